This is an optimization exercise on Yosys and OpenROAD, whose aim is small area, a short achievable clock period and few clock cycles per item, not a production implementation.
RTL that was checked went through simulation tests only; none was proved equivalent to the original.
Order is by start time. A run may have started before the one above it ended, and the first run may already hold edits.
The series may have gaps, and a smaller design here may also do less where the tests do not look.
Only the layout flow was run in run 1; the RTL was not checked for function there.

## flow/design.v

```verilog
module sx12_fir (
    input  wire        clk,
    input  wire        rst,           
    input  wire [4:0]  cfg_taps,      
    input  wire [4:0]  cfg_dec,       
    input  wire        coef_we,       
    input  wire [4:0]  coef_tap,
    input  wire [31:0] coef_val,
    input  wire [4:0]  coef_shift,
    input  wire        in_valid,
    output wire        in_ready,
    input  wire [31:0] in_data,
    output reg         out_valid,
    output reg  [31:0] out_data,
    output reg         out_sat
);
    localparam S_IDLE = 2'd0;
    localparam S_MAC  = 2'd1;
    localparam S_RND  = 2'd2;
    reg  [31:0] hist   [0:31];    
    reg  [31:0] cmant  [0:31];
    reg  [4:0]  cshift [0:31];
    reg  [1:0]  state;
    reg  [4:0]  phase;            
    reg  [4:0]  k;                
    reg  signed [71:0] acc;
    integer i;
    assign in_ready = (state == S_IDLE);
    always @(posedge clk) begin
        if (coef_we) begin
            cmant[coef_tap]  <= coef_val;
            cshift[coef_tap] <= coef_shift;
        end
    end
    wire signed [31:0] x_k    = hist[k];
    wire signed [31:0] c_k    = cmant[k];
    wire signed [63:0] prod   = x_k * c_k;
    wire signed [63:0] term   = prod >>> cshift[k];
    wire signed [71:0] acc_nx = acc + {{8{term[63]}}, term};
    wire signed [71:0] rnd    = acc + 72'sd1073741824;    
    wire signed [40:0] y      = rnd[71:31];
    wire               y_hi   = (y > 41'sd2147483647);
    wire               y_lo   = (y < -41'sd2147483648);
    always @(posedge clk) begin
        if (rst) begin
            state     <= S_IDLE;
            phase     <= 5'd0;
            k         <= 5'd0;
            acc       <= 72'sd0;
            out_valid <= 1'b0;
            out_data  <= 32'd0;
            out_sat   <= 1'b0;
            for (i = 0; i < 32; i = i + 1)
                hist[i] <= 32'd0;
        end else begin
            out_valid <= 1'b0;
            case (state)
                S_IDLE: begin
                    if (in_valid) begin
                        for (i = 31; i > 0; i = i - 1)
                            hist[i] <= hist[i-1];
                        hist[0] <= in_data;
                        if (phase == cfg_dec) begin
                            phase <= 5'd0;
                            k     <= 5'd0;
                            acc   <= 72'sd0;
                            state <= S_MAC;
                        end else begin
                            phase <= phase + 5'd1;
                        end
                    end
                end
                S_MAC: begin
                    acc <= acc_nx;
                    k   <= k + 5'd1;
                    if (k == cfg_taps)
                        state <= S_RND;
                end
                default: begin
                    out_valid <= 1'b1;
                    out_sat   <= y_hi | y_lo;
                    if (y_hi)
                        out_data <= 32'h7fffffff;
                    else if (y_lo)
                        out_data <= 32'h80000000;
                    else
                        out_data <= y[31:0];
                    state <= S_IDLE;
                end
            endcase
        end
    end
endmodule
```

## flow/run.sh

```bash
#!/bin/bash
# synth_recipe.tcl (not shown) runs the flow's synth.tcl, then flattens the netlist and writes it again
# the make line also repeats each setting of config.mk as NAME=value (left out here)
make -C /OpenROAD-flow-scripts/flow DESIGN_CONFIG=/design/flow/config.mk WORK_HOME=/design/flow/orfs CLKGATE_MAP_FILE= SYNTH_SCRIPT=/design/flow/synth_recipe.tcl finish
```

## flow/config.mk

```make
export PLATFORM = sky130hd
export DESIGN_NAME = sx12_fir
export DESIGN_NICKNAME = sx12_fir
export VERILOG_FILES = /design/flow/design.v
export SDC_FILE = /design/flow/constraint.sdc
export NUM_CORES = 4
export LEC_CHECK = 0
export CAP_MARGIN = 20
export CORE_MARGIN = 2
export CORE_UTILIZATION = 40
export SLEW_MARGIN = 20
```

## flow/constraint.sdc

```tcl
create_clock -name core_clock -period 14.0 [get_ports {clk}]
set_input_delay 2.8000 -clock core_clock [delete_from_list [all_inputs] [get_ports {clk}]]
set_output_delay 2.8000 -clock core_clock [all_outputs]
set_load 0.01 [all_outputs]
```

==> flow_results.xml, run 1 <==
<?xml version="1.0" encoding="UTF-8"?>
<metrics>
  <group name="sta">
    <metric name="clock_skew" unit="ps">145</metric>
    <metric name="finalCritPeriodShare" unit="%">98.1</metric>
    <metric name="max-slew-margin-rel" unit="%">15.1</metric>
    <metric name="timing_max_transition_violations_final" unit="">0</metric>
    <metric name="setup_viol" unit="">0</metric>
    <metric name="maxClockFrequency" unit="MHz">72.8</metric>
    <metric name="post-route-min-period" unit="ps">13730</metric>
    <metric name="finalHoldViolations" unit="">0</metric>
    <metric name="timing_worst_slew_pin_value" unit="ps">1270</metric>
  </group>
  <group name="hold_path">
    <metric name="hold_path_startpoint" unit="">hist[23][8]</metric>
    <metric name="min_path_type" unit="">reg -&gt; reg</metric>
    <metric name="min_path_cells" unit="">2</metric>
    <metric name="min_delay_worst_endpoint" unit="">hist[24][8]</metric>
  </group>
  <group name="yosys">
    <metric name="synth_commonest_cells" unit="">sky130_fd_sc_hd__nand2_1 (2737), sky130_fd_sc_hd__a21oi_1 (1220), sky130_fd_sc_hd__edfxtp_1 (1184)</metric>
    <metric name="synth_top_area_cell" unit="">sky130_fd_sc_hd__edfxtp_1</metric>
    <metric name="proportion_of_register_bits_with_asynchronous_set_or_reset_after_synthesis" unit="%">0</metric>
    <metric name="dominantRegCellSynth" unit="">sky130_fd_sc_hd__edfxtp_1</metric>
    <metric name="post_synth_edffs" unit="">1184</metric>
    <metric name="synthesis.area" unit="um^2">135000</metric>
    <metric name="synth_largest_type_area_fraction" unit="%">26.3</metric>
    <metric name="yosys_warnings" unit="">2</metric>
    <metric name="yosys.cell_count.top_type" unit="">sky130_fd_sc_hd__nand2_1</metric>
    <metric name="postSynthCellCount" unit="">12700</metric>
    <metric name="synth_sequential_area_ratio" unit="%">43.3</metric>
    <metric name="ys_top_cells_by_area" unit="">sky130_fd_sc_hd__edfxtp_1 (26%), sky130_fd_sc_hd__dfxtp_1 (17%), sky130_fd_sc_hd__fa_1 (16%)</metric>
    <metric name="netlist-cell-type-count" unit="">116</metric>
    <metric name="avgSynthCellArea" unit="um^2">10.6</metric>
    <metric name="ys_ff_latch" unit="">2331</metric>
    <metric name="postSynthNetCount" unit="">14200</metric>
  </group>
  <group name="clock_network">
    <metric name="max-clock-path-buffers" unit="">4</metric>
    <metric name="tritoncts" unit="">done</metric>
    <metric name="numClockSinks" unit="">2331</metric>
    <metric name="cts.htree.levels" unit="">4</metric>
    <metric name="clock_tree.root_cell" unit="">sky130_fd_sc_hd__clkbuf_16</metric>
    <metric name="clk_pin_slew_worst_paths" unit="ps">60</metric>
    <metric name="postCtsHoldBufs" unit="">0</metric>
    <metric name="worst_skew_pair.late_latency" unit="ps">980</metric>
    <metric name="cts-buffers-inserted" unit="">241</metric>
  </group>
  <group name="placed_design">
    <metric name="io_buffer_count" unit="">122</metric>
    <metric name="place_hpwl" unit="um">268000</metric>
    <metric name="gp_congestion" unit="">0.896</metric>
  </group>
  <group name="critical_path">
    <metric name="startpoint_type" unit="">flop</metric>
    <metric name="worst_path_largest_cell_delay" unit="ps">600</metric>
    <metric name="reg2reg_slack" unit="ps">270</metric>
    <metric name="ff2ff_path_depth" unit="">45</metric>
    <metric name="timing.critical_path.required" unit="ps">14760</metric>
    <metric name="critPathSlowestCell" unit="">sky130_fd_sc_hd__dfxtp_4</metric>
    <metric name="worst-setup-path-type" unit="">reg -&gt; reg</metric>
    <metric name="worst_setup_path_end_kind" unit="">flop</metric>
    <metric name="worst_path_most_repeated_cell" unit="">sky130_fd_sc_hd__fa_1</metric>
    <metric name="critical_path.reg2reg.endpoint" unit="">acc[71]</metric>
    <metric name="peak_fanout_along_the_critical_path" unit="">38</metric>
    <metric name="worst_ep_arrival_time" unit="ps">14480</metric>
  </group>
  <group name="floorplan">
    <metric name="number_of_placement_rows" unit="">213</metric>
    <metric name="dieWidth" unit="um">585</metric>
    <metric name="core-area" unit="um^2">336000</metric>
    <metric name="design.die.area" unit="um^2">342000</metric>
    <metric name="floorplan.die.height" unit="um">585</metric>
    <metric name="io_pins" unit="">123</metric>
    <metric name="starting_density_of_the_core" unit="%">40.2</metric>
  </group>
  <group name="global_route">
    <metric name="grt_antenna_before_repair" unit="">12</metric>
    <metric name="grt_pass1_wl" unit="um">617000</metric>
    <metric name="groute.usage.overall" unit="%">23.6</metric>
    <metric name="grt_pass1_vias" unit="">97100</metric>
    <metric name="grt_start_max_net_pins" unit="">240</metric>
    <metric name="grt.overflow.total" unit="">0</metric>
  </group>
  <group name="routing">
    <metric name="total_vias_in_the_final_route" unit="">97700</metric>
    <metric name="dr.pass1.iters" unit="">8</metric>
    <metric name="postRouteWirelength" unit="um">406000</metric>
    <metric name="drt_iter0_markers" unit="">10600</metric>
    <metric name="routedWlPerCell" unit="um">23.1</metric>
    <metric name="route.detailed.vias_per_inst" unit="">5.57</metric>
    <metric name="drcViolationCount" unit="">0</metric>
    <metric name="post_detailed_route_count_of_antenna_violating_nets" unit="">0</metric>
  </group>
  <group name="finish">
    <metric name="layout.core_utilization" unit="%">45.7</metric>
    <metric name="final.fill_count" unit="">31200</metric>
    <metric name="layout-drive-gt1-share" unit="%">13.0</metric>
    <metric name="area.growth.synth_to_final" unit="%">13.8</metric>
    <metric name="area_taken_by_multi_input_logic_gates" unit="um^2">70800</metric>
    <metric name="seq_area" unit="um^2">58500</metric>
    <metric name="final_nets" unit="">14300</metric>
  </group>
  <group name="job">
    <metric name="cap_viol_max_count" unit="">0</metric>
  </group>
  <group name="run_status">
    <metric name="status" unit="">complete, no violations</metric>
  </group>
</metrics>
[final cells by class]
cell class,count,share of cell area (%)
Inverter,1030,2.52
Sequential cell,2331,38.1
Tap cell,4515,3.68
Timing Repair Buffer,707,4.43
Multi-Input combinational cell,8506,46.1
Clock buffer,315,4.35
Antenna cell,6,0.00977
Clock inverter,133,0.864
[logic make-up (layout without fill, tap and decap cells)]
family                     Yosys count  count (layout)  synth area share [%]
muxes                              575             575                  7.75
xor gates and xnor gates           182             182                  1.18
buffers and inverters             1895            2185                  5.46
and+or+nand+nor                   4065            4065                  12.8
AOI/OAI and AO/OA                 2333            2333                  11.0
adders and majority gates         1351            1351                  18.5
other                                0               6                     0
DFF                               2331            2331                  43.3
[worst max-delay path by stage]
stage | slack [ps] | to | depth (start not counted)
finish | 270 | acc[71] | 45
global route | -120 | acc[71] | 53
CTS | 10 | acc[71] | 46
detailed placement | -220 | acc[71] | 47
global placement | -90 | acc[71] | 47
floorplan | 1 | acc[71] | 51
[cell usage in the layout (no fill, tap or decap), types with 140 or more instances in the layout]
cell	synthesis	routed
sky130_fd_sc_hd__nor2b_1	264	262
sky130_fd_sc_hd__a22o_1	140	140
sky130_fd_sc_hd__a22oi_1	234	234
sky130_fd_sc_hd__a21oi_1	1220	1199
sky130_fd_sc_hd__inv_1	1025	1023
sky130_fd_sc_hd__ha_1	267	255
sky130_fd_sc_hd__nor2_1	489	426
sky130_fd_sc_hd__clkbuf_16	0	244
sky130_fd_sc_hd__mux4_2	370	370
sky130_fd_sc_hd__a221oi_1	149	141
sky130_fd_sc_hd__nand2_1	2737	2730
sky130_fd_sc_hd__fa_1	1084	1079
sky130_fd_sc_hd__buf_4	12	482
sky130_fd_sc_hd__edfxtp_1	1184	1184
sky130_fd_sc_hd__dfxtp_1	1147	1139
[metal layers]
layer / GRT usage [%] / wire length (um) / part of all wire, % / vias to the layer above
met5: 0 / 59 / 0.015 / -
met4: 6.48 / 12400 / 3.1 / 10
met3: 3.39 / 32300 / 8.0 / 643
met2: 37.8 / 189000 / 47 / 3758
met1: 33.3 / 172000 / 42 / 49600
li1: - / - / - / 43800
[through the flow]
| step | instance area (um^2) | hold WS, ps | instances | worst slack, ps | TNS (ps) |
|---|---|---|---|---|---|
| CTS | 152000 | 391 | 17500 | 13.9 | 0 |
| global placement | 144000 | 444 | 17000 | -85.8 | -111 |
| floorplan | 135000 | 436 | 12700 | 1.42 | 0 |
| global route | 154000 | 412 | 17500 | -120 | -311 |
| detailed placement | 144000 | 449 | 17000 | -223 | -463 |
| finish | 154000 | 393 | 17500 | 271 | 0 |
[repair_timing]
action | CTS | global route
setup buffers | 6 | 47
hold endpoints to repair | 0 | 0
gates resized for setup | 11 | 172
pin swaps | 1 | 34
endpoints found under the setup margin | 6 | 44
[registers in the layout, summed over array words and instances, names as in the netlist, named ones only]
name,count
state,2
phase,5
acc,72
out_data,32
hist,1024
cmant,1024
cshift,160
k,5
out_sat,1
out_valid,1
[worst max-delay path, delay by kind of cell, from the launching register on]
| kind | cells | cell delay, ps |
|---|---|---|
| buffers and inverters | 10 | 1660 |
| multiplexers | 4 | 1430 |
| flip-flops | 1 | 600 |
| adder cells (fa/ha/maj) | 10 | 4600 |
| AO/OA/AOI/OAI | 15 | 3660 |
| AND/OR/NAND/NOR | 6 | 1470 |
Power of run 1 is not shown: default switching activity piles up to over one toggle a cycle in this logic, so the estimate is an artifact.
==> run 2: too many edits to list; what changed since run 1 <==
flow/design.v: 93 -> 1783 lines; modules unchanged: 0
  sx12_fir: edited, 93 -> 238 lines
  sx12_mul: new, 1545 lines, shown in part
==> module sx12_fir as of run 2 <==
module sx12_fir (
    input  wire        clk,
    input  wire        rst,           
    input  wire [4:0]  cfg_taps,      
    input  wire [4:0]  cfg_dec,       
    input  wire        coef_we,       
    input  wire [4:0]  coef_tap,
    input  wire [31:0] coef_val,
    input  wire [4:0]  coef_shift,
    input  wire        in_valid,
    output wire        in_ready,
    input  wire [31:0] in_data,
    output reg         out_valid,
    output reg  [31:0] out_data,
    output reg         out_sat
);
    reg  [4:0]  taps_r, dec_r;
    reg         we_r;
    reg  [4:0]  wtap_r, wsh_r;
    reg  [31:0] wval_r;
    reg         v_r;              
    reg  [31:0] x_r;              
    reg         ir;               
    assign in_ready = ir;
    always @(posedge clk) begin
        taps_r <= cfg_taps;
        dec_r  <= cfg_dec;
        we_r   <= coef_we;
        wtap_r <= coef_tap;
        wsh_r  <= coef_shift;
        wval_r <= coef_val;
        x_r    <= in_data;
        v_r    <= in_valid & ir & ~rst;
    end
    reg  [31:0] hmem0 [0:7];
    reg  [31:0] hmem1 [0:7];
    reg  [31:0] hmem2 [0:7];
    reg  [31:0] hmem3 [0:7];
    reg  [31:0] cmem0 [0:7];
    reg  [31:0] cmem1 [0:7];
    reg  [31:0] cmem2 [0:7];
    reg  [31:0] cmem3 [0:7];
    reg  [4:0]  smem0 [0:7];
    reg  [4:0]  smem1 [0:7];
    reg  [4:0]  smem2 [0:7];
    reg  [4:0]  smem3 [0:7];
    reg  [4:0]  wptr;             
    always @(posedge clk) begin
        if (v_r) begin
            case (wptr[1:0])
                2'd0: hmem0[wptr[4:2]] <= x_r;
                2'd1: hmem1[wptr[4:2]] <= x_r;
                2'd2: hmem2[wptr[4:2]] <= x_r;
                default: hmem3[wptr[4:2]] <= x_r;
            endcase
        end
        if (we_r) begin
            case (wtap_r[1:0])
                2'd0: begin cmem0[wtap_r[4:2]] <= wval_r; smem0[wtap_r[4:2]] <= wsh_r; end
                2'd1: begin cmem1[wtap_r[4:2]] <= wval_r; smem1[wtap_r[4:2]] <= wsh_r; end
                2'd2: begin cmem2[wtap_r[4:2]] <= wval_r; smem2[wtap_r[4:2]] <= wsh_r; end
                default: begin cmem3[wtap_r[4:2]] <= wval_r; smem3[wtap_r[4:2]] <= wsh_r; end
            endcase
        end
    end
    reg  [4:0]  phase;            
    reg  [4:0]  nsamp;            
    reg         act;              
    reg  [4:0]  a_base;           
    reg  [4:0]  a_kmax;           
    reg  [2:0]  a_g;              
    reg         pnd;              
    reg  [4:0]  p_base, p_kmax;
    wire [2:0]  glast  = taps_r[4:2];             
    wire [3:0]  gsteps = {1'b0, glast} + 4'd1;    
    wire        nj      = v_r & (phase == dec_r);
    wire [4:0]  nj_kmax = (nsamp < taps_r) ? nsamp : taps_r;
    wire [4:0]  phase1  = v_r ? (nj ? 5'd0 : phase + 5'd1) : phase;
    wire [3:0]  rem     = act ? {1'b0, a_g} + 4'd1 : 4'd0;
    wire [4:0]  ebusy   = {1'b0, rem} + (pnd ? {1'b0, gsteps} : 5'd0);
    wire [4:0]  vstart  = (ebusy == 5'd0) ? 5'd1 : ebusy;
    wire        ok_noa  = nj ? (ebusy <= 5'd2) : (pnd ? (rem <= 4'd2) : 1'b1);
    wire        ok_a    = nj ? (vstart + {1'b0, gsteps} <= 5'd2) : (ebusy <= 5'd2);
    wire        may_a   = (phase1 == dec_r);
    always @(posedge clk) begin
        if (rst) begin
            ir    <= 1'b1;
            phase <= 5'd0;
            nsamp <= 5'd0;
            wptr  <= 5'd0;
            act   <= 1'b0;
            pnd   <= 1'b0;
        end else begin
            ir <= (in_valid & ir & may_a) ? ok_a : ok_noa;
            if (v_r) begin
                wptr  <= wptr + 5'd1;
                phase <= phase1;
                if (nsamp != 5'd31)
                    nsamp <= nsamp + 5'd1;
            end
            if (act && a_g != 3'd0) begin
                a_g <= a_g - 3'd1;
                if (nj) begin
                    pnd    <= 1'b1;
                    p_base <= wptr;
                    p_kmax <= nj_kmax;
                end
            end else if (pnd) begin
                act    <= 1'b1;
                a_base <= p_base;
                a_kmax <= p_kmax;
                a_g    <= glast;
                pnd    <= nj;
                p_base <= wptr;
                p_kmax <= nj_kmax;
            end else begin
                act    <= nj;
                a_base <= wptr;
                a_kmax <= nj_kmax;
                a_g    <= glast;
            end
        end
    end
    wire [1:0]  beta = a_base[1:0];
    wire [2:0]  bB   = a_base[4:2];
    wire [2:0]  ha0  = bB - a_g;
    wire [2:0]  ha1  = bB - a_g - {2'd0, (beta < 2'd1)};
    wire [2:0]  ha2  = bB - a_g - {2'd0, (beta < 2'd2)};
    wire [2:0]  ha3  = bB - a_g - {2'd0, (beta < 2'd3)};
    wire [31:0] hb0  = hmem0[ha0];
    wire [31:0] hb1  = hmem1[ha1];
    wire [31:0] hb2  = hmem2[ha2];
    wire [31:0] hb3  = hmem3[ha3];
    reg  [31:0] rx0, rx1, rx2, rx3;
    reg  [31:0] rc0, rc1, rc2, rc3;
    reg  [4:0]  rs0, rs1, rs2, rs3;
    reg         r_v, r_first, r_last;
    function [31:0] pick;
        input [1:0]  sel;
        input [31:0] d0, d1, d2, d3;
        begin
            case (sel)
                2'd0: pick = d0;
                2'd1: pick = d1;
                2'd2: pick = d2;
                default: pick = d3;
            endcase
        end
    endfunction
    wire [4:0]  k0 = {a_g, 2'd0};
    wire        ok0 = (k0 <= a_kmax);
    wire        ok1 = ((k0 | 5'd1) <= a_kmax);
    wire        ok2 = ((k0 | 5'd2) <= a_kmax);
    wire        ok3 = ((k0 | 5'd3) <= a_kmax);
    always @(posedge clk) begin
        rx0 <= pick(beta,         hb0, hb1, hb2, hb3);
        rx1 <= pick(beta - 2'd1,  hb0, hb1, hb2, hb3);
        rx2 <= pick(beta - 2'd2,  hb0, hb1, hb2, hb3);
        rx3 <= pick(beta - 2'd3,  hb0, hb1, hb2, hb3);
        rc0 <= ok0 ? cmem0[a_g] : 32'd0;
        rc1 <= ok1 ? cmem1[a_g] : 32'd0;
        rc2 <= ok2 ? cmem2[a_g] : 32'd0;
        rc3 <= ok3 ? cmem3[a_g] : 32'd0;
        rs0 <= ok0 ? smem0[a_g] : 5'd0;
        rs1 <= ok1 ? smem1[a_g] : 5'd0;
        rs2 <= ok2 ? smem2[a_g] : 5'd0;
        rs3 <= ok3 ? smem3[a_g] : 5'd0;
        r_first <= (a_g == glast);
        r_last  <= (a_g == 3'd0);
    end
    wire [63:0] ps0, pc0, ps1, pc1, ps2, pc2, ps3, pc3;
    sx12_mul mul0 (.a(rx0), .b(rc0), .s(ps0), .c(pc0));
    sx12_mul mul1 (.a(rx1), .b(rc1), .s(ps1), .c(pc1));
    sx12_mul mul2 (.a(rx2), .b(rc2), .s(ps2), .c(pc2));
    sx12_mul mul3 (.a(rx3), .b(rc3), .s(ps3), .c(pc3));
    reg  [63:0] ms0, mc0, ms1, mc1, ms2, mc2, ms3, mc3;
    reg  [4:0]  msh0, msh1, msh2, msh3;
    reg         m_v, m_first, m_last;
    always @(posedge clk) begin
        ms0 <= ps0; mc0 <= pc0; msh0 <= rs0;
        ms1 <= ps1; mc1 <= pc1; msh1 <= rs1;
        ms2 <= ps2; mc2 <= pc2; msh2 <= rs2;
        ms3 <= ps3; mc3 <= pc3; msh3 <= rs3;
        m_first <= r_first;
        m_last  <= r_last;
    end
    wire signed [63:0] pr0 = ms0 + mc0;
    wire signed [63:0] pr1 = ms1 + mc1;
    wire signed [63:0] pr2 = ms2 + mc2;
    wire signed [63:0] pr3 = ms3 + mc3;
    reg  signed [63:0] t0, t1, t2, t3;
    reg         t_v, t_first, t_last;
    always @(posedge clk) begin
        t0 <= pr0 >>> msh0;
        t1 <= pr1 >>> msh1;
        t2 <= pr2 >>> msh2;
        t3 <= pr3 >>> msh3;
        t_first <= m_first;
        t_last  <= m_last;
    end
    reg  [68:0] acc;              
    reg         a_done;
    wire [68:0] e0 = {{5{t0[63]}}, t0};
    wire [68:0] e1 = {{5{t1[63]}}, t1};
    wire [68:0] e2 = {{5{t2[63]}}, t2};
    wire [68:0] e3 = {{5{t3[63]}}, t3};
    wire [68:0] e4 = t_first ? 69'h40000000 : acc;
    wire [68:0] q1s = e0 ^ e1 ^ e2;
    wire [68:0] q1c = ((e0 & e1) | (e0 & e2) | (e1 & e2)) << 1;
    wire [68:0] q2s = q1s ^ q1c ^ e3;
    wire [68:0] q2c = ((q1s & q1c) | (q1s & e3) | (q1c & e3)) << 1;
    wire [68:0] q3s = q2s ^ q2c ^ e4;
    wire [68:0] q3c = ((q2s & q2c) | (q2s & e4) | (q2c & e4)) << 1;
    always @(posedge clk) begin
        if (t_v)
            acc <= q3s + q3c;
    end
    wire        inrange = (acc[68:62] == {7{acc[68]}});
    always @(posedge clk) begin
        if (rst) begin
            r_v       <= 1'b0;
            m_v       <= 1'b0;
            t_v       <= 1'b0;
            a_done    <= 1'b0;
            out_valid <= 1'b0;
        end else begin
            r_v       <= act;
            m_v       <= r_v;
            t_v       <= m_v;
            a_done    <= t_v & t_last;
            out_valid <= a_done;
        end
        if (a_done) begin
            out_sat  <= ~inrange;
            out_data <= inrange ? acc[62:31] : (acc[68] ? 32'h80000000 : 32'h7fffffff);
        end
    end
endmodule
==> module sx12_mul as of run 2, first 35 of 1545 lines <==
module sx12_mul (
    input  wire [31:0] a,
    input  wire [31:0] b,
    output wire [63:0] s,
    output wire [63:0] c
);
    wire neg0 = b[1];
    wire one0 = b[0] ^ 1'b0;
    wire two0 = (b[1] & ~b[0] & ~1'b0) | (~b[1] & b[0] & 1'b0);
    wire pp0_0 = ((one0 & a[0]) | (two0 & 1'b0)) ^ neg0;
    wire pp0_1 = ((one0 & a[1]) | (two0 & a[0])) ^ neg0;
    wire pp0_2 = ((one0 & a[2]) | (two0 & a[1])) ^ neg0;
    wire pp0_3 = ((one0 & a[3]) | (two0 & a[2])) ^ neg0;
    wire pp0_4 = ((one0 & a[4]) | (two0 & a[3])) ^ neg0;
    wire pp0_5 = ((one0 & a[5]) | (two0 & a[4])) ^ neg0;
    wire pp0_6 = ((one0 & a[6]) | (two0 & a[5])) ^ neg0;
    wire pp0_7 = ((one0 & a[7]) | (two0 & a[6])) ^ neg0;
    wire pp0_8 = ((one0 & a[8]) | (two0 & a[7])) ^ neg0;
    wire pp0_9 = ((one0 & a[9]) | (two0 & a[8])) ^ neg0;
    wire pp0_10 = ((one0 & a[10]) | (two0 & a[9])) ^ neg0;
    wire pp0_11 = ((one0 & a[11]) | (two0 & a[10])) ^ neg0;
    wire pp0_12 = ((one0 & a[12]) | (two0 & a[11])) ^ neg0;
    wire pp0_13 = ((one0 & a[13]) | (two0 & a[12])) ^ neg0;
    wire pp0_14 = ((one0 & a[14]) | (two0 & a[13])) ^ neg0;
    wire pp0_15 = ((one0 & a[15]) | (two0 & a[14])) ^ neg0;
    wire pp0_16 = ((one0 & a[16]) | (two0 & a[15])) ^ neg0;
    wire pp0_17 = ((one0 & a[17]) | (two0 & a[16])) ^ neg0;
    wire pp0_18 = ((one0 & a[18]) | (two0 & a[17])) ^ neg0;
    wire pp0_19 = ((one0 & a[19]) | (two0 & a[18])) ^ neg0;
    wire pp0_20 = ((one0 & a[20]) | (two0 & a[19])) ^ neg0;
    wire pp0_21 = ((one0 & a[21]) | (two0 & a[20])) ^ neg0;
    wire pp0_22 = ((one0 & a[22]) | (two0 & a[21])) ^ neg0;
    wire pp0_23 = ((one0 & a[23]) | (two0 & a[22])) ^ neg0;
    wire pp0_24 = ((one0 & a[24]) | (two0 & a[23])) ^ neg0;
    wire pp0_25 = ((one0 & a[25]) | (two0 & a[24])) ^ neg0;
==> flow_results.xml, run 2 <==
<?xml version="1.0" encoding="UTF-8"?>
<metrics>
  <group name="placed_design">
    <metric name="place_hpwl" unit="um">788000</metric>
    <metric name="io_buffer_count" unit="">122</metric>
    <metric name="gp_congestion" unit="">1.02</metric>
  </group>
  <group name="finish">
    <metric name="layout_commonest_cell" unit="">sky130_fd_sc_hd__a21oi_1</metric>
    <metric name="final_nets" unit="">31100</metric>
    <metric name="layout.core_utilization" unit="%">43.3</metric>
    <metric name="final.fill_count" unit="">66900</metric>
    <metric name="area.growth.synth_to_final" unit="%">7.70</metric>
    <metric name="layout-drive-gt1-share" unit="%">9.75</metric>
    <metric name="layout_common_cells" unit="">sky130_fd_sc_hd__a21oi_1 (2927), sky130_fd_sc_hd__nor2_1 (2912), sky130_fd_sc_hd__o21ai_0 (2486)</metric>
  </group>
  <group name="sta">
    <metric name="rsz0062_at_grt" unit="">no</metric>
    <metric name="clock_skew" unit="ps">119</metric>
    <metric name="maxClockFrequency" unit="MHz">152</metric>
    <metric name="post-route-min-period" unit="ps">6570</metric>
    <metric name="finalHoldViolations" unit="">0</metric>
    <metric name="finalCritPeriodShare" unit="%">46.9</metric>
    <metric name="setup_viol" unit="">0</metric>
    <metric name="timing_worst_slew_pin_value" unit="ps">1440</metric>
    <metric name="fin_setup_tns" unit="ps">0</metric>
    <metric name="max-slew-margin-rel" unit="%">3.74</metric>
    <metric name="timing_max_transition_violations_final" unit="">0</metric>
  </group>
  <group name="yosys">
    <metric name="post_synth_edffs" unit="">2333</metric>
    <metric name="netlist-cell-type-count" unit="">112</metric>
    <metric name="synth_sequential_area_ratio" unit="%">33.2</metric>
    <metric name="synth_largest_type_area_fraction" unit="%">24.9</metric>
    <metric name="dominantRegCellSynth" unit="">sky130_fd_sc_hd__edfxtp_1</metric>
    <metric name="proportion_of_register_bits_with_asynchronous_set_or_reset_after_synthesis" unit="%">0</metric>
    <metric name="postSynthNetCount" unit="">33100</metric>
    <metric name="ys_top_cells_by_area" unit="">sky130_fd_sc_hd__edfxtp_1 (25%), sky130_fd_sc_hd__fa_1 (13%), sky130_fd_sc_hd__dfxtp_1 (8.3%)</metric>
    <metric name="postSynthCellCount" unit="">30600</metric>
    <metric name="synthesis.area" unit="um^2">281000</metric>
    <metric name="synth_top_area_cell" unit="">sky130_fd_sc_hd__edfxtp_1</metric>
    <metric name="yosys.cell_count.top_type" unit="">sky130_fd_sc_hd__nor2_1</metric>
    <metric name="yosys_warnings" unit="">1</metric>
    <metric name="avgSynthCellArea" unit="um^2">9.19</metric>
    <metric name="synth_commonest_cells" unit="">sky130_fd_sc_hd__nor2_1 (3016), sky130_fd_sc_hd__a21oi_1 (2929), sky130_fd_sc_hd__clkbuf_1 (2619)</metric>
    <metric name="ys_ff_latch" unit="">3500</metric>
  </group>
  <group name="run_status">
    <metric name="status" unit="">complete, no violations</metric>
  </group>
  <group name="clock_network">
    <metric name="clk_pin_slew_worst_paths" unit="ps">70</metric>
    <metric name="post_cts_buffers" unit="">0</metric>
    <metric name="numClockSinks" unit="">3500</metric>
    <metric name="post_cts.resized_instances" unit="">0</metric>
    <metric name="max-clock-path-buffers" unit="">4</metric>
    <metric name="cts.htree.levels" unit="">5</metric>
    <metric name="postCtsHoldBufs" unit="">0</metric>
    <metric name="clock_tree.root_cell" unit="">sky130_fd_sc_hd__clkbuf_16</metric>
    <metric name="worst_skew_pair.late_latency" unit="ps">1090</metric>
    <metric name="tritoncts" unit="">done</metric>
    <metric name="cts-buffers-inserted" unit="">385</metric>
  </group>
  <group name="critical_path">
    <metric name="crit_chain" unit="">clkinv_1 &gt; nor2_1 &gt; a211oi_1 &gt; o22ai_1 &gt; fa_1 &gt; fa_1 &gt; inv_1 &gt; fa_1 &gt; inv_1 &gt; fa_1 &gt; fa_1 &gt; inv_1 &gt; fa_1</metric>
    <metric name="critical_path.reg2reg.endpoint" unit="">mc1[31]</metric>
    <metric name="timing.critical_path.required" unit="ps">14890</metric>
    <metric name="critical_path_buf_inv_count" unit="">4</metric>
    <metric name="critPathSlowestCell" unit="">sky130_fd_sc_hd__dfxtp_1</metric>
    <metric name="worst-setup-path-type" unit="">reg -&gt; reg</metric>
    <metric name="ff2ff_path_depth" unit="">13</metric>
    <metric name="worst_r2r_startpoint" unit="">rc1[14]</metric>
    <metric name="startpoint_type" unit="">flop</metric>
    <metric name="worst_path_largest_cell_delay" unit="ps">980</metric>
    <metric name="worst_setup_path_end_kind" unit="">flop</metric>
    <metric name="peak_fanout_along_the_critical_path" unit="">26</metric>
    <metric name="worst_path_most_repeated_cell" unit="">sky130_fd_sc_hd__fa_1</metric>
    <metric name="critical_path.top_delay_family" unit="">adder cells</metric>
    <metric name="reg2reg_slack" unit="ps">7430</metric>
    <metric name="worst_ep_arrival_time" unit="ps">7470</metric>
  </group>
  <group name="hold_path">
    <metric name="min_path_cells" unit="">0</metric>
    <metric name="min_path_type" unit="">reg -&gt; reg</metric>
    <metric name="min_delay_worst_endpoint" unit="">msh2[1]</metric>
    <metric name="hold_path_startpoint" unit="">rs2[1]</metric>
  </group>
  <group name="routing">
    <metric name="post_detailed_route_count_of_antenna_violating_nets" unit="">0</metric>
    <metric name="routedWlPerCell" unit="um">28.8</metric>
    <metric name="postRouteWirelength" unit="um">1110000</metric>
    <metric name="dr.pass1.iters" unit="">8</metric>
    <metric name="route.detailed.vias_per_inst" unit="">6.28</metric>
    <metric name="drcViolationCount" unit="">0</metric>
    <metric name="total_vias_in_the_final_route" unit="">242000</metric>
    <metric name="drt_iter0_markers" unit="">36100</metric>
  </group>
  <group name="global_route">
    <metric name="grt_pass1_vias" unit="">222000</metric>
    <metric name="grt_start_max_net_pins" unit="">133</metric>
    <metric name="grt_antenna_before_repair" unit="">154</metric>
    <metric name="grt_pass1_wl" unit="um">1590000</metric>
    <metric name="groute.usage.overall" unit="%">29.9</metric>
    <metric name="grt.overflow.total" unit="">0</metric>
  </group>
  <group name="floorplan">
    <metric name="floorplan.die.height" unit="um">842</metric>
    <metric name="core-area" unit="um^2">699000</metric>
    <metric name="io_pins" unit="">123</metric>
    <metric name="starting_density_of_the_core" unit="%">40.2</metric>
    <metric name="dieWidth" unit="um">842</metric>
    <metric name="number_of_placement_rows" unit="">307</metric>
    <metric name="design.die.area" unit="um^2">709000</metric>
  </group>
  <group name="job">
    <metric name="cap_viol_max_count" unit="">0</metric>
  </group>
</metrics>
==> run 2: cell count changes after synthesis, sizes merged, moves of 718 or more <==
cell | previous run | this run
a211oi | 68 | 786
a21oi | 1220 | 2934
clkbuf | 719 | 2621
edfxtp | 1184 | 2333
fa | 1084 | 1859
inv | 1030 | 2392
nor2 | 491 | 3016
o21ai | 152 | 2527
==> run 2: worst reg2reg max path, delay by kind of cell (launching register included) <==
| kind | cells | cell delay [ps] |
|---|---|---|
| AOI/OAI and AO/OA | 2 | 380 |
| adders and majority gates | 6 | 2930 |
| buffers and inverters | 4 | 1120 |
| DFF | 1 | 980 |
| and+or+nand+nor | 1 | 960 |
==> run 2: cells by family after synthesis <==
logic type / count (synthesis) / share of synthesized area [%]
adders and majority gates: 2804 / 17.1
AOI/OAI and AO/OA: 9599 / 21.0
muxes: 1761 / 9.27
xor gates and xnor gates: 544 / 1.70
and+or+nand+nor: 6713 / 10.1
buffers and inverters: 5670 / 7.59
DFF: 3500 / 33.2
==> run 2: routing by layer <==
metal  routed length (um)  track usage, %  up-vias
li1                     -               -   106000
met1               439000            40.5   119000
met2               476000            44.5    14900
met3               126000            7.15     2742
met4                68500            15.7       76
met5                  529               0        -
==> run 2: layout make-up <==
type                    count  area [um^2]  share of cell area, %
well taps                9270        11600                   3.83
clock inverters           187         2380                  0.787
flip-flops and latches   3500        93900                   31.0
clock buffers             535        10900                   3.62
diodes                    379          948                  0.313
multi-input cells       21400       167000                   55.2
inverters                2444         9180                   3.03
repair buffers            826         6600                   2.18
==> run 2: how the worst max path moves through the flow <==
| stage | start | to | slack [ps] | cells after the start |
|---|---|---|---|---|
| final | rc1[14] | mc1[31] | 7430 | 13 |
| after CTS | rc1[14] | mc1[37] | 7580 | 13 |
| after global routing | rc1[14] | mc1[36] | 7110 | 13 |
| after global placement | rc1[14] | mc1[31] | 7670 | 13 |
| after floorplan | t0[1] | acc[65] | 8640 | 19 |
| after detailed placement | rc1[14] | mc1[31] | 7650 | 13 |
==> run 2: metrics by stage <==
step	hold WS (ps)	setup WS (ps)	cells	instance area, um^2
after floorplan	310	8640	30600	281000
after global placement	312	7670	37500	288000
after detailed placement	314	7650	37500	288000
after CTS	320	7580	38200	302000
after global routing	334	7110	38500	302000
final	321	7430	38600	303000
Testbench counts for the RTL of run 2, summed over its fixed seeds: cycles 11,928, items 1,440.
Power of run 2 is left out for the same reason.
==> run 3, diff against run 2 <==
--- a/flow/design.v
+++ b/flow/design.v
@@ -66,5 +66,7 @@
     reg  [4:0]  phase;            
+    reg         plast;            
     reg  [4:0]  nsamp;            
     reg         act;              
-    reg  [4:0]  a_base;           
+    reg  [1:0]  a_beta;           
+    reg  [2:0]  ha0, ha1, ha2, ha3;    
     reg  [4:0]  a_kmax;           
@@ -75,5 +77,6 @@
     wire [3:0]  gsteps = {1'b0, glast} + 4'd1;    
-    wire        nj      = v_r & (phase == dec_r);
+    wire        nj      = v_r & plast;
     wire [4:0]  nj_kmax = (nsamp < taps_r) ? nsamp : taps_r;
-    wire [4:0]  phase1  = v_r ? (nj ? 5'd0 : phase + 5'd1) : phase;
+    wire [4:0]  phase1  = v_r ? (plast ? 5'd0 : phase + 5'd1) : phase;
+    wire        plast1  = (phase1 == dec_r);
     wire [3:0]  rem     = act ? {1'b0, a_g} + 4'd1 : 4'd0;
@@ -83,3 +86,7 @@
     wire        ok_a    = nj ? (vstart + {1'b0, gsteps} <= 5'd2) : (ebusy <= 5'd2);
-    wire        may_a   = (phase1 == dec_r);
+    wire        ir_if_v = (ir & plast1) ? ok_a : ok_noa;
+    wire        next_done = ~act | (a_g == 3'd0);
+    wire [4:0]  s_base  = pnd ? p_base : wptr;
+    wire [4:0]  s_kmax  = pnd ? p_kmax : nj_kmax;
+    wire [2:0]  s_hb    = s_base[4:2] - glast;
     always @(posedge clk) begin
@@ -88,2 +95,3 @@
             phase <= 5'd0;
+            plast <= (cfg_dec == 5'd0);
             nsamp <= 5'd0;
@@ -93,6 +101,7 @@
         end else begin
-            ir <= (in_valid & ir & may_a) ? ok_a : ok_noa;
+            ir    <= in_valid ? ir_if_v : ok_noa;
+            phase <= phase1;
+            plast <= plast1;
             if (v_r) begin
                 wptr  <= wptr + 5'd1;
-                phase <= phase1;
                 if (nsamp != 5'd31)
@@ -100,4 +109,8 @@
             end
-            if (act && a_g != 3'd0) begin
+            if (!next_done) begin
                 a_g <= a_g - 3'd1;
+                ha0 <= ha0 + 3'd1;
+                ha1 <= ha1 + 3'd1;
+                ha2 <= ha2 + 3'd1;
+                ha3 <= ha3 + 3'd1;
                 if (nj) begin
@@ -107,15 +120,14 @@
                 end
-            end else if (pnd) begin
-                act    <= 1'b1;
-                a_base <= p_base;
-                a_kmax <= p_kmax;
-                a_g    <= glast;
-                pnd    <= nj;
+            end else begin
+                act    <= pnd | nj;
+                pnd    <= pnd & nj;
                 p_base <= wptr;
                 p_kmax <= nj_kmax;
-            end else begin
-                act    <= nj;
-                a_base <= wptr;
-                a_kmax <= nj_kmax;
+                a_beta <= s_base[1:0];
+                a_kmax <= s_kmax;
                 a_g    <= glast;
+                ha0    <= s_hb;
+                ha1    <= s_hb - {2'd0, (s_base[1:0] < 2'd1)};
+                ha2    <= s_hb - {2'd0, (s_base[1:0] < 2'd2)};
+                ha3    <= s_hb - {2'd0, (s_base[1:0] < 2'd3)};
             end
@@ -123,8 +135,3 @@
     end
-    wire [1:0]  beta = a_base[1:0];
-    wire [2:0]  bB   = a_base[4:2];
-    wire [2:0]  ha0  = bB - a_g;
-    wire [2:0]  ha1  = bB - a_g - {2'd0, (beta < 2'd1)};
-    wire [2:0]  ha2  = bB - a_g - {2'd0, (beta < 2'd2)};
-    wire [2:0]  ha3  = bB - a_g - {2'd0, (beta < 2'd3)};
+    wire [1:0]  beta = a_beta;
     wire [31:0] hb0  = hmem0[ha0];
@@ -134,3 +141,5 @@
     reg  [31:0] rx0, rx1, rx2, rx3;
-    reg  [31:0] rc0, rc1, rc2, rc3;
+    reg  [15:0] ro0, ro1, ro2, ro3;       
+    reg  [15:0] rt0, rt1, rt2, rt3;
+    reg  [15:0] rn0, rn1, rn2, rn3;
     reg  [4:0]  rs0, rs1, rs2, rs3;
@@ -149,2 +158,18 @@
     endfunction
+    function [47:0] booth;
+        input [31:0] b;
+        input        en;
+        integer i;
+        reg hi, mid, lo;
+        begin
+            for (i = 0; i < 16; i = i + 1) begin
+                hi  = b[2*i+1];
+                mid = b[2*i];
+                lo  = (i == 0) ? 1'b0 : b[2*i-1];
+                booth[i]      = en & (mid ^ lo);
+                booth[16 + i] = en & ((hi & ~mid & ~lo) | (~hi & mid & lo));
+                booth[32 + i] = en & hi;
+            end
+        end
+    endfunction
     wire [4:0]  k0 = {a_g, 2'd0};
@@ -159,6 +184,6 @@
         rx3 <= pick(beta - 2'd3,  hb0, hb1, hb2, hb3);
-        rc0 <= ok0 ? cmem0[a_g] : 32'd0;
-        rc1 <= ok1 ? cmem1[a_g] : 32'd0;
-        rc2 <= ok2 ? cmem2[a_g] : 32'd0;
-        rc3 <= ok3 ? cmem3[a_g] : 32'd0;
+        {rn0, rt0, ro0} <= booth(cmem0[a_g], ok0);
+        {rn1, rt1, ro1} <= booth(cmem1[a_g], ok1);
+        {rn2, rt2, ro2} <= booth(cmem2[a_g], ok2);
+        {rn3, rt3, ro3} <= booth(cmem3[a_g], ok3);
         rs0 <= ok0 ? smem0[a_g] : 5'd0;
@@ -171,6 +196,6 @@
     wire [63:0] ps0, pc0, ps1, pc1, ps2, pc2, ps3, pc3;
-    sx12_mul mul0 (.a(rx0), .b(rc0), .s(ps0), .c(pc0));
-    sx12_mul mul1 (.a(rx1), .b(rc1), .s(ps1), .c(pc1));
-    sx12_mul mul2 (.a(rx2), .b(rc2), .s(ps2), .c(pc2));
-    sx12_mul mul3 (.a(rx3), .b(rc3), .s(ps3), .c(pc3));
+    sx12_mul mul0 (.a(rx0), .bone(ro0), .btwo(rt0), .bneg(rn0), .s(ps0), .c(pc0));
+    sx12_mul mul1 (.a(rx1), .bone(ro1), .btwo(rt1), .bneg(rn1), .s(ps1), .c(pc1));
+    sx12_mul mul2 (.a(rx2), .bone(ro2), .btwo(rt2), .bneg(rn2), .s(ps2), .c(pc2));
+    sx12_mul mul3 (.a(rx3), .bone(ro3), .btwo(rt3), .bneg(rn3), .s(ps3), .c(pc3));
     reg  [63:0] ms0, mc0, ms1, mc1, ms2, mc2, ms3, mc3;
@@ -240,3 +265,5 @@
     input  wire [31:0] a,
-    input  wire [31:0] b,
+    input  wire [15:0] bone,    
+    input  wire [15:0] btwo,    
+    input  wire [15:0] bneg,    
     output wire [63:0] s,
@@ -244,5 +271,5 @@
 );
-    wire neg0 = b[1];
-    wire one0 = b[0] ^ 1'b0;
-    wire two0 = (b[1] & ~b[0] & ~1'b0) | (~b[1] & b[0] & 1'b0);
+    wire neg0 = bneg[0];
+    wire one0 = bone[0];
+    wire two0 = btwo[0];
     wire pp0_0 = ((one0 & a[0]) | (two0 & 1'b0)) ^ neg0;
@@ -280,5 +307,5 @@
     wire pp0_32 = ~(((one0 & a[31]) | (two0 & a[31])) ^ neg0);
-    wire neg1 = b[3];
-    wire one1 = b[2] ^ b[1];
-    wire two1 = (b[3] & ~b[2] & ~b[1]) | (~b[3] & b[2] & b[1]);
+    wire neg1 = bneg[1];
+    wire one1 = bone[1];
+    wire two1 = btwo[1];
     wire pp1_0 = ((one1 & a[0]) | (two1 & 1'b0)) ^ neg1;
@@ -316,5 +343,5 @@
     wire pp1_32 = ~(((one1 & a[31]) | (two1 & a[31])) ^ neg1);
-    wire neg2 = b[5];
-    wire one2 = b[4] ^ b[3];
-    wire two2 = (b[5] & ~b[4] & ~b[3]) | (~b[5] & b[4] & b[3]);
+    wire neg2 = bneg[2];
+    wire one2 = bone[2];
+    wire two2 = btwo[2];
     wire pp2_0 = ((one2 & a[0]) | (two2 & 1'b0)) ^ neg2;
@@ -352,5 +379,5 @@
     wire pp2_32 = ~(((one2 & a[31]) | (two2 & a[31])) ^ neg2);
-    wire neg3 = b[7];
-    wire one3 = b[6] ^ b[5];
-    wire two3 = (b[7] & ~b[6] & ~b[5]) | (~b[7] & b[6] & b[5]);
+    wire neg3 = bneg[3];
+    wire one3 = bone[3];
+    wire two3 = btwo[3];
     wire pp3_0 = ((one3 & a[0]) | (two3 & 1'b0)) ^ neg3;
@@ -388,5 +415,5 @@
     wire pp3_32 = ~(((one3 & a[31]) | (two3 & a[31])) ^ neg3);
-    wire neg4 = b[9];
-    wire one4 = b[8] ^ b[7];
-    wire two4 = (b[9] & ~b[8] & ~b[7]) | (~b[9] & b[8] & b[7]);
+    wire neg4 = bneg[4];
+    wire one4 = bone[4];
+    wire two4 = btwo[4];
     wire pp4_0 = ((one4 & a[0]) | (two4 & 1'b0)) ^ neg4;
@@ -424,5 +451,5 @@
     wire pp4_32 = ~(((one4 & a[31]) | (two4 & a[31])) ^ neg4);
-    wire neg5 = b[11];
-    wire one5 = b[10] ^ b[9];
-    wire two5 = (b[11] & ~b[10] & ~b[9]) | (~b[11] & b[10] & b[9]);
+    wire neg5 = bneg[5];
+    wire one5 = bone[5];
+    wire two5 = btwo[5];
     wire pp5_0 = ((one5 & a[0]) | (two5 & 1'b0)) ^ neg5;
@@ -460,5 +487,5 @@
     wire pp5_32 = ~(((one5 & a[31]) | (two5 & a[31])) ^ neg5);
-    wire neg6 = b[13];
-    wire one6 = b[12] ^ b[11];
-    wire two6 = (b[13] & ~b[12] & ~b[11]) | (~b[13] & b[12] & b[11]);
+    wire neg6 = bneg[6];
+    wire one6 = bone[6];
+    wire two6 = btwo[6];
     wire pp6_0 = ((one6 & a[0]) | (two6 & 1'b0)) ^ neg6;
@@ -496,5 +523,5 @@
     wire pp6_32 = ~(((one6 & a[31]) | (two6 & a[31])) ^ neg6);
-    wire neg7 = b[15];
-    wire one7 = b[14] ^ b[13];
-    wire two7 = (b[15] & ~b[14] & ~b[13]) | (~b[15] & b[14] & b[13]);
+    wire neg7 = bneg[7];
+    wire one7 = bone[7];
+    wire two7 = btwo[7];
     wire pp7_0 = ((one7 & a[0]) | (two7 & 1'b0)) ^ neg7;
@@ -532,5 +559,5 @@
     wire pp7_32 = ~(((one7 & a[31]) | (two7 & a[31])) ^ neg7);
-    wire neg8 = b[17];
-    wire one8 = b[16] ^ b[15];
-    wire two8 = (b[17] & ~b[16] & ~b[15]) | (~b[17] & b[16] & b[15]);
+    wire neg8 = bneg[8];
+    wire one8 = bone[8];
+    wire two8 = btwo[8];
     wire pp8_0 = ((one8 & a[0]) | (two8 & 1'b0)) ^ neg8;
@@ -568,5 +595,5 @@
     wire pp8_32 = ~(((one8 & a[31]) | (two8 & a[31])) ^ neg8);
-    wire neg9 = b[19];
-    wire one9 = b[18] ^ b[17];
-    wire two9 = (b[19] & ~b[18] & ~b[17]) | (~b[19] & b[18] & b[17]);
+    wire neg9 = bneg[9];
+    wire one9 = bone[9];
+    wire two9 = btwo[9];
     wire pp9_0 = ((one9 & a[0]) | (two9 & 1'b0)) ^ neg9;
@@ -604,5 +631,5 @@
     wire pp9_32 = ~(((one9 & a[31]) | (two9 & a[31])) ^ neg9);
-    wire neg10 = b[21];
-    wire one10 = b[20] ^ b[19];
-    wire two10 = (b[21] & ~b[20] & ~b[19]) | (~b[21] & b[20] & b[19]);
+    wire neg10 = bneg[10];
+    wire one10 = bone[10];
+    wire two10 = btwo[10];
     wire pp10_0 = ((one10 & a[0]) | (two10 & 1'b0)) ^ neg10;
@@ -640,5 +667,5 @@
     wire pp10_32 = ~(((one10 & a[31]) | (two10 & a[31])) ^ neg10);
-    wire neg11 = b[23];
-    wire one11 = b[22] ^ b[21];
-    wire two11 = (b[23] & ~b[22] & ~b[21]) | (~b[23] & b[22] & b[21]);
+    wire neg11 = bneg[11];
+    wire one11 = bone[11];
+    wire two11 = btwo[11];
     wire pp11_0 = ((one11 & a[0]) | (two11 & 1'b0)) ^ neg11;
@@ -676,5 +703,5 @@
     wire pp11_32 = ~(((one11 & a[31]) | (two11 & a[31])) ^ neg11);
-    wire neg12 = b[25];
-    wire one12 = b[24] ^ b[23];
-    wire two12 = (b[25] & ~b[24] & ~b[23]) | (~b[25] & b[24] & b[23]);
+    wire neg12 = bneg[12];
+    wire one12 = bone[12];
+    wire two12 = btwo[12];
     wire pp12_0 = ((one12 & a[0]) | (two12 & 1'b0)) ^ neg12;
@@ -712,5 +739,5 @@
     wire pp12_32 = ~(((one12 & a[31]) | (two12 & a[31])) ^ neg12);
-    wire neg13 = b[27];
-    wire one13 = b[26] ^ b[25];
-    wire two13 = (b[27] & ~b[26] & ~b[25]) | (~b[27] & b[26] & b[25]);
+    wire neg13 = bneg[13];
+    wire one13 = bone[13];
+    wire two13 = btwo[13];
     wire pp13_0 = ((one13 & a[0]) | (two13 & 1'b0)) ^ neg13;
@@ -748,5 +775,5 @@
     wire pp13_32 = ~(((one13 & a[31]) | (two13 & a[31])) ^ neg13);
-    wire neg14 = b[29];
-    wire one14 = b[28] ^ b[27];
-    wire two14 = (b[29] & ~b[28] & ~b[27]) | (~b[29] & b[28] & b[27]);
+    wire neg14 = bneg[14];
+    wire one14 = bone[14];
+    wire two14 = btwo[14];
     wire pp14_0 = ((one14 & a[0]) | (two14 & 1'b0)) ^ neg14;
@@ -784,5 +811,5 @@
     wire pp14_32 = ~(((one14 & a[31]) | (two14 & a[31])) ^ neg14);
-    wire neg15 = b[31];
-    wire one15 = b[30] ^ b[29];
-    wire two15 = (b[31] & ~b[30] & ~b[29]) | (~b[31] & b[30] & b[29]);
+    wire neg15 = bneg[15];
+    wire one15 = bone[15];
+    wire two15 = btwo[15];
     wire pp15_0 = ((one15 & a[0]) | (two15 & 1'b0)) ^ neg15;
--- a/flow/config.mk
+++ b/flow/config.mk
@@ -7,5 +7,6 @@
 export LEC_CHECK = 0
-export CAP_MARGIN = 20
+export ABC_AREA = 1
+export CAP_MARGIN = 40
 export CORE_MARGIN = 2
 export CORE_UTILIZATION = 40
-export SLEW_MARGIN = 20
+export SLEW_MARGIN = 60
==> flow_results.xml, run 3 <==
<?xml version="1.0" encoding="UTF-8"?>
<metrics>
  <group name="yosys">
    <metric name="ys_ff_latch" unit="">3589</metric>
    <metric name="yosys_warnings" unit="">1</metric>
    <metric name="dominantRegCellSynth" unit="">sky130_fd_sc_hd__edfxtp_1</metric>
    <metric name="synth_top_area_cell" unit="">sky130_fd_sc_hd__edfxtp_1</metric>
    <metric name="synth_sequential_area_ratio" unit="%">38.5</metric>
    <metric name="synthesis.area" unit="um^2">248000</metric>
    <metric name="synth_commonest_cells" unit="">sky130_fd_sc_hd__inv_1 (3935), sky130_fd_sc_hd__nand2_1 (3895), sky130_fd_sc_hd__edfxtp_1 (2342)</metric>
    <metric name="proportion_of_register_bits_with_asynchronous_set_or_reset_after_synthesis" unit="%">0</metric>
    <metric name="avgSynthCellArea" unit="um^2">9.07</metric>
    <metric name="ys_top_cells_by_area" unit="">sky130_fd_sc_hd__edfxtp_1 (28%), sky130_fd_sc_hd__fa_1 (15%), sky130_fd_sc_hd__dfxtp_1 (10%)</metric>
    <metric name="netlist-cell-type-count" unit="">65</metric>
    <metric name="synth_largest_type_area_fraction" unit="%">28.4</metric>
    <metric name="postSynthNetCount" unit="">29800</metric>
    <metric name="postSynthCellCount" unit="">27300</metric>
    <metric name="post_synth_edffs" unit="">2342</metric>
    <metric name="yosys.cell_count.top_type" unit="">sky130_fd_sc_hd__inv_1</metric>
  </group>
  <group name="placed_design">
    <metric name="place_hpwl" unit="um">646000</metric>
    <metric name="io_buffer_count" unit="">122</metric>
    <metric name="gp_congestion" unit="">0.995</metric>
  </group>
  <group name="floorplan">
    <metric name="dieWidth" unit="um">791</metric>
    <metric name="starting_density_of_the_core" unit="%">40.1</metric>
    <metric name="floorplan.die.height" unit="um">791</metric>
    <metric name="design.die.area" unit="um^2">625000</metric>
    <metric name="core-area" unit="um^2">618000</metric>
    <metric name="number_of_placement_rows" unit="">289</metric>
    <metric name="io_pins" unit="">123</metric>
  </group>
  <group name="critical_path">
    <metric name="timing.critical_path.required" unit="ps">14870</metric>
    <metric name="worst_ep_arrival_time" unit="ps">5920</metric>
    <metric name="critPathSlowestCell" unit="">sky130_fd_sc_hd__fa_1</metric>
    <metric name="worst-setup-path-type" unit="">reg -&gt; reg</metric>
    <metric name="worst_path_most_repeated_cell" unit="">sky130_fd_sc_hd__fa_1</metric>
    <metric name="worst_path_largest_cell_delay" unit="ps">550</metric>
    <metric name="critical_path_buf_inv_count" unit="">5</metric>
    <metric name="worst_setup_path_end_kind" unit="">flop</metric>
    <metric name="startpoint_type" unit="">flop</metric>
    <metric name="crit_chain" unit="">clkinv_1 &gt; buf_4 &gt; o22ai_1 &gt; xor2_1 &gt; fa_1 &gt; fa_1 &gt; inv_1 &gt; fa_1 &gt; inv_1 &gt; fa_1 &gt; fa_1 &gt; inv_1 &gt; fa_1</metric>
    <metric name="peak_fanout_along_the_critical_path" unit="">19</metric>
    <metric name="critical_path.top_delay_family" unit="">adder cells</metric>
  </group>
  <group name="sta">
    <metric name="post-route-min-period" unit="ps">5060</metric>
    <metric name="fin_setup_tns" unit="ps">0</metric>
    <metric name="maxClockFrequency" unit="MHz">198</metric>
    <metric name="setup_viol" unit="">0</metric>
    <metric name="clock_skew" unit="ps">82.1</metric>
    <metric name="finalHoldViolations" unit="">0</metric>
    <metric name="max-slew-margin-rel" unit="%">54.3</metric>
    <metric name="rsz0062_at_grt" unit="">no</metric>
    <metric name="timing_worst_slew_pin_value" unit="ps">682</metric>
    <metric name="timing_max_transition_violations_final" unit="">0</metric>
    <metric name="finalCritPeriodShare" unit="%">36.1</metric>
  </group>
  <group name="clock_network">
    <metric name="numClockSinks" unit="">3589</metric>
    <metric name="cts-buffers-inserted" unit="">387</metric>
    <metric name="worst_skew_pair.late_latency" unit="ps">1070</metric>
    <metric name="tritoncts" unit="">done</metric>
    <metric name="post_cts_buffers" unit="">0</metric>
    <metric name="max-clock-path-buffers" unit="">4</metric>
    <metric name="post_cts.resized_instances" unit="">0</metric>
    <metric name="cts.htree.levels" unit="">5</metric>
    <metric name="postCtsHoldBufs" unit="">0</metric>
    <metric name="clk_pin_slew_worst_paths" unit="ps">60</metric>
    <metric name="clock_tree.root_cell" unit="">sky130_fd_sc_hd__clkbuf_16</metric>
  </group>
  <group name="routing">
    <metric name="postRouteWirelength" unit="um">932000</metric>
    <metric name="routedWlPerCell" unit="um">26.4</metric>
    <metric name="drcViolationCount" unit="">0</metric>
    <metric name="dr.pass1.iters" unit="">8</metric>
    <metric name="route.detailed.vias_per_inst" unit="">5.69</metric>
    <metric name="drt_iter0_markers" unit="">24700</metric>
    <metric name="total_vias_in_the_final_route" unit="">201000</metric>
    <metric name="post_detailed_route_count_of_antenna_violating_nets" unit="">0</metric>
  </group>
  <group name="run_status">
    <metric name="status" unit="">complete, no violations</metric>
  </group>
  <group name="finish">
    <metric name="final_nets" unit="">29200</metric>
    <metric name="area.growth.synth_to_final" unit="%">10.5</metric>
    <metric name="layout-drive-gt1-share" unit="%">6.89</metric>
    <metric name="layout_commonest_cell" unit="">sky130_fd_sc_hd__nand2_1</metric>
    <metric name="layout_common_cells" unit="">sky130_fd_sc_hd__nand2_1 (3880), sky130_fd_sc_hd__inv_1 (3843), sky130_fd_sc_hd__edfxtp_1 (2342)</metric>
    <metric name="layout.core_utilization" unit="%">44.3</metric>
  </group>
  <group name="global_route">
    <metric name="grt_pass1_vias" unit="">195000</metric>
    <metric name="grt_start_max_net_pins" unit="">100</metric>
    <metric name="grt_pass1_wl" unit="um">1340000</metric>
    <metric name="groute.usage.overall" unit="%">28.9</metric>
    <metric name="grt.overflow.total" unit="">0</metric>
    <metric name="grt_antenna_before_repair" unit="">90</metric>
  </group>
  <group name="job">
    <metric name="cap_viol_max_count" unit="">0</metric>
  </group>
  <group name="hold_path">
    <metric name="min_path_type" unit="">reg -&gt; reg</metric>
  </group>
</metrics>
run 3: area by class of cell:
cell class,instances,area [um^2]
diodes,177,443
clock buffers,498,10500
clock inverters,226,2410
fillers,59000,344000
inverters,4042,15400
multi-input cells,17900,132000
flip-flops and latches,3589,95500
well taps,8148,10200
repair buffers,733,7310
run 3: path summary, 6_finish.rpt:
| path | startpoint | end | slack [ps] | depth (start not counted) |
|---|---|---|---|---|
| min reg2reg | rs2[3] | msh2[3] | 320 | 0 |
| max reg2reg | ro2[7] | mc2[31] | 8940 | 13 |
| min | rs2[3] | msh2[3] | 320 | 0 |
| max | ro2[7] | mc2[31] | 8940 | 13 |
run 3: cells by family (layout without fill, tap and decap cells):
| logic type | after synthesis | after routing | share of synthesized area [%] |
|---|---|---|---|
| AO/OA/AOI/OAI | 4515 | 4515 | 11.4 |
| XOR/XNOR | 2319 | 2319 | 8.20 |
| adder cells (fa/ha/maj) | 2440 | 2440 | 18.0 |
| buffers and inverters | 5778 | 5499 | 8.89 |
| flip-flops | 3589 | 3589 | 38.5 |
| multiplexers | 198 | 198 | 0.802 |
| other | 0 | 177 | 0 |
| AND/OR/NAND/NOR | 8452 | 8452 | 14.3 |
run 3: worst register-to-register path, cell delays in order (launching register included):
cell and delay, ps:
sky130_fd_sc_hd__dfxtp_1 360, sky130_fd_sc_hd__clkinv_1 520, sky130_fd_sc_hd__buf_4 470, sky130_fd_sc_hd__o22ai_1 240
sky130_fd_sc_hd__xor2_1 220, sky130_fd_sc_hd__fa_1 510, sky130_fd_sc_hd__fa_1 550, sky130_fd_sc_hd__inv_1 50
sky130_fd_sc_hd__fa_1 520, sky130_fd_sc_hd__inv_1 50, sky130_fd_sc_hd__fa_1 410, sky130_fd_sc_hd__fa_1 510
sky130_fd_sc_hd__inv_1 50, sky130_fd_sc_hd__fa_1 430
run 3: layer usage:
| metal | track usage [%] | up-vias | routed length (um) |
|---|---|---|---|
| met5 | 0.206 | - | 478 |
| met4 | 13.9 | 52 | 53300 |
| li1 | - | 89400 | - |
| met3 | 9.01 | 2216 | 111000 |
| met1 | 38.8 | 98000 | 379000 |
| met2 | 42.2 | 11400 | 388000 |
run 3: through the flow:
| step | setup slack [ps] | cell area, um^2 | instances | hold slack [ps] |
|---|---|---|---|---|
| 5_1_grt | 8820 | 274000 | 35300 | 325 |
| 3_3_place_gp | 8450 | 257000 | 34400 | 311 |
| 6_report | 8940 | 274000 | 35300 | 320 |
| 2_1_floorplan | 9410 | 248000 | 27300 | 310 |
| 4_1_cts | 9080 | 272000 | 35100 | 325 |
| 3_5_place_dp | 9130 | 260000 | 34400 | 312 |
Testbench counts for the RTL of run 3, summed over its fixed seeds: cycles 11,928, items 1,440.
Power of run 3 is left out for the same reason.
==> run 4: too many edits to list; what changed since run 3 <==
flow/design.v: 1810 -> 1335 lines; modules unchanged: 0
  sx12_fir: edited, 263 -> 287 lines
  sx12_mul: edited, 1547 -> 1048 lines, shown in part
==> module sx12_fir, changes in run 4 <==
@@ -140,6 +140,5 @@
     wire [31:0] hb3  = hmem3[ha3];
-    reg  [31:0] rx0, rx1, rx2, rx3;
-    reg  [15:0] ro0, ro1, ro2, ro3;       
-    reg  [15:0] rt0, rt1, rt2, rt3;
-    reg  [15:0] rn0, rn1, rn2, rn3;
+    reg  [31:0] rc0, rc1, rc2, rc3;       
+    reg  [33:0] r3c0, r3c1, r3c2, r3c3;   
+    reg  [54:0] rd0, rd1, rd2, rd3;       
     reg  [4:0]  rs0, rs1, rs2, rs3;
@@ -158,16 +157,29 @@
     endfunction
-    function [47:0] booth;
-        input [31:0] b;
+    function [54:0] booth8;
+        input [31:0] x;
         input        en;
         integer i;
-        reg hi, mid, lo;
+        reg [34:0] xe;
+        reg [3:0]  w;
+        reg        m1, m2, m3, m4;
         begin
-            for (i = 0; i < 16; i = i + 1) begin
-                hi  = b[2*i+1];
-                mid = b[2*i];
-                lo  = (i == 0) ? 1'b0 : b[2*i-1];
-                booth[i]      = en & (mid ^ lo);
-                booth[16 + i] = en & ((hi & ~mid & ~lo) | (~hi & mid & lo));
-                booth[32 + i] = en & hi;
+            xe = {{2{x[31]}}, x, 1'b0};
+            for (i = 0; i < 11; i = i + 1) begin
+                w  = xe[3*i +: 4];
+                m1 = (w[1] ^ w[0]) & ~(w[3] ^ w[2]);
+                m2 = (~w[2] & w[1] & w[0]) | (w[2] & ~w[1] & ~w[0]);
+                m3 = (w[1] ^ w[0]) & (w[3] ^ w[2]);
+                m4 = (~w[3] & w[2] & w[1] & w[0]) | (w[3] & ~w[2] & ~w[1] & ~w[0]);
+                booth8[i]      = en & m1;
+                booth8[11 + i] = en & m2;
+                booth8[22 + i] = en & m3;
+                booth8[33 + i] = en & m4;
+                booth8[44 + i] = en & w[3] & ~(w[2] & w[1] & w[0]);
             end
+        end
+    endfunction
+    function [33:0] triple;
+        input [31:0] c;
+        begin
+            triple = {{2{c[31]}}, c} + {c[31], c, 1'b0};
         end
@@ -179,11 +191,19 @@
     wire        ok3 = ((k0 | 5'd3) <= a_kmax);
-    always @(posedge clk) begin
-        rx0 <= pick(beta,         hb0, hb1, hb2, hb3);
-        rx1 <= pick(beta - 2'd1,  hb0, hb1, hb2, hb3);
-        rx2 <= pick(beta - 2'd2,  hb0, hb1, hb2, hb3);
-        rx3 <= pick(beta - 2'd3,  hb0, hb1, hb2, hb3);
-        {rn0, rt0, ro0} <= booth(cmem0[a_g], ok0);
-        {rn1, rt1, ro1} <= booth(cmem1[a_g], ok1);
-        {rn2, rt2, ro2} <= booth(cmem2[a_g], ok2);
-        {rn3, rt3, ro3} <= booth(cmem3[a_g], ok3);
+    wire [31:0] cw0 = cmem0[a_g];
+    wire [31:0] cw1 = cmem1[a_g];
+    wire [31:0] cw2 = cmem2[a_g];
+    wire [31:0] cw3 = cmem3[a_g];
+    always @(posedge clk) begin
+        rd0  <= booth8(pick(beta,        hb0, hb1, hb2, hb3), ok0);
+        rd1  <= booth8(pick(beta - 2'd1, hb0, hb1, hb2, hb3), ok1);
+        rd2  <= booth8(pick(beta - 2'd2, hb0, hb1, hb2, hb3), ok2);
+        rd3  <= booth8(pick(beta - 2'd3, hb0, hb1, hb2, hb3), ok3);
+        rc0  <= cw0;
+        rc1  <= cw1;
+        rc2  <= cw2;
+        rc3  <= cw3;
+        r3c0 <= triple(cw0);
+        r3c1 <= triple(cw1);
+        r3c2 <= triple(cw2);
+        r3c3 <= triple(cw3);
         rs0 <= ok0 ? smem0[a_g] : 5'd0;
@@ -196,6 +216,10 @@
     wire [63:0] ps0, pc0, ps1, pc1, ps2, pc2, ps3, pc3;
-    sx12_mul mul0 (.a(rx0), .bone(ro0), .btwo(rt0), .bneg(rn0), .s(ps0), .c(pc0));
-    sx12_mul mul1 (.a(rx1), .bone(ro1), .btwo(rt1), .bneg(rn1), .s(ps1), .c(pc1));
-    sx12_mul mul2 (.a(rx2), .bone(ro2), .btwo(rt2), .bneg(rn2), .s(ps2), .c(pc2));
-    sx12_mul mul3 (.a(rx3), .bone(ro3), .btwo(rt3), .bneg(rn3), .s(ps3), .c(pc3));
+    sx12_mul mul0 (.a(rc0), .a3(r3c0), .s1(rd0[10:0]), .s2(rd0[21:11]),
+                     .s3(rd0[32:22]), .s4(rd0[43:33]), .neg(rd0[54:44]), .s(ps0), .c(pc0));
+    sx12_mul mul1 (.a(rc1), .a3(r3c1), .s1(rd1[10:0]), .s2(rd1[21:11]),
+                     .s3(rd1[32:22]), .s4(rd1[43:33]), .neg(rd1[54:44]), .s(ps1), .c(pc1));
+    sx12_mul mul2 (.a(rc2), .a3(r3c2), .s1(rd2[10:0]), .s2(rd2[21:11]),
+                     .s3(rd2[32:22]), .s4(rd2[43:33]), .neg(rd2[54:44]), .s(ps2), .c(pc2));
+    sx12_mul mul3 (.a(rc3), .a3(r3c3), .s1(rd3[10:0]), .s2(rd3[21:11]),
+                     .s3(rd3[32:22]), .s4(rd3[43:33]), .neg(rd3[54:44]), .s(ps3), .c(pc3));
     reg  [63:0] ms0, mc0, ms1, mc1, ms2, mc2, ms3, mc3;
==> module sx12_mul, changes in run 4, first 39 of 2589 lines <==
@@ -2,5 +2,8 @@
     input  wire [31:0] a,
-    input  wire [15:0] bone,    
-    input  wire [15:0] btwo,    
-    input  wire [15:0] bneg,    
+    input  wire [33:0] a3,      
+    input  wire [10:0] s1,      
+    input  wire [10:0] s2,      
+    input  wire [10:0] s3,      
+    input  wire [10:0] s4,      
+    input  wire [10:0] neg,     
     output wire [63:0] s,
@@ -8,1540 +11,1038 @@
 );
-    wire neg0 = bneg[0];
-    wire one0 = bone[0];
-    wire two0 = btwo[0];
-    wire pp0_0 = ((one0 & a[0]) | (two0 & 1'b0)) ^ neg0;
-    wire pp0_1 = ((one0 & a[1]) | (two0 & a[0])) ^ neg0;
-    wire pp0_2 = ((one0 & a[2]) | (two0 & a[1])) ^ neg0;
-    wire pp0_3 = ((one0 & a[3]) | (two0 & a[2])) ^ neg0;
-    wire pp0_4 = ((one0 & a[4]) | (two0 & a[3])) ^ neg0;
-    wire pp0_5 = ((one0 & a[5]) | (two0 & a[4])) ^ neg0;
-    wire pp0_6 = ((one0 & a[6]) | (two0 & a[5])) ^ neg0;
-    wire pp0_7 = ((one0 & a[7]) | (two0 & a[6])) ^ neg0;
-    wire pp0_8 = ((one0 & a[8]) | (two0 & a[7])) ^ neg0;
-    wire pp0_9 = ((one0 & a[9]) | (two0 & a[8])) ^ neg0;
-    wire pp0_10 = ((one0 & a[10]) | (two0 & a[9])) ^ neg0;
-    wire pp0_11 = ((one0 & a[11]) | (two0 & a[10])) ^ neg0;
-    wire pp0_12 = ((one0 & a[12]) | (two0 & a[11])) ^ neg0;
-    wire pp0_13 = ((one0 & a[13]) | (two0 & a[12])) ^ neg0;
-    wire pp0_14 = ((one0 & a[14]) | (two0 & a[13])) ^ neg0;
-    wire pp0_15 = ((one0 & a[15]) | (two0 & a[14])) ^ neg0;
-    wire pp0_16 = ((one0 & a[16]) | (two0 & a[15])) ^ neg0;
-    wire pp0_17 = ((one0 & a[17]) | (two0 & a[16])) ^ neg0;
-    wire pp0_18 = ((one0 & a[18]) | (two0 & a[17])) ^ neg0;
-    wire pp0_19 = ((one0 & a[19]) | (two0 & a[18])) ^ neg0;
-    wire pp0_20 = ((one0 & a[20]) | (two0 & a[19])) ^ neg0;
-    wire pp0_21 = ((one0 & a[21]) | (two0 & a[20])) ^ neg0;
removed: flow/run.sh
==> flow/flow/run.sh (new file) <==
#!/bin/bash
set -euo pipefail
bash standard.sh SETUP_SLACK_MARGIN=9.3 finish > standard_flow.log 2>&1
==> flow/standard.sh (new file) <==
#!/bin/bash
# synth_recipe.tcl (not shown) runs the flow's synth.tcl, then flattens the netlist and writes it again
# the make line also repeats each setting of config.mk as NAME=value (left out here)
make -C /OpenROAD-flow-scripts/flow DESIGN_CONFIG=/design/flow/config.mk WORK_HOME=/design/flow/orfs CLKGATE_MAP_FILE= SYNTH_SCRIPT=/design/flow/synth_recipe.tcl "${@:-finish}"
--- a/flow/config.mk
+++ b/flow/config.mk
@@ -8,5 +8,5 @@
 export ABC_AREA = 1
-export CAP_MARGIN = 40
+export CAP_MARGIN = 20
 export CORE_MARGIN = 2
 export CORE_UTILIZATION = 40
-export SLEW_MARGIN = 60
+export SLEW_MARGIN = 20
==> flow_results.xml, run 4 <==
<?xml version="1.0" encoding="UTF-8"?>
<metrics>
  <group name="run_status">
    <metric name="status" unit="">complete, no violations</metric>
  </group>
  <group name="clock_network">
    <metric name="clk_pin_slew_worst_paths" unit="ps">60</metric>
    <metric name="worst_skew_pair.late_latency" unit="ps">1100</metric>
    <metric name="postCtsHoldBufs" unit="">0</metric>
    <metric name="cts.htree.levels" unit="">5</metric>
    <metric name="numClockSinks" unit="">3737</metric>
    <metric name="cts-buffers-inserted" unit="">396</metric>
    <metric name="clock_tree.root_cell" unit="">sky130_fd_sc_hd__clkbuf_16</metric>
    <metric name="max-clock-path-buffers" unit="">4</metric>
    <metric name="tritoncts" unit="">done</metric>
  </group>
  <group name="job">
    <metric name="cap_viol_max_count" unit="">0</metric>
  </group>
  <group name="yosys">
    <metric name="synth_sequential_area_ratio" unit="%">39.7</metric>
    <metric name="ys_top_cells_by_area" unit="">sky130_fd_sc_hd__edfxtp_1 (28%), sky130_fd_sc_hd__dfxtp_1 (11%), sky130_fd_sc_hd__fa_1 (10%)</metric>
    <metric name="yosys_warnings" unit="">1</metric>
    <metric name="proportion_of_register_bits_with_asynchronous_set_or_reset_after_synthesis" unit="%">0</metric>
    <metric name="avgSynthCellArea" unit="um^2">8.76</metric>
    <metric name="synthesis.area" unit="um^2">247000</metric>
    <metric name="postSynthCellCount" unit="">28200</metric>
    <metric name="netlist-cell-type-count" unit="">77</metric>
    <metric name="yosys.cell_count.top_type" unit="">sky130_fd_sc_hd__nand2_1</metric>
    <metric name="synth_top_area_cell" unit="">sky130_fd_sc_hd__edfxtp_1</metric>
    <metric name="postSynthNetCount" unit="">30400</metric>
    <metric name="dominantRegCellSynth" unit="">sky130_fd_sc_hd__edfxtp_1</metric>
    <metric name="synth_largest_type_area_fraction" unit="%">28.4</metric>
    <metric name="ys_ff_latch" unit="">3737</metric>
    <metric name="post_synth_edffs" unit="">2342</metric>
    <metric name="synth_commonest_cells" unit="">sky130_fd_sc_hd__nand2_1 (3997), sky130_fd_sc_hd__inv_1 (3694), sky130_fd_sc_hd__nor2_1 (2614)</metric>
  </group>
  <group name="critical_path">
    <metric name="worst_setup_path_end_kind" unit="">flop</metric>
    <metric name="worst-setup-path-type" unit="">reg -&gt; reg</metric>
    <metric name="worst_ep_arrival_time" unit="ps">5650</metric>
    <metric name="startpoint_type" unit="">flop</metric>
    <metric name="peak_fanout_along_the_critical_path" unit="">12</metric>
    <metric name="timing.critical_path.required" unit="ps">14860</metric>
  </group>
  <group name="finish">
    <metric name="final_nets" unit="">29600</metric>
    <metric name="area.growth.synth_to_final" unit="%">9.53</metric>
    <metric name="layout-drive-gt1-share" unit="%">6.58</metric>
    <metric name="layout_common_cells" unit="">sky130_fd_sc_hd__nand2_1 (3996), sky130_fd_sc_hd__inv_1 (3615), sky130_fd_sc_hd__nor2_1 (2540)</metric>
    <metric name="seq_area" unit="um^2">98500</metric>
    <metric name="layout_commonest_cell" unit="">sky130_fd_sc_hd__nand2_1</metric>
    <metric name="area_taken_by_multi_input_logic_gates" unit="um^2">128000</metric>
    <metric name="post_layout_nonfiller_instances" unit="">35900</metric>
    <metric name="final.fill_count" unit="">59800</metric>
    <metric name="finalInstanceArea" unit="um^2">271000</metric>
  </group>
  <group name="global_route">
    <metric name="grt_antenna_before_repair" unit="">52</metric>
    <metric name="grt_start_max_net_pins" unit="">214</metric>
    <metric name="grt.overflow.total" unit="">0</metric>
    <metric name="groute.usage.overall" unit="%">30.2</metric>
    <metric name="grt_pass1_vias" unit="">203000</metric>
    <metric name="grt_pass1_wl" unit="um">1410000</metric>
  </group>
  <group name="routing">
    <metric name="drt_iter0_markers" unit="">33500</metric>
    <metric name="postRouteWirelength" unit="um">987000</metric>
    <metric name="route.detailed.vias_per_inst" unit="">6.00</metric>
    <metric name="routedWlPerCell" unit="um">27.5</metric>
    <metric name="total_vias_in_the_final_route" unit="">216000</metric>
    <metric name="post_detailed_route_count_of_antenna_violating_nets" unit="">0</metric>
    <metric name="drcViolationCount" unit="">0</metric>
    <metric name="dr.pass1.iters" unit="">14</metric>
  </group>
  <group name="sta">
    <metric name="fin_setup_tns" unit="ps">0</metric>
    <metric name="rsz0062_at_grt" unit="">yes</metric>
    <metric name="finalCritPeriodShare" unit="%">34.2</metric>
    <metric name="timing_worst_slew_pin_value" unit="ps">1310</metric>
    <metric name="max-slew-margin-rel" unit="%">12.8</metric>
    <metric name="timing_max_transition_violations_final" unit="">0</metric>
    <metric name="post-route-min-period" unit="ps">4790</metric>
    <metric name="clock_skew" unit="ps">150</metric>
    <metric name="maxClockFrequency" unit="MHz">209</metric>
    <metric name="finalHoldViolations" unit="">0</metric>
    <metric name="setup_viol" unit="">0</metric>
    <metric name="final.hold.worst_slack" unit="ps">327</metric>
  </group>
  <group name="floorplan">
    <metric name="number_of_placement_rows" unit="">288</metric>
    <metric name="starting_density_of_the_core" unit="%">40.2</metric>
    <metric name="floorplan.die.height" unit="um">790</metric>
    <metric name="design.die.area" unit="um^2">625000</metric>
    <metric name="dieWidth" unit="um">790</metric>
    <metric name="core-area" unit="um^2">615000</metric>
    <metric name="io_pins" unit="">123</metric>
  </group>
  <group name="placed_design">
    <metric name="place_hpwl" unit="um">695000</metric>
    <metric name="placement.cell_area" unit="um^2">256000</metric>
    <metric name="io_buffer_count" unit="">122</metric>
    <metric name="dp.cells" unit="">35100</metric>
    <metric name="gp_congestion" unit="">1.05</metric>
  </group>
  <group name="hold_path">
    <metric name="min_path_type" unit="">reg -&gt; reg</metric>
  </group>
</metrics>
-- run 4: cell count changes after synthesis, moves of 227 or more --
cell	delta
sky130_fd_sc_hd__xor2_1	-555
sky130_fd_sc_hd__fa_1	-620
sky130_fd_sc_hd__a221oi_1	+1162
sky130_fd_sc_hd__o22ai_1	-503
sky130_fd_sc_hd__inv_1	-241
sky130_fd_sc_hd__o21ai_0	+242
sky130_fd_sc_hd__nor2_1	+411
sky130_fd_sc_hd__o32ai_1	-323
sky130_fd_sc_hd__a21oi_1	+227
-- run 4: stage by stage --
stage          util, %  worst slack [ps]
2_1_floorplan        -              9870
3_3_place_gp      41.5              7930
3_5_place_dp      41.5              8490
4_1_cts           43.8              9220
5_1_grt           44.0              9200
6_report          44.0              9210
-- run 4: area by class of cell --
| cell class | instances | area share [%] |
|---|---|---|
| multi-input cells | 18700 | 47.2 |
| flip-flops and latches | 3737 | 36.3 |
| inverters | 3792 | 5.37 |
| clock buffers | 537 | 4.11 |
| well taps | 8120 | 3.75 |
| repair buffers | 712 | 2.24 |
| clock inverters | 208 | 0.898 |
| repair inverters | 47 | 0.0896 |
| diodes | 36 | 0.0333 |
-- run 4: repair_timing --
item | in CTS | in global routing
pin swaps | 0 | 5
setup endpoints to repair | 233 | 199
resized for setup | 142 | 113
gates cloned | 38 | 13
setup buffers | 5 | 41
-- run 4: kinds of logic (layout without fill, tap and decap cells) --
logic type	Yosys count	count (layout)	synth area share, %
simple gates	9068	9068	15.2
compound gates	5735	5735	15.2
flops	3737	3737	39.7
other cells	0	36	0
fa+ha+maj	2032	2032	14.0
buf+inv	5752	5296	8.99
xor+xnor	1816	1816	6.43
mux	95	95	0.384
-- run 4: worst paths after layout --
check	startpoint	end	slack, ps	depth (start not counted)
setup / recovery	rc0[19]	mc0[24]	9210	10
setup reg to reg	rc0[19]	mc0[24]	9210	10
hold / removal	rs0[4]	msh0[4]	330	0
hold reg to reg	rs0[4]	msh0[4]	330	0
-- run 4: routing by layer --
metal | vias up | wire length, um | share of wire, % | GRT usage, %
met1 | 103000 | 402000 | 41 | 41.1
li1 | 94600 | - | - | -
met5 | - | 770 | 0.078 | 0.641
met4 | 60 | 61200 | 6.2 | 13.8
met3 | 3329 | 132000 | 13 | 11.4
met2 | 14300 | 391000 | 40 | 42.4
-- run 4: critical path, cell delays in order, from the launching register on --
cell                         delay, ps
sky130_fd_sc_hd__dfxtp_2           690
sky130_fd_sc_hd__clkinvlp_2        870
sky130_fd_sc_hd__o22ai_1           330
sky130_fd_sc_hd__a221oi_1          120
sky130_fd_sc_hd__xor2_1            230
sky130_fd_sc_hd__fa_1              470
sky130_fd_sc_hd__fa_1              500
sky130_fd_sc_hd__inv_1              60
sky130_fd_sc_hd__fa_1              540
sky130_fd_sc_hd__inv_1              90
sky130_fd_sc_hd__fa_1              730
Testbench counts for the RTL of run 4, summed over its fixed seeds: cycles 11,928, items 1,440.
Power of run 4 is left out for the same reason.
==> run 5, diff against run 4 <==
--- a/flow/design.v
+++ b/flow/design.v
@@ -23,2 +23,3 @@
     reg         ir;               
+    reg         rst_r;            
     assign in_ready = ir;
@@ -33,2 +34,3 @@
         v_r    <= in_valid & ir & ~rst;
+        rst_r  <= rst;
     end
@@ -86,3 +88,3 @@
     wire        ok_a    = nj ? (vstart + {1'b0, gsteps} <= 5'd2) : (ebusy <= 5'd2);
-    wire        ir_if_v = (ir & plast1) ? ok_a : ok_noa;
+    wire        ir_next = (ir & plast1) ? ok_a : ok_noa;
     wire        next_done = ~act | (a_g == 3'd0);
@@ -92,6 +94,9 @@
     always @(posedge clk) begin
-        if (rst) begin
-            ir    <= 1'b1;
+        if (rst | rst_r)
+            ir <= 1'b1;
+        else
+            ir <= ir_next;
+        if (rst_r) begin
             phase <= 5'd0;
-            plast <= (cfg_dec == 5'd0);
+            plast <= (dec_r == 5'd0);
             nsamp <= 5'd0;
@@ -101,3 +106,2 @@
         end else begin
-            ir    <= in_valid ? ir_if_v : ok_noa;
             phase <= phase1;
@@ -262,9 +266,7 @@
     wire [68:0] q3c = ((q2s & q2c) | (q2s & e4) | (q2c & e4)) << 1;
-    always @(posedge clk) begin
-        if (t_v)
-            acc <= q3s + q3c;
-    end
+    always @(posedge clk)
+        acc <= q3s + q3c;
     wire        inrange = (acc[68:62] == {7{acc[68]}});
     always @(posedge clk) begin
-        if (rst) begin
+        if (rst_r) begin
             r_v       <= 1'b0;
@@ -273,3 +275,2 @@
             a_done    <= 1'b0;
-            out_valid <= 1'b0;
         end else begin
@@ -279,8 +280,6 @@
             a_done    <= t_v & t_last;
-            out_valid <= a_done;
-        end
-        if (a_done) begin
-            out_sat  <= ~inrange;
-            out_data <= inrange ? acc[62:31] : (acc[68] ? 32'h80000000 : 32'h7fffffff);
         end
+        out_valid <= a_done & ~rst & ~rst_r;
+        out_sat   <= ~inrange;
+        out_data  <= inrange ? acc[62:31] : (acc[68] ? 32'h80000000 : 32'h7fffffff);
     end
==> flow/flow/run.sh (replaced) <==
#!/bin/bash
set -euo pipefail
bash standard.sh SETUP_SLACK_MARGIN=9.5 finish > standard_flow.log 2>&1
==> flow_results.xml, run 5 <==
<?xml version="1.0" encoding="UTF-8"?>
<metrics>
  <group name="yosys">
    <metric name="synth_top_area_cell" unit="">sky130_fd_sc_hd__edfxtp_1</metric>
    <metric name="yosys.cell_count.top_type" unit="">sky130_fd_sc_hd__nand2_1</metric>
    <metric name="synth_commonest_cells" unit="">sky130_fd_sc_hd__nand2_1 (3897), sky130_fd_sc_hd__inv_1 (3452), sky130_fd_sc_hd__nor2_1 (2596)</metric>
    <metric name="dominantRegCellSynth" unit="">sky130_fd_sc_hd__edfxtp_1</metric>
    <metric name="avgSynthCellArea" unit="um^2">8.78</metric>
    <metric name="yosys_warnings" unit="">1</metric>
    <metric name="proportion_of_register_bits_with_asynchronous_set_or_reset_after_synthesis" unit="%">0</metric>
    <metric name="netlist-cell-type-count" unit="">74</metric>
    <metric name="ys_top_cells_by_area" unit="">sky130_fd_sc_hd__edfxtp_1 (27%), sky130_fd_sc_hd__dfxtp_1 (12%), sky130_fd_sc_hd__fa_1 (10%)</metric>
    <metric name="postSynthNetCount" unit="">30100</metric>
    <metric name="postSynthCellCount" unit="">27900</metric>
    <metric name="synth_largest_type_area_fraction" unit="%">27.4</metric>
    <metric name="ys_ff_latch" unit="">3738</metric>
    <metric name="synthesis.area" unit="um^2">245000</metric>
    <metric name="post_synth_edffs" unit="">2240</metric>
    <metric name="synth_sequential_area_ratio" unit="%">39.6</metric>
  </group>
  <group name="sta">
    <metric name="post-route-min-period" unit="ps">4550</metric>
    <metric name="clock_skew" unit="ps">117</metric>
    <metric name="rsz0062_at_grt" unit="">yes</metric>
    <metric name="final.hold.worst_slack" unit="ps">325</metric>
    <metric name="setup_viol" unit="">0</metric>
    <metric name="finalCritPeriodShare" unit="%">32.5</metric>
    <metric name="max-slew-margin-rel" unit="%">12.2</metric>
    <metric name="maxClockFrequency" unit="MHz">220</metric>
    <metric name="finalHoldViolations" unit="">0</metric>
    <metric name="timing_max_transition_violations_final" unit="">0</metric>
    <metric name="fin_setup_tns" unit="ps">0</metric>
    <metric name="timing_worst_slew_pin_value" unit="ps">1310</metric>
    <metric name="fin_ws" unit="ps">9450</metric>
  </group>
  <group name="finish">
    <metric name="layout-drive-gt1-share" unit="%">7.44</metric>
    <metric name="area.growth.synth_to_final" unit="%">10.3</metric>
    <metric name="final_nets" unit="">29400</metric>
    <metric name="layout_commonest_cell" unit="">sky130_fd_sc_hd__nand2_1</metric>
    <metric name="finalInstanceArea" unit="um^2">270000</metric>
    <metric name="layout_common_cells" unit="">sky130_fd_sc_hd__nand2_1 (3895), sky130_fd_sc_hd__inv_1 (3356), sky130_fd_sc_hd__nor2_1 (2523)</metric>
  </group>
  <group name="critical_path">
    <metric name="peak_fanout_along_the_critical_path" unit="">12</metric>
    <metric name="worst_setup_path_end_kind" unit="">flop</metric>
    <metric name="startpoint_type" unit="">flop</metric>
    <metric name="timing.critical_path.required" unit="ps">14830</metric>
    <metric name="worst_ep_arrival_time" unit="ps">5380</metric>
    <metric name="worst-setup-path-type" unit="">reg -&gt; reg</metric>
  </group>
  <group name="routing">
    <metric name="drcViolationCount" unit="">0</metric>
    <metric name="post_detailed_route_count_of_antenna_violating_nets" unit="">0</metric>
    <metric name="routedWlPerCell" unit="um">27.8</metric>
    <metric name="total_vias_in_the_final_route" unit="">212000</metric>
    <metric name="dr.pass1.iters" unit="">9</metric>
    <metric name="route.detailed.vias_per_inst" unit="">5.93</metric>
    <metric name="drt_iter0_markers" unit="">29900</metric>
    <metric name="postRouteWirelength" unit="um">994000</metric>
  </group>
  <group name="floorplan">
    <metric name="design.die.area" unit="um^2">620000</metric>
    <metric name="starting_density_of_the_core" unit="%">40.2</metric>
    <metric name="io_pins" unit="">123</metric>
    <metric name="dieWidth" unit="um">787</metric>
    <metric name="floorplan.die.height" unit="um">787</metric>
    <metric name="core-area" unit="um^2">611000</metric>
    <metric name="number_of_placement_rows" unit="">287</metric>
  </group>
  <group name="clock_network">
    <metric name="numClockSinks" unit="">3738</metric>
    <metric name="cts-buffers-inserted" unit="">401</metric>
    <metric name="cts.htree.levels" unit="">5</metric>
    <metric name="max-clock-path-buffers" unit="">4</metric>
    <metric name="tritoncts" unit="">done</metric>
    <metric name="clock_tree.root_cell" unit="">sky130_fd_sc_hd__clkbuf_16</metric>
    <metric name="worst_skew_pair.late_latency" unit="ps">1080</metric>
    <metric name="clk_pin_slew_worst_paths" unit="ps">60</metric>
  </group>
  <group name="global_route">
    <metric name="grt_antenna_before_repair" unit="">52</metric>
    <metric name="grt_pass1_wl" unit="um">1420000</metric>
    <metric name="grt.overflow.total" unit="">0</metric>
    <metric name="groute.usage.overall" unit="%">30.6</metric>
    <metric name="grt_pass1_vias" unit="">202000</metric>
    <metric name="grt_start_max_net_pins" unit="">119</metric>
  </group>
  <group name="placed_design">
    <metric name="io_buffer_count" unit="">122</metric>
    <metric name="gp_congestion" unit="">1.02</metric>
    <metric name="place_worst_setup_slack" unit="ps">8250</metric>
    <metric name="placement.cell_area" unit="um^2">254000</metric>
    <metric name="place_hpwl" unit="um">708000</metric>
  </group>
  <group name="job">
    <metric name="cap_viol_max_count" unit="">0</metric>
  </group>
  <group name="hold_path">
    <metric name="min_path_type" unit="">reg -&gt; reg</metric>
  </group>
  <group name="run_status">
    <metric name="status" unit="">complete, no violations</metric>
  </group>
</metrics>
[run 5: changes by cell type after synthesis, moves of 13 or more]
cell	before	now
sky130_fd_sc_hd__o21ai_1	179	166
sky130_fd_sc_hd__inv_1	3694	3452
sky130_fd_sc_hd__clkbuf_1	1437	1418
sky130_fd_sc_hd__nand3_1	2097	2142
sky130_fd_sc_hd__dfxtp_1	1395	1498
sky130_fd_sc_hd__edfxtp_1	2342	2240
sky130_fd_sc_hd__nand2_1	3997	3897
sky130_fd_sc_hd__nor2_1	2614	2596
[run 5: layout make-up]
cell class / count / area [um^2]
Fill cell: 59400 / 340000
Multi-Input combinational cell: 18700 / 128000
Sequential cell: 3738 / 97500
Inverter: 3560 / 13800
Clock buffer: 535 / 11100
Tap cell: 8092 / 10100
Timing Repair Buffer: 843 / 7360
Clock inverter: 215 / 2320
Timing Repair inverter: 59 / 319
Antenna cell: 66 / 165
[run 5: logic make-up (layout without fill, tap and decap cells)]
kind of cell    count (synthesis)  in the layout  synth area share (%)
fa+ha+maj                    2032           2032                  14.2
flops                        3738           3738                  39.6
other cells                     0             66                     0
buf+inv                      5518           5212                  8.70
compound gates               5741           5741                  15.4
simple gates                 9012           9012                  15.3
mux                            89             89                 0.363
xor+xnor                     1819           1819                  6.49
[run 5: per-stage QoR]
step / utilization, % / std cells
floorplan: - / 27900
global placement: 41.5 / 34700
detailed placement: 41.5 / 34700
CTS: 43.9 / 35600
global route: 44.3 / 35700
finish: 44.3 / 35800
[run 5: repair_timing]
action | CTS | global route
hold buffers | 0 | 0
gates cloned | 57 | 10
gates resized for setup | 257 | 203
pin swaps | 0 | 4
setup endpoints to repair | 341 | 208
setup buffers | 29 | 140
[run 5: routing by layer]
metal,share of wire [%],vias to the layer above,GRT usage (%)
li1,-,94300,-
met1,42,102000,42.6
met2,40,13000,43.1
met3,13,2533,10.3
met4,5.6,46,13.4
met5,0.11,-,0.716
[run 5: worst paths after layout]
check          start      end  slack, ps  cells past startpoint
max          rc2[17]  mc2[27]       9450                     10
min reg2reg   r_last   m_last        330                      0
max reg2reg  rc2[17]  mc2[27]       9450                     10
min           r_last   m_last        330                      0
[run 5: worst max-delay path: stages (launching register included)]
cell and delay (ps):
sky130_fd_sc_hd__dfxtp_1 300, sky130_fd_sc_hd__buf_4 300, sky130_fd_sc_hd__clkinvlp_2 770, sky130_fd_sc_hd__o22ai_1 440
sky130_fd_sc_hd__a221oi_1 100, sky130_fd_sc_hd__xor2_1 230, sky130_fd_sc_hd__fa_1 680, sky130_fd_sc_hd__fa_1 500
sky130_fd_sc_hd__fa_1 520, sky130_fd_sc_hd__inv_1 60, sky130_fd_sc_hd__fa_1 480
Testbench counts for the RTL of run 5, summed over its fixed seeds: cycles 11,928, items 1,440.
Power of run 5 is left out for the same reason.
==> run 6, diff against run 5 <==
--- a/flow/design.v
+++ b/flow/design.v
@@ -144,2 +144,3 @@
     wire [31:0] hb3  = hmem3[ha3];
+    reg  [31:0] cp0, cp1, cp2, cp3;       
     reg  [31:0] rc0, rc1, rc2, rc3;       
@@ -195,6 +196,3 @@
     wire        ok3 = ((k0 | 5'd3) <= a_kmax);
-    wire [31:0] cw0 = cmem0[a_g];
-    wire [31:0] cw1 = cmem1[a_g];
-    wire [31:0] cw2 = cmem2[a_g];
-    wire [31:0] cw3 = cmem3[a_g];
+    wire [2:0]  g_next = next_done ? glast : a_g - 3'd1;
     always @(posedge clk) begin
@@ -204,10 +202,14 @@
         rd3  <= booth8(pick(beta - 2'd3, hb0, hb1, hb2, hb3), ok3);
-        rc0  <= cw0;
-        rc1  <= cw1;
-        rc2  <= cw2;
-        rc3  <= cw3;
-        r3c0 <= triple(cw0);
-        r3c1 <= triple(cw1);
-        r3c2 <= triple(cw2);
-        r3c3 <= triple(cw3);
+        cp0  <= cmem0[g_next];
+        cp1  <= cmem1[g_next];
+        cp2  <= cmem2[g_next];
+        cp3  <= cmem3[g_next];
+        rc0  <= cp0;
+        rc1  <= cp1;
+        rc2  <= cp2;
+        rc3  <= cp3;
+        r3c0 <= triple(cp0);
+        r3c1 <= triple(cp1);
+        r3c2 <= triple(cp2);
+        r3c3 <= triple(cp3);
         rs0 <= ok0 ? smem0[a_g] : 5'd0;
@@ -219,12 +221,12 @@
     end
-    wire [63:0] ps0, pc0, ps1, pc1, ps2, pc2, ps3, pc3;
+    wire [63:0] ps0, pc0, pe0, ps1, pc1, pe1, ps2, pc2, pe2, ps3, pc3, pe3;
     sx12_mul mul0 (.a(rc0), .a3(r3c0), .s1(rd0[10:0]), .s2(rd0[21:11]),
-                     .s3(rd0[32:22]), .s4(rd0[43:33]), .neg(rd0[54:44]), .s(ps0), .c(pc0));
+                     .s3(rd0[32:22]), .s4(rd0[43:33]), .neg(rd0[54:44]), .s(ps0), .c(pc0), .e(pe0));
     sx12_mul mul1 (.a(rc1), .a3(r3c1), .s1(rd1[10:0]), .s2(rd1[21:11]),
-                     .s3(rd1[32:22]), .s4(rd1[43:33]), .neg(rd1[54:44]), .s(ps1), .c(pc1));
+                     .s3(rd1[32:22]), .s4(rd1[43:33]), .neg(rd1[54:44]), .s(ps1), .c(pc1), .e(pe1));
     sx12_mul mul2 (.a(rc2), .a3(r3c2), .s1(rd2[10:0]), .s2(rd2[21:11]),
-                     .s3(rd2[32:22]), .s4(rd2[43:33]), .neg(rd2[54:44]), .s(ps2), .c(pc2));
+                     .s3(rd2[32:22]), .s4(rd2[43:33]), .neg(rd2[54:44]), .s(ps2), .c(pc2), .e(pe2));
     sx12_mul mul3 (.a(rc3), .a3(r3c3), .s1(rd3[10:0]), .s2(rd3[21:11]),
-                     .s3(rd3[32:22]), .s4(rd3[43:33]), .neg(rd3[54:44]), .s(ps3), .c(pc3));
-    reg  [63:0] ms0, mc0, ms1, mc1, ms2, mc2, ms3, mc3;
+                     .s3(rd3[32:22]), .s4(rd3[43:33]), .neg(rd3[54:44]), .s(ps3), .c(pc3), .e(pe3));
+    reg  [63:0] ms0, mc0, me0, ms1, mc1, me1, ms2, mc2, me2, ms3, mc3, me3;
     reg  [4:0]  msh0, msh1, msh2, msh3;
@@ -232,6 +234,6 @@
     always @(posedge clk) begin
-        ms0 <= ps0; mc0 <= pc0; msh0 <= rs0;
-        ms1 <= ps1; mc1 <= pc1; msh1 <= rs1;
-        ms2 <= ps2; mc2 <= pc2; msh2 <= rs2;
-        ms3 <= ps3; mc3 <= pc3; msh3 <= rs3;
+        ms0 <= ps0; mc0 <= pc0; me0 <= pe0; msh0 <= rs0;
+        ms1 <= ps1; mc1 <= pc1; me1 <= pe1; msh1 <= rs1;
+        ms2 <= ps2; mc2 <= pc2; me2 <= pe2; msh2 <= rs2;
+        ms3 <= ps3; mc3 <= pc3; me3 <= pe3; msh3 <= rs3;
         m_first <= r_first;
@@ -239,13 +241,29 @@
     end
-    wire signed [63:0] pr0 = ms0 + mc0;
-    wire signed [63:0] pr1 = ms1 + mc1;
-    wire signed [63:0] pr2 = ms2 + mc2;
-    wire signed [63:0] pr3 = ms3 + mc3;
-    reg  signed [63:0] t0, t1, t2, t3;
+    function [63:0] add3;
+        input [63:0] x, y, z;
+        reg   [63:0] s, c;
+        begin
+            s = x ^ y ^ z;
+            c = ((x & y) | (x & z) | (y & z)) << 1;
+            add3 = s + c;
+        end
+    endfunction
+    wire signed [63:0] pr0 = add3(ms0, mc0, me0);
+    wire signed [63:0] pr1 = add3(ms1, mc1, me1);
+    wire signed [63:0] pr2 = add3(ms2, mc2, me2);
+    wire signed [63:0] pr3 = add3(ms3, mc3, me3);
+    wire signed [63:0] sh0 = pr0 >>> msh0;
+    wire signed [63:0] sh1 = pr1 >>> msh1;
+    wire signed [63:0] sh2 = pr2 >>> msh2;
+    wire signed [63:0] sh3 = pr3 >>> msh3;
+    wire [68:0] e0 = {{5{sh0[63]}}, sh0};
+    wire [68:0] e1 = {{5{sh1[63]}}, sh1};
+    wire [68:0] e2 = {{5{sh2[63]}}, sh2};
+    reg  [68:0] ts, tc;
+    reg  [63:0] t3;
     reg         t_v, t_first, t_last;
     always @(posedge clk) begin
-        t0 <= pr0 >>> msh0;
-        t1 <= pr1 >>> msh1;
-        t2 <= pr2 >>> msh2;
-        t3 <= pr3 >>> msh3;
+        ts <= e0 ^ e1 ^ e2;
+        tc <= ((e0 & e1) | (e0 & e2) | (e1 & e2)) << 1;
+        t3 <= sh3;
         t_first <= m_first;
@@ -255,15 +273,10 @@
     reg         a_done;
-    wire [68:0] e0 = {{5{t0[63]}}, t0};
-    wire [68:0] e1 = {{5{t1[63]}}, t1};
-    wire [68:0] e2 = {{5{t2[63]}}, t2};
     wire [68:0] e3 = {{5{t3[63]}}, t3};
     wire [68:0] e4 = t_first ? 69'h40000000 : acc;
-    wire [68:0] q1s = e0 ^ e1 ^ e2;
-    wire [68:0] q1c = ((e0 & e1) | (e0 & e2) | (e1 & e2)) << 1;
-    wire [68:0] q2s = q1s ^ q1c ^ e3;
-    wire [68:0] q2c = ((q1s & q1c) | (q1s & e3) | (q1c & e3)) << 1;
-    wire [68:0] q3s = q2s ^ q2c ^ e4;
-    wire [68:0] q3c = ((q2s & q2c) | (q2s & e4) | (q2c & e4)) << 1;
+    wire [68:0] q1s = ts ^ tc ^ e3;
+    wire [68:0] q1c = ((ts & tc) | (ts & e3) | (tc & e3)) << 1;
+    wire [68:0] q2s = q1s ^ q1c ^ e4;
+    wire [68:0] q2c = ((q1s & q1c) | (q1s & e4) | (q1c & e4)) << 1;
     always @(posedge clk)
-        acc <= q3s + q3c;
+        acc <= q2s + q2c;
     wire        inrange = (acc[68:62] == {7{acc[68]}});
@@ -295,3 +308,4 @@
     output wire [63:0] s,
-    output wire [63:0] c
+    output wire [63:0] c,
+    output wire [63:0] e
 );
@@ -1211,124 +1225,5 @@
     wire hc540 = pp9_32 & pp10_29;
-    wire hs541 = pp0_3 ^ pp1_0;
-    wire hc542 = pp0_3 & pp1_0;
-    wire hs543 = pp0_4 ^ pp1_1;
-    wire hc544 = pp0_4 & pp1_1;
-    wire hs545 = pp0_5 ^ pp1_2;
-    wire hc546 = pp0_5 & pp1_2;
-    wire fs547 = hs433 ^ pp2_0 ^ neg[2];
-    wire fc548 = (hs433 & pp2_0) | (hs433 & neg[2]) | (pp2_0 & neg[2]);
-    wire fs549 = hc434 ^ hs435 ^ pp2_1;
-    wire fc550 = (hc434 & hs435) | (hc434 & pp2_1) | (hs435 & pp2_1);
-    wire fs551 = hc436 ^ hs437 ^ pp2_2;
-    wire fc552 = (hc436 & hs437) | (hc436 & pp2_2) | (hs437 & pp2_2);
-    wire fs553 = hc438 ^ fs439 ^ neg[3];
-    wire fc554 = (hc438 & fs439) | (hc438 & neg[3]) | (fs439 & neg[3]);
-    wire fs555 = fc440 ^ fs441 ^ pp3_1;
-    wire fc556 = (fc440 & fs441) | (fc440 & pp3_1) | (fs441 & pp3_1);
-    wire fs557 = fc442 ^ fs443 ^ pp3_2;
-    wire fc558 = (fc442 & fs443) | (fc442 & pp3_2) | (fs443 & pp3_2);
-    wire fs559 = fc444 ^ fs445 ^ neg[4];
-    wire fc560 = (fc444 & fs445) | (fc444 & neg[4]) | (fs445 & neg[4]);
-    wire fs561 = fc446 ^ fs447 ^ hs265;
-    wire fc562 = (fc446 & fs447) | (fc446 & hs265) | (fs447 & hs265);
-    wire fs563 = fc448 ^ fs449 ^ hs269;
-    wire fc564 = (fc448 & fs449) | (fc448 & hs269) | (fs449 & hs269);
-    wire fs565 = fc450 ^ fs451 ^ fs273;
-    wire fc566 = (fc450 & fs451) | (fc450 & fs273) | (fs451 & fs273);
-    wire fs567 = fc452 ^ fs453 ^ fs277;
-    wire fc568 = (fc452 & fs453) | (fc452 & fs277) | (fs453 & fs277);
-    wire fs569 = fc454 ^ fs455 ^ fs281;
-    wire fc570 = (fc454 & fs455) | (fc454 & fs281) | (fs455 & fs281);
-    wire fs571 = fc456 ^ fs457 ^ fs285;
-    wire fc572 = (fc456 & fs457) | (fc456 & fs285) | (fs457 & fs285);
-    wire fs573 = fc458 ^ fs459 ^ fs289;
-    wire fc574 = (fc458 & fs459) | (fc458 & fs289) | (fs459 & fs289);
-    wire fs575 = fc460 ^ fs461 ^ fs293;
-    wire fc576 = (fc460 & fs461) | (fc460 & fs293) | (fs461 & fs293);
-    wire fs577 = fc462 ^ fs463 ^ fs297;
-    wire fc578 = (fc462 & fs463) | (fc462 & fs297) | (fs463 & fs297);
-    wire fs579 = fc464 ^ fs465 ^ fs301;
-    wire fc580 = (fc464 & fs465) | (fc464 & fs301) | (fs465 & fs301);
-    wire fs581 = fc466 ^ fs467 ^ fs305;
-    wire fc582 = (fc466 & fs467) | (fc466 & fs305) | (fs467 & fs305);
-    wire fs583 = fc468 ^ fs469 ^ fs309;
-    wire fc584 = (fc468 & fs469) | (fc468 & fs309) | (fs469 & fs309);
-    wire fs585 = fc470 ^ fs471 ^ fs313;
-    wire fc586 = (fc470 & fs471) | (fc470 & fs313) | (fs471 & fs313);
-    wire fs587 = fc472 ^ fs473 ^ fs317;
-    wire fc588 = (fc472 & fs473) | (fc472 & fs317) | (fs473 & fs317);
-    wire fs589 = fc474 ^ fs475 ^ fs321;
-    wire fc590 = (fc474 & fs475) | (fc474 & fs321) | (fs475 & fs321);
-    wire fs591 = fc476 ^ fs477 ^ fs325;
-    wire fc592 = (fc476 & fs477) | (fc476 & fs325) | (fs477 & fs325);
-    wire fs593 = fc478 ^ fs479 ^ fs329;
-    wire fc594 = (fc478 & fs479) | (fc478 & fs329) | (fs479 & fs329);
-    wire fs595 = fc480 ^ fs481 ^ fs333;
-    wire fc596 = (fc480 & fs481) | (fc480 & fs333) | (fs481 & fs333);
-    wire fs597 = fc482 ^ fs483 ^ fs337;
-    wire fc598 = (fc482 & fs483) | (fc482 & fs337) | (fs483 & fs337);
-    wire fs599 = fc484 ^ fs485 ^ fs341;
-    wire fc600 = (fc484 & fs485) | (fc484 & fs341) | (fs485 & fs341);
-    wire fs601 = fc486 ^ fs487 ^ fs345;
-    wire fc602 = (fc486 & fs487) | (fc486 & fs345) | (fs487 & fs345);
-    wire fs603 = fc488 ^ fs489 ^ fs349;
-    wire fc604 = (fc488 & fs489) | (fc488 & fs349) | (fs489 & fs349);
-    wire fs605 = fc490 ^ fs491 ^ fs353;
-    wire fc606 = (fc490 & fs491) | (fc490 & fs353) | (fs491 & fs353);
-    wire fs607 = fc492 ^ fs493 ^ fs357;
-    wire fc608 = (fc492 & fs493) | (fc492 & fs357) | (fs493 & fs357);
-    wire fs609 = fc494 ^ fs495 ^ fs361;
-    wire fc610 = (fc494 & fs495) | (fc494 & fs361) | (fs495 & fs361);
-    wire fs611 = fc496 ^ fs497 ^ fs365;
-    wire fc612 = (fc496 & fs497) | (fc496 & fs365) | (fs497 & fs365);
-    wire fs613 = fc498 ^ fs499 ^ fs369;
-    wire fc614 = (fc498 & fs499) | (fc498 & fs369) | (fs499 & fs369);
-    wire fs615 = fc500 ^ fs501 ^ fs373;
-    wire fc616 = (fc500 & fs501) | (fc500 & fs373) | (fs501 & fs373);
-    wire fs617 = fc502 ^ fs503 ^ fs377;
-    wire fc618 = (fc502 & fs503) | (fc502 & fs377) | (fs503 & fs377);
-    wire fs619 = fc504 ^ fs505 ^ fs381;
-    wire fc620 = (fc504 & fs505) | (fc504 & fs381) | (fs505 & fs381);
-    wire fs621 = fc506 ^ fs507 ^ fs385;
-    wire fc622 = (fc506 & fs507) | (fc506 & fs385) | (fs507 & fs385);
-    wire fs623 = fc508 ^ fs509 ^ fs389;
-    wire fc624 = (fc508 & fs509) | (fc508 & fs389) | (fs509 & fs389);
-    wire fs625 = fc510 ^ fs511 ^ fs393;
-    wire fc626 = (fc510 & fs511) | (fc510 & fs393) | (fs511 & fs393);
-    wire fs627 = fc512 ^ fs513 ^ fs397;
-    wire fc628 = (fc512 & fs513) | (fc512 & fs397) | (fs513 & fs397);
-    wire fs629 = fc514 ^ fs515 ^ fs401;
-    wire fc630 = (fc514 & fs515) | (fc514 & fs401) | (fs515 & fs401);
-    wire fs631 = fc516 ^ fs517 ^ fs405;
-    wire fc632 = (fc516 & fs517) | (fc516 & fs405) | (fs517 & fs405);
-    wire fs633 = fc518 ^ fs519 ^ fs409;
-    wire fc634 = (fc518 & fs519) | (fc518 & fs409) | (fs519 & fs409);
-    wire fs635 = fc520 ^ fs521 ^ fs413;
-    wire fc636 = (fc520 & fs521) | (fc520 & fs413) | (fs521 & fs413);
-    wire fs637 = fc522 ^ fs523 ^ fs417;
-    wire fc638 = (fc522 & fs523) | (fc522 & fs417) | (fs523 & fs417);
-    wire fs639 = fc524 ^ fs525 ^ hs421;
-    wire fc640 = (fc524 & fs525) | (fc524 & hs421) | (fs525 & hs421);
-    wire fs641 = fc526 ^ fs527 ^ hs425;
-    wire fc642 = (fc526 & fs527) | (fc526 & hs425) | (fs527 & hs425);
-    wire fs643 = fc528 ^ fs529 ^ pp10_24;
-    wire fc644 = (fc528 & fs529) | (fc528 & pp10_24) | (fs529 & pp10_24);
-    wire fs645 = fc530 ^ fs531 ^ 1'b1;
-    wire fc646 = (fc530 & fs531) | (fc530 & 1'b1) | (fs531 & 1'b1);
-    wire fs647 = fc532 ^ fs533 ^ 1'b1;
-    wire fc648 = (fc532 & fs533) | (fc532 & 1'b1) | (fs533 & 1'b1);
-    wire fs649 = fc534 ^ fs535 ^ pp10_27;
-    wire fc650 = (fc534 & fs535) | (fc534 & pp10_27) | (fs535 & pp10_27);
-    wire fs651 = fc536 ^ hs537 ^ 1'b1;
-    wire fc652 = (fc536 & hs537) | (fc536 & 1'b1) | (hs537 & 1'b1);
-    wire fs653 = hc538 ^ hs539 ^ 1'b1;
-    wire fc654 = (hc538 & hs539) | (hc538 & 1'b1) | (hs539 & 1'b1);
-    wire fs655 = hc540 ^ pp9_33 ^ pp10_30;
-    wire fc656 = (hc540 & pp9_33) | (hc540 & pp10_30) | (pp9_33 & pp10_30);
-    wire hs657 = pp10_31 ^ 1'b1;
-    wire hc658 = pp10_31 & 1'b1;
-    wire hs659 = pp10_32 ^ 1'b1;
-    wire hc660 = pp10_32 & 1'b1;
-    assign s = {hc660, hc658, fc656, fc654, fc652, fc650, fc648, fc646, fc644, fc642, fc640, fc638, fc636, fc634, fc632, fc630, fc628, fc626, fc624, fc622, fc620, fc618, fc616, fc614, fc612, fc610, fc608, fc606, fc604, fc602, fc600, fc598, fc596, fc594, fc592, fc590, fc588, fc586, fc584, fc582, fc580, fc578, fc576, fc574, fc572, fc570, fc568, fc566, fc564, fc562, fc560, fc558, fc556, fc554, fc552, fc550, fc548, hc546, hc544, hc542, hs541, pp0_2, pp0_1, pp0_0};
-    assign c = {pp10_33, hs659, hs657, fs655, fs653, fs651, fs649, fs647, fs645, fs643, fs641, fs639, fs637, fs635, fs633, fs631, fs629, fs627, fs625, fs623, fs621, fs619, fs617, fs615, fs613, fs611, fs609, fs607, fs605, fs603, fs601, fs599, fs597, fs595, fs593, fs591, fs589, fs587, fs585, fs583, fs581, fs579, fs577, fs575, fs573, fs571, fs569, fs567, fs565, fs563, fs561, fs559, fs557, fs555, fs553, fs551, fs549, fs547, hs545, hs543, neg[1], 1'b0, 1'b0, neg[0]};
+    assign s = {pp10_33, pp10_32, pp10_31, hc540, hc538, fc536, fc534, fc532, fc530, fc528, fc526, fc524, fc522, fc520, fc518, fc516, fc514, fc512, fc510, fc508, fc506, fc504, fc502, fc500, fc498, fc496, fc494, fc492, fc490, fc488, fc486, fc484, fc482, fc480, fc478, fc476, fc474, fc472, fc470, fc468, fc466, fc464, fc462, fc460, fc458, fc456, fc454, fc452, fc450, fc448, fc446, fc444, fc442, fc440, hc438, hc436, hc434, hs433, pp0_5, pp0_4, pp0_3, pp0_2, pp0_1, pp0_0};
+    assign c = {1'b0, 1'b1, 1'b1, pp9_33, hs539, hs537, fs535, fs533, fs531, fs529, fs527, fs525, fs523, fs521, fs519, fs517, fs515, fs513, fs511, fs509, fs507, fs505, fs503, fs501, fs499, fs497, fs495, fs493, fs491, fs489, fs487, fs485, fs483, fs481, fs479, fs477, fs475, fs473, fs471, fs469, fs467, fs465, fs463, fs461, fs459, fs457, fs455, fs453, fs451, fs449, fs447, fs445, fs443, fs441, fs439, hs437, hs435, pp2_0, pp1_2, pp1_1, pp1_0, 1'b0, 1'b0, neg[0]};
+    assign e = {1'b0, 1'b0, 1'b0, pp10_30, 1'b1, 1'b1, pp10_27, 1'b1, 1'b1, pp10_24, hs425, hs421, fs417, fs413, fs409, fs405, fs401, fs397, fs393, fs389, fs385, fs381, fs377, fs373, fs369, fs365, fs361, fs357, fs353, fs349, fs345, fs341, fs337, fs333, fs329, fs325, fs321, fs317, fs313, fs309, fs305, fs301, fs297, fs293, fs289, fs285, fs281, fs277, fs273, hs269, hs265, neg[4], pp3_2, pp3_1, neg[3], pp2_2, pp2_1, neg[2], 1'b0, 1'b0, neg[1], 1'b0, 1'b0, 1'b0};
 endmodule
==> flow/flow/run.sh (replaced) <==
#!/bin/bash
set -euo pipefail
bash standard.sh SETUP_SLACK_MARGIN=9.6 finish > standard_flow.log 2>&1
--- a/flow/config.mk
+++ b/flow/config.mk
@@ -10,3 +10,3 @@
 export CORE_MARGIN = 2
-export CORE_UTILIZATION = 40
+export CORE_UTILIZATION = 50
 export SLEW_MARGIN = 20
==> flow_results.xml, run 6 <==
<?xml version="1.0" encoding="UTF-8"?>
<metrics>
  <group name="clock_network">
    <metric name="clk_pin_slew_worst_paths" unit="ps">70</metric>
    <metric name="worst_skew_pair.late_latency" unit="ps">1060</metric>
    <metric name="numClockSinks" unit="">3999</metric>
    <metric name="cts.htree.levels" unit="">5</metric>
    <metric name="max-clock-path-buffers" unit="">4</metric>
    <metric name="cts-buffers-inserted" unit="">416</metric>
    <metric name="tritoncts" unit="">done</metric>
    <metric name="clock_tree.root_cell" unit="">sky130_fd_sc_hd__clkbuf_16</metric>
  </group>
  <group name="placed_design">
    <metric name="dp.cells" unit="">32300</metric>
    <metric name="place_hpwl" unit="um">693000</metric>
    <metric name="placement.cell_area" unit="um^2">253000</metric>
    <metric name="gp_congestion" unit="">1.04</metric>
    <metric name="io_buffer_count" unit="">122</metric>
  </group>
  <group name="sta">
    <metric name="finalCritPeriodShare" unit="%">31.6</metric>
    <metric name="timing_max_transition_violations_final" unit="">0</metric>
    <metric name="finalHoldViolations" unit="">0</metric>
    <metric name="max-slew-margin-rel" unit="%">2.79</metric>
    <metric name="post-route-min-period" unit="ps">4430</metric>
    <metric name="setup_viol" unit="">0</metric>
    <metric name="rsz0062_at_grt" unit="">yes</metric>
    <metric name="clock_skew" unit="ps">115</metric>
    <metric name="maxClockFrequency" unit="MHz">226</metric>
    <metric name="timing_worst_slew_pin_value" unit="ps">1450</metric>
    <metric name="fin_setup_tns" unit="ps">0</metric>
  </group>
  <group name="global_route">
    <metric name="grt.overflow.total" unit="">0</metric>
    <metric name="grt_start_max_net_pins" unit="">247</metric>
    <metric name="groute.usage.overall" unit="%">38.5</metric>
    <metric name="grt_pass1_vias" unit="">198000</metric>
    <metric name="grt_antenna_before_repair" unit="">77</metric>
    <metric name="grt_pass1_wl" unit="um">1410000</metric>
  </group>
  <group name="routing">
    <metric name="routedWlPerCell" unit="um">30.1</metric>
    <metric name="postRouteWirelength" unit="um">999000</metric>
    <metric name="dr.pass1.iters" unit="">14</metric>
    <metric name="route.detailed.vias_per_inst" unit="">6.36</metric>
    <metric name="total_vias_in_the_final_route" unit="">211000</metric>
    <metric name="drt_iter0_markers" unit="">32700</metric>
    <metric name="post_detailed_route_count_of_antenna_violating_nets" unit="">0</metric>
    <metric name="drcViolationCount" unit="">0</metric>
  </group>
  <group name="yosys">
    <metric name="synth_commonest_cells" unit="">sky130_fd_sc_hd__nand2_1 (3771), sky130_fd_sc_hd__inv_1 (2761), sky130_fd_sc_hd__edfxtp_1 (2240)</metric>
    <metric name="postSynthNetCount" unit="">29100</metric>
    <metric name="proportion_of_register_bits_with_asynchronous_set_or_reset_after_synthesis" unit="%">0</metric>
    <metric name="postSynthCellCount" unit="">27000</metric>
    <metric name="synth_sequential_area_ratio" unit="%">41.5</metric>
    <metric name="avgSynthCellArea" unit="um^2">9.13</metric>
    <metric name="dominantRegCellSynth" unit="">sky130_fd_sc_hd__edfxtp_1</metric>
    <metric name="ys_top_cells_by_area" unit="">sky130_fd_sc_hd__edfxtp_1 (27%), sky130_fd_sc_hd__dfxtp_1 (14%), sky130_fd_sc_hd__fa_1 (10%)</metric>
    <metric name="ys_ff_latch" unit="">3999</metric>
    <metric name="yosys_warnings" unit="">1</metric>
    <metric name="synth_top_area_cell" unit="">sky130_fd_sc_hd__edfxtp_1</metric>
    <metric name="netlist-cell-type-count" unit="">72</metric>
    <metric name="post_synth_edffs" unit="">2240</metric>
    <metric name="synthesis.area" unit="um^2">247000</metric>
    <metric name="yosys.cell_count.top_type" unit="">sky130_fd_sc_hd__nand2_1</metric>
    <metric name="synth_largest_type_area_fraction" unit="%">27.3</metric>
  </group>
  <group name="finish">
    <metric name="layout_commonest_cell" unit="">sky130_fd_sc_hd__nand2_1</metric>
    <metric name="area.growth.synth_to_final" unit="%">9.07</metric>
    <metric name="final_nets" unit="">28300</metric>
    <metric name="post_layout_nonfiller_instances" unit="">33200</metric>
    <metric name="final.fill_count" unit="">44400</metric>
    <metric name="layout_common_cells" unit="">sky130_fd_sc_hd__nand2_1 (3741), sky130_fd_sc_hd__inv_1 (2696), sky130_fd_sc_hd__edfxtp_1 (2240)</metric>
    <metric name="finalInstanceArea" unit="um^2">269000</metric>
    <metric name="layout.core_utilization" unit="%">54.6</metric>
    <metric name="layout-drive-gt1-share" unit="%">7.54</metric>
  </group>
  <group name="critical_path">
    <metric name="startpoint_type" unit="">flop</metric>
    <metric name="worst_ep_arrival_time" unit="ps">5350</metric>
    <metric name="timing.critical_path.required" unit="ps">14920</metric>
    <metric name="worst_setup_path_end_kind" unit="">flop</metric>
    <metric name="peak_fanout_along_the_critical_path" unit="">12</metric>
    <metric name="worst-setup-path-type" unit="">reg -&gt; reg</metric>
  </group>
  <group name="hold_path">
    <metric name="min_path_type" unit="">reg -&gt; reg</metric>
  </group>
  <group name="floorplan">
    <metric name="core-area" unit="um^2">493000</metric>
    <metric name="dieWidth" unit="um">707</metric>
    <metric name="io_pins" unit="">123</metric>
    <metric name="number_of_placement_rows" unit="">258</metric>
    <metric name="floorplan.die.height" unit="um">707</metric>
    <metric name="starting_density_of_the_core" unit="%">50.1</metric>
    <metric name="design.die.area" unit="um^2">499000</metric>
  </group>
  <group name="job">
    <metric name="cap_viol_max_count" unit="">0</metric>
  </group>
  <group name="run_status">
    <metric name="status" unit="">complete, no violations</metric>
  </group>
</metrics>
run 6: per-stage QoR:
| stage | hold WS (ps) | setup slack, ps |
|---|---|---|
| 3_5_place_dp | 313 | 8720 |
| 3_3_place_gp | 310 | 8700 |
| 2_1_floorplan | 310 | 10180 |
| 5_1_grt | 333 | 9540 |
| 4_1_cts | 331 | 9600 |
| 6_report | 331 | 9570 |
run 6: kinds of logic (layout without fill, tap and decap cells):
group           count (synthesis)  count (layout)  share of synthesized area, %
mux                           222             222                         0.966
fa+ha+maj                    2036            2036                          14.1
xor+xnor                     1838            1838                          6.52
buf+inv                      4775            4336                          7.49
compound gates               5878            5878                          15.4
other cells                     0             112                             0
flops                        3999            3999                          41.5
simple gates                 8274            8274                          13.9
run 6: worst max-delay path, cell delays in order, from the launching register on:
cell                         delay (ps)
sky130_fd_sc_hd__dfxtp_1            900
sky130_fd_sc_hd__clkinvlp_4         630
sky130_fd_sc_hd__o22ai_1            300
sky130_fd_sc_hd__a221oi_1            90
sky130_fd_sc_hd__xor2_1             220
sky130_fd_sc_hd__fa_1               590
sky130_fd_sc_hd__inv_1               70
sky130_fd_sc_hd__fa_1               590
sky130_fd_sc_hd__inv_1               80
sky130_fd_sc_hd__fa_1               390
sky130_fd_sc_hd__fa_1               460
run 6: routing by layer:
| metal | share of wire (%) | global-route usage, % |
|---|---|---|
| met4 | 6.5 | 19.1 |
| met5 | 0.20 | 1.78 |
| met2 | 40 | 53.3 |
| met3 | 14 | 15.4 |
| met1 | 40 | 51.7 |
run 6: final cells by class:
type | count | area [um^2] | area share [%]
Antenna cell | 112 | 280 | 0.104
Clock buffer | 584 | 12000 | 4.46
Clock inverter | 195 | 2330 | 0.866
Inverter | 2820 | 10800 | 4.00
Multi-Input combinational cell | 18200 | 127000 | 47.2
Sequential cell | 3999 | 103000 | 38.1
Tap cell | 6500 | 8130 | 3.02
Timing Repair Buffer | 709 | 5750 | 2.14
Timing Repair inverter | 28 | 140 | 0.0521
run 6: path summary, 6_finish.rpt:
kind	from	endpoint	slack, ps	cells after the start
worst min register to register	rs2[0]	msh2[0]	330	0
worst min-delay path	rs2[0]	msh2[0]	330	0
worst max-delay path	rc2[23]	mc2[31]	9570	10
worst max register to register	rc2[23]	mc2[31]	9570	10
run 6: timing repair:
action                     in CTS  in global routing
resized for setup             125                246
setup endpoints to repair     258                399
gates cloned                   13                 15
setup buffers                   1                 20
hold buffers                    0                  0
pin swaps                       0                  5
Testbench counts for the RTL of run 6, summed over its fixed seeds: cycles 11,928, items 1,440.
Power of run 6 is left out for the same reason.
==> run 7, diff against run 6 <==
--- a/flow/design.v
+++ b/flow/design.v
@@ -71,3 +71,3 @@
     reg         act;              
-    reg  [1:0]  a_beta;           
+    reg  [1:0]  xs0, xs1, xs2, xs3;    
     reg  [2:0]  ha0, ha1, ha2, ha3;    
@@ -129,3 +129,6 @@
                 p_kmax <= nj_kmax;
-                a_beta <= s_base[1:0];
+                xs0    <= s_base[1:0];
+                xs1    <= s_base[1:0] - 2'd1;
+                xs2    <= s_base[1:0] - 2'd2;
+                xs3    <= s_base[1:0] - 2'd3;
                 a_kmax <= s_kmax;
@@ -139,3 +142,2 @@
     end
-    wire [1:0]  beta = a_beta;
     wire [31:0] hb0  = hmem0[ha0];
@@ -198,6 +200,6 @@
     always @(posedge clk) begin
-        rd0  <= booth8(pick(beta,        hb0, hb1, hb2, hb3), ok0);
-        rd1  <= booth8(pick(beta - 2'd1, hb0, hb1, hb2, hb3), ok1);
-        rd2  <= booth8(pick(beta - 2'd2, hb0, hb1, hb2, hb3), ok2);
-        rd3  <= booth8(pick(beta - 2'd3, hb0, hb1, hb2, hb3), ok3);
+        rd0  <= booth8(pick(xs0, hb0, hb1, hb2, hb3), ok0);
+        rd1  <= booth8(pick(xs1, hb0, hb1, hb2, hb3), ok1);
+        rd2  <= booth8(pick(xs2, hb0, hb1, hb2, hb3), ok2);
+        rd3  <= booth8(pick(xs3, hb0, hb1, hb2, hb3), ok3);
         cp0  <= cmem0[g_next];
==> flow_results.xml, run 7 <==
<?xml version="1.0" encoding="UTF-8"?>
<metrics>
  <group name="run_status">
    <metric name="status" unit="">complete, no violations</metric>
  </group>
  <group name="critical_path">
    <metric name="peak_fanout_along_the_critical_path" unit="">13</metric>
    <metric name="crit_chain" unit="">inv_1 &gt; buf_4 &gt; o22ai_1 &gt; a221oi_1 &gt; xor2_1 &gt; ha_1 &gt; inv_1 &gt; fa_1 &gt; inv_1 &gt; fa_1 &gt; fa_1</metric>
    <metric name="startpoint_type" unit="">flop</metric>
    <metric name="worst_setup_path_end_kind" unit="">flop</metric>
    <metric name="worst_path_largest_cell_delay" unit="ps">840</metric>
    <metric name="worst_ep_arrival_time" unit="ps">5290</metric>
    <metric name="critPathSlowestCell" unit="">sky130_fd_sc_hd__dfxtp_1</metric>
    <metric name="timing.critical_path.required" unit="ps">14820</metric>
    <metric name="worst-setup-path-type" unit="">reg -&gt; reg</metric>
  </group>
  <group name="yosys">
    <metric name="yosys.cell_count.top_type" unit="">sky130_fd_sc_hd__nand2_1</metric>
    <metric name="postSynthNetCount" unit="">29300</metric>
    <metric name="ys_ff_latch" unit="">4003</metric>
    <metric name="synth_sequential_area_ratio" unit="%">41.5</metric>
    <metric name="synth_largest_type_area_fraction" unit="%">27.2</metric>
    <metric name="yosys_warnings" unit="">1</metric>
    <metric name="synth_commonest_cells" unit="">sky130_fd_sc_hd__nand2_1 (3824), sky130_fd_sc_hd__inv_1 (2769), sky130_fd_sc_hd__nor2_1 (2373)</metric>
    <metric name="proportion_of_register_bits_with_asynchronous_set_or_reset_after_synthesis" unit="%">0</metric>
    <metric name="netlist-cell-type-count" unit="">74</metric>
    <metric name="ys_top_cells_by_area" unit="">sky130_fd_sc_hd__edfxtp_1 (27%), sky130_fd_sc_hd__dfxtp_1 (14%), sky130_fd_sc_hd__fa_1 (10%)</metric>
    <metric name="avgSynthCellArea" unit="um^2">9.10</metric>
    <metric name="postSynthCellCount" unit="">27200</metric>
    <metric name="synth_top_area_cell" unit="">sky130_fd_sc_hd__edfxtp_1</metric>
    <metric name="post_synth_edffs" unit="">2244</metric>
    <metric name="synthesis.area" unit="um^2">247000</metric>
    <metric name="dominantRegCellSynth" unit="">sky130_fd_sc_hd__edfxtp_1</metric>
  </group>
  <group name="clock_network">
    <metric name="clk_pin_slew_worst_paths" unit="ps">60</metric>
    <metric name="max-clock-path-buffers" unit="">4</metric>
    <metric name="cts.htree.levels" unit="">5</metric>
    <metric name="cts-buffers-inserted" unit="">416</metric>
    <metric name="tritoncts" unit="">done</metric>
    <metric name="numClockSinks" unit="">4003</metric>
    <metric name="worst_skew_pair.late_latency" unit="ps">1090</metric>
    <metric name="clock_tree.root_cell" unit="">sky130_fd_sc_hd__clkbuf_16</metric>
  </group>
  <group name="placed_design">
    <metric name="place_hpwl" unit="um">724000</metric>
    <metric name="dp.cells" unit="">32500</metric>
    <metric name="gp_congestion" unit="">1.04</metric>
    <metric name="io_buffer_count" unit="">122</metric>
    <metric name="place_worst_setup_slack" unit="ps">8280</metric>
  </group>
  <group name="finish">
    <metric name="post_layout_nonfiller_instances" unit="">33400</metric>
    <metric name="final.fill_count" unit="">44500</metric>
    <metric name="area.growth.synth_to_final" unit="%">9.04</metric>
    <metric name="layout_commonest_cell" unit="">sky130_fd_sc_hd__nand2_1</metric>
    <metric name="layout-drive-gt1-share" unit="%">7.57</metric>
    <metric name="layout_common_cells" unit="">sky130_fd_sc_hd__nand2_1 (3795), sky130_fd_sc_hd__inv_1 (2714), sky130_fd_sc_hd__nor2_1 (2275)</metric>
    <metric name="final_nets" unit="">28600</metric>
  </group>
  <group name="routing">
    <metric name="post_detailed_route_count_of_antenna_violating_nets" unit="">0</metric>
    <metric name="postRouteWirelength" unit="um">1040000</metric>
    <metric name="total_vias_in_the_final_route" unit="">214000</metric>
    <metric name="routedWlPerCell" unit="um">31.1</metric>
    <metric name="drcViolationCount" unit="">0</metric>
    <metric name="drt_iter0_markers" unit="">33400</metric>
    <metric name="dr.pass1.iters" unit="">16</metric>
    <metric name="route.detailed.vias_per_inst" unit="">6.40</metric>
  </group>
  <group name="sta">
    <metric name="clock_skew" unit="ps">138</metric>
    <metric name="setup_viol" unit="">0</metric>
    <metric name="fin_setup_tns" unit="ps">0</metric>
    <metric name="timing_worst_slew_pin_value" unit="ps">1290</metric>
    <metric name="fin_ws" unit="ps">9520</metric>
    <metric name="max-slew-margin-rel" unit="%">13.0</metric>
    <metric name="timing_max_transition_violations_final" unit="">0</metric>
    <metric name="final.hold.worst_slack" unit="ps">323</metric>
    <metric name="finalHoldViolations" unit="">0</metric>
    <metric name="post-route-min-period" unit="ps">4480</metric>
    <metric name="maxClockFrequency" unit="MHz">223</metric>
    <metric name="rsz0062_at_grt" unit="">yes</metric>
    <metric name="finalCritPeriodShare" unit="%">32.0</metric>
  </group>
  <group name="floorplan">
    <metric name="design.die.area" unit="um^2">501000</metric>
    <metric name="number_of_placement_rows" unit="">258</metric>
    <metric name="core-area" unit="um^2">493000</metric>
    <metric name="floorplan.die.height" unit="um">708</metric>
    <metric name="io_pins" unit="">123</metric>
    <metric name="dieWidth" unit="um">708</metric>
    <metric name="starting_density_of_the_core" unit="%">50.2</metric>
  </group>
  <group name="global_route">
    <metric name="grt_start_max_net_pins" unit="">252</metric>
    <metric name="grt_pass1_wl" unit="um">1460000</metric>
    <metric name="grt_antenna_before_repair" unit="">79</metric>
    <metric name="groute.usage.overall" unit="%">39.8</metric>
    <metric name="grt_pass1_vias" unit="">200000</metric>
    <metric name="grt.overflow.total" unit="">0</metric>
  </group>
  <group name="job">
    <metric name="cap_viol_max_count" unit="">0</metric>
  </group>
  <group name="hold_path">
    <metric name="min_path_type" unit="">reg -&gt; reg</metric>
  </group>
</metrics>
[run 7: cell type report]
cell class                      count  area [um^2]  area share [%]
Timing Repair inverter             27          144          0.0533
Multi-Input combinational cell  18400       128000            47.4
Clock inverter                    192         2180           0.807
Inverter                         2841        10800            4.02
Sequential cell                  4003       103000            38.1
Antenna cell                       63          158          0.0584
Timing Repair Buffer              737         6090            2.26
Tap cell                         6500         8130            3.01
Clock buffer                      587        11700            4.35
[run 7: critical path, delay by kind of cell (launching register included)]
| family | cells | cell delay [ps] |
|---|---|---|
| buffers and inverters | 4 | 980 |
| XOR/XNOR | 1 | 190 |
| AO/OA/AOI/OAI | 2 | 260 |
| adder cells (fa/ha/maj) | 4 | 1990 |
| flip-flops | 1 | 840 |
[run 7: repair_timing]
item                       CTS  global route
setup buffers                4            12
pin swaps                    1             6
resized for setup          126           303
hold buffers                 0             0
setup endpoints to repair  296           363
cloned                       5            24
[run 7: final timing paths]
kind / slack, ps / end / depth (start not counted) / from
max: 9520 / mc1[33] / 11 / rc1[13]
min: 320 / msh0[1] / 0 / rs0[1]
max reg2reg: 9520 / mc1[33] / 11 / rc1[13]
min reg2reg: 320 / msh0[1] / 0 / rs0[1]
[run 7: metrics by stage]
stage,util [%],cell area [um^2]
detailed placement,51.5,254000
finish,54.7,270000
global placement,51.5,254000
global route,54.7,270000
CTS,54.4,268000
floorplan,-,247000
[run 7: per-layer routing]
layer	vias to the layer above	share of wire [%]	global-route usage, %
li1	92500	-	-
met1	103000	40	53.8
met2	14600	40	56.5
met3	3260	14	15.0
met4	81	5.9	18.3
met5	-	0.10	0.759
[run 7: kinds of logic after synthesis]
group | Yosys count | synth area share, %
and+or+nand+nor | 8495 | 14.2
AOI/OAI and AO/OA | 5841 | 15.3
buffers and inverters | 4786 | 7.52
DFF | 4003 | 41.5
adders and majority gates | 2038 | 14.1
xor gates and xnor gates | 1837 | 6.50
muxes | 196 | 0.858
Testbench counts for the RTL of run 7, summed over its fixed seeds: cycles 11,928, items 1,440.
Power of run 7 is left out for the same reason.
==> run 8, diff against run 7 <==
--- a/flow/design.v
+++ b/flow/design.v
@@ -71,3 +71,3 @@
     reg         act;              
-    reg  [1:0]  xs0, xs1, xs2, xs3;    
+    reg  [1:0]  a_beta;           
     reg  [2:0]  ha0, ha1, ha2, ha3;    
@@ -129,6 +129,3 @@
                 p_kmax <= nj_kmax;
-                xs0    <= s_base[1:0];
-                xs1    <= s_base[1:0] - 2'd1;
-                xs2    <= s_base[1:0] - 2'd2;
-                xs3    <= s_base[1:0] - 2'd3;
+                a_beta <= s_base[1:0];
                 a_kmax <= s_kmax;
@@ -142,2 +139,3 @@
     end
+    wire [1:0]  beta = a_beta;
     wire [31:0] hb0  = hmem0[ha0];
@@ -200,6 +198,6 @@
     always @(posedge clk) begin
-        rd0  <= booth8(pick(xs0, hb0, hb1, hb2, hb3), ok0);
-        rd1  <= booth8(pick(xs1, hb0, hb1, hb2, hb3), ok1);
-        rd2  <= booth8(pick(xs2, hb0, hb1, hb2, hb3), ok2);
-        rd3  <= booth8(pick(xs3, hb0, hb1, hb2, hb3), ok3);
+        rd0  <= booth8(pick(beta,        hb0, hb1, hb2, hb3), ok0);
+        rd1  <= booth8(pick(beta - 2'd1, hb0, hb1, hb2, hb3), ok1);
+        rd2  <= booth8(pick(beta - 2'd2, hb0, hb1, hb2, hb3), ok2);
+        rd3  <= booth8(pick(beta - 2'd3, hb0, hb1, hb2, hb3), ok3);
         cp0  <= cmem0[g_next];
==> flow/flow/run.sh (replaced) <==
#!/bin/bash
set -euo pipefail
bash standard.sh SETUP_SLACK_MARGIN=9.75 finish > standard_flow.log 2>&1
==> flow_results.xml, run 8 <==
<?xml version="1.0" encoding="UTF-8"?>
<metrics>
  <group name="sta">
    <metric name="finalCritPeriodShare" unit="%">31.0</metric>
    <metric name="rsz0062_at_grt" unit="">yes</metric>
    <metric name="finalHoldViolations" unit="">0</metric>
    <metric name="max-slew-margin-rel" unit="%">1.24</metric>
    <metric name="timing_worst_slew_pin_value" unit="ps">1480</metric>
    <metric name="setup_viol" unit="">0</metric>
    <metric name="clock_skew" unit="ps">121</metric>
    <metric name="fin_setup_tns" unit="ps">0</metric>
    <metric name="maxClockFrequency" unit="MHz">231</metric>
    <metric name="timing_max_transition_violations_final" unit="">0</metric>
    <metric name="post-route-min-period" unit="ps">4330</metric>
    <metric name="fin_ws" unit="ps">9670</metric>
  </group>
  <group name="routing">
    <metric name="post_detailed_route_count_of_antenna_violating_nets" unit="">0</metric>
    <metric name="dr.pass1.iters" unit="">16</metric>
    <metric name="drt_iter0_markers" unit="">32700</metric>
    <metric name="postRouteWirelength" unit="um">1000000</metric>
    <metric name="routedWlPerCell" unit="um">30.2</metric>
    <metric name="drcViolationCount" unit="">0</metric>
    <metric name="route.detailed.vias_per_inst" unit="">6.36</metric>
    <metric name="total_vias_in_the_final_route" unit="">211000</metric>
  </group>
  <group name="global_route">
    <metric name="grt_antenna_before_repair" unit="">81</metric>
    <metric name="grt_pass1_vias" unit="">198000</metric>
    <metric name="groute.usage.overall" unit="%">38.6</metric>
    <metric name="grt.overflow.total" unit="">0</metric>
    <metric name="grt_pass1_wl" unit="um">1420000</metric>
    <metric name="grt_start_max_net_pins" unit="">247</metric>
  </group>
  <group name="critical_path">
    <metric name="crit_chain" unit="">clkinvlp_2 &gt; o22ai_1 &gt; a221oi_1 &gt; xor2_1 &gt; fa_1 &gt; fa_1 &gt; fa_1</metric>
    <metric name="peak_fanout_along_the_critical_path" unit="">11</metric>
    <metric name="critical_path_buf_inv_count" unit="">1</metric>
    <metric name="worst_path_largest_cell_delay" unit="ps">1110</metric>
    <metric name="critPathSlowestCell" unit="">sky130_fd_sc_hd__clkinvlp_2</metric>
    <metric name="timing.critical_path.required" unit="ps">14940</metric>
    <metric name="worst_path_most_repeated_cell" unit="">sky130_fd_sc_hd__fa_1</metric>
    <metric name="worst_ep_arrival_time" unit="ps">5270</metric>
    <metric name="critical_path.top_delay_family" unit="">adder cells</metric>
    <metric name="startpoint_type" unit="">flop</metric>
    <metric name="worst-setup-path-type" unit="">reg -&gt; reg</metric>
    <metric name="worst_setup_path_end_kind" unit="">flop</metric>
  </group>
  <group name="finish">
    <metric name="layout_commonest_cell" unit="">sky130_fd_sc_hd__nand2_1</metric>
    <metric name="final.fill_count" unit="">44200</metric>
    <metric name="layout_common_cells" unit="">sky130_fd_sc_hd__nand2_1 (3695), sky130_fd_sc_hd__inv_1 (2682), sky130_fd_sc_hd__edfxtp_1 (2240)</metric>
    <metric name="layout-drive-gt1-share" unit="%">8.71</metric>
    <metric name="post_layout_nonfiller_instances" unit="">33200</metric>
    <metric name="final_nets" unit="">28400</metric>
    <metric name="area.growth.synth_to_final" unit="%">9.68</metric>
    <metric name="layout.core_utilization" unit="%">54.9</metric>
  </group>
  <group name="yosys">
    <metric name="avgSynthCellArea" unit="um^2">9.13</metric>
    <metric name="ys_ff_latch" unit="">3999</metric>
    <metric name="postSynthNetCount" unit="">29100</metric>
    <metric name="postSynthCellCount" unit="">27000</metric>
    <metric name="yosys.cell_count.top_type" unit="">sky130_fd_sc_hd__nand2_1</metric>
    <metric name="synth_largest_type_area_fraction" unit="%">27.3</metric>
    <metric name="post_synth_edffs" unit="">2240</metric>
    <metric name="dominantRegCellSynth" unit="">sky130_fd_sc_hd__edfxtp_1</metric>
    <metric name="netlist-cell-type-count" unit="">72</metric>
    <metric name="synth_top_area_cell" unit="">sky130_fd_sc_hd__edfxtp_1</metric>
    <metric name="synthesis.area" unit="um^2">247000</metric>
    <metric name="ys_top_cells_by_area" unit="">sky130_fd_sc_hd__edfxtp_1 (27%), sky130_fd_sc_hd__dfxtp_1 (14%), sky130_fd_sc_hd__fa_1 (10%)</metric>
    <metric name="yosys_warnings" unit="">1</metric>
    <metric name="synth_sequential_area_ratio" unit="%">41.5</metric>
    <metric name="synth_commonest_cells" unit="">sky130_fd_sc_hd__nand2_1 (3771), sky130_fd_sc_hd__inv_1 (2761), sky130_fd_sc_hd__edfxtp_1 (2240)</metric>
    <metric name="proportion_of_register_bits_with_asynchronous_set_or_reset_after_synthesis" unit="%">0</metric>
  </group>
  <group name="clock_network">
    <metric name="tritoncts" unit="">done</metric>
    <metric name="clock_tree.root_cell" unit="">sky130_fd_sc_hd__clkbuf_16</metric>
    <metric name="worst_skew_pair.late_latency" unit="ps">1070</metric>
    <metric name="cts.htree.levels" unit="">5</metric>
    <metric name="cts-buffers-inserted" unit="">416</metric>
    <metric name="max-clock-path-buffers" unit="">4</metric>
    <metric name="numClockSinks" unit="">3999</metric>
    <metric name="clk_pin_slew_worst_paths" unit="ps">60</metric>
    <metric name="postCtsHoldBufs" unit="">0</metric>
  </group>
  <group name="floorplan">
    <metric name="design.die.area" unit="um^2">499000</metric>
    <metric name="dieWidth" unit="um">707</metric>
    <metric name="core-area" unit="um^2">493000</metric>
    <metric name="starting_density_of_the_core" unit="%">50.1</metric>
    <metric name="io_pins" unit="">123</metric>
    <metric name="number_of_placement_rows" unit="">258</metric>
    <metric name="floorplan.die.height" unit="um">707</metric>
  </group>
  <group name="placed_design">
    <metric name="dp.cells" unit="">32300</metric>
    <metric name="gp_congestion" unit="">1.04</metric>
    <metric name="place_worst_setup_slack" unit="ps">8720</metric>
    <metric name="io_buffer_count" unit="">122</metric>
    <metric name="place_hpwl" unit="um">693000</metric>
  </group>
  <group name="hold_path">
    <metric name="min_path_type" unit="">reg -&gt; reg</metric>
  </group>
  <group name="run_status">
    <metric name="status" unit="">complete, no violations</metric>
  </group>
  <group name="job">
    <metric name="cap_viol_max_count" unit="">0</metric>
  </group>
</metrics>
run 8: worst paths after layout:
path | cells past startpoint | slack (ps) | from | to
worst max register to register | 7 | 9670 | rc3[29] | mc3[48]
worst min register to register | 0 | 330 | rs2[0] | msh2[0]
worst max-delay path | 7 | 9670 | rc3[29] | mc3[48]
worst min-delay path | 0 | 330 | rs2[0] | msh2[0]
run 8: layout make-up:
cell class,count,area (um^2),share of cell area [%]
multi-input combinational,18200,128000,47.4
sequential,3999,103000,37.9
clock buffer,584,12000,4.44
inverter,2820,10800,4.00
tap,6500,8130,3.00
timing repair buffer,736,6000,2.22
clock inverter,195,2330,0.861
antenna,133,333,0.123
timing repair inverter,31,155,0.0573
run 8: kinds of logic after synthesis:
group           count (synthesis)  synth area share, %
simple gates                 8274                 13.9
compound gates               5878                 15.4
buf+inv                      4775                 7.49
flops                        3999                 41.5
fa+ha+maj                    2036                 14.1
xor+xnor                     1838                 6.52
mux                           222                0.966
run 8: repair_timing:
| action | 4_1_cts | 5_1_grt |
|---|---|---|
| setup buffers | 11 | 31 |
| resized for setup | 269 | 501 |
| cloned | 26 | 9 |
| endpoints found under the setup margin | 491 | 352 |
| pin swaps | 1 | 21 |
run 8: metal layers:
layer	up-vias	part of all wire [%]	global-route usage, %
met4	96	6.4	19.1
met3	3270	14	15.5
li1	92200	-	-
met2	14300	40	53.5
met5	-	0.16	2.41
met1	102000	40	51.9
run 8: per-stage QoR:
stage          hold WS (ps)  area, um^2
2_1_floorplan           310      247000
3_3_place_gp            310      253000
3_5_place_dp            313      253000
4_1_cts                 331      268000
5_1_grt                 333      271000
6_report                329      271000
Testbench counts for the RTL of run 8, summed over its fixed seeds: cycles 11,928, items 1,440.
Power of run 8 is left out for the same reason.
==> run 9, diff against run 8 <==
==> flow/flow/run.sh (replaced) <==
#!/bin/bash
set -euo pipefail
bash standard.sh SETUP_SLACK_MARGIN=9.6 finish > standard_flow.log 2>&1
--- a/flow/config.mk
+++ b/flow/config.mk
@@ -11,2 +11,4 @@
 export CORE_UTILIZATION = 50
+export CTS_CLUSTER_DIAMETER = 80
+export CTS_CLUSTER_SIZE = 20
 export SLEW_MARGIN = 20
==> flow_results.xml, run 9 <==
<?xml version="1.0" encoding="UTF-8"?>
<metrics>
  <group name="run_status">
    <metric name="status" unit="">complete, no violations</metric>
  </group>
  <group name="routing">
    <metric name="routedWlPerCell" unit="um">30.3</metric>
    <metric name="drcViolationCount" unit="">0</metric>
    <metric name="route.detailed.vias_per_inst" unit="">6.37</metric>
    <metric name="drt_iter0_markers" unit="">32400</metric>
    <metric name="total_vias_in_the_final_route" unit="">210000</metric>
    <metric name="postRouteWirelength" unit="um">996000</metric>
    <metric name="post_detailed_route_count_of_antenna_violating_nets" unit="">0</metric>
    <metric name="dr.pass1.iters" unit="">14</metric>
  </group>
  <group name="sta">
    <metric name="max-slew-margin-rel" unit="%">11.2</metric>
    <metric name="timing_worst_slew_pin_value" unit="ps">1330</metric>
    <metric name="clock_skew" unit="ps">74.5</metric>
    <metric name="fin_setup_tns" unit="ps">0</metric>
    <metric name="timing_max_transition_violations_final" unit="">0</metric>
    <metric name="setup_viol" unit="">0</metric>
    <metric name="maxClockFrequency" unit="MHz">226</metric>
    <metric name="finalHoldViolations" unit="">0</metric>
    <metric name="rsz0062_at_grt" unit="">yes</metric>
    <metric name="finalCritPeriodShare" unit="%">31.6</metric>
    <metric name="post-route-min-period" unit="ps">4420</metric>
  </group>
  <group name="clock_network">
    <metric name="numClockSinks" unit="">3999</metric>
    <metric name="clk_pin_slew_worst_paths" unit="ps">80</metric>
    <metric name="tritoncts" unit="">done</metric>
    <metric name="clock_tree.root_cell" unit="">sky130_fd_sc_hd__clkbuf_16</metric>
    <metric name="cts.htree.levels" unit="">5</metric>
    <metric name="cts-buffers-inserted" unit="">267</metric>
    <metric name="max-clock-path-buffers" unit="">4</metric>
    <metric name="worst_skew_pair.late_latency" unit="ps">1000</metric>
    <metric name="postCtsHoldBufs" unit="">0</metric>
  </group>
  <group name="finish">
    <metric name="area.growth.synth_to_final" unit="%">6.73</metric>
    <metric name="final_nets" unit="">28200</metric>
    <metric name="layout-drive-gt1-share" unit="%">6.34</metric>
    <metric name="layout_commonest_cell" unit="">sky130_fd_sc_hd__nand2_1</metric>
    <metric name="layout_common_cells" unit="">sky130_fd_sc_hd__nand2_1 (3733), sky130_fd_sc_hd__inv_1 (2696), sky130_fd_sc_hd__edfxtp_1 (2240)</metric>
    <metric name="final.fill_count" unit="">44900</metric>
  </group>
  <group name="placed_design">
    <metric name="place_hpwl" unit="um">693000</metric>
    <metric name="gp_congestion" unit="">1.04</metric>
    <metric name="io_buffer_count" unit="">122</metric>
  </group>
  <group name="floorplan">
    <metric name="io_pins" unit="">123</metric>
    <metric name="starting_density_of_the_core" unit="%">50.1</metric>
    <metric name="floorplan.die.height" unit="um">707</metric>
    <metric name="design.die.area" unit="um^2">499000</metric>
    <metric name="core-area" unit="um^2">493000</metric>
    <metric name="dieWidth" unit="um">707</metric>
    <metric name="number_of_placement_rows" unit="">258</metric>
  </group>
  <group name="yosys">
    <metric name="ys_ff_latch" unit="">3999</metric>
    <metric name="synth_top_area_cell" unit="">sky130_fd_sc_hd__edfxtp_1</metric>
    <metric name="netlist-cell-type-count" unit="">72</metric>
    <metric name="avgSynthCellArea" unit="um^2">9.13</metric>
    <metric name="synthesis.area" unit="um^2">247000</metric>
    <metric name="synth_largest_type_area_fraction" unit="%">27.3</metric>
    <metric name="yosys.cell_count.top_type" unit="">sky130_fd_sc_hd__nand2_1</metric>
    <metric name="synth_sequential_area_ratio" unit="%">41.5</metric>
    <metric name="dominantRegCellSynth" unit="">sky130_fd_sc_hd__edfxtp_1</metric>
    <metric name="postSynthNetCount" unit="">29100</metric>
    <metric name="proportion_of_register_bits_with_asynchronous_set_or_reset_after_synthesis" unit="%">0</metric>
    <metric name="synth_commonest_cells" unit="">sky130_fd_sc_hd__nand2_1 (3771), sky130_fd_sc_hd__inv_1 (2761), sky130_fd_sc_hd__edfxtp_1 (2240)</metric>
    <metric name="post_synth_edffs" unit="">2240</metric>
    <metric name="yosys_warnings" unit="">1</metric>
    <metric name="postSynthCellCount" unit="">27000</metric>
    <metric name="ys_top_cells_by_area" unit="">sky130_fd_sc_hd__edfxtp_1 (27%), sky130_fd_sc_hd__dfxtp_1 (14%), sky130_fd_sc_hd__fa_1 (10%)</metric>
  </group>
  <group name="critical_path">
    <metric name="peak_fanout_along_the_critical_path" unit="">22</metric>
    <metric name="timing.critical_path.required" unit="ps">14850</metric>
    <metric name="worst_ep_arrival_time" unit="ps">5270</metric>
    <metric name="worst-setup-path-type" unit="">reg -&gt; reg</metric>
    <metric name="startpoint_type" unit="">flop</metric>
    <metric name="worst_setup_path_end_kind" unit="">flop</metric>
  </group>
  <group name="global_route">
    <metric name="groute.usage.overall" unit="%">38.4</metric>
    <metric name="grt.overflow.total" unit="">0</metric>
    <metric name="grt_pass1_vias" unit="">196000</metric>
    <metric name="grt_start_max_net_pins" unit="">247</metric>
    <metric name="grt_pass1_wl" unit="um">1410000</metric>
    <metric name="grt_antenna_before_repair" unit="">77</metric>
  </group>
  <group name="job">
    <metric name="cap_viol_max_count" unit="">0</metric>
  </group>
  <group name="hold_path">
    <metric name="min_path_type" unit="">reg -&gt; reg</metric>
  </group>
</metrics>
run 9: layout make-up:
class	instances	area [um^2]	area share (%)
timing repair buffer	697	5650	2.15
multi-input combinational	18200	127000	48.3
clock inverter	76	1270	0.481
clock buffer	392	7330	2.78
tap	6500	8130	3.09
timing repair inverter	26	130	0.0494
sequential	3999	103000	39.0
antenna	147	368	0.140
inverter	2820	10800	4.09
run 9: path summary, 6_finish.rpt:
path,start,endpoint,slack [ps],cells after the start
worst max-delay path,rc3[22],mc3[29],9580,11
worst min register to register,rs2[3],msh2[3],320,0
worst max register to register,rc3[22],mc3[29],9580,11
worst min-delay path,rs2[3],msh2[3],320,0
run 9: critical path, stage by stage (launching register included):
cell and delay, ps:
sky130_fd_sc_hd__dfxtp_1 300, sky130_fd_sc_hd__buf_4 210, sky130_fd_sc_hd__inv_1 800, sky130_fd_sc_hd__o22ai_1 210
sky130_fd_sc_hd__a221oi_1 300, sky130_fd_sc_hd__xor2_1 150, sky130_fd_sc_hd__fa_1 580, sky130_fd_sc_hd__inv_1 50
sky130_fd_sc_hd__fa_1 680, sky130_fd_sc_hd__inv_1 110, sky130_fd_sc_hd__fa_1 390, sky130_fd_sc_hd__fa_1 450
run 9: kinds of logic after synthesis:
group	count (synthesis)	share of synthesized area [%]
mux	222	0.966
xor+xnor	1838	6.52
fa+ha+maj	2036	14.1
flops	3999	41.5
simple gates	8274	13.9
compound gates	5878	15.4
buf+inv	4775	7.49
run 9: per-stage QoR:
stage | cell area, um^2 | worst slack [ps] | cells | hold slack [ps] | util (%)
detailed placement | 253000 | 8720 | 32300 | 313 | 51.4
floorplan | 247000 | 10180 | 27000 | 310 | -
CTS | 262000 | 9600 | 32700 | 304 | 53.2
global placement | 253000 | 8700 | 32300 | 310 | 51.4
global route | 263000 | 9520 | 32900 | 311 | 53.5
finish | 263000 | 9580 | 32900 | 316 | 53.5
run 9: per-layer routing:
metal  vias to the layer above  share of wire (%)  track usage [%]
li1                      91600                  -                -
met5                         -               0.18             2.20
met1                    101000                 40             51.9
met3                      3146                 14             15.0
met2                     14000                 40             53.6
met4                        68                6.2             18.0
run 9: timing repair:
item | 4_1_cts | 5_1_grt
pin swaps | 0 | 3
setup endpoints to repair | 261 | 387
gates resized for setup | 114 | 247
setup buffers | 1 | 7
cloned | 16 | 10
Power of run 9 is left out for the same reason.

## separate check: timing with driven ports
No port has a modelled driver above. Below, the same layouts with a new extraction and two added sets of constraints. Step 1 assumes that a clkbuf_16 drives the clock port and a buf_2 every other input. Step 2 adds t to the input delays and takes it off the output delays; t is the mean of the earliest and latest rising clock arrival at the registers after step 1. Input paths then give back, and output paths get back, about the clock's delay inside the block. Three values: no drivers, after step 1, after step 2; two values: the first two.
run	t, ns	slack for setup (ns)	worst data-port slew with drivers (ns)
run 1	1.010	0.271 / 0.271 / 0.271	0.16
run 2	1.179	7.429 / 7.429 / 7.429	0.06
run 3	1.178	8.945 / 8.945 / 8.945	0.05
run 4	1.152	9.206 / 9.206 / 9.186	0.05
run 5	1.164	9.449 / 9.444 / 9.449	0.07
run 6	1.138	9.569 / 9.536 / 9.569	0.07
run 7	1.159	9.523 / 9.504 / 9.523	0.07
run 8	1.143	9.666 / 9.590 / 9.666	0.07
run 9	1.099	9.582 / 9.546 / 9.582	0.07
After both steps every run listed still meets setup and hold. For run 4, which loses most, drivers alone change the setup slack by 0.000 ns; drivers and shift together by -0.020 ns.
